This is an optimization exercise on Yosys and OpenROAD, whose aim is small area, not a production implementation.
At most, simulation tests tie the RTL to the original design; equivalence was not proved.
Order is by start time. A run may have started before the one above it ended, and the first run may already hold edits.
Not every run is shown, and edits may drop behaviour that the tests do not exercise.
The RTL of runs 2 to 4 was laid out without a check of its function.
Power and IR drop assume default switching activity.

**design/flow/design.v**
```verilog
module notch_step (
    input  wire [53:0] base,
    input  wire [3:0]  c,
    input  wire        cl,
    input  wire [39:0] y,
    output wire [55:0] s
);
    wire one0 = c[0] ^ cl;
    wire two0 = (c[1] & ~c[0] & ~cl) | (~c[1] & c[0] & cl);
    wire neg0 = c[1];
    wire one1 = c[2] ^ c[1];
    wire two1 = (c[3] & ~c[2] & ~c[1]) | (~c[3] & c[2] & c[1]);
    wire neg1 = c[3];
    wire [40:0] y1 = {y[39], y};
    wire [40:0] y2 = {y, 1'b0};
    wire [40:0] m0 = ({41{one0}} & y1) | ({41{two0}} & y2);
    wire [40:0] m1 = ({41{one1}} & y1) | ({41{two1}} & y2);
    wire [40:0] r0 = m0 ^ {41{neg0}};
    wire [40:0] r1 = m1 ^ {41{neg1}};
    wire [55:0] a  = {base, neg1, neg0};
    wire [55:0] b0 = {{15{r0[40]}}, r0};
    wire [55:0] b1 = {{13{r1[40]}}, r1, neg1, 1'b0};
    assign s = a + b0 + b1;
endmodule
module notch_pair (
    input  wire        clk,
    input  wire        rst,
    input  wire        cfg_we,
    input  wire        cfg_sel,
    input  wire        cfg_en,
    input  wire [15:0] cfg_b0,
    input  wire [15:0] cfg_b1,
    input  wire [15:0] cfg_b2,
    input  wire [15:0] cfg_a1,
    input  wire [15:0] cfg_a2,
    input  wire        in_valid,
    output wire        in_ready,
    input  wire [15:0] in_x,
    input  wire        in_bad,
    output reg         out_valid,
    output wire [15:0] out_y,
    output wire        out_sat,
    output wire        out_bad
);
    reg  [159:0] ring;
    reg  [1:0]   en;
    reg  [1:0]   steady;
    reg  [15:0]  x1_0, x2_0, x1_1, x2_1;
    reg  [39:0]  y1_0, y2_0, y1_1, y2_1;
    reg          busy;
    reg          nt;         
    reg  [2:0]   t;          
    reg  [1:0]   k;          
    reg  [15:0]  xv;         
    reg          fl;         
    reg          bad;
    reg  [55:0]  acc;
    assign in_ready = ~busy;
    assign out_y    = xv;
    assign out_sat  = fl;
    assign out_bad  = bad;
    wire accept = in_valid & ~busy;
    wire        en_n     = nt ? en[1] : en[0];
    wire        steady_n = nt ? steady[1] : steady[0];
    wire [15:0] x1_n     = nt ? x1_1 : x1_0;
    wire [15:0] x2_n     = nt ? x2_1 : x2_0;
    wire [39:0] y1_n     = nt ? y1_1 : y1_0;
    wire [39:0] y2_n     = nt ? y2_1 : y2_0;
    wire [39:0] xv_a40 = {{9{xv[15]}}, xv, 15'd0};
    reg  [39:0] yop;
    always @(*) begin
        if (steady_n)
            yop = xv_a40;
        else case (t)
            3'd1:    yop = {{9{x1_n[15]}}, x1_n, 15'd0};
            3'd2:    yop = {{9{x2_n[15]}}, x2_n, 15'd0};
            3'd3:    yop = y1_n;
            3'd4:    yop = y2_n;
            default: yop = xv_a40;
        endcase
    end
    wire [41:0] rq  = acc[55:14];
    wire        ovf = ~((rq[41] == rq[40]) && (rq[40] == rq[39]));
    wire [39:0] rc  = ovf ? {rq[41], {39{~rq[41]}}} : rq[39:0];
    wire [39:0] rb  = (t == 3'd0) ? 40'd0 : (t == 3'd3) ? ~rc : rc;
    wire [53:0] base = (k == 2'd0) ? {{14{rb[39]}}, rb} : {acc[51:0], 2'b00};
    wire        cl   = (k == 2'd3) ? 1'b0 : ring[155];
    wire [55:0] nxt;
    notch_step u_step (.base(base), .c(ring[159:156]), .cl(cl), .y(yop), .s(nxt));
    wire [39:0] res  = ~rc;
    wire [40:0] rnd  = {res[39], res} + 41'd16384;
    wire [25:0] q    = rnd[40:15];
    wire        q_hi = ~q[25] & (|q[24:15]);
    wire        q_lo = q[25] & ~(&q[24:15]);
    wire [15:0] yq   = q_hi ? 16'h7fff : q_lo ? 16'h8000 : q[15:0];
    wire [79:0] cfg_all = {cfg_b0, cfg_b1, cfg_b2, cfg_a1, cfg_a2};
    wire [79:0] old_c   = cfg_sel ? ring[79:0] : ring[159:80];
    wire        en_sel  = cfg_sel ? en[1] : en[0];
    wire        cfg_change = (cfg_en & ~en_sel) | (cfg_all != old_c);
    wire computing = busy & (t != 3'd5);
    always @(posedge clk) begin
        if (rst) begin
            ring <= {cfg_all, cfg_all};
        end else if (cfg_we) begin
            if (cfg_sel) ring[79:0]   <= cfg_all;
            else         ring[159:80] <= cfg_all;
        end else if (computing) begin
            ring <= {ring[155:0], ring[159:156]};
        end
        if (computing)
            acc <= nxt;
        if (rst) begin
            en        <= 2'b00;
            steady    <= 2'b11;
            busy      <= 1'b0;
            out_valid <= 1'b0;
        end else begin
            out_valid <= 1'b0;
            if (accept) begin
                xv  <= in_bad ? 16'd0 : in_x;
                fl  <= 1'b0;
                bad <= in_bad;
                nt  <= 1'b0;
                t   <= 3'd0;
                k   <= 2'd0;
                if (in_bad) begin
                    steady    <= 2'b11;
                    out_valid <= 1'b1;
                end else begin
                    busy <= 1'b1;
                end
            end
            if (busy) begin
                if (t == 3'd5) begin
                    if (en_n) begin
                        if (nt) begin
                            y1_1 <= res;
                            y2_1 <= steady_n ? xv_a40 : y1_1;
                            x2_1 <= steady_n ? xv : x1_1;
                            x1_1 <= xv;
                        end else begin
                            y1_0 <= res;
                            y2_0 <= steady_n ? xv_a40 : y1_0;
                            x2_0 <= steady_n ? xv : x1_0;
                            x1_0 <= xv;
                        end
                        steady[nt] <= 1'b0;
                        xv <= yq;
                        fl <= fl | ovf | q_hi | q_lo;
                    end
                    t  <= 3'd0;
                    nt <= 1'b1;
                    if (nt) begin
                        busy      <= 1'b0;
                        out_valid <= 1'b1;
                    end
                end else begin
                    if (t == 3'd4 && k == 2'd0 && en_n)
                        fl <= fl | ovf;
                    k <= k + 2'd1;
                    if (k == 2'd3)
                        t <= t + 3'd1;
                end
            end
            if (cfg_we) begin
                if (cfg_change)
                    steady[cfg_sel] <= 1'b1;
                en[cfg_sel] <= cfg_en;
            end
        end
    end
endmodule
```
**design/flow/run.sh**
```bash
#!/bin/bash
# synth_recipe.tcl (not shown) runs the flow's synth.tcl, then flattens the netlist and writes it again
# the make line also repeats each setting of config.mk as NAME=value (left out here)
make -C /OpenROAD-flow-scripts/flow DESIGN_CONFIG=/design/flow/config.mk WORK_HOME=/design/flow/orfs CLKGATE_MAP_FILE= SYNTH_SCRIPT=/design/flow/synth_recipe.tcl finish
```
**design/flow/config.mk**
```make
export PLATFORM = sky130hd
export DESIGN_NAME = notch_pair
export DESIGN_NICKNAME = notch_pair
export VERILOG_FILES = /design/flow/design.v
export SDC_FILE = /design/flow/constraint.sdc
export NUM_CORES = 4
export LEC_CHECK = 0
export CAP_MARGIN = 20
export CORE_MARGIN = 2
export CORE_UTILIZATION = 40
export SLEW_MARGIN = 20
```
**design/flow/constraint.sdc**
```tcl
create_clock -name core_clock -period 75.0 [get_ports {clk}]
set_input_delay 15.0000 -clock core_clock [delete_from_list [all_inputs] [get_ports {clk}]]
set_output_delay 15.0000 -clock core_clock [all_outputs]
set_load 0.01 [all_outputs]
```
==> qor.csv, run 1 <==
stage,metric,value,unit
worst_setup_path,Crit. End Element,flip-flop,
timing,skew final,34.3,ps
power_and_ir_drop,P per Cell Area,43.4,mW/mm²
worst_setup_path,"CP delay by family, top",simple AND/OR/NAND/NOR gates,
floorplanning,die width,278,µm
timing,slew at the pin closest to its max-slew limit,1090,ps
clock_network,CTS sink cnt,470,
worst_setup_path,Worst Path Required,75490,ps
timing,Max Clk Rate,55.6,MHz
yosys,ys flop type,edfxtp_1,
timing,setup TNS,0,ps
layout,Nets,3305,
timing,RSZ-0062 raised after global routing,false,
outcome,status,"complete, no violations",
clock_network,CTS Hold Bufs,0,
yosys,Syn. warnings,1,
yosys,Syn Area/Cell,10.0,µm²
global_routing,GRT overflow,0,
worst_hold_path,hold_sp,ring[81]$_DFFE_PP_,
worst_setup_path,CP endpoint,steady[1]$_SDFF_PP1_,
worst_setup_path,Reg2Reg Depth,22,
worst_setup_path,FF-to-FF Start,nt$_DFFE_PN_,
routing,routed vias,23400,
placed_design,GPL Wtd Cong,0.958,
routing,WL final,86300,µm
yosys,Area contributors post-synth,"edfxtp_1 (46%), nand2_1 (8.9%), mux2i_1 (5.3%), ha_1 (4.9%), xor2_1 (3.6%)",
worst_hold_path,Min-Delay Path Class,reg -> reg,
layout,n_diodes,0,
clock_network,Clock Latency Late Sink,620,ps
global_routing,initial antenna violation count,0,
global_routing,first-pass GRT wire length,133000,µm
power_and_ir_drop,Leakage,13.1,nW
yosys,Synth Instances,2988,
worst_hold_path,hold depth,2,
yosys,Synth top area share,0.465,
worst_setup_path,CP bufs+invs,2,
worst_setup_path,Setup CP Type,in -> reg,
clock_network,CTS tree,done,
worst_setup_path,Reg-to-Reg End,acc[54]$_DFFE_PP_,
clock_network,Post-CTS Setup Bufs,0,
timing,Final Max Slew Viols,0,
clock_network,post-CTS sizing,0,
worst_setup_path,Startpoint Class,input port,
routing,mean routed wirelength per cell,21.4,µm
timing,worst hold margin,532,ps
power_and_ir_drop,peak supply drop,0.0249,mV
routing,router iterations before antenna repair,7,
worst_setup_path,Max stage delay on crit path,890,ps
routing,DRC violations left,0,
yosys,"Seq/Total Area, Yosys",0.469,
floorplanning,num ports,123,
global_routing,largest net degree at the start of global routing,99,
worst_setup_path,crit path launch,cfg_sel,
placed_design,dpl cells,3946,
worst_setup_path,CP max-delay cell,buf_4,
global_routing,gr usage total,0.219,
placed_design,port buffer count,122,
layout,fraction of layout cells with a size suffix above 1,0.0625,
global_routing,vias in the first global route,22600,
worst_setup_path,WP data arrival,18460,ps
clock_network,Root Driver,clkbuf_16,
clock_network,CTS Buf Count,53,
run,Max Cap Viol,0,
worst_setup_path,critical path depth,12,
yosys,synthesized area,0.0300,mm²
timing,Final setup viols,0,
routing,antenna-violating nets left,0,
layout,Synth-to-Final Area Change,12.8,%
worst_setup_path,FF-to-FF setup slack,66700,ps
floorplanning,die footprint,0.0771,mm²
floorplanning,core area,0.0743,mm²
yosys,cell taking the most area after synthesis,edfxtp_1,
yosys,asr flop ratio synth,0,
yosys,syn nets,3261,
timing,min Tclk post-route,17970,ps
layout,most frequent cells in the layout,"nand2_1 (711), edfxtp_1 (464), nor2_1 (189), a21oi_1 (160), mux2i_1 (157)",
floorplanning,starting density of the core,0.403,
timing,fin crit share,0.240,
timing,final hold vios,0,
layout,final cell count without fillers,4043,
floorplanning,Row Count,100,
clock_network,H-tree Lvls,2,
routing,DR iter-0 viols,2336,
yosys,post-synthesis register bit count,470,
yosys,Yosys cell types,75,
routing,via/cell ratio,5.79,
worst_setup_path,worst path cell trace,buf_4 -> buf_4 -> mux2i_1 -> xnor2_1 -> nor4_1 -> nand4_1 -> nor3_1 -> nand4_1 -> nor4_1 -> nand3_1 -> nand3_1 -> o21ai_0,
worst_setup_path,"Max FO, Critical Path",59,
timing,Slew HR,0.274,
clock_network,Clock Path Buffers,3,
layout,"most common cell after layout, fill and taps aside",nand2_1,
floorplanning,DIE HEIGHT,278,µm
yosys,Post-synth EDFFs,464,
placed_design,Final HPWL DP,61400,µm
clock_network,"Clk pin slew, worst setup/hold paths",60,ps
## routing by layer
layer	wire length, µm	global-route usage
met5	0	0
met4	3460	0.0852
met3	5680	0.0294
met2	39900	0.354
met1	37300	0.300
## worst min-delay path by stage
stage / slack (ps) / to
floorplan: 460 / flip-flop
global placement: 520 / y2_1[23]$_DFFE_PP_
detailed placement: 530 / y2_1[35]$_DFFE_PP_
CTS: 540 / y2_1[35]$_DFFE_PP_
global route: 550 / ring[85]$_DFFE_PP_
finish: 530 / ring[85]$_DFFE_PP_
## state kept, by name, indices dropped and copies added, names as in the netlist, 2 cells and up, named ones only
| register | count |
|---|---|
| x2_0 | 16 |
| xv | 16 |
| x2_1 | 16 |
| x1_1 | 16 |
| x1_0 | 16 |
| steady | 2 |
| acc | 56 |
| k | 2 |
| y1_1 | 40 |
| t | 3 |
| y1_0 | 40 |
| y2_1 | 40 |
| ring | 160 |
| y2_0 | 40 |
## final cells by class
cell class,instances,area (µm²)
clock inverters,27,250
inverters,54,203
clock buffers,70,1410
well taps,969,1210
multi-input cells,2287,15100
fillers,6991,40500
flip-flops and latches,470,14100
repair buffers,166,1550
## per-stage QoR
step / util / power (W) / cell area (µm²) / setup slack (ps)
after floorplan: - / 0.000981 / 30000 / 46870
after global placement: 0.433 / 0.00119 / 32200 / 56390
after detailed placement: 0.433 / 0.00121 / 32200 / 56380
after CTS: 0.455 / 0.00147 / 33800 / 57020
after global routing: 0.455 / 0.00157 / 33800 / 56660
final: 0.455 / 0.00147 / 33800 / 57030
## synthesized netlist by cell type, types with 18 or more instances
library cell	n
inv_1	54
o2bb2ai_1	31
buf_1	18
mux2i_1	158
a22oi_1	39
o22ai_1	68
nor3_1	20
edfxtp_1	464
clkbuf_1	154
nand2_1	712
nand4_1	22
and2_1	34
a211oi_1	32
fa_1	53
xnor2_1	89
a21oi_1	160
a21o_1	30
nor2_1	191
o21ai_0	81
o21a_1	23
o21ai_1	31
ha_1	117
mux2_2	43
xor2_1	123
a221oi_1	27
nand3_1	26
## power by group
part / total, W / switching [W] / internal, W
Clock: 0.000253 / 0.000110 / 0.000143
Sequential: 0.000403 / 0.0000318 / 0.000371
Combinational: 0.000812 / 0.000495 / 0.000316
## tightest hold or removal path: cells and delay by family (launching register included)
| family | cells | cell delay (ps) |
|---|---|---|
| and+or+nand+nor | 2 | 100 |
| DFF | 1 | 350 |
## cells by family (layout without fill, tap and decap cells)
kind of cell               count (synthesis)  in the layout  share of synthesized area
xor gates and xnor gates                 212            212                     0.0619
buffers and inverters                    231            317                     0.0296
AOI/OAI and AO/OA                        631            631                      0.137
and+or+nand+nor                         1073           1073                      0.149
DFF                                      470            470                      0.469
adders and majority gates                170            170                     0.0842
muxes                                    201            201                     0.0689
==> run 2, diff against run 1 <==
==> design/flow/design.v (replaced) <==
module notch_step (
    input  wire [55:0] base,
    input  wire [3:0]  c,
    input  wire        cl,
    input  wire        sub,
    input  wire [39:0] y,
    output wire [55:0] s
);
    wire one0 = c[0] ^ cl;
    wire two0 = (c[1] & ~c[0] & ~cl) | (~c[1] & c[0] & cl);
    wire neg0 = c[1] ^ sub;
    wire one1 = c[2] ^ c[1];
    wire two1 = (c[3] & ~c[2] & ~c[1]) | (~c[3] & c[2] & c[1]);
    wire neg1 = c[3] ^ sub;
    wire [40:0] y1 = {y[39], y};
    wire [40:0] y2 = {y, 1'b0};
    wire [40:0] r0 = (({41{one0}} & y1) | ({41{two0}} & y2)) ^ {41{neg0}};
    wire [40:0] r1 = (({41{one1}} & y1) | ({41{two1}} & y2)) ^ {41{neg1}};
    wire [55:0] a  = base;
    wire [55:0] b0 = {{15{r0[40]}}, r0};
    wire [55:0] b1 = {{13{r1[40]}}, r1, neg1, neg1};
    wire [55:0] p = a ^ b0 ^ b1;
    wire [55:0] g = (a & b0) | (a & b1) | (b0 & b1);
    wire [55:0] q = {g[54:0], neg1};
    wire [56:0] cr;
    assign cr[0] = neg0;
    genvar i;
    generate for (i = 0; i < 56; i = i + 1) begin : g_rip
        assign s[i] = p[i] ^ q[i] ^ cr[i];
        assign cr[i+1] = (p[i] & q[i]) | (p[i] & cr[i]) | (q[i] & cr[i]);
    end endgenerate
endmodule
module notch_pair (
    input  wire        clk,
    input  wire        rst,
    input  wire        cfg_we,
    input  wire        cfg_sel,
    input  wire        cfg_en,
    input  wire [15:0] cfg_b0,
    input  wire [15:0] cfg_b1,
    input  wire [15:0] cfg_b2,
    input  wire [15:0] cfg_a1,
    input  wire [15:0] cfg_a2,
    input  wire        in_valid,
    output wire        in_ready,
    input  wire [15:0] in_x,
    input  wire        in_bad,
    output reg         out_valid,
    output wire [15:0] out_y,
    output wire        out_sat,
    output wire        out_bad
);
    reg  [159:0] ring;
    reg  [1:0]   en;
    reg  [1:0]   steady;
    reg  [15:0]  x1_0, x2_0, x1_1, x2_1;
    reg  [39:0]  y1_0, y2_0, y1_1, y2_1;
    reg          busy;
    reg          nt;         
    reg  [2:0]   t;          
    reg  [1:0]   k;          
    reg  [15:0]  xv;         
    reg          fl;         
    reg          bad;
    reg  [55:0]  acc;
    assign in_ready = ~busy;
    assign out_y    = xv;
    assign out_sat  = fl;
    assign out_bad  = bad;
    wire accept    = in_valid & ~busy;
    wire computing = busy & (t[2:1] != 2'b11) & (t != 3'd5);
    wire pre       = busy & (t[2:1] == 2'b11);
    wire wb        = busy & (t == 3'd5);
    wire en_n     = nt ? en[1] : en[0];
    wire steady_n = nt ? steady[1] : steady[0];
    wire [39:0] xv_a40 = {{9{xv[15]}}, xv, 15'd0};
    wire [15:0] x1_n = nt ? x1_1 : x1_0;
    wire [15:0] x2_n = nt ? x2_1 : x2_0;
    wire [39:0] y1_n = nt ? y1_1 : y1_0;
    wire [39:0] y2_n = nt ? y2_1 : y2_0;
    reg  [39:0] yop;
    always @(*) begin
        case (t)
            3'd1:    yop = {{9{x1_n[15]}}, x1_n, 15'd0};
            3'd2:    yop = {{9{x2_n[15]}}, x2_n, 15'd0};
            3'd3:    yop = y1_n;
            3'd4:    yop = y2_n;
            default: yop = xv_a40;
        endcase
    end
    wire [41:0] rq  = acc[55:14];
    wire        ovf = ~((rq[41] == rq[40]) && (rq[40] == rq[39]));
    wire [39:0] rc  = ovf ? {rq[41], {39{~rq[41]}}} : rq[39:0];
    wire [39:0] rb  = (t == 3'd0) ? 40'd0 : rc;
    wire        sub = (t == 3'd3) | (t == 3'd4);
    wire [55:0] base = (k == 2'd0) ? {{14{rb[39]}}, rb, sub, sub}
                                   : {acc[51:0], sub, sub, sub, sub};
    wire        cl   = (k == 2'd3) ? 1'b0 : ring[155];
    wire [55:0] nxt;
    notch_step u_step (.base(base), .c(ring[159:156]), .cl(cl), .sub(sub),
                       .y(yop), .s(nxt));
    wire [40:0] rnd  = {rc[39], rc} + 41'd16384;
    wire [25:0] q    = rnd[40:15];
    wire        q_hi = ~q[25] & (|q[24:15]);
    wire        q_lo = q[25] & ~(&q[24:15]);
    wire [15:0] yq   = q_hi ? 16'h7fff : q_lo ? 16'h8000 : q[15:0];
    wire [39:0] y1_d  = pre ? xv_a40 : rc;
    wire        ld    = en_n & (wb | (pre & steady_n));
    wire        ld0   = ld & ~nt;
    wire        ld1   = ld & nt;
    wire [79:0] cfg_all = {cfg_b0, cfg_b1, cfg_b2, cfg_a1, cfg_a2};
    wire [79:0] old_c   = cfg_sel ? ring[79:0] : ring[159:80];
    wire        en_sel  = cfg_sel ? en[1] : en[0];
    wire        cfg_change = (cfg_en & ~en_sel) | (cfg_all != old_c);
    always @(posedge clk) begin
        if (rst) begin
            ring <= {cfg_all, cfg_all};
        end else if (cfg_we) begin
            if (cfg_sel) ring[79:0]   <= cfg_all;
            else         ring[159:80] <= cfg_all;
        end else if (computing) begin
            ring <= {ring[155:0], ring[159:156]};
        end
        acc <= nxt;
        if (ld0) begin
            y1_0 <= y1_d;
            y2_0 <= y1_0;
            x1_0 <= xv;
            x2_0 <= x1_0;
        end
        if (ld1) begin
            y1_1 <= y1_d;
            y2_1 <= y1_1;
            x1_1 <= xv;
            x2_1 <= x1_1;
        end
        if (rst) begin
            en        <= 2'b00;
            steady    <= 2'b11;
            busy      <= 1'b0;
            out_valid <= 1'b0;
        end else begin
            out_valid <= 1'b0;
            if (accept) begin
                xv  <= in_bad ? 16'd0 : in_x;
                fl  <= 1'b0;
                bad <= in_bad;
                nt  <= 1'b0;
                t   <= 3'd6;
                k   <= 2'd0;
                if (in_bad) begin
                    steady    <= 2'b11;
                    out_valid <= 1'b1;
                end else begin
                    busy <= 1'b1;
                end
            end
            if (pre)
                t <= t + 3'd1;
            if (computing) begin
                if (t == 3'd4 && k == 2'd0 && en_n)
                    fl <= fl | ovf;
                k <= k + 2'd1;
                if (k == 2'd3)
                    t <= t + 3'd1;
            end
            if (wb) begin
                if (en_n) begin
                    steady[nt] <= 1'b0;
                    xv <= yq;
                    fl <= fl | ovf | q_hi | q_lo;
                end
                t  <= 3'd6;
                nt <= 1'b1;
                if (nt) begin
                    busy      <= 1'b0;
                    out_valid <= 1'b1;
                end
            end
            if (cfg_we) begin
                if (cfg_change)
                    steady[cfg_sel] <= 1'b1;
                en[cfg_sel] <= cfg_en;
            end
        end
    end
endmodule
--- a/design/flow/config.mk
+++ b/design/flow/config.mk
@@ -7,5 +7,7 @@
 export LEC_CHECK = 0
-export CAP_MARGIN = 20
+export ABC_CLOCK_PERIOD_IN_PS = 75000
+export CAP_MARGIN = 0
 export CORE_MARGIN = 2
-export CORE_UTILIZATION = 40
-export SLEW_MARGIN = 20
+export CORE_UTILIZATION = 55
+export CTS_BUF_LIST = sky130_fd_sc_hd__clkbuf_4 sky130_fd_sc_hd__clkbuf_8
+export SLEW_MARGIN = 0
==> run 2 against run 1 <==
Net effect:
- final cell count is 24% lower
- synthesized cell count decreased by 22%
- hold slack got worse by 120 ps
- area after synthesis shrank 15%
- register-to-register slack worse by 17000 ps
- setup slack got worse by 7300 ps
- non-clock buffer count shrank 11
- fmax down 29%
- clock power is 7.9% lower
- global-route usage rose by 8.7 points
- via count decreased by 21%
- routed wire length fell by 16%
- critical path type is now reg -> reg
- highest routed layer unchanged
==> qor.csv, run 2 <==
stage,metric,value,unit,change
outcome,status,"complete, no violations",,
worst_setup_path,Worst Path Required,75540,ps,+50 ps
timing,Slew HR,0.229,,-0.0449
worst_setup_path,CP max-delay cell,nand2_1,,
yosys,Synth Instances,2324,,-22%
global_routing,first-pass GRT wire length,110000,µm,-17%
clock_network,CTS sink cnt,470,,unchanged
placed_design,port buffer count,122,,unchanged
placed_design,Final HPWL DP,50700,µm,-17%
yosys,Area contributors post-synth,"edfxtp_1 (48%), fa_1 (8.4%), nand2_1 (8.0%), dfxtp_1 (4.9%), mux2i_1 (4.5%)",,
clock_network,CTS tree,done,,
placed_design,GPL Wtd Cong,0.940,,-1.9%
layout,biggest registers after layout,"ring (160), acc (56)",,
yosys,simple-gate area share of the yosys netlist,0.133,,-0.0164
floorplanning,Row Count,78,,-22%
yosys,cell taking the most area after synthesis,edfxtp_1,,
power_and_ir_drop,Leakage,11.1,nW,-15%
clock_network,"Clk pin slew, worst setup/hold paths",60,ps,about the same
yosys,compound-cell area share of the yosys netlist,0.101,,-0.0360
global_routing,largest net degree at the start of global routing,96,,-3.0%
worst_setup_path,"CP delay by family, top",adder cells,,
placed_design,dpl cells,2937,,-26%
global_routing,grt met2 use,0.516,,+0.162
yosys,post-synthesis adder-cell area fraction,0.0883,,+0.00404
timing,RSZ-0062 raised after global routing,false,,
timing,Final setup viols,0,,unchanged
worst_setup_path,CP bufs+invs,6,,+4
power_and_ir_drop,peak supply drop,0.0198,mV,-20%
timing,min Tclk post-route,25310,ps,+7330 ps
routing,mean routed wirelength per cell,23.5,µm,+9.9%
worst_setup_path,Max stage delay on crit path,560,ps,-330 ps
floorplanning,die width,219,µm,-21%
worst_setup_path,CP dominant cell by count,fa_1,,
floorplanning,die footprint,0.0479,mm²,-38%
timing,fin crit share,0.337,,+0.0978
yosys,Post-synth EDFFs,408,,-12%
routing,DRC violations left,0,,unchanged
global_routing,met3 Use GR,0.0500,,+0.0206
routing,DR iter-0 viols,1728,,-26%
run,Max Cap Viol,0,,unchanged
global_routing,vias in the first global route,18700,,-17%
yosys,mux contribution to synthesized area,0.0573,,-0.0116
worst_setup_path,Setup CP Type,reg -> reg,,
timing,final hold vios,0,,unchanged
routing,router iterations before antenna repair,7,,unchanged
clock_network,CTS Hold Bufs,0,,unchanged
yosys,"Seq/Total Area, Yosys",0.531,,+0.0624
global_routing,met1 global-route usage,0.394,,+0.0946
worst_hold_path,Min-Delay Path Class,reg -> reg,,
clock_network,Root Driver,clkbuf_8,,
timing,skew final,39.5,ps,+5.21 ps
yosys,ys flop type,edfxtp_1,,
timing,slew at the pin closest to its max-slew limit,1150,ps,+64.6 ps
yosys,asr flop ratio synth,0,,unchanged
layout,Synth-to-Final Area Change,13.1,%,
yosys,Syn Area/Cell,10.9,µm²,+8.9%
yosys,XOR/XNOR Fraction of Synth Area,0.0523,,-0.00968
yosys,Syn. warnings,1,,unchanged
worst_setup_path,Startpoint Class,flip-flop,,
routing,antenna-violating nets left,0,,unchanged
layout,"most common cell after layout, fill and taps aside",nand2_1,,
layout,fillcell total,3745,,-46%
routing,WL final,72300,µm,-16%
yosys,Yosys cell types,68,,-9.3%
yosys,Synth top area share,0.482,,+0.0175
floorplanning,num ports,123,,unchanged
layout,fraction of layout cells with a size suffix above 1,0.0867,,+0.0243
worst_setup_path,Crit. End Element,flip-flop,,
clock_network,Clock Path Buffers,3,,unchanged
worst_setup_path,"Max FO, Critical Path",32,,-46%
global_routing,most used routing layer,met2,,
timing,Max Clk Rate,39.5,MHz,-29%
placed_design,Area after DPL,0.0272,mm²,-16%
clock_network,Post-CTS Setup Bufs,0,,unchanged
layout,Top reg by flops,ring,,
layout,n_diodes,0,,unchanged
clock_network,H-tree Lvls,3,,+1
floorplanning,core area,0.0455,mm²,-39%
worst_setup_path,WP data arrival,25850,ps,+7390 ps
yosys,largest family of logic cells by synthesized area,simple AND/OR/NAND/NOR gates,,
layout,final cell count without fillers,3079,,-24%
global_routing,initial antenna violation count,1,,+1
floorplanning,starting density of the core,0.558,,+0.155
clock_network,CTS Buf Count,80,,+51%
routing,via/cell ratio,6.00,,+3.6%
clock_network,post-CTS sizing,0,,unchanged
layout,most frequent cells in the layout,"nand2_1 (539), edfxtp_1 (408), o22ai_1 (136), clkdlybuf4s50_1 (121), nor2_1 (117)",,
yosys,syn nets,2542,,-22%
layout,max FFs per register,160,,unchanged
yosys,most common cell in the synthesized netlist,nand2_1,,
layout,Nets,2637,,-20%
yosys,synthesized area,0.0254,mm²,-15%
yosys,most instantiated cells after synthesis,"nand2_1 (540), edfxtp_1 (408), o22ai_1 (136), nor2_1 (120), mux2i_1 (114)",,
global_routing,GRT overflow,0,,unchanged
clock_network,Clock Latency Late Sink,680,ps,+60 ps
floorplanning,DIE HEIGHT,219,µm,-21%
power_and_ir_drop,P per Cell Area,36.3,mW/mm²,-16%
global_routing,gr usage total,0.307,,+0.0873
timing,setup TNS,0,ps,unchanged
layout,cell area after layout,0.0287,mm²,-15%
timing,Final Max Slew Viols,0,,unchanged
routing,routed vias,18500,,-21%
yosys,post-synthesis register bit count,470,,unchanged
-- run 2: changes by cell type after synthesis, moves of 56 or more --
cell	before	now
nand2_1	712	540
ha_1	117	8
a21oi_1	160	61
nor2_1	191	120
o22ai_1	68	136
dfxtp_1	6	62
edfxtp_1	464	408
-- run 2: kinds of logic after synthesis --
logic type / after synthesis
AO/OA/AOI/OAI: 401
XOR/XNOR: 150
adder cells (fa/ha/maj): 115
buffers and inverters: 242
flip-flops: 470
multiplexers: 142
AND/OR/NAND/NOR: 804
-- run 2: metal layers --
metal  routed length (µm)  share of wire
met1                29400           0.41
met2                35800           0.50
met3                 4270          0.059
met4                 2770          0.038
met5                    0              0
-- run 2: worst paths after layout --
kind                            from                 end  slack [ps]  cells past startpoint
setup / recovery  t[1]$_SDFFCE_PP1N_     acc[55]$_DFF_P_       49690                     72
hold / removal    y1_1[39]$_DFFE_PP_  y2_1[39]$_DFFE_PP_         420                      0
setup reg to reg  t[1]$_SDFFCE_PP1N_     acc[55]$_DFF_P_       49690                     72
hold reg to reg   y1_1[39]$_DFFE_PP_  y2_1[39]$_DFFE_PP_         420                      0
-- run 2: through the flow --
step                power [W]   util  worst slack [ps]  hold WS [ps]
floorplan            0.000657      -             50690           420
global placement     0.000804  0.597             49940           421
detailed placement   0.000806  0.597             49530           429
CTS                   0.00105  0.632             49570           428
global route          0.00112  0.632             48400           440
finish                0.00104  0.632             49690           415
-- run 2: area by class of cell --
type | count | area [µm²] | share of cell area
multi-input cells | 1612 | 11100 | 0.385
clock inverters | 29 | 215 | 0.00749
inverters | 100 | 375 | 0.0131
repair buffers | 155 | 1470 | 0.0510
flip-flops and latches | 470 | 13500 | 0.470
well taps | 600 | 751 | 0.0261
clock buffers | 113 | 1360 | 0.0474
-- run 2: power by group --
| group | switching, W | internal, W | leakage (nW) | total [W] |
|---|---|---|---|---|
| logic | 0.000268 | 0.000172 | 5.83 | 0.000440 |
| clock network | 0.000108 | 0.000125 | 0.835 | 0.000233 |
| registers | 0.0000345 | 0.000336 | 4.40 | 0.000370 |
==> run 3, diff against run 2 <==
--- a/design/flow/design.v
+++ b/design/flow/design.v
@@ -97,5 +97,21 @@
                                    : {acc[51:0], sub, sub, sub, sub};
-    wire        cl   = (k == 2'd3) ? 1'b0 : ring[155];
+    wire        msel = busy ? nt : cfg_sel;
+    wire [79:0] cn = msel ? ring[79:0] : ring[159:80];
+    reg  [15:0] cw;
+    always @(*) begin
+        case (t)
+            3'd0:    cw = cn[79:64];
+            3'd1:    cw = cn[63:48];
+            3'd2:    cw = cn[47:32];
+            3'd3:    cw = cn[31:16];
+            default: cw = cn[15:0];
+        endcase
+    end
+    wire [16:0] cwx = {cw, 1'b0};
+    wire [3:0]  cd  = (k == 2'd0) ? cwx[16:13] : (k == 2'd1) ? cwx[12:9] :
+                      (k == 2'd2) ? cwx[8:5] : cwx[4:1];
+    wire        cl  = (k == 2'd0) ? cwx[12] : (k == 2'd1) ? cwx[8] :
+                      (k == 2'd2) ? cwx[4] : cwx[0];
     wire [55:0] nxt;
-    notch_step u_step (.base(base), .c(ring[159:156]), .cl(cl), .sub(sub),
+    notch_step u_step (.base(base), .c(cd), .cl(cl), .sub(sub),
                        .y(yop), .s(nxt));
@@ -111,14 +127,7 @@
     wire [79:0] cfg_all = {cfg_b0, cfg_b1, cfg_b2, cfg_a1, cfg_a2};
-    wire [79:0] old_c   = cfg_sel ? ring[79:0] : ring[159:80];
     wire        en_sel  = cfg_sel ? en[1] : en[0];
-    wire        cfg_change = (cfg_en & ~en_sel) | (cfg_all != old_c);
+    wire        cfg_change = (cfg_en & ~en_sel) | (cfg_all != cn);
     always @(posedge clk) begin
-        if (rst) begin
-            ring <= {cfg_all, cfg_all};
-        end else if (cfg_we) begin
-            if (cfg_sel) ring[79:0]   <= cfg_all;
-            else         ring[159:80] <= cfg_all;
-        end else if (computing) begin
-            ring <= {ring[155:0], ring[159:156]};
-        end
+        if (rst | (cfg_we & ~cfg_sel)) ring[159:80] <= cfg_all;
+        if (rst | (cfg_we & cfg_sel))  ring[79:0]   <= cfg_all;
         acc <= nxt;
==> design/flow/flow/run.sh (new file) <==
#!/bin/bash
# The standard layout, with two changes to how it is made:
#  - ports are buffered with the smallest buffer (buf_1) instead of a delay cell;
#  - clock tree: larger sink clusters and no dummy loads.
# Everything else, including synthesis, is standard.sh (ORFS).
set -euo pipefail
CTS="-sink_clustering_enable -repair_clock_nets -dont_use_dummy_load"
CTS="$CTS -sink_clustering_size 16 -sink_clustering_max_diameter 60"
CTS="$CTS -buf_list {sky130_fd_sc_hd__clkbuf_8}"
bash standard.sh \
  "BUFFER_PORTS_ARGS=-buffer_cell sky130_fd_sc_hd__buf_1" \
  "CTS_ARGS=$CTS" \
  finish > standard_finish.log 2>&1
==> design/flow/standard.sh (new file) <==
#!/bin/bash
# synth_recipe.tcl (not shown) runs the flow's synth.tcl, then flattens the netlist and writes it again
# the make line also repeats each setting of config.mk as NAME=value (left out here)
make -C /OpenROAD-flow-scripts/flow DESIGN_CONFIG=/design/flow/config.mk WORK_HOME=/design/flow/orfs CLKGATE_MAP_FILE= SYNTH_SCRIPT=/design/flow/synth_recipe.tcl "${@:-finish}"
--- a/design/flow/config.mk
+++ b/design/flow/config.mk
@@ -11,3 +11,2 @@
 export CORE_UTILIZATION = 55
-export CTS_BUF_LIST = sky130_fd_sc_hd__clkbuf_4 sky130_fd_sc_hd__clkbuf_8
 export SLEW_MARGIN = 0
removed: design/flow/run.sh
==> run 3 against run 2 <==
Net effect:
- flip-flop and latch count did not move
- global-route usage is 1.4 points lower
- synthesized cell count fell by 16%
- critical path depth up 2
- sequential share of layout area up 4.6 points
- total power decreased by 5.8%
- via count shrank 9.9%
- core utilization down 3.8 points
- critical endpoint unchanged
- largest cell class unchanged
- largest power group unchanged
==> qor.csv, run 3 <==
stage,metric,value,unit,change
clock_network,"Clk pin slew, worst setup/hold paths",100,ps,+40 ps
power_and_ir_drop,Pwr Total,0.000983,W,-5.8%
routing,DRC violations left,0,,unchanged
yosys,asr flop ratio synth,0,,unchanged
clock_network,post-CTS sizing,0,,unchanged
clock_network,H-tree Lvls,2,,-1
placed_design,GPL Wtd Cong,0.901,,-4.1%
routing,via/cell ratio,6.33,,+5.6%
yosys,Area contributors post-synth,"edfxtp_1 (50%), fa_1 (8.7%), mux2i_1 (5.1%), dfxtp_1 (5.1%), o22ai_1 (3.0%)",,
clock_network,CTS Buf Count,42,,-48%
floorplanning,die width,215,µm,-1.7%
global_routing,most used routing layer,met1,,
routing,antenna-violating nets left,0,,unchanged
worst_setup_path,Setup CP Type,in -> reg,,
yosys,ys flop type,edfxtp_1,,
layout,n_diodes,0,,unchanged
layout,Top reg by flops,ring,,
yosys,Synth top area share,0.499,,+0.0167
timing,slew at the pin closest to its max-slew limit,1230,ps,+73.3 ps
layout,Synth-to-Final Area Change,6.68,%,
floorplanning,die footprint,0.0463,mm²,-3.3%
power_and_ir_drop,combinational cell fraction of total power,0.502,,+0.080
power_and_ir_drop,P per Cell Area,37.5,mW/mm²,+3.4%
global_routing,largest net degree at the start of global routing,84,,-13%
layout,max FFs per register,160,,unchanged
yosys,syn nets,2169,,-15%
timing,skew final,77.8,ps,+38.2 ps
layout,biggest registers after layout,"ring (160), acc (56)",,
outcome,status,"complete, no violations",,
timing,setup slack after layout,33630,ps,"-16,060 ps"
yosys,cell taking the most area after synthesis,edfxtp_1,,
timing,Final setup viols,0,,unchanged
global_routing,gr usage total,0.293,,-0.0135
power_and_ir_drop,clock power share,0.134,,-0.089
global_routing,first-pass GRT wire length,102000,µm,-7.1%
layout,"most common cell after layout, fill and taps aside",edfxtp_1,,
placed_design,Placement Setup Slack,32860,ps,"-16,670 ps"
yosys,"Seq/Total Area, Yosys",0.550,,+0.0184
clock_network,Root Driver,clkbuf_8,,
clock_network,Clock Path Buffers,3,,unchanged
worst_setup_path,CP dominant cell by count,fa_1,,
layout,Nets,2258,,-14%
global_routing,initial antenna violation count,1,,unchanged
power_and_ir_drop,Leakage,9.10,nW,-18%
power_and_ir_drop,Psw,0.000403,W,-1.7%
worst_setup_path,Max stage delay on crit path,710,ps,+150 ps
yosys,Syn. warnings,1,,unchanged
timing,min Tclk post-route,41370,ps,"+16,060 ps"
timing,RSZ-0062 raised after global routing,false,,
worst_setup_path,"Max FO, Critical Path",53,,+66%
global_routing,grt met2 use,0.432,,-0.0838
yosys,Yosys cell types,76,,+12%
layout,fraction of layout cells with a size suffix above 1,0.0707,,-0.0160
clock_network,Post-CTS Setup Bufs,0,,unchanged
floorplanning,DIE HEIGHT,215,µm,-1.7%
clock_network,CTS tree,done,,
floorplanning,core area,0.0441,mm²,-3.0%
yosys,most instantiated cells after synthesis,"edfxtp_1 (408), mux2i_1 (125), o22ai_1 (119), nor2_1 (115), nand2_1 (112)",,
worst_setup_path,Crit. End Element,flip-flop,,
run,Max Cap Viol,0,,unchanged
worst_setup_path,Worst Path Required,75470,ps,-70 ps
placed_design,Final HPWL DP,47200,µm,-6.9%
floorplanning,starting density of the core,0.556,,-0.00212
floorplanning,Row Count,77,,-1.3%
timing,Max Clk Rate,24.2,MHz,-39%
routing,mean routed wirelength per cell,25.7,µm,+9.3%
power_and_ir_drop,peak supply drop,0.0222,mV,+12%
yosys,post-synthesis register bit count,470,,unchanged
routing,WL final,67400,µm,-6.7%
routing,router iterations before antenna repair,5,,-2
global_routing,met1 global-route usage,0.449,,+0.0543
placed_design,port buffer count,122,,unchanged
worst_hold_path,hold depth,0,,unchanged
routing,DR iter-0 viols,1813,,+4.9%
worst_hold_path,Min-Delay Path Class,reg -> reg,,
yosys,Post-synth EDFFs,408,,unchanged
clock_network,CTS sink cnt,470,,unchanged
worst_setup_path,Reg2Reg Depth,75,,+4.2%
yosys,synthesized area,0.0245,mm²,-3.3%
power_and_ir_drop,Sw Share,0.410,,+0.0169
timing,Final Max Slew Viols,0,,unchanged
global_routing,met3 Use GR,0.0559,,+0.00587
global_routing,vias in the first global route,16400,,-12%
power_and_ir_drop,Internal,0.000579,W,-8.4%
clock_network,CTS Hold Bufs,0,,unchanged
yosys,Syn Area/Cell,12.6,µm²,+15%
worst_setup_path,Startpoint Class,input port,,
routing,routed vias,16600,,-9.9%
timing,Slew HR,0.177,,-0.0525
timing,setup TNS,0,ps,unchanged
global_routing,GRT overflow,0,,unchanged
timing,final hold vios,0,,unchanged
clock_network,Clock Latency Late Sink,650,ps,-30 ps
worst_setup_path,CP max-delay cell,a2111oi_1,,
timing,fin crit share,0.552,,+0.214
yosys,most common cell in the synthesized netlist,edfxtp_1,,
yosys,Synth Instances,1949,,-16%
power_and_ir_drop,Sequential Power Share,0.364,,+0.009
floorplanning,num ports,123,,unchanged
layout,most frequent cells in the layout,"edfxtp_1 (408), mux2i_1 (125), buf_1 (122), o22ai_1 (119), nor2_1 (111)",,
worst_setup_path,WP data arrival,41830,ps,"+15,980 ps"
-- run 3: cell count changes after synthesis, sizes merged, moves of 22 or more --
cell | previous run | this run
xor2 | 97 | 70
xnor2 | 52 | 81
clkbuf | 104 | 66
nand3b | 2 | 27
a21oi | 62 | 84
nand2 | 540 | 112
-- run 3: worst paths after layout --
kind | startpoint | endpoint | slack (ps)
setup reg to reg | t[2]$_SDFFCE_PP1N_ | acc[55]$_DFF_P_ | 47280
setup / recovery | cfg_sel | acc[55]$_DFF_P_ | 33630
hold / removal | x1_0[11]$_DFFE_PP_ | x2_0[11]$_DFFE_PP_ | 380
hold reg to reg | x1_0[11]$_DFFE_PP_ | x2_0[11]$_DFFE_PP_ | 380
-- run 3: kinds of logic (layout without fill, tap and decap cells) --
kind of cell / after synthesis / after routing / synth area share
buffers and inverters: 205 / 292 / 0.0354
xor gates and xnor gates: 151 / 151 / 0.0545
and+or+nand+nor: 387 / 387 / 0.0755
DFF: 470 / 470 / 0.550
AOI/OAI and AO/OA: 463 / 463 / 0.127
adders and majority gates: 118 / 118 / 0.0928
muxes: 155 / 155 / 0.0652
-- run 3: area by class of cell --
class                   count  area [µm²]
flip-flops and latches    470       13500
multi-input cells        1274       10300
clock buffers              42         578
fillers                  3733       17900
repair buffers            160         743
well taps                 592         741
inverters                  90         338
-- run 3: power groups by stage --
stage,registers (W),logic (W),clock network (W)
floorplan,0.000353,0.000348,0
global placement,0.000362,0.000482,0
detailed placement,0.000363,0.000492,0
CTS,0.000357,0.000495,0.000135
global route,0.000360,0.000559,0.000143
finish,0.000358,0.000493,0.000132
-- run 3: metrics by stage --
stage,hold slack (ps),instance area (µm²),util,std cells
2_1_floorplan,420,24500,-,1949
5_1_grt,398,26200,0.593,2628
4_1_cts,371,26200,0.593,2628
6_report,378,26200,0.593,2628
3_5_place_dp,431,25600,0.580,2586
3_3_place_gp,424,25600,0.580,2586
-- run 3: critical path, delay by kind of cell --
family	cells	cell delay, ps
fa+ha+maj	54	21670
xor+xnor	7	1130
buf+inv	7	1700
compound gates	3	1250
mux	2	610
simple gates	1	390
-- run 3: metal layers --
| metal | wire length (µm) | vias to the layer above |
|---|---|---|
| met3 | 5780 | 88 |
| met2 | 29500 | 744 |
| met5 | 13 | - |
| li1 | - | 7415 |
| met4 | 1440 | 2 |
| met1 | 30700 | 8388 |
==> run 4, diff against run 3 <==
--- a/design/flow/flow/run.sh
+++ b/design/flow/flow/run.sh
@@ -7,4 +7,4 @@
 CTS="-sink_clustering_enable -repair_clock_nets -dont_use_dummy_load"
-CTS="$CTS -sink_clustering_size 16 -sink_clustering_max_diameter 60"
-CTS="$CTS -buf_list {sky130_fd_sc_hd__clkbuf_8}"
+CTS="$CTS -sink_clustering_size 24 -sink_clustering_max_diameter 120"
+CTS="$CTS -buf_list {sky130_fd_sc_hd__clkbuf_16}"
 bash standard.sh \
==> run 4 against run 3 <==
Net effect:
- clock skew about the same
- die area unchanged
- setup slack improved by 36 ps
- final area about the same
- non-clock buffer count unchanged
- via count decreased by 0.98%
- combinational power about the same
- critical path depth unchanged
- flip-flop and latch count unchanged
- largest cell class unchanged
==> qor.csv, run 4 <==
stage,metric,value,unit,change
outcome,status,"complete, no violations",,
layout,Synth-to-Final Area Change,6.67,%,about the same
timing,Slew HR,0.161,,-0.0160
yosys,syn nets,2169,,unchanged
power_and_ir_drop,P per Cell Area,37.6,mW/mm²,+0.13%
timing,skew final,78.0,ps,+0.200 ps
global_routing,GRT overflow,0,,unchanged
timing,slew at the pin closest to its max-slew limit,1250,ps,+23.9 ps
floorplanning,starting density of the core,0.556,,unchanged
floorplanning,die footprint,0.0463,mm²,unchanged
timing,final hold vios,0,,unchanged
power_and_ir_drop,clock power share,0.136,,+0.002
worst_setup_path,FF-to-FF Start,t[2]$_SDFFCE_PP1N_,,
placed_design,Placement Setup Slack,32860,ps,unchanged
worst_hold_path,hold_sp,x1_0[11]$_DFFE_PP_,,
worst_setup_path,Max stage delay on crit path,750,ps,+40 ps
yosys,most common cell in the synthesized netlist,edfxtp_1,,
power_and_ir_drop,peak supply drop,0.0232,mV,+4.5%
worst_setup_path,Reg-to-Reg End,acc[55]$_DFF_P_,,
routing,routed vias,16500,,-0.98%
timing,setup slack after layout,33670,ps,+36.2 ps
clock_network,Root Driver,clkbuf_16,,
routing,via/cell ratio,6.31,,-0.26%
yosys,Area contributors post-synth,"edfxtp_1 (50%), fa_1 (8.7%), mux2i_1 (5.1%), dfxtp_1 (5.1%), o22ai_1 (3.0%)",,
clock_network,Post-CTS Setup Bufs,0,,unchanged
layout,most frequent cells in the layout,"edfxtp_1 (408), mux2i_1 (125), buf_1 (122), o22ai_1 (119), nor2_1 (111)",,
yosys,cell taking the most area after synthesis,edfxtp_1,,
routing,DR iter-0 viols,1650,,-9.0%
placed_design,GPL Wtd Cong,0.901,,unchanged
global_routing,vias in the first global route,16300,,-0.73%
layout,Top reg by flops,ring,,
placed_design,port buffer count,122,,unchanged
worst_setup_path,Setup CP Type,in -> reg,,
timing,min Tclk post-route,41330,ps,-36.2 ps
yosys,Synth top area share,0.499,,unchanged
global_routing,gr usage total,0.290,,-0.00342
worst_setup_path,Crit. End Element,flip-flop,,
yosys,Yosys cell types,76,,unchanged
clock_network,CTS Hold Bufs,0,,unchanged
worst_setup_path,Worst Path Required,75500,ps,+30 ps
timing,fin crit share,0.551,,about the same
timing,Max Clk Rate,24.2,MHz,about the same
clock_network,Clock Path Buffers,3,,unchanged
power_and_ir_drop,Psw,0.000400,W,-0.74%
routing,antenna-violating nets left,0,,unchanged
routing,DRC violations left,0,,unchanged
clock_network,H-tree Lvls,1,,-1
power_and_ir_drop,Pwr Total,0.000984,W,+0.12%
power_and_ir_drop,Leakage,9.08,nW,-0.20%
floorplanning,core area,0.0441,mm²,unchanged
timing,Final Max Slew Viols,0,,unchanged
clock_network,"Clk pin slew, worst setup/hold paths",110,ps,about the same
clock_network,CTS tree,done,,
yosys,ys flop type,edfxtp_1,,
worst_setup_path,"Max FO, Critical Path",53,,unchanged
layout,fraction of layout cells with a size suffix above 1,0.0620,,-0.00875
worst_hold_path,hold endpoint,x2_0[11]$_DFFE_PP_,,
layout,Nets,2239,,-0.84%
yosys,synthesized area,0.0245,mm²,unchanged
power_and_ir_drop,Internal,0.000584,W,+0.72%
clock_network,post-CTS sizing,0,,unchanged
clock_network,CTS sink cnt,470,,unchanged
yosys,post-synthesis register bit count,470,,unchanged
routing,router iterations before antenna repair,5,,unchanged
placed_design,Final HPWL DP,47200,µm,unchanged
global_routing,largest net degree at the start of global routing,84,,unchanged
worst_setup_path,Reg2Reg Depth,75,,unchanged
worst_setup_path,Startpoint Class,input port,,
clock_network,CTS Buf Count,23,,-45%
yosys,Post-synth EDFFs,408,,unchanged
routing,mean routed wirelength per cell,25.7,µm,about the same
yosys,"Seq/Total Area, Yosys",0.550,,unchanged
global_routing,first-pass GRT wire length,102000,µm,-0.43%
floorplanning,Row Count,77,,unchanged
yosys,Syn. warnings,1,,unchanged
yosys,asr flop ratio synth,0,,unchanged
yosys,most instantiated cells after synthesis,"edfxtp_1 (408), mux2i_1 (125), o22ai_1 (119), nor2_1 (115), nand2_1 (112)",,
power_and_ir_drop,Sequential Power Share,0.363,,about the same
layout,"most common cell after layout, fill and taps aside",edfxtp_1,,
timing,RSZ-0062 raised after global routing,false,,
worst_hold_path,hold depth,0,,unchanged
worst_hold_path,Min-Delay Path Class,reg -> reg,,
layout,max FFs per register,160,,unchanged
yosys,Synth Instances,1949,,unchanged
worst_setup_path,CP max-delay cell,a2111oi_1,,
routing,WL final,67000,µm,-0.70%
timing,setup TNS,0,ps,unchanged
layout,biggest registers after layout,"ring (160), acc (56)",,
floorplanning,die width,215,µm,unchanged
power_and_ir_drop,combinational cell fraction of total power,0.500,,-0.002
layout,n_diodes,0,,unchanged
floorplanning,num ports,123,,unchanged
yosys,Syn Area/Cell,12.6,µm²,unchanged
timing,Final setup viols,0,,unchanged
worst_setup_path,WP data arrival,41830,ps,about the same
global_routing,initial antenna violation count,1,,unchanged
power_and_ir_drop,Sw Share,0.407,,-0.00352
clock_network,Clock Latency Late Sink,600,ps,-50 ps
worst_setup_path,FF-to-FF setup slack,47450,ps,+170 ps
run,Max Cap Viol,0,,unchanged
worst_setup_path,CP dominant cell by count,fa_1,,
floorplanning,DIE HEIGHT,215,µm,unchanged
==> run 4: cell counts after synthesis <==
Identical to the previous run, type by type.
==> run 4: cell type report <==
| class | instances | area, µm² |
|---|---|---|
| Multi-Input combinational cell | 1274 | 10300 |
| Tap cell | 592 | 741 |
| Sequential cell | 470 | 13500 |
| Inverter | 90 | 338 |
| Clock buffer | 23 | 576 |
| Timing Repair Buffer | 160 | 743 |
| Fill cell | 3734 | 17900 |
==> run 4: worst max-delay path by stage <==
stage | from | end | slack, ps
after floorplan | cfg_sel | acc[55]$_DFF_P_ | 35250
after global placement | cfg_sel | acc[55]$_DFF_P_ | 33020
after detailed placement | cfg_sel | acc[55]$_DFF_P_ | 32860
after CTS | cfg_sel | acc[55]$_DFF_P_ | 33510
after global routing | cfg_sel | acc[55]$_DFF_P_ | 32360
final | cfg_sel | acc[55]$_DFF_P_ | 33670
==> run 4: power by group through the flow <==
stage | registers [W] | logic, W | clock network [W]
CTS | 0.000357 | 0.000494 | 0.000137
global route | 0.000360 | 0.000558 | 0.000145
detailed placement | 0.000363 | 0.000492 | 0
floorplan | 0.000353 | 0.000348 | 0
finish | 0.000357 | 0.000492 | 0.000134
global placement | 0.000362 | 0.000482 | 0
==> run 4: kinds of logic (layout without fill, tap and decap cells) <==
family                     Yosys count  after routing  synth area share
DFF                                470            470             0.550
AOI/OAI and AO/OA                  463            463             0.127
and+or+nand+nor                    387            387            0.0755
buffers and inverters              205            273            0.0354
muxes                              155            155            0.0652
xor gates and xnor gates           151            151            0.0545
adders and majority gates          118            118            0.0928
==> run 4: critical path: cells and delay by family <==
kind                     cells  cell delay [ps]
adder cells (fa/ha/maj)     54            21660
buffers and inverters        7             1690
AO/OA/AOI/OAI                2             1060
XOR/XNOR                     7             1130
multiplexers                 2              610
AND/OR/NAND/NOR              2              550
==> run 4: metal layers <==
metal | wire length, µm | GRT usage | up-vias
li1 | - | - | 7377
met1 | 30500 | 0.448 | 8305
met2 | 29500 | 0.432 | 718
met3 | 5800 | 0.0545 | 72
met4 | 1230 | 0.0552 | 2
met5 | 13 | 0 | -
==> run 4: through the flow <==
stage          cell area (µm²)  instances  utilization  hold WS, ps
6_report                 26200       2609        0.593          438
5_1_grt                  26200       2609        0.593          458
4_1_cts                  26200       2609        0.593          429
3_5_place_dp             25600       2586        0.580          431
3_3_place_gp             25600       2586        0.580          424
2_1_floorplan            24500       1949            -          420
==> run 5, diff against run 4 <==
--- a/design/flow/design.v
+++ b/design/flow/design.v
@@ -19,6 +19,15 @@
     wire [55:0] a  = base;
-    wire [55:0] b0 = {{15{r0[40]}}, r0};
-    wire [55:0] b1 = {{13{r1[40]}}, r1, neg1, neg1};
-    wire [55:0] p = a ^ b0 ^ b1;
-    wire [55:0] g = (a & b0) | (a & b1) | (b0 & b1);
+    wire [42:0] b0 = {~r0[40], r0[40], r0};
+    wire [42:0] b1 = {~r1[40], r1[39:0], neg1, neg1};
+    wire [55:0] p, g;
+    genvar i;
+    generate for (i = 0; i < 56; i = i + 1) begin : g_cs
+        if (i <= 42) begin : lo
+            assign p[i] = a[i] ^ b0[i] ^ b1[i];
+            assign g[i] = (a[i] & b0[i]) | (a[i] & b1[i]) | (b0[i] & b1[i]);
+        end else begin : hi
+            assign p[i] = ~a[i];
+            assign g[i] = a[i];
+        end
+    end endgenerate
     wire [55:0] q = {g[54:0], neg1};
@@ -26,3 +35,2 @@
     assign cr[0] = neg0;
-    genvar i;
     generate for (i = 0; i < 56; i = i + 1) begin : g_rip
@@ -52,7 +60,7 @@
 );
-    reg  [159:0] ring;
+    reg  [159:0] coef;
     reg  [1:0]   en;
     reg  [1:0]   steady;
-    reg  [15:0]  x1_0, x2_0, x1_1, x2_1;
-    reg  [39:0]  y1_0, y2_0, y1_1, y2_1;
+    reg  [15:0]  xs0, xs1, xs2, xs3;
+    reg  [39:0]  ys0, ys1, ys2, ys3;
     reg          busy;
@@ -70,22 +78,15 @@
     wire accept    = in_valid & ~busy;
-    wire computing = busy & (t[2:1] != 2'b11) & (t != 3'd5);
-    wire pre       = busy & (t[2:1] == 2'b11);
-    wire wb        = busy & (t == 3'd5);
+    wire computing = busy & (t < 3'd5);
+    wire wb1       = busy & (t == 3'd5);    
+    wire wb2       = busy & (t == 3'd6);    
     wire en_n     = nt ? en[1] : en[0];
     wire steady_n = nt ? steady[1] : steady[0];
-    wire [39:0] xv_a40 = {{9{xv[15]}}, xv, 15'd0};
-    wire [15:0] x1_n = nt ? x1_1 : x1_0;
-    wire [15:0] x2_n = nt ? x2_1 : x2_0;
-    wire [39:0] y1_n = nt ? y1_1 : y1_0;
-    wire [39:0] y2_n = nt ? y2_1 : y2_0;
-    reg  [39:0] yop;
-    always @(*) begin
-        case (t)
-            3'd1:    yop = {{9{x1_n[15]}}, x1_n, 15'd0};
-            3'd2:    yop = {{9{x2_n[15]}}, x2_n, 15'd0};
-            3'd3:    yop = y1_n;
-            3'd4:    yop = y2_n;
-            default: yop = xv_a40;
-        endcase
-    end
+    wire s_x  = (t == 3'd0) | steady_n;
+    wire s_x1 = ~steady_n & ((t == 3'd1) | (t == 3'd6));
+    wire s_x2 = ~steady_n & (t == 3'd2);
+    wire s_y1 = ~steady_n & ((t == 3'd3) | (t == 3'd5));
+    wire s_y2 = ~steady_n & (t == 3'd4);
+    wire [15:0] xo = ({16{s_x}} & xv) | ({16{s_x1}} & xs0) | ({16{s_x2}} & xs1);
+    wire [39:0] yo = ({40{s_y1}} & ys0) | ({40{s_y2}} & ys1);
+    wire [39:0] yop = yo | {{9{xo[15]}}, xo, 15'd0};
     wire [41:0] rq  = acc[55:14];
@@ -98,3 +99,3 @@
     wire        msel = busy ? nt : cfg_sel;
-    wire [79:0] cn = msel ? ring[79:0] : ring[159:80];
+    wire [79:0] cn = msel ? coef[79:0] : coef[159:80];
     reg  [15:0] cw;
@@ -115,5 +116,4 @@
     wire [55:0] nxt;
-    notch_step u_step (.base(base), .c(cd), .cl(cl), .sub(sub),
-                       .y(yop), .s(nxt));
-    wire [40:0] rnd  = {rc[39], rc} + 41'd16384;
+    notch_step u_step (.base(base), .c(cd), .cl(cl), .sub(sub), .y(yop), .s(nxt));
+    wire [40:0] rnd  = {ys2[39], ys2} + 41'd16384;
     wire [25:0] q    = rnd[40:15];
@@ -122,6 +122,2 @@
     wire [15:0] yq   = q_hi ? 16'h7fff : q_lo ? 16'h8000 : q[15:0];
-    wire [39:0] y1_d  = pre ? xv_a40 : rc;
-    wire        ld    = en_n & (wb | (pre & steady_n));
-    wire        ld0   = ld & ~nt;
-    wire        ld1   = ld & nt;
     wire [79:0] cfg_all = {cfg_b0, cfg_b1, cfg_b2, cfg_a1, cfg_a2};
@@ -130,19 +126,20 @@
     always @(posedge clk) begin
-        if (rst | (cfg_we & ~cfg_sel)) ring[159:80] <= cfg_all;
-        if (rst | (cfg_we & cfg_sel))  ring[79:0]   <= cfg_all;
+        if (rst | (cfg_we & ~cfg_sel)) coef[159:80] <= cfg_all;
+        if (rst | (cfg_we & cfg_sel))  coef[79:0]   <= cfg_all;
+        if (rst | (cfg_we & ~cfg_sel)) en[0] <= cfg_en & ~rst;
+        if (rst | (cfg_we & cfg_sel))  en[1] <= cfg_en & ~rst;
         acc <= nxt;
-        if (ld0) begin
-            y1_0 <= y1_d;
-            y2_0 <= y1_0;
-            x1_0 <= xv;
-            x2_0 <= x1_0;
+        if (wb1) begin
+            ys0 <= ys2;
+            ys1 <= ys3;
+            ys2 <= rc;
+            ys3 <= yop;
         end
-        if (ld1) begin
-            y1_1 <= y1_d;
-            y2_1 <= y1_1;
-            x1_1 <= xv;
-            x2_1 <= x1_1;
+        if (wb2) begin
+            xs0 <= xs2;
+            xs1 <= xs3;
+            xs2 <= xv;
+            xs3 <= yop[30:15];
         end
         if (rst) begin
-            en        <= 2'b00;
             steady    <= 2'b11;
@@ -157,3 +154,3 @@
                 nt  <= 1'b0;
-                t   <= 3'd6;
+                t   <= 3'd0;
                 k   <= 2'd0;
@@ -166,4 +163,2 @@
             end
-            if (pre)
-                t <= t + 3'd1;
             if (computing) begin
@@ -175,9 +170,14 @@
             end
-            if (wb) begin
+            if (wb1) begin
+                if (en_n)
+                    fl <= fl | ovf;
+                t <= 3'd6;
+            end
+            if (wb2) begin
                 if (en_n) begin
-                    steady[nt] <= 1'b0;
                     xv <= yq;
-                    fl <= fl | ovf | q_hi | q_lo;
+                    fl <= fl | q_hi | q_lo;
                 end
-                t  <= 3'd6;
+                steady[nt] <= 1'b0;
+                t  <= 3'd0;
                 nt <= 1'b1;
@@ -191,3 +191,2 @@
                     steady[cfg_sel] <= 1'b1;
-                en[cfg_sel] <= cfg_en;
             end
==> design/flow/flow/run.sh (replaced) <==
#!/bin/bash
# The standard layout (standard.sh, ORFS), with three changes to how
# it is made:
#  - synthesis maps logic with an area-oriented abc script (synth.tcl, area.abc);
#  - ports are buffered with the smallest buffer (buf_1) instead of a delay cell;
#  - clock tree: sink clusters of up to 24 flip-flops on clkbuf_16, no dummy loads.
# Each step's full output is in orfs/logs; make's output in standard_finish.log.
set -euo pipefail
export NOTCH_ABC_SCRIPT=$PWD/flow/area.abc
CTS="-sink_clustering_enable -repair_clock_nets -dont_use_dummy_load"
CTS="$CTS -sink_clustering_size 24 -sink_clustering_max_diameter 120"
CTS="$CTS -buf_list {sky130_fd_sc_hd__clkbuf_16}"
bash standard.sh \
  "SYNTH_SCRIPT=$PWD/flow/synth.tcl" \
  "BUFFER_PORTS_ARGS=-buffer_cell sky130_fd_sc_hd__buf_1" \
  "CTS_ARGS=$CTS" \
  finish > standard_finish.log 2>&1
==> design/flow/flow/area.abc (new file) <==
&get -n
&st
&dch
&nf -a -R 1000
&put
topo
dnsize -c
==> design/flow/flow/synth.tcl (new file) <==
# The standard synthesis (synth_recipe.tcl), with one change: abc maps the
# logic with an area-oriented script (area.abc) instead of ORFS's speed script.
# Registers, their names and cell types are untouched by abc.
proc synth {args} { yosys synth -nofsm -noshare {*}$args }
proc abc {args} {
  set i [lsearch -exact $args -script]
  if { $i >= 0 } {
    set args [lreplace $args [expr {$i + 1}] [expr {$i + 1}] $::env(NOTCH_ABC_SCRIPT)]
  }
  yosys abc {*}$args
}
source $::env(SCRIPTS_DIR)/synth.tcl
# left out here: clear keep_hierarchy, flatten, clean up, hide names made inside functions, write 1_2_yosys.v
==> run 5 against run 4 <==
Net effect:
- hold slack got worse by 33 ps
- global-route usage decreased by 3.4 points
- non-clock buffer count decreased by 9
- setup slack got worse by 120 ps
- largest cell class unchanged
- total power decreased by 14%
- clock-buffer cell count unchanged
- flip-flop and latch count unchanged
- final area decreased by 9.1%
- sequential power decreased by 3%
- clock skew decreased by 46 ps
- routed wire length decreased by 22%
- sequential share of layout area increased by 5.3 points
==> qor.csv, run 5 <==
stage,metric,value,unit,change
layout,Nets,1926,,-14%
yosys,synthesized area,0.0218,mm²,-11%
placed_design,port buffer count,122,,unchanged
routing,routed vias,13800,,-16%
routing,DRC violations left,0,,unchanged
timing,Max Clk Rate,24.1,MHz,-0.29%
layout,biggest registers after layout,"coef (160), acc (56)",,
routing,WL final,52000,µm,-22%
layout,Synth-to-Final Area Change,9.08,%,
timing,fin crit share,0.553,,+0.00160
floorplanning,die width,203,µm,-5.6%
layout,most frequent cells in the layout,"edfxtp_1 (410), clkinv_1 (122), o22ai_1 (122), buf_1 (122), nand2_1 (105)",,
outcome,status,"complete, no violations",,
floorplanning,Row Count,72,,-6.5%
layout,n_diodes,0,,unchanged
yosys,Yosys cell types,50,,-34%
timing,slew at the pin closest to its max-slew limit,1260,ps,+9.06 ps
worst_setup_path,Max stage delay on crit path,860,ps,+110 ps
layout,fraction of layout cells with a size suffix above 1,0.0367,,-0.0253
power_and_ir_drop,Pwr Total,0.000845,W,-14%
layout,Top reg by flops,coef,,
yosys,cell taking the most area after synthesis,edfxtp_1,,
worst_setup_path,CP dominant cell by count,fa_1,,
worst_setup_path,Setup CP Type,in -> reg,,
global_routing,vias in the first global route,13300,,-18%
run,Max Cap Viol,0,,unchanged
global_routing,GRT overflow,0,,unchanged
clock_network,Clock Path Buffers,3,,unchanged
clock_network,Post-CTS Setup Bufs,0,,unchanged
global_routing,first-pass GRT wire length,80700,µm,-21%
layout,final cell count without fillers,2234,,-14%
layout,"most common cell after layout, fill and taps aside",edfxtp_1,,
worst_setup_path,"Max FO, Critical Path",57,,+7.5%
yosys,Post-synth EDFFs,410,,+0.49%
yosys,Syn Area/Cell,14.1,µm²,+12%
timing,final hold vios,0,,unchanged
yosys,most instantiated cells after synthesis,"edfxtp_1 (410), clkinv_1 (124), o22ai_1 (122), nand2_1 (106), fa_1 (95)",,
worst_setup_path,Startpoint Class,input port,,
clock_network,Clock Latency Late Sink,580,ps,-20 ps
layout,max FFs per register,160,,unchanged
timing,setup TNS,0,ps,unchanged
clock_network,CTS tree,done,,
clock_network,CTS Hold Bufs,0,,unchanged
yosys,asr flop ratio synth,0,,unchanged
routing,router iterations before antenna repair,5,,unchanged
placed_design,dpl cells,2211,,-15%
yosys,post-synthesis register bit count,470,,unchanged
routing,antenna-violating nets left,0,,unchanged
yosys,Area contributors post-synth,"edfxtp_1 (56%), fa_1 (8.7%), dfxtp_1 (5.5%), mux2i_1 (3.8%), o22ai_1 (3.5%)",,
yosys,Syn. warnings,1,,unchanged
routing,mean routed wirelength per cell,23.3,µm,-9.3%
floorplanning,die footprint,0.0413,mm²,-11%
layout,fillcell total,3112,,-17%
global_routing,largest net degree at the start of global routing,96,,+14%
floorplanning,num ports,123,,unchanged
placed_design,Final HPWL DP,36500,µm,-23%
worst_setup_path,Worst Path Required,75510,ps,about the same
timing,Final setup viols,0,,unchanged
clock_network,"Clk pin slew, worst setup/hold paths",90,ps,-20 ps
power_and_ir_drop,P per Cell Area,35.5,mW/mm²,-5.5%
clock_network,Root Driver,clkbuf_16,,
worst_setup_path,CP max-delay cell,buf_4,,
clock_network,H-tree Lvls,1,,unchanged
yosys,"Seq/Total Area, Yosys",0.620,,+0.0699
timing,Slew HR,0.157,,-0.00355
yosys,syn nets,1751,,-19%
placed_design,GPL Wtd Cong,0.889,,-1.4%
routing,DR iter-0 viols,1286,,-22%
timing,RSZ-0062 raised after global routing,false,,
layout,fin util,0.611,,+0.0179
global_routing,gr usage total,0.256,,-0.0337
timing,Final Max Slew Viols,0,,unchanged
yosys,ys flop type,edfxtp_1,,
floorplanning,DIE HEIGHT,203,µm,-5.6%
routing,via/cell ratio,6.16,,-2.5%
clock_network,CTS sink cnt,470,,unchanged
worst_setup_path,Crit. End Element,flip-flop,,
floorplanning,starting density of the core,0.560,,+0.00410
worst_setup_path,WP data arrival,41950,ps,+120 ps
power_and_ir_drop,peak supply drop,0.0215,mV,-7.2%
worst_setup_path,FF-to-FF setup slack,47430,ps,-20 ps
power_and_ir_drop,Leakage,8.10,nW,-11%
global_routing,initial antenna violation count,0,,-1
timing,worst hold margin,405,ps,-33.2 ps
yosys,most common cell in the synthesized netlist,edfxtp_1,,
floorplanning,core area,0.0389,mm²,-12%
worst_hold_path,Min-Delay Path Class,reg -> reg,,
clock_network,post-CTS sizing,0,,unchanged
timing,skew final,32.1,ps,-45.8 ps
clock_network,CTS Buf Count,23,,unchanged
yosys,Synth top area share,0.564,,+0.0654
timing,min Tclk post-route,41450,ps,+120 ps
yosys,Synth Instances,1543,,-21%
-- run 5: area by class of cell --
type / instances / area [µm²] / area share
well taps: 518 / 648 / 0.0272
clock buffers: 23 / 576 / 0.0242
multi-input cells: 948 / 7910 / 0.332
repair buffers: 151 / 676 / 0.0284
inverters: 124 / 470 / 0.0198
flip-flops and latches: 470 / 13500 / 0.568
-- run 5: power by group --
group	total, W	internal (W)	switching [W]
Sequential	0.000347	0.000331	0.0000168
Combinational	0.000365	0.000150	0.000215
Clock	0.000132	0.0000549	0.0000771
-- run 5: cell families after synthesis --
family,after synthesis,share of synthesized area
XOR/XNOR,130,0.0522
flip-flops,470,0.620
adder cells (fa/ha/maj),105,0.0929
multiplexers,89,0.0412
AND/OR/NAND/NOR,228,0.0476
buffers and inverters,125,0.0215
AO/OA/AOI/OAI,396,0.125
-- run 5: critical path, delay by kind of cell --
kind / cells / cell delay [ps]
adders and majority gates: 54 / 21170
xor gates and xnor gates: 5 / 1030
AOI/OAI and AO/OA: 5 / 800
muxes: 3 / 700
and+or+nand+nor: 2 / 180
buffers and inverters: 12 / 2970
-- run 5: routing by layer --
layer,up-vias,track usage,wire (µm)
met2,482,0.366,22300
li1,6269,-,-
met4,0,0.0498,838
met1,6952,0.409,24500
met5,-,0,0
met3,53,0.0521,4390
-- run 5: path summary, 6_finish.rpt --
path / start / to / cells past startpoint
worst max-delay path: cfg_sel / acc[55]$_DFF_P_ / 81
worst min-delay path: ys2[1]$_DFFE_PP_ / ys0[1]$_DFFE_PP_ / 0
worst max register to register: busy$_SDFF_PP0_ / acc[55]$_DFF_P_ / 80
worst min register to register: ys2[1]$_DFFE_PP_ / ys0[1]$_DFFE_PP_ / 0
-- run 5: per-stage QoR --
stage | setup WS, ps | area (µm²)
after floorplan | 26740 | 21800
after global placement | 33230 | 23200
after detailed placement | 32870 | 23200
after CTS | 33400 | 23800
after global routing | 32220 | 23800
final | 33550 | 23800
==> run 6, diff against run 5 <==
==> design/flow/run.sh (new file) <==
#!/bin/bash
# synth_recipe.tcl (not shown) runs the flow's synth.tcl, then flattens the netlist and writes it again
# the make line also repeats each setting of config.mk as NAME=value (left out here)
make -C /OpenROAD-flow-scripts/flow DESIGN_CONFIG=/design/flow/config.mk WORK_HOME=/design/flow/orfs CLKGATE_MAP_FILE= SYNTH_SCRIPT=/design/flow/synth_recipe.tcl finish
--- a/design/flow/config.mk
+++ b/design/flow/config.mk
@@ -11,2 +11,5 @@
 export CORE_UTILIZATION = 55
+export CTS_BUF_LIST = sky130_fd_sc_hd__clkbuf_16
+export CTS_CLUSTER_DIAMETER = 120
+export CTS_CLUSTER_SIZE = 24
 export SLEW_MARGIN = 0
removed: design/flow/flow/run.sh
removed: design/flow/flow/area.abc
removed: design/flow/flow/synth.tcl
removed: design/flow/standard.sh
==> run 6 against run 5 <==
Net effect:
- clock skew rose by 1.8 ps
- hold slack improved by 12 ps
- combinational power rose by 8.5%
- still clean on timing, DRC and antenna
- synthesized cell count rose by 23%
- final cell count rose by 14%
- total power rose by 4.2%
- first-iteration DRC count rose by 66%
- critical path depth fell by 8
- clock-buffer cell count did not move
- critical path type unchanged
- via count rose by 19%
==> qor.csv, run 6 <==
stage,metric,value,unit,change
yosys,post-synthesis adder-cell area fraction,0.0841,,-0.00887
floorplanning,core area,0.0439,mm²,+13%
routing,DR iter-0 viols,2136,,+66%
yosys,compound-cell area share of the yosys netlist,0.144,,+0.0189
layout,n_diodes,0,,unchanged
yosys,Post-synth EDFFs,410,,unchanged
timing,Max Clk Rate,23.9,MHz,-0.85%
worst_setup_path,Startpoint Class,input port,,
clock_network,Root Driver,clkbuf_16,,
clock_network,Clock Latency Late Sink,600,ps,+20 ps
clock_network,CTS sink cnt,470,,unchanged
worst_setup_path,Setup CP Type,in -> reg,,
clock_network,H-tree Lvls,1,,unchanged
routing,router iterations before antenna repair,8,,+3
clock_network,CTS tree,done,,
power_and_ir_drop,Leakage,9.38,nW,+16%
global_routing,initial antenna violation count,0,,unchanged
worst_setup_path,Reg2Reg Depth,72,,-10%
floorplanning,Row Count,77,,+6.9%
clock_network,"Clk pin slew, worst setup/hold paths",100,ps,about the same
timing,skew final,34.0,ps,+1.82 ps
timing,final hold vios,0,,unchanged
layout,most frequent cells in the layout,"edfxtp_1 (410), nand2_1 (150), clkdlybuf4s50_1 (122), a21oi_1 (103), fa_1 (95)",,
global_routing,GRT overflow,0,,unchanged
power_and_ir_drop,peak supply drop,0.0276,mV,+28%
placed_design,Area after DPL,0.0260,mm²,+12%
timing,Final Max Slew Viols,0,,unchanged
yosys,XOR/XNOR Fraction of Synth Area,0.0454,,-0.00683
routing,WL final,67800,µm,+30%
worst_hold_path,Min-Delay Path Class,reg -> reg,,
timing,Final setup viols,0,,unchanged
placed_design,GPL Wtd Cong,0.941,,+5.9%
yosys,Syn. warnings,1,,unchanged
yosys,cell taking the most area after synthesis,edfxtp_1,,
yosys,syn nets,2101,,+20%
clock_network,CTS Hold Bufs,0,,unchanged
routing,routed vias,16400,,+19%
yosys,most instantiated cells after synthesis,"edfxtp_1 (410), nand2_1 (151), a21oi_1 (106), fa_1 (95), mux2i_1 (87)",,
yosys,post-synthesis register bit count,470,,unchanged
yosys,Yosys cell types,82,,+64%
layout,fraction of layout cells with a size suffix above 1,0.0766,,+0.0399
yosys,Synth top area share,0.506,,-0.0589
routing,mean routed wirelength per cell,26.6,µm,+14%
global_routing,vias in the first global route,15800,,+18%
clock_network,Clock Path Buffers,3,,unchanged
routing,antenna-violating nets left,0,,unchanged
layout,"most common cell after layout, fill and taps aside",edfxtp_1,,
yosys,Syn Area/Cell,12.9,µm²,-9.0%
yosys,Synth Instances,1893,,+23%
global_routing,largest net degree at the start of global routing,91,,-5.2%
placed_design,port buffer count,122,,unchanged
global_routing,gr usage total,0.294,,+0.0378
clock_network,post-CTS sizing,0,,unchanged
worst_hold_path,hold depth,0,,unchanged
yosys,Area contributors post-synth,"edfxtp_1 (51%), fa_1 (7.8%), dfxtp_1 (4.9%), mux2i_1 (3.6%), xnor2_1 (2.7%)",,
routing,via/cell ratio,6.43,,+4.5%
layout,Nets,2149,,+12%
yosys,largest family of logic cells by synthesized area,compound AO/OA/AOI/OAI gates,,
routing,DRC violations left,0,,unchanged
floorplanning,die footprint,0.0460,mm²,+11%
yosys,synthesized area,0.0243,mm²,+12%
worst_setup_path,Crit. End Element,flip-flop,,
worst_setup_path,CP max-delay cell,buf_4,,
worst_setup_path,Max stage delay on crit path,940,ps,+80 ps
placed_design,Placement Setup Slack,32480,ps,-392 ps
power_and_ir_drop,Pwr Total,0.000880,W,+4.2%
clock_network,Post-CTS Setup Bufs,0,,unchanged
layout,fin util,0.608,,-0.00311
timing,setup slack after layout,33190,ps,-357 ps
layout,biggest registers after layout,"coef (160), acc (56)",,
layout,max FFs per register,160,,unchanged
yosys,"Seq/Total Area, Yosys",0.555,,-0.0646
clock_network,CTS Buf Count,23,,unchanged
floorplanning,die width,214,µm,+5.5%
global_routing,first-pass GRT wire length,102000,µm,+27%
timing,fin crit share,0.557,,+0.00476
timing,setup TNS,0,ps,unchanged
timing,Slew HR,0.135,,-0.0227
yosys,asr flop ratio synth,0,,unchanged
worst_setup_path,Worst Path Required,75540,ps,+30 ps
timing,slew at the pin closest to its max-slew limit,1300,ps,+38.6 ps
layout,Synth-to-Final Area Change,9.73,%,
run,Max Cap Viol,0,,unchanged
timing,RSZ-0062 raised after global routing,false,,
layout,fillcell total,3615,,+16%
floorplanning,DIE HEIGHT,214,µm,+5.5%
power_and_ir_drop,P per Cell Area,32.9,mW/mm²,-7.2%
timing,min Tclk post-route,41810,ps,+357 ps
outcome,status,"complete, no violations",,
placed_design,Final HPWL DP,48300,µm,+32%
worst_setup_path,"Max FO, Critical Path",64,,+12%
yosys,simple-gate area share of the yosys netlist,0.0749,,+0.0273
yosys,ys flop type,edfxtp_1,,
yosys,most common cell in the synthesized netlist,edfxtp_1,,
worst_setup_path,WP data arrival,42340,ps,+390 ps
worst_setup_path,CP dominant cell by count,fa_1,,
floorplanning,starting density of the core,0.554,,-0.00619
floorplanning,num ports,123,,unchanged
layout,Top reg by flops,coef,,
yosys,mux contribution to synthesized area,0.0579,,+0.0167
layout,cell area after layout,0.0267,mm²,+12%
run 6: changes by cell type after synthesis, moves of 45 or more:
| cell | change |
|---|---|
| a22o_1 | +51 |
| clkbuf_1 | +85 |
| clkinv_1 | -114 |
| inv_1 | +63 |
| nand2_1 | +45 |
| o22ai_1 | -111 |
run 6: cell type report:
type,instances,area (µm²),area share
Inverter,73,279,0.0104
Clock buffer,23,576,0.0215
Tap cell,592,741,0.0277
Clock inverter,19,95.1,0.00356
Sequential cell,470,13500,0.506
Timing Repair Buffer,165,1540,0.0578
Multi-Input combinational cell,1208,9970,0.373
run 6: path summary, 6_finish.rpt:
| check | slack (ps) | end | startpoint |
|---|---|---|---|
| min | 420 | ys1[6]$_DFFE_PP_ | ys3[6]$_DFFE_PP_ |
| max reg2reg | 47490 | acc[54]$_DFF_P_ | busy$_SDFF_PP0_ |
| max | 33190 | acc[54]$_DFF_P_ | cfg_sel |
| min reg2reg | 420 | ys1[6]$_DFFE_PP_ | ys3[6]$_DFFE_PP_ |
run 6: logic make-up (layout without fill, tap and decap cells):
logic type,Yosys count,after routing
XOR/XNOR,124,124
multiplexers,133,133
buffers and inverters,215,280
AND/OR/NAND/NOR,384,384
flip-flops,470,470
adder cells (fa/ha/maj),107,107
AO/OA/AOI/OAI,460,460
run 6: critical path: cells and delay by family:
family | cells | cell delay, ps
AND/OR/NAND/NOR | 1 | 440
adder cells (fa/ha/maj) | 54 | 21750
buffers and inverters | 10 | 2170
multiplexers | 2 | 1220
XOR/XNOR | 2 | 500
AO/OA/AOI/OAI | 4 | 1240
run 6: power breakdown:
| group | total (W) | internal, W | leakage (nW) | switching (W) |
|---|---|---|---|---|
| combinational | 0.000396 | 0.000158 | 4.63 | 0.000238 |
| clock | 0.000140 | 0.0000572 | 0.390 | 0.0000831 |
| sequential | 0.000344 | 0.000328 | 4.36 | 0.0000156 |
| total | 0.000880 | 0.000544 | 9.38 | 0.000337 |
run 6: stage by stage:
stage	instances	hold slack, ps
4_1_cts	2550	418
2_1_floorplan	1893	400
6_report	2550	417
5_1_grt	2550	428
3_3_place_gp	2508	401
3_5_place_dp	2508	405
run 6: per-layer routing:
metal	part of all wire	up-vias	GRT usage
met5	0	-	0
met4	0.038	0	0.0958
met3	0.079	113	0.0447
met2	0.45	723	0.446
met1	0.44	8265	0.438
li1	-	7301	-
==> run 7, diff against run 6 <==
--- a/design/flow/design.v
+++ b/design/flow/design.v
@@ -65,2 +65,3 @@
     reg  [39:0]  ys0, ys1, ys2, ys3;
+    reg          ph;
     reg          busy;
@@ -68,2 +69,3 @@
     reg  [2:0]   t;          
+    reg          st;         
     reg  [1:0]   k;          
@@ -78,5 +80,6 @@
     wire accept    = in_valid & ~busy;
-    wire computing = busy & (t < 3'd5);
+    wire computing = busy & ~st & (t < 3'd5);
     wire wb1       = busy & (t == 3'd5);    
-    wire wb2       = busy & (t == 3'd6);    
+    wire wb2       = busy & (t == 3'd7);    
+    wire fr        = ph ~^ nt;              
     wire en_n     = nt ? en[1] : en[0];
@@ -84,3 +87,3 @@
     wire s_x  = (t == 3'd0) | steady_n;
-    wire s_x1 = ~steady_n & ((t == 3'd1) | (t == 3'd6));
+    wire s_x1 = ~steady_n & ((t == 3'd1) | (t == 3'd7));
     wire s_x2 = ~steady_n & (t == 3'd2);
@@ -88,4 +91,7 @@
     wire s_y2 = ~steady_n & (t == 3'd4);
-    wire [15:0] xo = ({16{s_x}} & xv) | ({16{s_x1}} & xs0) | ({16{s_x2}} & xs1);
-    wire [39:0] yo = ({40{s_y1}} & ys0) | ({40{s_y2}} & ys1);
+    wire [15:0] xo = ({16{s_x}} & xv) |
+                     ({16{s_x1 & fr}} & xs0) | ({16{s_x1 & ~fr}} & xs2) |
+                     ({16{s_x2 & fr}} & xs1) | ({16{s_x2 & ~fr}} & xs3);
+    wire [39:0] yo = ({40{s_y1 & fr}} & ys0) | ({40{s_y1 & ~fr}} & ys2) |
+                     ({40{s_y2 & fr}} & ys1) | ({40{s_y2 & ~fr}} & ys3);
     wire [39:0] yop = yo | {{9{xo[15]}}, xo, 15'd0};
@@ -117,3 +123,3 @@
     notch_step u_step (.base(base), .c(cd), .cl(cl), .sub(sub), .y(yop), .s(nxt));
-    wire [40:0] rnd  = {ys2[39], ys2} + 41'd16384;
+    wire [40:0] rnd  = {ys0[39], ys0} + 41'd16384;
     wire [25:0] q    = rnd[40:15];
@@ -131,14 +137,11 @@
         acc <= nxt;
-        if (wb1) begin
-            ys0 <= ys2;
-            ys1 <= ys3;
-            ys2 <= rc;
-            ys3 <= yop;
-        end
-        if (wb2) begin
-            xs0 <= xs2;
-            xs1 <= xs3;
-            xs2 <= xv;
-            xs3 <= yop[30:15];
-        end
+        ys0 <= ys2;
+        ys1 <= ys3;
+        ys2 <= wb1 ? rc : ys0;
+        ys3 <= wb1 ? yop : ys1;
+        xs0 <= xs2;
+        xs1 <= xs3;
+        xs2 <= wb2 ? xv : xs0;
+        xs3 <= wb2 ? yop[30:15] : xs1;
+        ph  <= ~ph & ~rst;
         if (rst) begin
@@ -156,2 +159,3 @@
                 k   <= 2'd0;
+                st  <= ~ph;          
                 if (in_bad) begin
@@ -163,2 +167,4 @@
             end
+            if (st)
+                st <= 1'b0;
             if (computing) begin
@@ -175,2 +181,4 @@
             end
+            if (busy & (t == 3'd6))
+                t <= 3'd7;
             if (wb2) begin
==> design/flow/flow/run.sh (new file) <==
#!/bin/bash
# The standard layout (standard.sh, ORFS), with three changes to how
# it is made:
#  - synthesis maps logic with an area-oriented abc script (synth.tcl, area.abc);
#  - ports are buffered with the smallest buffer (buf_1) instead of a delay cell;
#  - clock tree: sink clusters of up to 24 flip-flops on clkbuf_16, no dummy loads.
# Each step's full output is in orfs/logs; make's output in standard_finish.log.
set -euo pipefail
export NOTCH_ABC_SCRIPT=$PWD/flow/area.abc
CTS="-sink_clustering_enable -repair_clock_nets -dont_use_dummy_load"
CTS="$CTS -sink_clustering_size 24 -sink_clustering_max_diameter 120"
CTS="$CTS -buf_list {sky130_fd_sc_hd__clkbuf_16}"
bash standard.sh \
  "SYNTH_SCRIPT=$PWD/flow/synth.tcl" \
  "BUFFER_PORTS_ARGS=-buffer_cell sky130_fd_sc_hd__buf_1" \
  "CTS_ARGS=$CTS" \
  finish > standard_finish.log 2>&1
==> design/flow/flow/area.abc (new file) <==
&get -n
&st
&dch
&nf -a -R 1000
&put
topo
dnsize -c
==> design/flow/flow/synth.tcl (new file) <==
# The standard synthesis (synth_recipe.tcl), with one change: abc maps the
# logic with an area-oriented script (area.abc) instead of ORFS's speed script.
# Registers, their names and cell types are untouched by abc.
proc synth {args} { yosys synth -nofsm -noshare {*}$args }
proc abc {args} {
  set i [lsearch -exact $args -script]
  if { $i >= 0 } {
    set args [lreplace $args [expr {$i + 1}] [expr {$i + 1}] $::env(NOTCH_ABC_SCRIPT)]
  }
  yosys abc {*}$args
}
source $::env(SCRIPTS_DIR)/synth.tcl
# left out here: clear keep_hierarchy, flatten, clean up, hide names made inside functions, write 1_2_yosys.v
==> design/flow/standard.sh (new file) <==
#!/bin/bash
# synth_recipe.tcl (not shown) runs the flow's synth.tcl, then flattens the netlist and writes it again
# the make line also repeats each setting of config.mk as NAME=value (left out here)
make -C /OpenROAD-flow-scripts/flow DESIGN_CONFIG=/design/flow/config.mk WORK_HOME=/design/flow/orfs CLKGATE_MAP_FILE= SYNTH_SCRIPT=/design/flow/synth_recipe.tcl "${@:-finish}"
--- a/design/flow/config.mk
+++ b/design/flow/config.mk
@@ -11,5 +11,2 @@
 export CORE_UTILIZATION = 55
-export CTS_BUF_LIST = sky130_fd_sc_hd__clkbuf_16
-export CTS_CLUSTER_DIAMETER = 120
-export CTS_CLUSTER_SIZE = 24
 export SLEW_MARGIN = 0
removed: design/flow/run.sh
==> run 7 against run 6 <==
Net effect:
- sequential share of layout area shrank 1.5 points
- final cell count shrank 1.5%
- combinational power shrank 2%
- total power grew 2.6%
- first-iteration DRC count shrank 46%
- routed wire length shrank 17%
- largest power group unchanged
- clock skew shrank 8.7 ps
- die area shrank 13%
- critical path depth grew 2
- critical endpoint unchanged
- flip-flop and latch count grew 2
==> qor.csv, run 7 <==
stage,metric,value,unit,change
yosys,"Seq/Total Area, Yosys",0.538,,-0.0167
clock_network,Root Driver,clkbuf_16,,
placed_design,Final HPWL DP,39200,µm,-19%
placed_design,GPL Wtd Cong,0.913,,-3.0%
yosys,asr flop ratio synth,0,,unchanged
floorplanning,num ports,123,,unchanged
worst_setup_path,WP data arrival,41510,ps,-830 ps
yosys,Area contributors post-synth,"dfxtp_1 (27%), edfxtp_1 (27%), fa_1 (9.0%), o22ai_1 (4.7%), nand2_1 (4.4%)",,
global_routing,largest net degree at the start of global routing,85,,-6.6%
yosys,most common cell in the synthesized netlist,dfxtp_1,,
layout,fillcell total,3192,,-12%
timing,final hold vios,0,,unchanged
layout,most frequent cells in the layout,"dfxtp_1 (285), nand2_1 (243), edfxtp_1 (187), o22ai_1 (157), o21ai_0 (144)",,
timing,Final setup viols,0,,unchanged
layout,fraction of layout cells with a size suffix above 1,0.0355,,-0.0411
worst_setup_path,CP max-delay cell,buf_4,,
global_routing,vias in the first global route,15200,,-3.6%
yosys,ys flop type,dfxtp_1,,
clock_network,CTS Hold Bufs,0,,unchanged
worst_setup_path,"Max FO, Critical Path",42,,-34%
timing,fin crit share,0.547,,-0.0106
timing,Slew HR,0.280,,+0.146
timing,skew final,25.2,ps,-8.73 ps
timing,slew at the pin closest to its max-slew limit,1080,ps,-223 ps
floorplanning,Row Count,71,,-7.8%
yosys,post-synthesis register bit count,472,,+0.43%
worst_setup_path,Setup CP Type,in -> reg,,
worst_setup_path,Max stage delay on crit path,670,ps,-270 ps
clock_network,"Clk pin slew, worst setup/hold paths",90,ps,about the same
global_routing,gr usage total,0.283,,-0.0104
layout,Storage cell area,0.0113,mm²,-16%
floorplanning,DIE HEIGHT,200,µm,-6.9%
placed_design,port buffer count,122,,unchanged
timing,RSZ-0062 raised after global routing,false,,
yosys,Synth top area share,0.271,,-0.234
layout,max FFs per register,160,,unchanged
clock_network,Post-CTS Setup Bufs,0,,unchanged
power_and_ir_drop,P per Cell Area,39.1,mW/mm²,+19%
layout,Synth-to-Final Area Change,9.72,%,about the same
worst_setup_path,CP dominant cell by count,fa_1,,
worst_setup_path,Worst Path Required,75500,ps,-40 ps
routing,via/cell ratio,6.09,,-5.3%
layout,Top reg by flops,coef,,
clock_network,CTS sink cnt,472,,+0.43%
routing,DR iter-0 viols,1144,,-46%
yosys,most instantiated cells after synthesis,"dfxtp_1 (285), nand2_1 (244), edfxtp_1 (187), o22ai_1 (157), o21ai_0 (146)",,
worst_setup_path,Crit. End Element,flip-flop,,
yosys,Post-synth EDFFs,187,,-54%
floorplanning,die footprint,0.0398,mm²,-13%
global_routing,initial antenna violation count,1,,+1
clock_network,Clock Path Buffers,3,,unchanged
timing,Final Max Slew Viols,0,,unchanged
timing,Max Clk Rate,24.4,MHz,+1.9%
yosys,synthesized area,0.0210,mm²,-14%
power_and_ir_drop,Pwr Total,0.000903,W,+2.6%
timing,setup TNS,0,ps,unchanged
yosys,cell taking the most area after synthesis,dfxtp_1,,
layout,biggest registers after layout,"coef (160), acc (56)",,
yosys,Synth Instances,1822,,-3.8%
global_routing,GRT overflow,0,,unchanged
yosys,Yosys cell types,45,,-45%
layout,area of the multi-input gates,0.00952,mm²,-4.6%
clock_network,H-tree Lvls,1,,unchanged
layout,Nets,2211,,+2.9%
yosys,Syn Area/Cell,11.5,µm²,-10%
layout,"most common cell after layout, fill and taps aside",dfxtp_1,,
routing,DRC violations left,0,,unchanged
routing,WL final,56400,µm,-17%
yosys,syn nets,2031,,-3.3%
clock_network,CTS Buf Count,23,,unchanged
power_and_ir_drop,peak supply drop,0.0291,mV,+5.2%
outcome,status,"complete, no violations",,
worst_setup_path,Startpoint Class,input port,,
routing,routed vias,15300,,-6.7%
floorplanning,die width,200,µm,-6.9%
floorplanning,starting density of the core,0.558,,+0.00418
yosys,Syn. warnings,1,,unchanged
floorplanning,core area,0.0377,mm²,-14%
routing,antenna-violating nets left,0,,unchanged
routing,router iterations before antenna repair,6,,-2
clock_network,post-CTS sizing,0,,unchanged
clock_network,CTS tree,done,,
worst_hold_path,Min-Delay Path Class,reg -> reg,,
power_and_ir_drop,Leakage,8.37,nW,-11%
global_routing,first-pass GRT wire length,86600,µm,-15%
routing,mean routed wirelength per cell,22.4,µm,-16%
timing,min Tclk post-route,41010,ps,-797 ps
clock_network,Clock Latency Late Sink,570,ps,-30 ps
run,Max Cap Viol,0,,unchanged
run 7: layout make-up:
type / count / area share
Sequential cell: 472 / 0.491
Multi-Input combinational cell: 1266 / 0.412
Timing Repair Buffer: 155 / 0.0306
Tap cell: 511 / 0.0277
Clock buffer: 23 / 0.0249
Inverter: 84 / 0.0137
Antenna cell: 2 / 0.000217
run 7: layer usage:
metal  vias to the layer above  share of wire  global-route usage
met1                      7555           0.41               0.372
met4                         0          0.026              0.0883
met5                         -              0                   0
met2                       470           0.51               0.499
met3                        83          0.054              0.0240
li1                       7194              -                   -
run 7: path summary, 6_finish.rpt:
| check | endpoint | cells after the start | startpoint | slack (ps) |
|---|---|---|---|---|
| worst max-delay path | acc[54]$_DFF_P_ | 75 | cfg_sel | 33990 |
| worst min-delay path | ys1[13]$_DFF_P_ | 0 | ys3[13]$_DFF_P_ | 340 |
| worst max register to register | acc[54]$_DFF_P_ | 74 | busy$_SDFF_PP0_ | 47860 |
| worst min register to register | ys1[13]$_DFF_P_ | 0 | ys3[13]$_DFF_P_ | 340 |
run 7: report_power, final:
group | internal, W | switching (W)
Clock | 0.0000550 | 0.0000782
Combinational | 0.000162 | 0.000228
Sequential | 0.000339 | 0.0000403
Total | 0.000556 | 0.000347
run 7: cells by family (layout without fill, tap and decap cells):
logic type                 count (synthesis)  in the layout  synth area share
other                                      0              2                 0
muxes                                     92             92            0.0440
AOI/OAI and AO/OA                        538            538             0.168
and+or+nand+nor                          387            387            0.0781
DFF                                      472            472             0.538
adders and majority gates                106            106            0.0970
buffers and inverters                     84            262            0.0150
xor gates and xnor gates                 143            143            0.0595
run 7: through the flow:
step / utilization / cell area [µm²] / setup WS [ps] / instances / hold slack (ps)
after floorplan: - / 21000 / 26880 / 1822 / 326
after global placement: 0.597 / 22500 / 33600 / 2488 / 331
after detailed placement: 0.597 / 22500 / 33210 / 2488 / 334
after CTS: 0.613 / 23100 / 33820 / 2511 / 336
after global routing: 0.613 / 23100 / 32610 / 2512 / 342
final: 0.613 / 23100 / 33990 / 2513 / 339
run 7: critical path, delay by kind of cell:
family                   cells  cell delay [ps]
adder cells (fa/ha/maj)     54            21570
buffers and inverters        7             2080
multiplexers                 3              850
AND/OR/NAND/NOR              4              580
XOR/XNOR                     2              530
AO/OA/AOI/OAI                5              830
==> run 8, diff against run 7 <==
--- a/design/flow/config.mk
+++ b/design/flow/config.mk
@@ -10,3 +10,3 @@
 export CORE_MARGIN = 2
-export CORE_UTILIZATION = 55
+export CORE_UTILIZATION = 70
 export SLEW_MARGIN = 0
==> run 8 against run 7 <==
Net effect:
- register-to-register slack lost 260 ps
- setup slack got worse by 230 ps
- fmax decreased by 0.55%
- global-route usage increased by 7.4 points
- core utilization is 16 points higher
- first-iteration DRC count up 90%
- clock skew grew 3.5 ps
- combinational power grew 2%
- non-clock buffer count down 2
- via count grew 4.9%
- clock power about the same
- largest power group unchanged
==> qor.csv, run 8 <==
stage,metric,value,unit,change
clock_network,CTS tree,done,,
clock_network,H-tree Lvls,1,,unchanged
yosys,Area contributors post-synth,"dfxtp_1 (27%), edfxtp_1 (27%), fa_1 (9.0%), o22ai_1 (4.7%), nand2_1 (4.4%)",,
yosys,Synth top area share,0.271,,unchanged
clock_network,Clock Path Buffers,3,,unchanged
yosys,Syn. warnings,1,,unchanged
worst_setup_path,"Max FO, Critical Path",44,,+4.8%
layout,Nets,2209,,-0.090%
layout,"most common cell after layout, fill and taps aside",dfxtp_1,,
layout,most frequent cells in the layout,"dfxtp_1 (285), nand2_1 (243), edfxtp_1 (187), o22ai_1 (157), o21ai_0 (144)",,
routing,via/cell ratio,6.72,,+10%
clock_network,"Clk pin slew, worst setup/hold paths",90,ps,about the same
yosys,"Seq/Total Area, Yosys",0.538,,unchanged
yosys,Post-synth EDFFs,187,,unchanged
placed_design,Final HPWL DP,38700,µm,-1.3%
worst_setup_path,Max stage delay on crit path,670,ps,about the same
floorplanning,num ports,123,,unchanged
layout,biggest registers after layout,"coef (160), acc (56)",,
routing,antenna-violating nets left,0,,unchanged
global_routing,largest net degree at the start of global routing,102,,+20%
timing,Final setup viols,0,,unchanged
floorplanning,Row Count,63,,-11%
clock_network,Post-CTS Setup Bufs,0,,unchanged
routing,WL final,56300,µm,-0.15%
timing,setup slack after layout,33760,ps,-226 ps
layout,cell area after layout,0.0229,mm²,-0.82%
timing,fin crit share,0.550,,+0.00301
timing,slew at the pin closest to its max-slew limit,1300,ps,+221 ps
layout,Top reg by flops,coef,,
yosys,Syn Area/Cell,11.5,µm²,unchanged
layout,fraction of layout cells with a size suffix above 1,0.0340,,-0.00147
floorplanning,DIE HEIGHT,177,µm,-11%
routing,routed vias,16100,,+4.9%
global_routing,vias in the first global route,15700,,+3.2%
worst_setup_path,Setup CP Type,in -> reg,,
layout,final cell count without fillers,2388,,-5.0%
routing,mean routed wirelength per cell,23.6,µm,+5.1%
layout,fillcell total,1999,,-37%
routing,wire length on met2,26900,µm,-5.6%
worst_setup_path,Worst Path Required,75500,ps,about the same
global_routing,gr usage total,0.357,,+0.0739
yosys,cell taking the most area after synthesis,dfxtp_1,,
yosys,asr flop ratio synth,0,,unchanged
routing,DR iter-0 viols,2169,,+90%
worst_setup_path,Startpoint Class,input port,,
placed_design,GPL Wtd Cong,0.896,,-1.9%
routing,WL met1,21600,µm,-7.3%
yosys,most common cell in the synthesized netlist,dfxtp_1,,
timing,final hold vios,0,,unchanged
worst_setup_path,CP dominant cell by count,fa_1,,
power_and_ir_drop,clock power share,0.144,,-0.004
placed_design,Placement Setup Slack,33050,ps,-161 ps
layout,fin util,0.772,,+0.160
clock_network,CTS Hold Bufs,0,,unchanged
clock_network,CTS sink cnt,472,,unchanged
global_routing,first-pass GRT wire length,86700,µm,+0.10%
timing,RSZ-0062 raised after global routing,false,,
clock_network,post-CTS sizing,0,,unchanged
clock_network,CTS Buf Count,23,,unchanged
layout,Synth-to-Final Area Change,8.82,%,
layout,n_diodes,0,,-2
clock_network,Clock Latency Late Sink,550,ps,-20 ps
routing,met3 wire len,4690,µm,+53%
routing,Top Metal Used,met4,,
timing,Final Max Slew Viols,0,,unchanged
run,Max Cap Viol,0,,unchanged
worst_setup_path,WP data arrival,41730,ps,+220 ps
floorplanning,die footprint,0.0315,mm²,-21%
clock_network,Root Driver,clkbuf_16,,
layout,max FFs per register,160,,unchanged
yosys,post-synthesis register bit count,472,,unchanged
floorplanning,core area,0.0296,mm²,-21%
placed_design,port buffer count,122,,unchanged
power_and_ir_drop,Internal,0.000560,W,+0.65%
power_and_ir_drop,P per Cell Area,39.8,mW/mm²,+1.7%
yosys,synthesized area,0.0210,mm²,unchanged
yosys,most instantiated cells after synthesis,"dfxtp_1 (285), nand2_1 (244), edfxtp_1 (187), o22ai_1 (157), o21ai_0 (146)",,
timing,min Tclk post-route,41240,ps,+226 ps
worst_setup_path,CP max-delay cell,buf_4,,
yosys,ys flop type,dfxtp_1,,
power_and_ir_drop,Psw,0.000351,W,+1.2%
power_and_ir_drop,combinational cell fraction of total power,0.438,,+0.006
power_and_ir_drop,Sw Share,0.385,,+0.00125
timing,setup TNS,0,ps,unchanged
yosys,syn nets,2031,,unchanged
worst_setup_path,Crit. End Element,flip-flop,,
floorplanning,die width,177,µm,-11%
timing,Max Clk Rate,24.3,MHz,-0.55%
power_and_ir_drop,Sequential Power Share,0.417,,-0.003
power_and_ir_drop,peak supply drop,0.0460,mV,+58%
placed_design,Area after DPL,0.0223,mm²,-0.82%
timing,skew final,28.7,ps,+3.47 ps
global_routing,initial antenna violation count,0,,-1
yosys,Yosys cell types,45,,unchanged
floorplanning,starting density of the core,0.710,,+0.151
power_and_ir_drop,Leakage,8.37,nW,about the same
routing,router iterations before antenna repair,7,,+1
outcome,status,"complete, no violations",,
timing,Slew HR,0.128,,-0.153
worst_hold_path,Min-Delay Path Class,reg -> reg,,
routing,DRC violations left,0,,unchanged
yosys,Synth Instances,1822,,unchanged
placed_design,dpl cells,2365,,-4.9%
global_routing,GRT overflow,0,,unchanged
run 8: cell count changes in the layout (fill, tap and decap cells not counted):
cell | before | now
nor2_4 | 3 | 0
nor2_2 | 3 | 5
diode_2 | 2 | 0
nor2_1 | 47 | 48
buf_4 | 33 | 31
run 8: layout make-up:
cell class | instances | area [µm²] | area share
flip-flops and latches | 472 | 11300 | 0.495
multi-input cells | 1266 | 9500 | 0.415
repair buffers | 153 | 691 | 0.0302
clock buffers | 23 | 576 | 0.0251
well taps | 390 | 488 | 0.0213
inverters | 84 | 315 | 0.0138
run 8: critical path, delay by kind of cell:
family                     cells  cell delay, ps
AOI/OAI and AO/OA              5             770
xor gates and xnor gates       3             700
adders and majority gates     54           21660
buffers and inverters          9            2750
muxes                          3             790
run 8: cells by family after synthesis:
family	synth area share
compound gates	0.168
xor+xnor	0.0595
fa+ha+maj	0.0970
buf+inv	0.0150
flops	0.538
mux	0.0440
simple gates	0.0781
run 8: worst paths after layout:
check,from,end,slack [ps],cells after the start
setup / recovery,cfg_sel,acc[54]$_DFF_P_,33760,74
hold / removal,ys3[5]$_DFF_P_,ys1[5]$_DFF_P_,330,0
setup reg to reg,busy$_SDFF_PP0_,acc[54]$_DFF_P_,47600,73
hold reg to reg,ys3[5]$_DFF_P_,ys1[5]$_DFF_P_,330,0
run 8: power groups by stage:
stage	clock network, W	registers [W]	logic (W)
final	0.000132	0.000380	0.000399
after global routing	0.000140	0.000386	0.000449
after CTS	0.000132	0.000378	0.000398
after detailed placement	0	0.000384	0.000390
after global placement	0	0.000382	0.000376
after floorplan	0	0.000370	0.000275
run 8: metal layers:
| layer | track usage | vias to the layer above |
|---|---|---|
| met4 | 0.177 | 0 |
| met2 | 0.591 | 898 |
| met3 | 0.0407 | 183 |
| met5 | 0 | - |
| met1 | 0.472 | 7808 |
| li1 | - | 7162 |
run 8: through the flow:
stage | hold slack, ps | power, W
after floorplan | 326 | 0.000645
after global placement | 330 | 0.000758
after detailed placement | 334 | 0.000774
after CTS | 328 | 0.000908
after global routing | 330 | 0.000974
final | 329 | 0.000911
==> run 9, diff against run 8 <==
--- a/design/flow/flow/run.sh
+++ b/design/flow/flow/run.sh
@@ -10,3 +10,3 @@
 CTS="-sink_clustering_enable -repair_clock_nets -dont_use_dummy_load"
-CTS="$CTS -sink_clustering_size 24 -sink_clustering_max_diameter 120"
+CTS="$CTS -sink_clustering_size 28 -sink_clustering_max_diameter 120"
 CTS="$CTS -buf_list {sky130_fd_sc_hd__clkbuf_16}"
--- a/design/flow/config.mk
+++ b/design/flow/config.mk
@@ -10,3 +10,3 @@
 export CORE_MARGIN = 2
-export CORE_UTILIZATION = 70
+export CORE_UTILIZATION = 55
 export SLEW_MARGIN = 0
==> run 9 against run 8 <==
Net effect:
- setup slack improved by 220 ps
- non-clock buffer count increased by 2
- sequential share of layout area decreased by 0.24 points
- clock skew decreased by 10 ps
- sequential power about the same
- total power decreased by 2.0%
- final area increased by 0.49%
- hold slack improved by 21 ps
- largest power group unchanged
- highest routed layer unchanged
==> qor.csv, run 9 <==
stage,metric,value,unit,change
outcome,status,"complete, no violations",,
clock_network,post-CTS sizing,0,,unchanged
routing,router iterations before antenna repair,6,,-1
yosys,Syn Area/Cell,11.5,µm²,unchanged
layout,fraction of layout cells with a size suffix above 1,0.0341,,about the same
floorplanning,starting density of the core,0.558,,-0.151
clock_network,Post-CTS Setup Bufs,0,,unchanged
worst_setup_path,Max stage delay on crit path,680,ps,about the same
worst_setup_path,CP bufs+invs,7,,-2
layout,Storage cell area,0.0113,mm²,unchanged
placed_design,port buffer count,122,,unchanged
power_and_ir_drop,peak supply drop,0.0291,mV,-37%
worst_hold_path,hold depth,0,,unchanged
worst_setup_path,critical path depth,75,,+1.4%
clock_network,CTS tree,done,,
yosys,Yosys cell types,45,,unchanged
worst_setup_path,CP dominant cell by count,fa_1,,
floorplanning,die footprint,0.0398,mm²,+27%
floorplanning,Row Count,71,,+13%
routing,WL met1,23600,µm,+8.8%
yosys,compound-cell area share of the yosys netlist,0.168,,unchanged
yosys,cell taking the most area after synthesis,dfxtp_1,,
timing,Final setup viols,0,,unchanged
worst_hold_path,Min-Delay Path Class,reg -> reg,,
timing,worst hold margin,349,ps,+20.5 ps
yosys,simple-gate area share of the yosys netlist,0.0781,,unchanged
timing,Slew HR,0.284,,+0.156
routing,met3 wire len,2830,µm,-40%
worst_setup_path,crit path launch,cfg_sel,,
layout,Top reg by flops,coef,,
routing,mean routed wirelength per cell,22.4,µm,-4.9%
layout,most frequent cells in the layout,"dfxtp_1 (285), nand2_1 (243), edfxtp_1 (187), o22ai_1 (157), o21ai_0 (144)",,
global_routing,initial antenna violation count,1,,+1
timing,Final Max Slew Viols,0,,unchanged
clock_network,CTS Buf Count,20,,-13%
yosys,Syn. warnings,1,,unchanged
layout,area of the multi-input gates,0.00952,mm²,+0.18%
layout,final cell count without fillers,2509,,+5.1%
power_and_ir_drop,Leakage,8.34,nW,-0.36%
placed_design,GPL Wtd Cong,0.913,,+2.0%
routing,antenna-violating nets left,0,,unchanged
yosys,Synth top area share,0.271,,unchanged
yosys,Post-synth EDFFs,187,,unchanged
layout,Synth-to-Final Area Change,9.35,%,
routing,Top Metal Used,met4,,
clock_network,Clock Path Buffers,3,,unchanged
yosys,mux contribution to synthesized area,0.0440,,unchanged
routing,wire length on met2,28500,µm,+5.8%
yosys,asr flop ratio synth,0,,unchanged
timing,fin crit share,0.547,,-0.00299
yosys,post-synthesis adder-cell area fraction,0.0970,,unchanged
layout,"most common cell after layout, fill and taps aside",dfxtp_1,,
clock_network,CTS Hold Bufs,0,,unchanged
worst_setup_path,Crit. End Element,flip-flop,,
timing,Max Clk Rate,24.4,MHz,+0.55%
routing,DR iter-0 viols,1195,,-45%
floorplanning,die width,200,µm,+13%
yosys,XOR/XNOR Fraction of Synth Area,0.0595,,unchanged
global_routing,vias in the first global route,15100,,-3.6%
layout,Nets,2208,,-0.045%
placed_design,Final HPWL DP,39200,µm,+1.3%
routing,routed vias,15400,,-4.3%
layout,biggest registers after layout,"coef (160), acc (56)",,
clock_network,CTS sink cnt,472,,unchanged
clock_network,Clock Latency Late Sink,540,ps,about the same
yosys,"Seq/Total Area, Yosys",0.538,,unchanged
timing,final hold vios,0,,unchanged
floorplanning,num ports,123,,unchanged
layout,fillcell total,3205,,+60%
global_routing,GRT overflow,0,,unchanged
yosys,synthesized area,0.0210,mm²,unchanged
floorplanning,DIE HEIGHT,200,µm,+13%
worst_setup_path,"Max FO, Critical Path",42,,-4.5%
yosys,most common cell in the synthesized netlist,dfxtp_1,,
power_and_ir_drop,P per Cell Area,38.8,mW/mm²,-2.4%
timing,RSZ-0062 raised after global routing,false,,
yosys,most instantiated cells after synthesis,"dfxtp_1 (285), nand2_1 (244), edfxtp_1 (187), o22ai_1 (157), o21ai_0 (146)",,
worst_setup_path,Worst Path Required,75500,ps,about the same
worst_setup_path,"CP delay by family, top",adder cells,,
yosys,largest family of logic cells by synthesized area,compound AO/OA/AOI/OAI gates,,
layout,cell area after layout,0.0230,mm²,+0.49%
run,Max Cap Viol,0,,unchanged
routing,WL final,56300,µm,about the same
global_routing,gr usage total,0.281,,-0.0759
worst_setup_path,Setup CP Type,in -> reg,,
routing,DRC violations left,0,,unchanged
worst_setup_path,CP max-delay cell,buf_4,,
worst_hold_path,hold_sp,ys2[25]$_DFF_P_,,
yosys,Area contributors post-synth,"dfxtp_1 (27%), edfxtp_1 (27%), fa_1 (9.0%), o22ai_1 (4.7%), nand2_1 (4.4%)",,
clock_network,"Clk pin slew, worst setup/hold paths",110,ps,+20 ps
global_routing,largest net degree at the start of global routing,85,,-17%
yosys,syn nets,2031,,unchanged
worst_setup_path,WP data arrival,41510,ps,-220 ps
yosys,Synth Instances,1822,,unchanged
routing,via/cell ratio,6.12,,-9.0%
timing,setup TNS,0,ps,unchanged
placed_design,dpl cells,2488,,+5.2%
global_routing,first-pass GRT wire length,86400,µm,-0.42%
clock_network,H-tree Lvls,1,,unchanged
worst_setup_path,Reg2Reg Depth,74,,+1.4%
timing,slew at the pin closest to its max-slew limit,1070,ps,-229 ps
worst_setup_path,Startpoint Class,input port,,
clock_network,Root Driver,clkbuf_16,,
worst_setup_path,FF-to-FF Start,busy$_SDFF_PP0_,,
layout,max FFs per register,160,,unchanged
placed_design,Area after DPL,0.0225,mm²,+0.82%
timing,min Tclk post-route,41010,ps,-224 ps
timing,skew final,18.5,ps,-10.2 ps
floorplanning,core area,0.0377,mm²,+27%
yosys,post-synthesis register bit count,472,,unchanged
yosys,ys flop type,dfxtp_1,,
run 9: cell counts after synthesis:
Identical to the previous run, type by type.
run 9: final timing paths:
path | slack [ps] | to
max | 33990 | acc[54]$_DFF_P_
max reg2reg | 47870 | acc[54]$_DFF_P_
min reg2reg | 350 | ys0[25]$_DFF_P_
min | 350 | ys0[25]$_DFF_P_
run 9: kinds of logic (layout without fill, tap and decap cells):
| logic type | after synthesis | after routing |
|---|---|---|
| simple gates | 387 | 387 |
| flops | 472 | 472 |
| mux | 92 | 92 |
| xor+xnor | 143 | 143 |
| compound gates | 538 | 538 |
| buf+inv | 84 | 259 |
| fa+ha+maj | 106 | 106 |
| other cells | 0 | 1 |
run 9: where the power goes:
group	switching (W)	internal, W	total [W]
combinational	0.000228	0.000162	0.000390
sequential	0.0000404	0.000339	0.000380
clock	0.0000749	0.0000483	0.000123
total	0.000343	0.000549	0.000893
run 9: cell type report:
type | count | area share
antenna | 1 | 0.000109
multi-input combinational | 1266 | 0.414
tap | 511 | 0.0278
timing repair buffer | 155 | 0.0307
inverter | 84 | 0.0137
clock buffer | 20 | 0.0218
sequential | 472 | 0.492
run 9: per-stage QoR:
step,power [W],utilization,setup WS [ps]
after CTS,0.000900,0.611,33820
after detailed placement,0.000773,0.597,33210
after global routing,0.000966,0.611,32600
after global placement,0.000768,0.597,33600
final,0.000893,0.611,33990
after floorplan,0.000645,-,26880
run 9: metal layers:
| metal | vias up | track usage |
|---|---|---|
| li1 | 7185 | - |
| met1 | 7611 | 0.370 |
| met2 | 471 | 0.501 |
| met3 | 86 | 0.0228 |
| met4 | 0 | 0.0760 |
| met5 | - | 0 |
==> run 10, diff against run 9 <==
--- a/design/flow/flow/run.sh
+++ b/design/flow/flow/run.sh
@@ -10,4 +10,4 @@
 CTS="-sink_clustering_enable -repair_clock_nets -dont_use_dummy_load"
-CTS="$CTS -sink_clustering_size 28 -sink_clustering_max_diameter 120"
-CTS="$CTS -buf_list {sky130_fd_sc_hd__clkbuf_16}"
+CTS="$CTS -sink_clustering_size 14 -sink_clustering_max_diameter 80"
+CTS="$CTS -buf_list {sky130_fd_sc_hd__clkbuf_8}"
 bash standard.sh \
==> run 10 against run 9 <==
Net effect:
- still clean
- flip-flop and latch count stayed put
- area after synthesis stayed put
- via count increased by 0.87%
- core utilization rose by 0.096 points
- routed wire length is 1.3% higher
- fmax up 0.21%
- hold slack gained 0.56 ps
- clock power grew 3%
- clock skew decreased by 2.8 ps
- critical path type unchanged
- largest cell class unchanged
- highest routed layer unchanged
==> qor.csv, run 10 <==
stage,metric,value,unit,change
worst_setup_path,WP data arrival,41500,ps,about the same
yosys,synthesized area,0.0210,mm²,unchanged
worst_setup_path,Max stage delay on crit path,690,ps,about the same
global_routing,vias in the first global route,15300,,+1.2%
worst_hold_path,hold_sp,ys2[6]$_DFF_P_,,
timing,Final Max Slew Viols,0,,unchanged
timing,Final setup viols,0,,unchanged
layout,"most common cell after layout, fill and taps aside",dfxtp_1,,
worst_hold_path,hold depth,0,,unchanged
timing,final hold vios,0,,unchanged
placed_design,dpl cells,2488,,unchanged
power_and_ir_drop,Leakage,8.37,nW,+0.41%
yosys,XOR/XNOR Fraction of Synth Area,0.0595,,unchanged
clock_network,Root Driver,clkbuf_8,,
layout,final cell count without fillers,2528,,+0.76%
timing,min Tclk post-route,40930,ps,-84.3 ps
clock_network,Clock Path Buffers,3,,unchanged
yosys,post-synthesis adder-cell area fraction,0.0970,,unchanged
yosys,Synth top area share,0.271,,unchanged
yosys,asr flop ratio synth,0,,unchanged
yosys,Syn Area/Cell,11.5,µm²,unchanged
global_routing,initial antenna violation count,1,,unchanged
run,Max Cap Viol,0,,unchanged
global_routing,first-pass GRT wire length,87000,µm,+0.70%
power_and_ir_drop,Psw,0.000348,W,+1.3%
worst_setup_path,Setup CP Type,in -> reg,,
clock_network,CTS Hold Bufs,0,,unchanged
layout,most frequent cells in the layout,"dfxtp_1 (285), nand2_1 (243), edfxtp_1 (187), o22ai_1 (157), o21ai_0 (144)",,
clock_network,post-CTS sizing,0,,unchanged
routing,routed vias,15500,,+0.87%
floorplanning,starting density of the core,0.558,,unchanged
yosys,most common cell in the synthesized netlist,dfxtp_1,,
placed_design,Final HPWL DP,39200,µm,unchanged
worst_setup_path,critical path depth,75,,unchanged
worst_setup_path,Startpoint Class,input port,,
floorplanning,num ports,123,,unchanged
yosys,mux contribution to synthesized area,0.0440,,unchanged
layout,Synth-to-Final Area Change,9.52,%,
floorplanning,core area,0.0377,mm²,unchanged
yosys,largest family of logic cells by synthesized area,compound AO/OA/AOI/OAI gates,,
worst_setup_path,"Max FO, Critical Path",42,,unchanged
placed_design,GPL Wtd Cong,0.913,,unchanged
timing,setup TNS,0,ps,unchanged
routing,mean routed wirelength per cell,22.5,µm,+0.52%
worst_setup_path,CP dominant cell by count,fa_1,,
layout,Top reg by flops,coef,,
timing,Slew HR,0.257,,-0.0265
worst_setup_path,"CP delay by family, top",adder cells,,
clock_network,Clock Latency Late Sink,620,ps,+80 ps
timing,RSZ-0062 raised after global routing,false,,
layout,biggest registers after layout,"coef (160), acc (56)",,
clock_network,CTS tree,done,,
outcome,status,"complete, no violations",,
global_routing,GRT overflow,0,,unchanged
yosys,cell taking the most area after synthesis,dfxtp_1,,
worst_setup_path,CP bufs+invs,7,,unchanged
routing,antenna-violating nets left,0,,unchanged
layout,fillcell total,3202,,-0.094%
routing,WL final,57000,µm,+1.3%
yosys,simple-gate area share of the yosys netlist,0.0781,,unchanged
power_and_ir_drop,clock power share,0.142,,+0.004
timing,skew final,15.6,ps,-2.85 ps
routing,DR iter-0 viols,1148,,-3.9%
yosys,"Seq/Total Area, Yosys",0.538,,unchanged
layout,fraction of layout cells with a size suffix above 1,0.0432,,+0.00910
clock_network,H-tree Lvls,2,,+1
yosys,compound-cell area share of the yosys netlist,0.168,,unchanged
clock_network,CTS Buf Count,39,,+95%
worst_setup_path,Worst Path Required,75570,ps,+70 ps
layout,max FFs per register,160,,unchanged
yosys,Syn. warnings,1,,unchanged
worst_setup_path,Reg-to-Reg End,acc[54]$_DFF_P_,,
worst_hold_path,Min-Delay Path Class,reg -> reg,,
yosys,Post-synth EDFFs,187,,unchanged
floorplanning,die width,200,µm,unchanged
floorplanning,die footprint,0.0398,mm²,unchanged
layout,fin util,0.612,,+0.000963
worst_setup_path,FF-to-FF setup slack,47890,ps,+20 ps
routing,via/cell ratio,6.13,,+0.11%
power_and_ir_drop,Sw Share,0.389,,+0.00397
worst_setup_path,Crit. End Element,flip-flop,,
routing,DRC violations left,0,,unchanged
yosys,ys flop type,dfxtp_1,,
yosys,Synth Instances,1822,,unchanged
layout,Nets,2227,,+0.86%
global_routing,largest net degree at the start of global routing,85,,unchanged
timing,fin crit share,0.546,,-0.00112
timing,Max Clk Rate,24.4,MHz,+0.21%
yosys,Area contributors post-synth,"dfxtp_1 (27%), edfxtp_1 (27%), fa_1 (9.0%), o22ai_1 (4.7%), nand2_1 (4.4%)",,
clock_network,"Clk pin slew, worst setup/hold paths",90,ps,-20 ps
power_and_ir_drop,P per Cell Area,38.9,mW/mm²,+0.15%
power_and_ir_drop,Sequential Power Share,0.424,,about the same
floorplanning,DIE HEIGHT,200,µm,unchanged
timing,slew at the pin closest to its max-slew limit,1110,ps,+42.9 ps
yosys,Yosys cell types,45,,unchanged
yosys,post-synthesis register bit count,472,,unchanged
power_and_ir_drop,combinational cell fraction of total power,0.434,,-0.003
power_and_ir_drop,peak supply drop,0.0281,mV,-3.5%
worst_setup_path,Reg2Reg Depth,74,,unchanged
clock_network,Post-CTS Setup Bufs,0,,unchanged
yosys,syn nets,2031,,unchanged
clock_network,CTS sink cnt,472,,unchanged
power_and_ir_drop,Internal,0.000547,W,-0.34%
floorplanning,Row Count,71,,unchanged
worst_setup_path,CP max-delay cell,buf_4,,
global_routing,gr usage total,0.287,,+0.00545
worst_hold_path,hold endpoint,ys0[6]$_DFF_P_,,
placed_design,port buffer count,122,,unchanged
worst_setup_path,FF-to-FF Start,busy$_SDFF_PP0_,,
routing,router iterations before antenna repair,6,,unchanged
yosys,most instantiated cells after synthesis,"dfxtp_1 (285), nand2_1 (244), edfxtp_1 (187), o22ai_1 (157), o21ai_0 (146)",,
## run 10: final cells by class
type	instances	area (µm²)	share of cell area
Timing Repair Buffer	155	706	0.0306
Inverter	84	315	0.0137
Multi-Input combinational cell	1266	9520	0.413
Sequential cell	472	11300	0.491
Tap cell	511	639	0.0278
Clock buffer	39	537	0.0233
Antenna cell	1	2.50	0.000109
## run 10: how the worst max path moves through the flow
stage	startpoint	end	slack, ps
6_report	cfg_sel	acc[54]$_DFF_P_	34070
4_1_cts	cfg_sel	acc[54]$_DFF_P_	33930
2_1_floorplan	cfg_sel	acc[54]$_DFF_P_	26880
3_5_place_dp	cfg_sel	acc[54]$_DFF_P_	33210
3_3_place_gp	cfg_sel	acc[54]$_DFF_P_	33600
5_1_grt	cfg_sel	acc[54]$_DFF_P_	32720
## run 10: through the flow
step           setup WS [ps]  hold WS (ps)  power, W  cell area, µm²
5_1_grt                32720           338  0.000970           23000
3_3_place_gp           33600           331  0.000768           22500
4_1_cts                33930           340  0.000903           23000
6_report               34070           350  0.000895           23000
2_1_floorplan          26880           326  0.000645           21000
3_5_place_dp           33210           334  0.000773           22500
## run 10: cells by family after synthesis
kind of cell / count (synthesis)
buf+inv: 84
xor+xnor: 143
fa+ha+maj: 106
simple gates: 387
flops: 472
compound gates: 538
mux: 92
## run 10: power groups by stage
| stage | Sequential (W) | Clock (W) | Combinational, W |
|---|---|---|---|
| floorplan | 0.000370 | 0 | 0.000275 |
| detailed placement | 0.000384 | 0 | 0.000388 |
| global route | 0.000386 | 0.000139 | 0.000445 |
| CTS | 0.000379 | 0.000131 | 0.000393 |
| finish | 0.000380 | 0.000127 | 0.000388 |
| global placement | 0.000383 | 0 | 0.000384 |
## run 10: layer usage
layer,up-vias,wire (µm),track usage
met5,-,0,0
met4,0,1790,0.111
met3,105,3200,0.0376
met2,505,28600,0.493
met1,7663,23400,0.369
li1,7213,-,-
==> run 11, diff against run 10 <==
--- a/design/flow/flow/run.sh
+++ b/design/flow/flow/run.sh
@@ -10,4 +10,4 @@
 CTS="-sink_clustering_enable -repair_clock_nets -dont_use_dummy_load"
-CTS="$CTS -sink_clustering_size 14 -sink_clustering_max_diameter 80"
-CTS="$CTS -buf_list {sky130_fd_sc_hd__clkbuf_8}"
+CTS="$CTS -sink_clustering_size 28 -sink_clustering_max_diameter 120"
+CTS="$CTS -buf_list {sky130_fd_sc_hd__clkbuf_16}"
 bash standard.sh \
--- a/design/flow/config.mk
+++ b/design/flow/config.mk
@@ -10,3 +10,3 @@
 export CORE_MARGIN = 2
-export CORE_UTILIZATION = 55
+export CORE_UTILIZATION = 65
 export SLEW_MARGIN = 0
==> run 11 against run 10 <==
Net effect:
- first-iteration DRC count up 51%
- area after synthesis is the same
- clock-buffer cell count is 19 lower
- largest power group unchanged
- largest cell class unchanged
- fmax is 1.0% lower
- highest routed layer unchanged
- combinational power grew 2%
==> qor.csv, run 11 <==
stage,metric,value,unit,change
worst_setup_path,Reg-to-Reg End,acc[54]$_DFF_P_,,
layout,max FFs per register,160,,unchanged
layout,fillcell total,2329,,-27%
layout,"most common cell after layout, fill and taps aside",dfxtp_1,,
timing,final hold vios,0,,unchanged
layout,final cell count without fillers,2399,,-5.1%
outcome,status,"complete, no violations",,
layout,Synth-to-Final Area Change,8.62,%,
clock_network,Clock Path Buffers,3,,unchanged
timing,Slew HR,0.278,,+0.0209
yosys,post-synthesis register bit count,472,,unchanged
worst_setup_path,Setup CP Type,in -> reg,,
global_routing,GRT overflow,0,,unchanged
global_routing,vias in the first global route,15600,,+1.6%
clock_network,CTS Hold Bufs,0,,unchanged
routing,via/cell ratio,6.55,,+7.0%
clock_network,CTS tree,done,,
floorplanning,die footprint,0.0338,mm²,-15%
worst_setup_path,Worst Path Required,75490,ps,-80 ps
yosys,Yosys cell types,45,,unchanged
timing,Final Max Slew Viols,0,,unchanged
worst_setup_path,FF-to-FF Start,busy$_SDFF_PP0_,,
power_and_ir_drop,peak supply drop,0.0343,mV,+22%
worst_hold_path,Min-Delay Path Class,reg -> reg,,
yosys,asr flop ratio synth,0,,unchanged
worst_setup_path,crit path launch,cfg_sel,,
worst_setup_path,"Max FO, Critical Path",59,,+40%
yosys,most common cell in the synthesized netlist,dfxtp_1,,
floorplanning,DIE HEIGHT,184,µm,-7.9%
floorplanning,core area,0.0317,mm²,-16%
routing,router iterations before antenna repair,8,,+2
clock_network,Clock Latency Late Sink,550,ps,-70 ps
power_and_ir_drop,Sw Share,0.385,,-0.00405
yosys,Synth top area share,0.271,,unchanged
yosys,most instantiated cells after synthesis,"dfxtp_1 (285), nand2_1 (244), edfxtp_1 (187), o22ai_1 (157), o21ai_0 (146)",,
clock_network,H-tree Lvls,1,,-1
layout,cell area after layout,0.0228,mm²,-0.83%
placed_design,Final HPWL DP,38500,µm,-1.9%
routing,DR iter-0 viols,1739,,+51%
routing,antenna-violating nets left,0,,unchanged
timing,min Tclk post-route,41340,ps,+418 ps
routing,DRC violations left,0,,unchanged
timing,fin crit share,0.551,,+0.00557
placed_design,dpl cells,2379,,-4.4%
layout,fraction of layout cells with a size suffix above 1,0.0341,,-0.00910
layout,Top reg by flops,coef,,
floorplanning,starting density of the core,0.663,,+0.105
worst_setup_path,Max stage delay on crit path,860,ps,+170 ps
worst_setup_path,Crit. End Element,flip-flop,,
yosys,Syn Area/Cell,11.5,µm²,unchanged
yosys,Syn. warnings,1,,unchanged
layout,Nets,2208,,-0.85%
worst_setup_path,WP data arrival,41830,ps,+330 ps
worst_setup_path,CP max-delay cell,buf_4,,
yosys,ys flop type,dfxtp_1,,
worst_setup_path,Startpoint Class,input port,,
layout,biggest registers after layout,"coef (160), acc (56)",,
yosys,cell taking the most area after synthesis,dfxtp_1,,
floorplanning,die width,184,µm,-7.9%
power_and_ir_drop,Internal,0.000551,W,+0.70%
placed_design,port buffer count,122,,unchanged
worst_setup_path,Reg2Reg Depth,73,,-1.4%
routing,routed vias,15700,,+1.5%
yosys,synthesized area,0.0210,mm²,unchanged
yosys,Synth Instances,1822,,unchanged
timing,Final setup viols,0,,unchanged
timing,skew final,28.9,ps,+13.3 ps
clock_network,Root Driver,clkbuf_16,,
worst_setup_path,CP dominant cell by count,fa_1,,
clock_network,post-CTS sizing,0,,unchanged
clock_network,"Clk pin slew, worst setup/hold paths",110,ps,+20 ps
yosys,"Seq/Total Area, Yosys",0.538,,unchanged
global_routing,first-pass GRT wire length,86900,µm,about the same
worst_setup_path,FF-to-FF setup slack,47530,ps,-360 ps
yosys,Area contributors post-synth,"dfxtp_1 (27%), edfxtp_1 (27%), fa_1 (9.0%), o22ai_1 (4.7%), nand2_1 (4.4%)",,
power_and_ir_drop,P per Cell Area,39.2,mW/mm²,+0.87%
routing,WL final,55500,µm,-2.6%
power_and_ir_drop,Sequential Power Share,0.423,,about the same
timing,slew at the pin closest to its max-slew limit,1070,ps,-37.1 ps
power_and_ir_drop,combinational cell fraction of total power,0.440,,+0.006
layout,most frequent cells in the layout,"dfxtp_1 (285), nand2_1 (243), edfxtp_1 (187), o22ai_1 (157), o21ai_0 (144)",,
timing,worst hold margin,336,ps,-13.6 ps
timing,setup TNS,0,ps,unchanged
power_and_ir_drop,clock power share,0.137,,-0.005
routing,mean routed wirelength per cell,23.1,µm,+2.6%
floorplanning,Row Count,65,,-8.5%
layout,n_diodes,0,,-1
timing,Max Clk Rate,24.2,MHz,-1.0%
power_and_ir_drop,Pwr Total,0.000896,W,about the same
yosys,Post-synth EDFFs,187,,unchanged
clock_network,CTS sink cnt,472,,unchanged
run,Max Cap Viol,0,,unchanged
floorplanning,num ports,123,,unchanged
placed_design,GPL Wtd Cong,0.909,,-0.44%
yosys,syn nets,2031,,unchanged
power_and_ir_drop,Leakage,8.34,nW,-0.36%
timing,RSZ-0062 raised after global routing,false,,
global_routing,largest net degree at the start of global routing,85,,unchanged
global_routing,initial antenna violation count,0,,-1
clock_network,Post-CTS Setup Bufs,0,,unchanged
power_and_ir_drop,Psw,0.000344,W,-1.0%
placed_design,Area after DPL,0.0223,mm²,-0.67%
clock_network,CTS Buf Count,20,,-49%
worst_setup_path,CP endpoint,acc[54]$_DFF_P_,,
global_routing,gr usage total,0.331,,+0.0443
[run 11: layout make-up]
cell class	count	area, µm²	share of cell area
clock buffer	20	500	0.0219
multi-input combinational	1266	9500	0.416
timing repair buffer	155	706	0.0309
tap	402	503	0.0220
sequential	472	11300	0.496
inverter	84	315	0.0138
[run 11: logic make-up after synthesis]
group / synth area share
AOI/OAI and AO/OA: 0.168
DFF: 0.538
and+or+nand+nor: 0.0781
xor gates and xnor gates: 0.0595
adders and majority gates: 0.0970
muxes: 0.0440
buffers and inverters: 0.0150
[run 11: stage by stage]
stage | util | setup slack, ps
finish | 0.720 | 33660
global route | 0.720 | 32440
CTS | 0.720 | 33570
detailed placement | 0.705 | 32990
global placement | 0.705 | 33480
floorplan | - | 26880
[run 11: worst min-delay path by stage]
stage                     from              end  slack [ps]  cells past startpoint
6_report       ys2[31]$_DFF_P_  ys0[31]$_DFF_P_         340                      0
5_1_grt        ys2[31]$_DFF_P_  ys0[31]$_DFF_P_         340                      0
4_1_cts        ys2[31]$_DFF_P_  ys0[31]$_DFF_P_         340                      0
2_1_floorplan  ys2[10]$_DFF_P_  ys0[10]$_DFF_P_         330                      0
3_5_place_dp   ys2[14]$_DFF_P_  ys0[14]$_DFF_P_         330                      0
3_3_place_gp    ys2[6]$_DFF_P_   ys0[6]$_DFF_P_         330                      0
[run 11: routing by layer]
| layer | part of all wire | GRT usage | vias up |
|---|---|---|---|
| li1 | - | - | 7174 |
| met1 | 0.40 | 0.438 | 7639 |
| met2 | 0.48 | 0.559 | 781 |
| met3 | 0.074 | 0.0374 | 130 |
| met4 | 0.042 | 0.137 | 0 |
| met5 | 0 | 0 | - |
[run 11: critical path: cells and delay by family]
kind | cells | cell delay [ps]
fa+ha+maj | 54 | 21660
buf+inv | 9 | 2730
mux | 3 | 890
compound gates | 5 | 740
xor+xnor | 3 | 740
[run 11: power by group through the flow]
stage | logic, W | registers (W) | clock network (W)
finish | 0.000394 | 0.000379 | 0.000123
global route | 0.000445 | 0.000385 | 0.000133
CTS | 0.000396 | 0.000378 | 0.000124
detailed placement | 0.000387 | 0.000383 | 0
global placement | 0.000380 | 0.000382 | 0
floorplan | 0.000275 | 0.000370 | 0
==> run 12, diff against run 11 <==
--- a/design/flow/flow/run.sh
+++ b/design/flow/flow/run.sh
@@ -5,3 +5,3 @@
 #  - ports are buffered with the smallest buffer (buf_1) instead of a delay cell;
-#  - clock tree: sink clusters of up to 24 flip-flops on clkbuf_16, no dummy loads.
+#  - clock tree: sink clusters of up to 28 flip-flops on clkbuf_16, no dummy loads.
 # Each step's full output is in orfs/logs; make's output in standard_finish.log.
==> run 12 against run 11 <==
Net effect:
- critical path type unchanged
- core utilization stayed put
- largest power group unchanged
- highest routed layer unchanged
- routed wire length unchanged
- final area unchanged
- synthesized cell count is the same
==> qor.csv, run 12 <==
stage,metric,value,unit,change
outcome,status,"complete, no violations",,
power_and_ir_drop,peak supply drop,0.0343,mV,unchanged
worst_setup_path,Reg-to-Reg End,acc[54]$_DFF_P_,,
placed_design,Final HPWL DP,38500,µm,unchanged
yosys,"Seq/Total Area, Yosys",0.538,,unchanged
worst_setup_path,CP max-delay cell,buf_4,,
clock_network,Clock Latency Late Sink,550,ps,about the same
placed_design,GPL Wtd Cong,0.909,,unchanged
yosys,ys flop type,dfxtp_1,,
worst_setup_path,Crit. End Element,flip-flop,,
layout,max FFs per register,160,,unchanged
yosys,Synth top area share,0.271,,unchanged
worst_setup_path,Max stage delay on crit path,860,ps,about the same
layout,n_diodes,0,,unchanged
worst_setup_path,WP data arrival,41830,ps,about the same
layout,Synth-to-Final Area Change,8.62,%,unchanged
yosys,syn nets,2031,,unchanged
floorplanning,core area,0.0317,mm²,unchanged
placed_design,port buffer count,122,,unchanged
clock_network,Root Driver,clkbuf_16,,
worst_setup_path,FF-to-FF Start,busy$_SDFF_PP0_,,
floorplanning,Row Count,65,,unchanged
yosys,Syn Area/Cell,11.5,µm²,unchanged
yosys,cell taking the most area after synthesis,dfxtp_1,,
layout,fraction of layout cells with a size suffix above 1,0.0341,,unchanged
timing,final hold vios,0,,unchanged
clock_network,H-tree Lvls,1,,unchanged
power_and_ir_drop,Leakage,8.34,nW,unchanged
global_routing,largest net degree at the start of global routing,85,,unchanged
worst_setup_path,Worst Path Required,75490,ps,about the same
yosys,Area contributors post-synth,"dfxtp_1 (27%), edfxtp_1 (27%), fa_1 (9.0%), o22ai_1 (4.7%), nand2_1 (4.4%)",,
clock_network,post-CTS sizing,0,,unchanged
timing,setup TNS,0,ps,unchanged
yosys,synthesized area,0.0210,mm²,unchanged
floorplanning,DIE HEIGHT,184,µm,unchanged
worst_setup_path,CP dominant cell by count,fa_1,,
worst_setup_path,Startpoint Class,input port,,
global_routing,gr usage total,0.331,,unchanged
worst_setup_path,Setup CP Type,in -> reg,,
worst_hold_path,Min-Delay Path Class,reg -> reg,,
routing,WL final,55500,µm,unchanged
timing,slew at the pin closest to its max-slew limit,1070,ps,unchanged
timing,Final setup viols,0,,unchanged
layout,Top reg by flops,coef,,
routing,DRC violations left,0,,unchanged
worst_setup_path,FF-to-FF setup slack,47530,ps,about the same
layout,"most common cell after layout, fill and taps aside",dfxtp_1,,
worst_setup_path,Reg2Reg Depth,73,,unchanged
routing,via/cell ratio,6.55,,unchanged
yosys,asr flop ratio synth,0,,unchanged
floorplanning,starting density of the core,0.663,,unchanged
timing,Final Max Slew Viols,0,,unchanged
yosys,Post-synth EDFFs,187,,unchanged
global_routing,GRT overflow,0,,unchanged
routing,DR iter-0 viols,1739,,unchanged
timing,Max Clk Rate,24.2,MHz,unchanged
layout,biggest registers after layout,"coef (160), acc (56)",,
timing,RSZ-0062 raised after global routing,false,,
floorplanning,num ports,123,,unchanged
global_routing,first-pass GRT wire length,86900,µm,unchanged
yosys,post-synthesis register bit count,472,,unchanged
routing,antenna-violating nets left,0,,unchanged
worst_setup_path,CP endpoint,acc[54]$_DFF_P_,,
timing,Slew HR,0.278,,unchanged
clock_network,CTS Buf Count,20,,unchanged
global_routing,vias in the first global route,15600,,unchanged
clock_network,Post-CTS Setup Bufs,0,,unchanged
yosys,Synth Instances,1822,,unchanged
clock_network,CTS Hold Bufs,0,,unchanged
timing,skew final,28.9,ps,unchanged
layout,fin util,0.720,,unchanged
power_and_ir_drop,P per Cell Area,39.2,mW/mm²,unchanged
routing,mean routed wirelength per cell,23.1,µm,unchanged
clock_network,CTS sink cnt,472,,unchanged
timing,min Tclk post-route,41340,ps,unchanged
yosys,most common cell in the synthesized netlist,dfxtp_1,,
clock_network,Clock Path Buffers,3,,unchanged
floorplanning,die footprint,0.0338,mm²,unchanged
worst_setup_path,"Max FO, Critical Path",59,,unchanged
clock_network,CTS tree,done,,
floorplanning,die width,184,µm,unchanged
routing,router iterations before antenna repair,8,,unchanged
layout,Nets,2208,,unchanged
layout,most frequent cells in the layout,"dfxtp_1 (285), nand2_1 (243), edfxtp_1 (187), o22ai_1 (157), o21ai_0 (144)",,
yosys,most instantiated cells after synthesis,"dfxtp_1 (285), nand2_1 (244), edfxtp_1 (187), o22ai_1 (157), o21ai_0 (146)",,
timing,fin crit share,0.551,,unchanged
yosys,Syn. warnings,1,,unchanged
global_routing,initial antenna violation count,0,,unchanged
layout,fillcell total,2329,,unchanged
routing,routed vias,15700,,unchanged
worst_setup_path,crit path launch,cfg_sel,,
yosys,Yosys cell types,45,,unchanged
run,Max Cap Viol,0,,unchanged
clock_network,"Clk pin slew, worst setup/hold paths",110,ps,about the same
[run 12: logic make-up (layout without fill, tap and decap cells)]
kind of cell | Yosys count | in the layout | synth area share
AOI/OAI and AO/OA | 538 | 538 | 0.168
DFF | 472 | 472 | 0.538
and+or+nand+nor | 387 | 387 | 0.0781
xor gates and xnor gates | 143 | 143 | 0.0595
adders and majority gates | 106 | 106 | 0.0970
muxes | 92 | 92 | 0.0440
buffers and inverters | 84 | 259 | 0.0150
[run 12: area by class of cell]
type | instances | area [µm²] | area share
clock buffer | 20 | 500 | 0.0219
inverter | 84 | 315 | 0.0138
multi-input combinational | 1266 | 9500 | 0.416
sequential | 472 | 11300 | 0.496
tap | 402 | 503 | 0.0220
timing repair buffer | 155 | 706 | 0.0309
[run 12: where the power goes]
| part | leakage (nW) | total [W] | switching, W | internal, W |
|---|---|---|---|---|
| logic | 3.87 | 0.000394 | 0.000230 | 0.000164 |
| clock network | 0.246 | 0.000123 | 0.0000744 | 0.0000483 |
| registers | 4.23 | 0.000379 | 0.0000400 | 0.000339 |
[run 12: critical path, delay by kind of cell]
family | cells | cell delay, ps
multiplexers | 3 | 890
buffers and inverters | 9 | 2730
AO/OA/AOI/OAI | 5 | 740
adder cells (fa/ha/maj) | 54 | 21660
XOR/XNOR | 3 | 740
[run 12: per-layer routing]
metal  track usage  share of wire  vias to the layer above
li1              -              -                     7174
met1         0.438           0.40                     7639
met2         0.559           0.48                      781
met3        0.0374          0.074                      130
met4         0.137          0.042                        0
met5             0              0                        -
[run 12: how the worst min path moves through the flow]
stage                      endpoint       startpoint  cells after the start
global route        ys0[31]$_DFF_P_  ys2[31]$_DFF_P_                      0
global placement     ys0[6]$_DFF_P_   ys2[6]$_DFF_P_                      0
finish              ys0[31]$_DFF_P_  ys2[31]$_DFF_P_                      0
detailed placement  ys0[14]$_DFF_P_  ys2[14]$_DFF_P_                      0
floorplan           ys0[10]$_DFF_P_  ys2[10]$_DFF_P_                      0
CTS                 ys0[31]$_DFF_P_  ys2[31]$_DFF_P_                      0
[run 12: stage by stage]
| stage | worst slack, ps | total power (W) | instance area, µm² | std cells | hold WS [ps] |
|---|---|---|---|---|---|
| final | 33660 | 0.000896 | 22800 | 2399 | 336 |
| after global routing | 32440 | 0.000964 | 22800 | 2399 | 342 |
| after CTS | 33570 | 0.000898 | 22800 | 2399 | 335 |
| after detailed placement | 32990 | 0.000770 | 22300 | 2379 | 332 |
| after global placement | 33480 | 0.000762 | 22300 | 2379 | 332 |
| after floorplan | 26880 | 0.000645 | 21000 | 1822 | 326 |
==> run 13, diff against run 12 <==
--- a/design/flow/config.mk
+++ b/design/flow/config.mk
@@ -11,2 +11,4 @@
 export CORE_UTILIZATION = 65
+export GPL_ROUTABILITY_DRIVEN = 0
+export GPL_TIMING_DRIVEN = 0
 export SLEW_MARGIN = 0
==> run 13 against run 12 <==
Net effect:
- total power down 0.46%
- fmax down 0.66%
- clock power about the same
==> qor.csv, run 13 <==
stage,metric,value,unit,change
outcome,status,"complete, no violations",,
clock_network,CTS tree,done,,
timing,setup TNS,0,ps,unchanged
worst_setup_path,CP max-delay cell,xor2_4,,
yosys,post-synthesis register bit count,472,,unchanged
yosys,syn nets,2031,,unchanged
clock_network,post-CTS sizing,0,,unchanged
routing,mean routed wirelength per cell,22.9,µm,-1.1%
power_and_ir_drop,Leakage,8.43,nW,+1.1%
timing,fin crit share,0.555,,+0.00365
worst_setup_path,Startpoint Class,input port,,
power_and_ir_drop,Pwr Total,0.000892,W,-0.46%
yosys,Area contributors post-synth,"dfxtp_1 (27%), edfxtp_1 (27%), fa_1 (9.0%), o22ai_1 (4.7%), nand2_1 (4.4%)",,
clock_network,Post-CTS Setup Bufs,0,,unchanged
layout,fillcell total,2310,,-0.82%
yosys,Syn. warnings,1,,unchanged
floorplanning,core area,0.0317,mm²,unchanged
layout,n_diodes,0,,unchanged
timing,Final setup viols,0,,unchanged
clock_network,CTS sink cnt,472,,unchanged
worst_hold_path,hold endpoint,ys0[14]$_DFF_P_,,
layout,fin util,0.730,,+0.0102
clock_network,H-tree Lvls,1,,unchanged
floorplanning,starting density of the core,0.663,,unchanged
routing,DR iter-0 viols,1600,,-8.0%
yosys,most instantiated cells after synthesis,"dfxtp_1 (285), nand2_1 (244), edfxtp_1 (187), o22ai_1 (157), o21ai_0 (146)",,
yosys,Yosys cell types,45,,unchanged
routing,DRC violations left,0,,unchanged
floorplanning,die footprint,0.0338,mm²,unchanged
routing,via/cell ratio,6.56,,+0.15%
worst_setup_path,Max stage delay on crit path,890,ps,+30 ps
layout,Synth-to-Final Area Change,10.2,%,
timing,skew final,28.2,ps,-0.668 ps
clock_network,"Clk pin slew, worst setup/hold paths",110,ps,about the same
global_routing,gr usage total,0.325,,-0.00572
placed_design,Placement Setup Slack,32700,ps,-290 ps
routing,WL final,54800,µm,-1.4%
timing,final hold vios,0,,unchanged
worst_hold_path,hold depth,0,,unchanged
global_routing,vias in the first global route,15800,,+1.6%
layout,Nets,2201,,-0.32%
layout,Top reg by flops,coef,,
layout,fraction of layout cells with a size suffix above 1,0.0342,,+0.000120
floorplanning,DIE HEIGHT,184,µm,unchanged
power_and_ir_drop,P per Cell Area,38.5,mW/mm²,-1.9%
worst_setup_path,FF-to-FF setup slack,47260,ps,-270 ps
clock_network,CTS Buf Count,20,,unchanged
worst_setup_path,CP dominant cell by count,fa_1,,
worst_setup_path,Reg2Reg Depth,73,,unchanged
yosys,"Seq/Total Area, Yosys",0.538,,unchanged
layout,biggest registers after layout,"coef (160), acc (56)",,
yosys,Post-synth EDFFs,187,,unchanged
clock_network,CTS Hold Bufs,0,,unchanged
timing,RSZ-0062 raised after global routing,false,,
timing,Slew HR,0.127,,-0.151
worst_setup_path,Reg-to-Reg End,acc[54]$_DFF_P_,,
layout,cell area after layout,0.0232,mm²,+1.4%
global_routing,largest net degree at the start of global routing,99,,+16%
floorplanning,num ports,123,,unchanged
worst_setup_path,Setup CP Type,in -> reg,,
yosys,Syn Area/Cell,11.5,µm²,unchanged
yosys,Synth Instances,1822,,unchanged
routing,antenna-violating nets left,0,,unchanged
yosys,most common cell in the synthesized netlist,dfxtp_1,,
yosys,Synth top area share,0.271,,unchanged
floorplanning,die width,184,µm,unchanged
timing,min Tclk post-route,41620,ps,+274 ps
timing,Final Max Slew Viols,0,,unchanged
worst_setup_path,FF-to-FF Start,busy$_SDFF_PP0_,,
timing,slew at the pin closest to its max-slew limit,1310,ps,+233 ps
clock_network,Clock Path Buffers,3,,unchanged
timing,Max Clk Rate,24.0,MHz,-0.66%
run,Max Cap Viol,0,,unchanged
placed_design,Area after DPL,0.0226,mm²,+1.3%
worst_hold_path,hold_sp,ys2[14]$_DFF_P_,,
layout,max FFs per register,160,,unchanged
global_routing,initial antenna violation count,0,,unchanged
yosys,asr flop ratio synth,0,,unchanged
yosys,synthesized area,0.0210,mm²,unchanged
clock_network,Clock Latency Late Sink,550,ps,about the same
global_routing,GRT overflow,0,,unchanged
routing,routed vias,15700,,-0.15%
worst_setup_path,Crit. End Element,flip-flop,,
clock_network,Root Driver,clkbuf_16,,
layout,"most common cell after layout, fill and taps aside",dfxtp_1,,
power_and_ir_drop,peak supply drop,0.0511,mV,+49%
global_routing,first-pass GRT wire length,85900,µm,-1.2%
worst_hold_path,Min-Delay Path Class,reg -> reg,,
yosys,ys flop type,dfxtp_1,,
layout,most frequent cells in the layout,"dfxtp_1 (285), nand2_1 (240), edfxtp_1 (187), o22ai_1 (157), o21ai_0 (144)",,
yosys,cell taking the most area after synthesis,dfxtp_1,,
worst_setup_path,WP data arrival,42100,ps,+270 ps
placed_design,Final HPWL DP,38600,µm,+0.32%
worst_setup_path,"Max FO, Critical Path",20,,-66%
placed_design,port buffer count,122,,unchanged
timing,setup slack after layout,33380,ps,-274 ps
floorplanning,Row Count,65,,unchanged
worst_setup_path,Worst Path Required,75490,ps,about the same
routing,router iterations before antenna repair,8,,unchanged
run 13: cell count changes in the layout (fill, tap and decap cells not counted), moves of 3 or more:
cell | previous run | this run
buf_12 | 0 | 7
buf_8 | 0 | 5
buf_6 | 0 | 4
nand2_2 | 0 | 3
buf_16 | 0 | 10
buf_4 | 33 | 0
nor2_1 | 47 | 44
nor2_4 | 0 | 4
nand2_1 | 243 | 240
run 13: power by group:
part / total, W / internal [W] / switching (W)
sequential: 0.000381 / 0.000339 / 0.0000414
clock: 0.000123 / 0.0000483 / 0.0000751
combinational: 0.000388 / 0.000164 / 0.000223
run 13: routing by layer:
layer | GRT usage | vias up | part of all wire
li1 | - | 7162 | -
met2 | 0.555 | 671 | 0.48
met5 | 0 | - | 0
met4 | 0.160 | 0 | 0.047
met1 | 0.416 | 7728 | 0.40
met3 | 0.0359 | 140 | 0.066
run 13: metrics by stage:
stage / std cells / hold slack [ps]
final: 2392 / 339
after global routing: 2392 / 353
after CTS: 2390 / 337
after detailed placement: 2370 / 332
after global placement: 2346 / 331
after floorplan: 1822 / 326
run 13: how the worst max path moves through the flow:
| stage | endpoint | from |
|---|---|---|
| detailed placement | acc[54]$_DFF_P_ | cfg_sel |
| finish | acc[54]$_DFF_P_ | cfg_sel |
| floorplan | acc[54]$_DFF_P_ | cfg_sel |
| global route | acc[54]$_DFF_P_ | cfg_sel |
| global placement | acc[54]$_DFF_P_ | cfg_sel |
| CTS | acc[54]$_DFF_P_ | cfg_sel |
run 13: kinds of logic (layout without fill, tap and decap cells):
logic type / Yosys count / after routing / share of synthesized area
compound gates: 538 / 538 / 0.168
fa+ha+maj: 106 / 106 / 0.0970
xor+xnor: 143 / 143 / 0.0595
mux: 92 / 92 / 0.0440
simple gates: 387 / 387 / 0.0781
flops: 472 / 472 / 0.538
buf+inv: 84 / 252 / 0.0150
run 13: cell type report:
type | instances | area (µm²) | share of cell area
Sequential cell | 472 | 11300 | 0.489
Multi-Input combinational cell | 1266 | 9540 | 0.412
Timing Repair Buffer | 148 | 993 | 0.0429
Tap cell | 402 | 503 | 0.0217
Clock buffer | 20 | 500 | 0.0216
Inverter | 84 | 315 | 0.0136
run 13: critical path: cells and delay by family:
kind,cells,cell delay (ps)
muxes,3,1380
buffers and inverters,9,1490
adders and majority gates,54,21690
AOI/OAI and AO/OA,5,1050
xor gates and xnor gates,3,1440
==> run 14, diff against run 13 <==
--- a/design/flow/design.v
+++ b/design/flow/design.v
@@ -152,2 +152,4 @@
             out_valid <= 1'b0;
+            if (st)
+                st <= 1'b0;
             if (accept) begin
@@ -167,4 +169,2 @@
             end
-            if (st)
-                st <= 1'b0;
             if (computing) begin
--- a/design/flow/config.mk
+++ b/design/flow/config.mk
@@ -11,4 +11,2 @@
 export CORE_UTILIZATION = 65
-export GPL_ROUTABILITY_DRIVEN = 0
-export GPL_TIMING_DRIVEN = 0
 export SLEW_MARGIN = 0
==> run 14 against run 13 <==
Net effect:
- still clean on timing, DRC and antenna
- combinational power is 2% lower
- setup slack better by 61 ps
- register-to-register slack better by 20 ps
- non-clock buffer count is 6 higher
- global-route usage is 0.31 points higher
- total power is 0.76% lower
- routed wire length is 0.51% higher
- fmax is 0.15% higher
==> qor.csv, run 14 <==
stage,metric,value,unit,change
timing,Slew HR,0.236,,+0.109
worst_setup_path,critical path depth,73,,-1.4%
timing,skew final,32.9,ps,+4.66 ps
clock_network,CTS Buf Count,20,,unchanged
clock_network,"Clk pin slew, worst setup/hold paths",100,ps,about the same
global_routing,vias in the first global route,15200,,-3.9%
worst_setup_path,Reg2Reg Depth,72,,-1.4%
timing,final hold vios,0,,unchanged
power_and_ir_drop,clock power share,0.139,,about the same
timing,Max Clk Rate,24.1,MHz,+0.15%
layout,Nets,2204,,+0.14%
power_and_ir_drop,Internal,0.000545,W,-1.2%
clock_network,Clock Path Buffers,3,,unchanged
power_and_ir_drop,Psw,0.000340,W,about the same
floorplanning,die width,184,µm,about the same
yosys,Synth top area share,0.271,,about the same
yosys,Yosys cell types,44,,-2.2%
worst_setup_path,CP bufs+invs,8,,-1
yosys,"Seq/Total Area, Yosys",0.539,,about the same
routing,mean routed wirelength per cell,23.0,µm,+0.39%
timing,Final setup viols,0,,unchanged
worst_setup_path,CP max-delay cell,buf_4,,
placed_design,Area after DPL,0.0223,mm²,-1.3%
worst_setup_path,Reg-to-Reg End,acc[54]$_DFF_P_,,
yosys,Post-synth EDFFs,187,,unchanged
layout,n_diodes,0,,unchanged
global_routing,gr usage total,0.328,,+0.00306
worst_hold_path,hold depth,0,,unchanged
clock_network,Root Driver,clkbuf_16,,
floorplanning,starting density of the core,0.663,,about the same
yosys,Synth Instances,1819,,-0.16%
worst_setup_path,Crit. End Element,flip-flop,,
timing,setup TNS,0,ps,unchanged
yosys,largest family of logic cells by synthesized area,compound AO/OA/AOI/OAI gates,,
yosys,simple-gate area share of the yosys netlist,0.0736,,-0.00453
power_and_ir_drop,Sequential Power Share,0.431,,+0.004
worst_setup_path,WP data arrival,42050,ps,-50 ps
timing,Final Max Slew Viols,0,,unchanged
global_routing,initial antenna violation count,1,,+1
layout,fraction of layout cells with a size suffix above 1,0.0346,,+0.000450
floorplanning,Row Count,65,,unchanged
clock_network,Post-CTS Setup Bufs,0,,unchanged
clock_network,CTS Hold Bufs,0,,unchanged
clock_network,CTS tree,done,,
timing,fin crit share,0.554,,-0.000809
yosys,post-synthesis register bit count,472,,unchanged
worst_setup_path,"Max FO, Critical Path",51,,+160%
layout,most frequent cells in the layout,"dfxtp_1 (285), nand2_1 (221), edfxtp_1 (187), o22ai_1 (155), o21ai_0 (146)",,
worst_setup_path,Max stage delay on crit path,800,ps,-90 ps
layout,Storage cell area,0.0113,mm²,unchanged
timing,RSZ-0062 raised after global routing,false,,
placed_design,Final HPWL DP,37400,µm,-3.3%
layout,"most common cell after layout, fill and taps aside",dfxtp_1,,
timing,slew at the pin closest to its max-slew limit,1140,ps,-165 ps
power_and_ir_drop,peak supply drop,0.0394,mV,-23%
routing,DRC violations left,0,,unchanged
floorplanning,num ports,123,,unchanged
placed_design,GPL Wtd Cong,0.876,,
routing,WL final,55000,µm,+0.51%
placed_design,port buffer count,122,,unchanged
yosys,compound-cell area share of the yosys netlist,0.170,,+0.00196
routing,routed vias,15800,,+0.61%
global_routing,first-pass GRT wire length,86000,µm,+0.10%
worst_setup_path,CP dominant cell by count,fa_1,,
power_and_ir_drop,combinational cell fraction of total power,0.430,,-0.005
global_routing,largest net degree at the start of global routing,112,,+13%
worst_setup_path,Startpoint Class,input port,,
global_routing,GRT overflow,0,,unchanged
layout,max FFs per register,160,,unchanged
yosys,synthesized area,0.0210,mm²,about the same
run,Max Cap Viol,0,,unchanged
yosys,post-synthesis adder-cell area fraction,0.0970,,about the same
worst_setup_path,FF-to-FF Start,busy$_SDFF_PP0_,,
layout,biggest registers after layout,"coef (160), acc (56)",,
worst_setup_path,"CP delay by family, top",adder cells,,
routing,router iterations before antenna repair,7,,-1
worst_hold_path,Min-Delay Path Class,reg -> reg,,
worst_hold_path,hold_sp,ys2[4]$_DFF_P_,,
worst_hold_path,hold endpoint,ys0[4]$_DFF_P_,,
yosys,most common cell in the synthesized netlist,dfxtp_1,,
floorplanning,die footprint,0.0338,mm²,about the same
power_and_ir_drop,P per Cell Area,38.7,mW/mm²,+0.69%
timing,worst hold margin,341,ps,+1.82 ps
worst_setup_path,Setup CP Type,in -> reg,,
power_and_ir_drop,Leakage,8.34,nW,-1.1%
worst_setup_path,Worst Path Required,75500,ps,about the same
layout,Synth-to-Final Area Change,8.64,%,
clock_network,post-CTS sizing,0,,unchanged
floorplanning,DIE HEIGHT,184,µm,about the same
layout,final cell count without fillers,2395,,+0.13%
yosys,asr flop ratio synth,0,,unchanged
yosys,Syn. warnings,1,,unchanged
yosys,most instantiated cells after synthesis,"dfxtp_1 (285), nand2_1 (222), edfxtp_1 (187), o22ai_1 (155), o21ai_0 (147)",,
yosys,Syn Area/Cell,11.6,µm²,about the same
yosys,syn nets,2028,,-0.15%
placed_design,dpl cells,2375,,+0.21%
outcome,status,"complete, no violations",,
layout,area of the multi-input gates,0.00949,mm²,-0.51%
clock_network,Clock Latency Late Sink,550,ps,about the same
clock_network,H-tree Lvls,1,,unchanged
power_and_ir_drop,Sw Share,0.384,,+0.00295
worst_setup_path,FF-to-FF setup slack,47280,ps,+20 ps
routing,antenna-violating nets left,0,,unchanged
routing,via/cell ratio,6.60,,+0.48%
yosys,cell taking the most area after synthesis,dfxtp_1,,
yosys,ys flop type,dfxtp_1,,
layout,fin util,0.720,,-0.0105
routing,DR iter-0 viols,2223,,+39%
yosys,mux contribution to synthesized area,0.0427,,-0.00134
timing,min Tclk post-route,41560,ps,-60.7 ps
layout,cell area after layout,0.0228,mm²,-1.4%
floorplanning,core area,0.0317,mm²,unchanged
layout,fillcell total,2339,,+1.3%
layout,Top reg by flops,coef,,
yosys,XOR/XNOR Fraction of Synth Area,0.0625,,+0.00296
yosys,Area contributors post-synth,"dfxtp_1 (27%), edfxtp_1 (27%), fa_1 (9.0%), o22ai_1 (4.6%), mux2i_1 (4.0%)",,
clock_network,CTS sink cnt,472,,unchanged
[run 14: cells by family (layout without fill, tap and decap cells)]
kind of cell | after synthesis | in the layout
and+or+nand+nor | 367 | 367
AOI/OAI and AO/OA | 548 | 548
buffers and inverters | 87 | 261
DFF | 472 | 472
xor gates and xnor gates | 150 | 150
muxes | 89 | 89
adders and majority gates | 106 | 106
[run 14: worst max-delay path by stage]
stage                 endpoint  startpoint  slack, ps
4_1_cts        acc[54]$_DFF_P_     cfg_sel      33250
3_5_place_dp   acc[54]$_DFF_P_     cfg_sel      32740
3_3_place_gp   acc[54]$_DFF_P_     cfg_sel      33130
6_report       acc[54]$_DFF_P_     cfg_sel      33440
2_1_floorplan  acc[54]$_DFF_P_     cfg_sel      26710
5_1_grt        acc[54]$_DFF_P_     cfg_sel      32080
[run 14: per-layer routing]
| layer | GRT usage | vias to the layer above | share of wire |
|---|---|---|---|
| met2 | 0.494 | 827 | 0.44 |
| li1 | - | 7155 | - |
| met3 | 0.0681 | 55 | 0.11 |
| met5 | 0 | - | 0.00015 |
| met1 | 0.500 | 7757 | 0.44 |
| met4 | 0.0608 | 2 | 0.012 |
[run 14: power groups by stage]
stage                     sequential, W  clock [W]  combinational (W)
after detailed placement       0.000385          0           0.000373
after floorplan                0.000372          0           0.000271
after CTS                      0.000380   0.000125           0.000381
after global placement         0.000383          0           0.000369
after global routing           0.000387   0.000133           0.000436
final                          0.000381   0.000123           0.000381
[run 14: stage by stage]
stage / power [W] / setup slack, ps
after floorplan: 0.000643 / 26710
after global placement: 0.000752 / 33130
after detailed placement: 0.000758 / 32740
after CTS: 0.000885 / 33250
after global routing: 0.000956 / 32080
final: 0.000885 / 33440
[run 14: area by class of cell]
class / count / share of cell area
Sequential cell: 472 / 0.496
Clock buffer: 20 / 0.0219
Tap cell: 402 / 0.0220
Inverter: 87 / 0.0143
Timing Repair Buffer: 154 / 0.0306
Multi-Input combinational cell: 1260 / 0.415

separate check: timing with driven ports:
Ports are ideal in the flow. The routed layouts listed here were re-timed in OpenROAD. Step 1 assumes that a clkbuf_16 drives the clock port and a buf_2 every other input. Step 2 times the ports against the registers' clock, not the clock port: input delays grow and output delays shrink by t, the midpoint of the rising clock arrivals with the driver on. Three values: no drivers, after step 1, after step 2; two values: the first two.
| run | t (ns) | setup slack, ns | worst hold slack (ns) |
|---|---|---|---|
| run 1 | 0.665 | 57.026 / 57.054 / 56.388 | 0.532 / 0.532 / 0.532 |
| run 2 | 0.720 | 49.692 / 49.692 / 49.692 | 0.415 / 0.415 / 0.415 |
| run 3 | 0.668 | 33.634 / 33.643 / 32.975 | 0.378 / 0.378 / 0.378 |
| run 4 | 0.615 | 33.670 / 33.683 / 33.068 | 0.438 / 0.438 / 0.438 |
| run 5 | 0.617 | 33.551 / 33.585 / 32.968 | 0.405 / 0.405 / 0.405 |
| run 6 | 0.640 | 33.194 / 33.225 / 32.585 | 0.417 / 0.417 / 0.417 |
| run 7 | 0.611 | 33.991 / 34.026 / 33.414 | 0.339 / 0.339 / 0.339 |
| run 8 | 0.592 | 33.765 / 33.798 / 33.206 | 0.329 / 0.329 / 0.329 |
| run 9 | 0.593 | 33.989 / 34.026 / 33.433 | 0.349 / 0.349 / 0.349 |
| run 10 | 0.671 | 34.073 / 34.110 / 33.439 | 0.350 / 0.350 / 0.350 |
| run 11 | 0.593 | 33.655 / 33.688 / 33.095 | 0.336 / 0.336 / 0.336 |
| run 12 | 0.593 | 33.655 / 33.688 / 33.095 | 0.336 / 0.336 / 0.336 |
| run 13 | 0.593 | 33.382 / 33.414 / 32.821 | 0.339 / 0.339 / 0.339 |
| run 14 | 0.591 | 33.442 / 33.472 / 32.881 | 0.341 / 0.341 / 0.341 |
After both steps every run listed still meets setup and hold. For run 3, which loses most, drivers alone change the setup slack by +0.009 ns; drivers and shift together by -0.659 ns.
